Background: an optimization exercise with open tools, aiming at small area and few clock cycles. Do not read the settings as production practice. Where RTL was checked, it was by simulation tests only, not by an equivalence proof against the original. The runs stand in the order in which they began. Some may have run side by side, so a run need not build on the results above it, and the first need not be the original design. Some runs may be left out. An edit can pass the tests and still lose a function that they never use. Only the layout flow was run in runs 1, 3 to 7 and 26; the RTL was not checked for function there. No activity file was given, so power comes from the tool's default toggle rates.

### config.mk
export PLATFORM = sky130hd
export DESIGN_NAME = eland_tx
export DESIGN_NICKNAME = eland_tx
export VERILOG_FILES = /design/flow/design.v
export SDC_FILE = /design/flow/constraint.sdc
export NUM_CORES = 4
export LEC_CHECK = 0
export CAP_MARGIN = 20
export CORE_MARGIN = 2
export CORE_UTILIZATION = 30
export PLACE_DENSITY = 0.4
export SLEW_MARGIN = 20
### constraint.sdc
create_clock -name core_clock -period 12.0 [get_ports {clk}]
set_input_delay 2.4000 -clock core_clock [delete_from_list [all_inputs] [get_ports {clk}]]
set_output_delay 2.4000 -clock core_clock [all_outputs]
set_load 0.01 [all_outputs]
### design.v
module eland_tx (
    input  wire        clk,
    input  wire        rst,           
    input  wire        start,
    input  wire [10:0] length,        
    input  wire [1:0]  spread,        
    input  wire [6:0]  npre,          
    output wire        start_ready,
    input  wire [7:0]  in_data,
    input  wire        in_valid,
    output wire        in_ready,
    output wire        chip,
    output wire        chip_valid,
    output wire        chip_last,
    input  wire        chip_ready
);
    localparam [31:0] PRE_PAT  = 32'hB856E2D3;
    localparam [63:0] SYNC_PAT = 64'h35CA4FB1D670B94E;
    function automatic [6:0] hb;    
        input integer r;
        input integer c;
        reg [6:0] v;
        begin
            v = 7'd0;
            case (r)
            0:  case (c) 0: v = {1'b1,6'd17}; 1: v = {1'b1,6'd42}; 3: v = {1'b1,6'd5};
                         6: v = {1'b1,6'd58}; 8: v = {1'b1,6'd23}; 11: v = {1'b1,6'd31}; default: v = 7'd0; endcase
            1:  case (c) 0: v = {1'b1,6'd3};  2: v = {1'b1,6'd49}; 4: v = {1'b1,6'd12};
                         7: v = {1'b1,6'd40}; 9: v = {1'b1,6'd61}; default: v = 7'd0; endcase
            2:  case (c) 1: v = {1'b1,6'd27}; 5: v = {1'b1,6'd8};  6: v = {1'b1,6'd36};
                         10: v = {1'b1,6'd14}; 11: v = {1'b1,6'd52}; default: v = 7'd0; endcase
            3:  case (c) 0: v = {1'b1,6'd45}; 3: v = {1'b1,6'd33}; 7: v = {1'b1,6'd19};
                         8: v = {1'b1,6'd60}; 10: v = {1'b1,6'd7}; default: v = 7'd0; endcase
            4:  case (c) 1: v = {1'b1,6'd11}; 2: v = {1'b1,6'd25}; 4: v = {1'b1,6'd55};
                         9: v = {1'b1,6'd38}; 11: v = {1'b1,6'd2}; default: v = 7'd0; endcase
            5:  case (c) 0: v = {1'b1,6'd29}; 3: v = {1'b1,6'd21}; 5: v = {1'b1,6'd47};
                         6: v = {1'b1,6'd9};  10: v = {1'b1,6'd56}; default: v = 7'd0; endcase
            6:  case (c) 1: v = {1'b1,6'd62}; 4: v = {1'b1,6'd30}; 7: v = {1'b1,6'd13};
                         8: v = {1'b1,6'd44}; 11: v = {1'b1,6'd26}; default: v = 7'd0; endcase
            7:  case (c) 0: v = {1'b1,6'd51}; 2: v = {1'b1,6'd6};  5: v = {1'b1,6'd57};
                         9: v = {1'b1,6'd24}; 10: v = {1'b1,6'd39}; default: v = 7'd0; endcase
            8:  case (c) 1: v = {1'b1,6'd35}; 3: v = {1'b1,6'd48}; 6: v = {1'b1,6'd20};
                         8: v = {1'b1,6'd1};  11: v = {1'b1,6'd63}; default: v = 7'd0; endcase
            9:  case (c) 0: v = {1'b1,6'd10}; 1: v = {1'b1,6'd28}; 4: v = {1'b1,6'd41};
                         5: v = {1'b1,6'd16}; 7: v = {1'b1,6'd54}; default: v = 7'd0; endcase
            10: case (c) 2: v = {1'b1,6'd59}; 3: v = {1'b1,6'd37}; 8: v = {1'b1,6'd22};
                         9: v = {1'b1,6'd4};  11: v = {1'b1,6'd46}; default: v = 7'd0; endcase
            11: case (c) 0: v = {1'b1,6'd34}; 4: v = {1'b1,6'd0};  6: v = {1'b1,6'd50};
                         7: v = {1'b1,6'd43}; 10: v = {1'b1,6'd18}; default: v = 7'd0; endcase
            default: v = 7'd0;
            endcase
            hb = v;
        end
    endfunction
    function automatic [63:0] rot;
        input [63:0] v;
        input [5:0]  s;
        begin
            rot = (v >> s) | (v << (7'd64 - {1'b0, s}));
        end
    endfunction
    reg [10:0] len_r;
    reg [1:0]  spread_r;
    reg [6:0]  npre_r;
    reg [767:0]  cw;           
    reg          cw_full;      
    reg          cw_last;      
    reg [9:0]    cw_k;         
    wire         cw_done;      
    localparam F_IDLE = 2'd0, F_LOAD = 2'd1, F_ENC = 2'd2, F_FULL = 2'd3;
    reg [1:0]  fstate;
    reg [10:0] byte_cnt;       
    reg [6:0]  fb;             
    reg [31:0] crc;
    wire        from_host  = (byte_cnt < len_r - 11'd4);
    wire [1:0]  fcs_idx    = byte_cnt[1:0] - len_r[1:0];    
    wire [31:0] fcs        = ~crc;
    wire [7:0]  fcs_byte   = fcs >> {fcs_idx, 3'b000};
    assign in_ready        = (fstate == F_LOAD) && from_host;
    wire        wr_byte    = (fstate == F_LOAD) && (!from_host || in_valid);
    wire [7:0]  wr_data    = from_host ? in_data : fcs_byte;
    function automatic [31:0] crc32_byte;
        input [31:0] c;
        input [7:0]  d;
        integer k;
        reg [31:0] x;
        begin
            x = c ^ {24'd0, d};
            for (k = 0; k < 8; k = k + 1)
                x = x[0] ? ((x >> 1) ^ 32'hEDB88320) : (x >> 1);
            crc32_byte = x;
        end
    endfunction
    reg [63:0] acc [0:11];
    reg [63:0] p0r;            
    reg [63:0] pcur;           
    reg [4:0]  step;
    reg [3:0]  blk;            
    reg [2:0]  boff;           
    reg [63:0] tap [0:11];
    integer r, c, k;
    always @* begin
        for (r = 0; r < 12; r = r + 1) begin
            tap[r] = 64'd0;
            for (c = 0; c < 12; c = c + 1)
                if ((hb(r, c) & 7'h40) && (blk == c))
                    for (k = 0; k < 8; k = k + 1)
                        tap[r][(k - (hb(r, c) & 7'h3F) + 64) % 64] = wr_data[k];
        end
    end
    wire [63:0] head  = acc[0];
    wire [63:0] pnext = head ^ ((step == 5'd12) ? rot(p0r, 6'd1) : pcur) ^
                        ((step == 5'd18) ? p0r : 64'd0);
    reg padding;
    integer q;
    always @(posedge clk) begin
        if (rst) begin
            fstate   <= F_IDLE;
            cw_full  <= 1'b0;
            cw_last  <= 1'b0;
            byte_cnt <= 11'd0;
            fb       <= 7'd0;
            crc      <= 32'hFFFFFFFF;
            cw_k     <= 10'd0;
            padding  <= 1'b0;
            step     <= 5'd0;
            blk      <= 4'd0;
            boff     <= 3'd0;
        end else begin
            case (fstate)
            F_IDLE: begin
                if (start && start_ready) begin
                    fstate   <= F_LOAD;
                    byte_cnt <= 11'd0;
                    fb       <= 7'd0;
                    blk      <= 4'd0;
                    boff     <= 3'd0;
                    padding  <= 1'b0;
                    crc      <= 32'hFFFFFFFF;
                    for (q = 0; q < 12; q = q + 1) acc[q] <= 64'd0;
                end
            end
            F_LOAD: begin
                if (padding) begin
                    for (q = 0; q < 12; q = q + 1) acc[q] <= rot(acc[q], 6'd8);
                    boff <= boff + 3'd1;
                    if (boff == 3'd7) begin
                        padding <= 1'b0;
                        fstate  <= F_ENC;
                        step    <= 5'd0;
                    end
                end else if (wr_byte) begin
                    cw[8*fb +: 8] <= wr_data;
                    if (from_host)
                        crc <= crc32_byte(crc, wr_data);
                    for (q = 0; q < 12; q = q + 1) acc[q] <= rot(acc[q] ^ tap[q], 6'd8);
                    byte_cnt <= byte_cnt + 11'd1;
                    fb       <= fb + 7'd1;
                    boff     <= boff + 3'd1;
                    if (boff == 3'd7) blk <= blk + 4'd1;
                    if (fb == 7'd95 || byte_cnt == len_r - 11'd1) begin
                        if (boff == 3'd7) begin
                            fstate <= F_ENC;
                            step   <= 5'd0;
                        end else begin
                            padding <= 1'b1;
                        end
                    end
                end
            end
            F_ENC: begin
                for (q = 0; q < 11; q = q + 1) acc[q] <= acc[q+1];
                step <= step + 5'd1;
                if (step < 5'd12) begin
                    p0r       <= (step == 5'd0) ? head : p0r ^ head;
                    acc[11]   <= head;
                end else begin
                    pcur      <= pnext;
                    acc[11]   <= (step == 5'd23) ? p0r : pnext;
                end
                if (step == 5'd23) begin
                    cw_full <= 1'b1;
                    cw_last <= (byte_cnt == len_r);
                    cw_k    <= {fb, 3'b000};
                    fstate  <= F_FULL;
                end
            end
            F_FULL: begin
                if (cw_done) begin
                    cw_full <= 1'b0;
                    fb      <= 7'd0;
                    blk     <= 4'd0;
                    boff    <= 3'd0;
                    for (q = 0; q < 12; q = q + 1) acc[q] <= 64'd0;
                    fstate  <= cw_last ? F_IDLE : F_LOAD;
                end
            end
            endcase
        end
    end
    localparam E_IDLE = 3'd0, E_PRE = 3'd1, E_SYNC = 3'd2, E_PHR = 3'd3, E_PAY = 3'd4;
    reg [2:0] estate;
    reg [6:0] rep;             
    reg [5:0] cidx;            
    reg [4:0] pbit;            
    reg [4:0] pchip;           
    reg [8:0] pn;              
    reg [5:0] row;
    reg [4:0] col;
    reg [2:0] srep;            
    assign start_ready = (estate == E_IDLE) && (fstate == F_IDLE);
    wire [7:0]  phr0   = len_r[7:0];
    wire [7:0]  phr1   = {3'b000, spread_r, len_r[10:8]};
    function automatic [7:0] crc8_byte;
        input [7:0] c;
        input [7:0] d;
        integer k;
        reg [7:0] x;
        begin
            x = c ^ d;
            for (k = 0; k < 8; k = k + 1)
                x = x[7] ? ((x << 1) ^ 8'h07) : (x << 1);
            crc8_byte = x;
        end
    endfunction
    wire [23:0] phr    = {crc8_byte(crc8_byte(8'h00, phr0), phr1), phr1, phr0};
    wire [10:0] pos      = {row, col};                  
    wire [2:0]  s_max    = (3'd1 << spread_r) - 3'd1;    
    wire        last_rep = (srep == s_max);
    wire        col_end  = (row == 6'd47);
    wire [5:0]  row_n0   = col_end ? 6'd0 : row + 6'd1;
    wire [4:0]  col_n    = col_end ? col + 5'd1 : col;
    wire        short_n  = (row_n0 < 6'd24) && ({row_n0, col_n} >= {1'b0, cw_k});
    wire [5:0]  row_n    = short_n ? 6'd24 : row_n0;
    wire        cw_end   = col_end && (col == 5'd31);
    wire        ispar  = (pos >= 11'd768);
    wire [10:0] ppos   = pos - 11'd768;
    wire [3:0]  pblk   = ppos[9:6];
    wire [3:0]  prow   = (pblk == 4'd0) ? 4'd11 : pblk - 4'd1;
    wire [63:0] prowv  = acc[prow];
    wire        pbitv  = ispar ? prowv[pos[5:0]] : cw[pos[9:0]];
    reg chip_r;
    always @* begin
        case (estate)
        E_PRE:   chip_r = PRE_PAT[cidx[4:0]];
        E_SYNC:  chip_r = SYNC_PAT[cidx];
        E_PHR:   chip_r = phr[pbit] ^ pn[0];
        E_PAY:   chip_r = pbitv ^ pn[0];
        default: chip_r = 1'b0;
        endcase
    end
    assign chip       = chip_r;
    assign chip_valid = (estate == E_PRE) || (estate == E_SYNC) || (estate == E_PHR) ||
                        ((estate == E_PAY) && cw_full);
    assign chip_last  = (estate == E_PAY) && cw_last && cw_end && last_rep;
    wire   fire       = chip_valid && chip_ready;
    assign cw_done    = (estate == E_PAY) && fire && cw_end && last_rep;
    always @(posedge clk) begin
        if (rst) begin
            estate <= E_IDLE;
            rep    <= 7'd0;
            cidx   <= 6'd0;
            pbit   <= 5'd0;
            pchip  <= 5'd0;
            pn     <= 9'h1FF;
            row    <= 6'd0;
            col    <= 5'd0;
            srep   <= 3'd0;
        end else begin
            case (estate)
            E_IDLE: begin
                if (start && start_ready) begin
                    len_r    <= length;
                    spread_r <= spread;
                    npre_r   <= npre;
                    estate   <= E_PRE;
                    rep      <= 7'd0;
                    cidx     <= 6'd0;
                end
            end
            E_PRE: if (fire) begin
                cidx <= {1'b0, cidx[4:0] + 5'd1};
                if (cidx[4:0] == 5'd31) begin
                    rep  <= rep + 7'd1;
                    cidx <= 6'd0;
                    if (rep == npre_r - 7'd1)
                        estate <= E_SYNC;
                end
            end
            E_SYNC: if (fire) begin
                cidx <= cidx + 6'd1;
                if (cidx == 6'd63) begin
                    estate <= E_PHR;
                    pbit   <= 5'd0;
                    pchip  <= 5'd0;
                    pn     <= 9'h1FF;
                end
            end
            E_PHR: if (fire) begin
                pn    <= {pn[0] ^ pn[5], pn[8:1]};
                pchip <= pchip + 5'd1;
                if (pchip == 5'd31) begin
                    pbit <= pbit + 5'd1;
                    if (pbit == 5'd23) begin
                        estate <= E_PAY;
                        pn     <= 9'h1FF;
                        row    <= 6'd0;
                        col    <= 5'd0;
                        srep   <= 3'd0;
                    end
                end
            end
            E_PAY: if (fire) begin
                pn <= {pn[0] ^ pn[5], pn[8:1]};
                if (last_rep) begin
                    srep <= 3'd0;
                    if (cw_end) begin
                        row <= 6'd0;
                        col <= 5'd0;
                        if (cw_last)
                            estate <= E_IDLE;
                    end else begin
                        row <= row_n;
                        col <= col_n;
                    end
                end else begin
                    srep <= srep + 3'd1;
                end
            end
            default: estate <= E_IDLE;
            endcase
        end
    end
endmodule
### run.sh
#!/bin/bash
# synth_recipe.tcl (not shown) runs the flow's synth.tcl, then flattens the netlist and writes it again
# the make line also repeats each setting of config.mk as NAME=value (left out here)
make -C /OpenROAD-flow-scripts/flow DESIGN_CONFIG=/design/flow/config.mk WORK_HOME=/design/flow/orfs CLKGATE_MAP_FILE= SYNTH_SCRIPT=/design/flow/synth_recipe.tcl finish
==> results of run 1 <==
[per-stage QoR]
| step | std cells | cell area (um^2) | setup WS [ns] | hold WS [ns] |
|---|---|---|---|---|
| after CTS | 13460 | 114200 | 1.455 | 0.5044 |
| after global routing | 13460 | 114200 | 1.493 | 0.5276 |
| after detailed placement | 13070 | 107300 | 2.493 | 0.4901 |
| after floorplan | 9015 | 101400 | -10.55 | 0.4455 |
| final | 13470 | 114200 | 1.456 | 0.5019 |
| after global placement | 13060 | 107200 | 2.564 | 0.4728 |
[kinds of logic after synthesis]
| logic type | share of synthesized area, % |
|---|---|
| xor+xnor | 7.142 |
| compound gates | 15.15 |
| flops | 52.31 |
| simple gates | 12.45 |
| mux | 8.987 |
| buf+inv | 3.223 |
| fa+ha+maj | 0.7406 |
[placed cells by master (no fill, tap or decap), drive strengths merged, types with 30 or more instances in the layout]
cell type      instances
nand3                 80
o22ai                 53
nor3                  67
ha                    60
clkinv                84
o21ai                777
dfxtp                123
mux2                 230
xnor2                300
nand2b                32
a32oi                 34
a221oi                57
and3                  31
mux2i                216
xor2                 500
edfxtp              1684
a22oi                916
nor2b                812
nand4                 33
nand2               1025
a22o                  42
a31oi                 39
a21oi                146
inv                   69
clkbuf               299
a211oi                30
mux4                 192
buf                  258
clkdlybuf4s50         36
nor2                 356
[critical path, delay by kind of cell, from the launching register on]
| kind | cells | cell delay, ns |
|---|---|---|
| flip-flops | 1 | 0.76 |
| buffers and inverters | 3 | 1.68 |
| adder cells (fa/ha/maj) | 1 | 0.72 |
| AO/OA/AOI/OAI | 7 | 2.00 |
| AND/OR/NAND/NOR | 4 | 1.89 |
[final cells by class]
cell class / count / area, um^2
diodes: 11 / 27.53
clock buffers: 299 / 6106
clock inverters: 98 / 770.7
fillers: 33630 / 222400
inverters: 66 / 255.2
multi-input cells: 6384 / 45760
flip-flops and latches: 1807 / 53060
well taps: 4515 / 5649
repair buffers: 294 / 2599
[per-layer routing]
metal  track usage, %  up-vias  share of wire [%]
met5                0        -              0.020
met4            13.59       14                5.8
met3            5.325      808                7.0
met2            42.66     3108                 44
met1            37.00    39360                 43
li1                 -    33180                  -
[worst max path at each step]
| stage | to | from | slack [ns] |
|---|---|---|---|
| 2_1_floorplan | cw[0]$_DFFE_PP_ | in_valid | -10.55 |
| 3_3_place_gp | chip | row[3]$_SDFFE_PP0P_ | 2.56 |
| 3_5_place_dp | chip | row[3]$_SDFFE_PP0P_ | 2.49 |
| 4_1_cts | chip | row[3]$_SDFFE_PP0P_ | 1.46 |
| 5_1_grt | chip | row[3]$_SDFFE_PP0P_ | 1.49 |
| 6_report | chip | row[3]$_SDFFE_PP0P_ | 1.46 |
[sequential cells by signal (all words and copies together) (netlist names), 9 cells and up]
name / flops
acc: 768
byte_cnt: 11
crc: 32
cw: 768
len_r: 11
p0r: 64
pcur: 64
pn: 9
[power by group]
group / switching [W] / internal, W
Sequential: 0.00176 / 0.00867
Combinational: 0.00381 / 0.00212
Clock: 0.00288 / 0.00374
Total: 0.00845 / 0.0145
==> results by group, run 1 <==
Drt
  • Drt drc: 0
  • Routed vias: 76470
  • DRT antenna net count: 0
  • Vias per cell: 5.676
  • Initial drt markers: 9038
  • WL final: 484000 um
  • TritonRoute pass-1 iters: 6
  • WL/cell: 35.92 um

Logic synthesis
  • Mapped Cells: 9015
  • Asr flop ratio synth: 0%
  • Synthesized flop and latch total: 1807
  • Post-synth design cell area: 101400 um^2
  • Syn_area_per_cell: 11.24 um^2
  • Yosys top cell area share: 49.89%
  • Synth Warn #: 3
  • Most numerous cell in the Yosys netlist: edfxtp_1
  • Post-synth EDFFs: 1684
  • Synth area leaders: edfxtp_1 50%, a22oi_1 6.8%, nor2b_1 5.0%
  • Synth top cells by count: 1684 x edfxtp_1, 1025 x nand2_1, 916 x a22oi_1
  • Post-synthesis cell type count: 93
  • Post-synthesis sequential area ratio: 52.31%
  • Area leader, netlist: edfxtp_1
  • Syn nets: 9108
  • Most used DFF post-synth: edfxtp_1

Timing
  • Fin. Hold Viols: 0
  • Period minus WS final: 10.54 ns
  • RSZ-0062 raised after global routing: no
  • Total negative slack: 0 ns
  • Worst slew pin tran: 1.346 ns
  • Rel. slew slack: 10.23%
  • Max Slew Vio Count: 0
  • Max Clock Skew: 0.06961 ns
  • Period utilization: 87.86%
  • Setup-failing EPs final: 0
  • Fmax: 94.84 MHz

Clock network
  • CTS sink cnt: 1807
  • Clock transition at the registers of the reported paths: 0.06 ns
  • Post-cts resize count: 0
  • CTS Hold Bufs: 0
  • Clock Path Buffers: 4
  • Total CTS buffers: 222
  • Worst-skew pair later-pin latency: 0.93 ns
  • CTS root buffer: clkbuf_16
  • H-tree levels: 4
  • Setup repair bufs after CTS: 0
  • CTS tree: built

Worst setup path
  • CP Class: flop to output pin
  • CP required: 9.60 ns
  • Worst reg2reg startpoint: fstate[1]$_SDFFE_PP0P_
  • CP Capture Type: output pin
  • Worst path max stage delay: 0.82 ns
  • R2R setup slack: 5.58 ns
  • Crit Path Max Fanout: 42
  • RR Endpoint: acc[3][58]$_DFFE_PP_
  • Critical path, cell by cell: ha_4 > buf_4 > nand2_1 > nor2_4 > buf_4 > a22oi_1 > nand3_1 > a211oi_1 > o311ai_0 > a211oi_1 > a31oi_1 > o211a_1 > a311oi_1 > nand3_1 > clkdlybuf4s50_1
  • Worst setup SP type: flop
  • Worst path slowest cell: nand2_1
  • Crit path DAT: 8.14 ns
  • Reg2reg path depth: 10

Placement
  • Detailed Place HPWL: 330000 um
  • GP Congestion: 0.9675
  • Count of input and output buffers: 37

GRT
  • Vias in the first global route: 74020
  • GRT Util Overall: 27.62%
  • Initial antenna violation count: 31
  • Global-route wire length before repair: 656300 um
  • Global route overflow: 0
  • Largest net degree at the start of global routing: 234

Power
  • Total power: 0.02297 W
  • Pleak: 37.50 nW
  • Peak VDD IR: 0.2545 mV
  • Power per Cell Area: 201.1 nW/um^2

Hold path
  • Worst hold endpoint: boff[1]$_SDFFE_PP0P_
  • Hold path cells: 2
  • HP Start: boff[1]$_SDFFE_PP0P_
  • Hold Crit Class: flop to flop

Floorplan
  • DIE HEIGHT: 585.3 um
  • Num ports: 38
  • Core Footprint: 336600 um^2
  • Starting Density: 30.12%
  • Full die area: 342600 um^2
  • Cell row count: 213
  • Die width: 585.3 um

Flow run
  • Max cap viols: 0

Final layout
  • Synth-to-Final Area Change: 12.68%
  • Core Util, Final: 33.94%
  • Layout cell share with drive strength beyond 1: 13.03%
  • Fin nets: 8868

Outcome
  • Outcome: complete, no violations
==> run 2, diff against run 1 <==
==> design.v (replaced) <==
module eland_tx (
    input  wire        clk,
    input  wire        rst,           
    input  wire        start,
    input  wire [10:0] length,        
    input  wire [1:0]  spread,        
    input  wire [6:0]  npre,          
    output wire        start_ready,
    input  wire [7:0]  in_data,
    input  wire        in_valid,
    output wire        in_ready,
    output wire        chip,
    output wire        chip_valid,
    output wire        chip_last,
    input  wire        chip_ready
);
    localparam [31:0] PRE_PAT  = 32'hB856E2D3;
    localparam [63:0] SYNC_PAT = 64'h35CA4FB1D670B94E;
    reg  [767:0] ring;                  
    wire [31:0]  r0 = ring[31:0];        
    wire [31:0]  r1 = ring[63:32];       
    reg  [4:0]   ph;                     
    reg  [3:0]   sv;                     
    wire [23:0]  dec = 24'd1 << ph;
    reg         ld;                      
    reg  [1:0]  lq;                      
    reg  [4:0]  ls;                      
    reg  [10:0] rem;                     
    reg  [31:0] crc;
    reg  [6:0]  koct_r;                  
    reg         last_r;                  
    wire        host    = (rem > 11'd4);
    wire        nz      = (rem != 11'd0);
    wire [1:0]  fidx    = 2'd0 - rem[1:0];
    wire [31:0] fcs     = ~crc;
    wire [7:0]  fbyte   = fcs >> {fidx, 3'b000};
    wire [7:0]  ov      = host ? in_data : (nz ? fbyte : 8'd0);
    wire        slot_hit = ld && (ph == ls);
    assign      in_ready = slot_hit && host;
    wire        inj     = slot_hit && (!host || in_valid);
    function automatic [31:0] crc32_byte;
        input [31:0] c;
        input [7:0]  d;
        integer k;
        reg [31:0] x;
        begin
            x = c ^ {24'd0, d};
            for (k = 0; k < 8; k = k + 1)
                x = x[0] ? ((x >> 1) ^ 32'hEDB88320) : (x >> 1);
            crc32_byte = x;
        end
    endfunction
    reg         rdy;                     
    reg  [4:0]  ccol;                    
    reg         comp;                    
    reg  [4:0]  ccnt;
    reg         capf;                    
    reg  [23:0] info;                    
    reg  [11:0] acca, accb;              
    reg         accqa, accqb;            
    reg  [23:0] pbuf;                    
    wire [11:0] sla, slb;
    wire        sqa, sqb;
    assign sla[0] =
        (dec[0] & r0[13]) |
        (dec[2] & r0[1]) |
        (dec[7] & r0[18]) |
        (dec[13] & r0[2]) |
        (dec[18] & r0[23]) |
        (dec[19] & r0[31]);
    assign slb[0] =
        (dec[3] & r0[18]) |
        (dec[4] & r0[13]) |
        (dec[6] & r0[1]) |
        (dec[9] & r0[2]) |
        (dec[22] & r0[23]) |
        (dec[23] & r0[31]);
    assign sla[1] =
        (dec[0] & r0[3]) |
        (dec[7] & r0[29]) |
        (dec[9] & r0[12]) |
        (dec[13] & r0[16]) |
        (dec[22] & r0[1]);
    assign slb[1] =
        (dec[3] & r0[29]) |
        (dec[4] & r0[3]) |
        (dec[9] & r0[16]) |
        (dec[13] & r0[12]) |
        (dec[18] & r0[1]);
    assign sla[2] =
        (dec[4] & r0[20]) |
        (dec[9] & r0[30]) |
        (dec[11] & r0[3]) |
        (dec[17] & r0[8]) |
        (dec[22] & r0[28]);
    assign slb[2] =
        (dec[0] & r0[20]) |
        (dec[13] & r0[30]) |
        (dec[15] & r0[3]) |
        (dec[18] & r0[28]) |
        (dec[21] & r0[8]);
    assign sla[3] =
        (dec[4] & r0[9]) |
        (dec[5] & r0[5]) |
        (dec[8] & r0[31]) |
        (dec[10] & r0[19]) |
        (dec[23] & r0[20]);
    assign slb[3] =
        (dec[0] & r0[9]) |
        (dec[1] & r0[5]) |
        (dec[12] & r0[31]) |
        (dec[14] & r0[19]) |
        (dec[19] & r0[20]);
    assign sla[4] =
        (dec[4] & r0[30]) |
        (dec[9] & r0[3]) |
        (dec[14] & r0[15]) |
        (dec[16] & r0[26]) |
        (dec[19] & r0[1]);
    assign slb[4] =
        (dec[0] & r0[30]) |
        (dec[10] & r0[15]) |
        (dec[13] & r0[3]) |
        (dec[20] & r0[26]) |
        (dec[23] & r0[1]);
    assign sla[5] =
        (dec[1] & r0[17]) |
        (dec[2] & r0[13]) |
        (dec[3] & r0[5]) |
        (dec[15] & r0[24]) |
        (dec[21] & r0[15]);
    assign slb[5] =
        (dec[5] & r0[17]) |
        (dec[6] & r0[13]) |
        (dec[7] & r0[5]) |
        (dec[11] & r0[24]) |
        (dec[17] & r0[15]);
    assign sla[6] =
        (dec[9] & r0[21]) |
        (dec[11] & r0[14]) |
        (dec[15] & r0[6]) |
        (dec[19] & r0[26]) |
        (dec[21] & r0[20]);
    assign slb[6] =
        (dec[11] & r0[6]) |
        (dec[13] & r0[21]) |
        (dec[15] & r0[14]) |
        (dec[17] & r0[20]) |
        (dec[23] & r0[26]);
    assign sla[7] =
        (dec[3] & r0[24]) |
        (dec[6] & r0[3]) |
        (dec[12] & r0[31]) |
        (dec[16] & r0[6]) |
        (dec[23] & r0[9]);
    assign slb[7] =
        (dec[2] & r0[3]) |
        (dec[7] & r0[24]) |
        (dec[8] & r0[31]) |
        (dec[19] & r0[9]) |
        (dec[20] & r0[6]);
    assign sla[8] =
        (dec[2] & r0[20]) |
        (dec[6] & r0[8]) |
        (dec[12] & r0[3]) |
        (dec[16] & r0[17]) |
        (dec[23] & r0[31]);
    assign slb[8] =
        (dec[2] & r0[8]) |
        (dec[6] & r0[20]) |
        (dec[8] & r0[3]) |
        (dec[19] & r0[31]) |
        (dec[20] & r0[17]);
    assign sla[9] =
        (dec[1] & r0[2]) |
        (dec[11] & r0[4]) |
        (dec[13] & r0[9]) |
        (dec[14] & r0[22]) |
        (dec[18] & r0[8]);
    assign slb[9] =
        (dec[5] & r0[2]) |
        (dec[9] & r0[9]) |
        (dec[10] & r0[22]) |
        (dec[15] & r0[4]) |
        (dec[22] & r0[8]);
    assign sla[10] =
        (dec[0] & r0[28]) |
        (dec[4] & r0[13]) |
        (dec[18] & r0[22]) |
        (dec[21] & r0[30]) |
        (dec[23] & r0[3]);
    assign slb[10] =
        (dec[0] & r0[13]) |
        (dec[4] & r0[28]) |
        (dec[17] & r0[30]) |
        (dec[19] & r0[3]) |
        (dec[22] & r0[22]);
    assign sla[11] =
        (dec[4] & r0[2]) |
        (dec[6] & r0[18]) |
        (dec[8] & r0[8]) |
        (dec[10] & r0[26]) |
        (dec[13] & r0[19]);
    assign slb[11] =
        (dec[0] & r0[2]) |
        (dec[2] & r0[18]) |
        (dec[9] & r0[19]) |
        (dec[12] & r0[8]) |
        (dec[14] & r0[26]);
    assign sqa =
        (dec[0] & (r0[4] ^ r0[14] ^ r0[29])) |
        (dec[1] & (r0[3] ^ r0[18])) |
        (dec[2] & (r0[2] ^ r0[14] ^ r0[21])) |
        (dec[3] & (r0[6] ^ r0[25])) |
        (dec[4] & (r0[3] ^ r0[10] ^ r0[14] ^ r0[21] ^ r0[31])) |
        (dec[5] & r0[6]) |
        (dec[6] & (r0[4] ^ r0[9] ^ r0[19])) |
        (dec[7] & (r0[19] ^ r0[30])) |
        (dec[8] & r0[9]) |
        (dec[9] & (r0[4] ^ r0[13] ^ r0[22] ^ r0[24] ^ r0[31])) |
        (dec[10] & (r0[20] ^ r0[27])) |
        (dec[11] & (r0[4] ^ r0[5] ^ r0[15])) |
        (dec[12] & r0[4]) |
        (dec[13] & (r0[3] ^ r0[10] ^ r0[17] ^ r0[20] ^ r0[24])) |
        (dec[14] & r0[23]) |
        (dec[15] & (r0[7] ^ r0[8] ^ r0[25])) |
        (dec[16] & (r0[7] ^ r0[18] ^ r0[24] ^ r0[27])) |
        (dec[17] & r0[9]) |
        (dec[18] & (r0[9] ^ r0[23])) |
        (dec[19] & (r0[2] ^ r0[16] ^ r0[27])) |
        (dec[20] & r0[24]) |
        (dec[21] & (r0[21] ^ r0[31])) |
        (dec[22] & (r0[2] ^ r0[8] ^ r0[29])) |
        (dec[23] & (r0[4] ^ r0[10] ^ r0[21]));
    assign sqb =
        (dec[0] & (r0[3] ^ r0[10] ^ r0[14] ^ r0[21] ^ r0[31])) |
        (dec[1] & r0[6]) |
        (dec[2] & (r0[4] ^ r0[9] ^ r0[19])) |
        (dec[3] & (r0[19] ^ r0[30])) |
        (dec[4] & (r0[4] ^ r0[14] ^ r0[29])) |
        (dec[5] & (r0[3] ^ r0[18])) |
        (dec[6] & (r0[2] ^ r0[14] ^ r0[21])) |
        (dec[7] & (r0[6] ^ r0[25])) |
        (dec[8] & r0[4]) |
        (dec[9] & (r0[3] ^ r0[10] ^ r0[17] ^ r0[20] ^ r0[24])) |
        (dec[10] & r0[23]) |
        (dec[11] & (r0[7] ^ r0[8] ^ r0[25])) |
        (dec[12] & r0[9]) |
        (dec[13] & (r0[4] ^ r0[13] ^ r0[22] ^ r0[24] ^ r0[31])) |
        (dec[14] & (r0[20] ^ r0[27])) |
        (dec[15] & (r0[4] ^ r0[5] ^ r0[15])) |
        (dec[16] & r0[24]) |
        (dec[17] & (r0[21] ^ r0[31])) |
        (dec[18] & (r0[2] ^ r0[8] ^ r0[29])) |
        (dec[19] & (r0[4] ^ r0[10] ^ r0[21])) |
        (dec[20] & (r0[7] ^ r0[18] ^ r0[24] ^ r0[27])) |
        (dec[21] & r0[9]) |
        (dec[22] & (r0[9] ^ r0[23])) |
        (dec[23] & (r0[2] ^ r0[16] ^ r0[27]));
    wire cstart = rdy && !comp && !capf && (ph[2:0] == 3'd7);
    reg [31:0] w;
    integer q;
    always @* begin
        for (q = 0; q < 4; q = q + 1) begin
            if (inj && lq == q)
                w[8*q +: 8] = ov;
            else if (comp)
                w[8*q +: 8] = {(ph[2:0] == 3'd7) ? sv[q] : r1[8*q], r0[8*q+1 +: 7]};
            else
                w[8*q +: 8] = r0[8*q +: 8];
        end
    end
    always @(posedge clk) begin
        ring <= {w, ring[767:32]};
        if (ph[2:0] == 3'd0)
            sv <= {r0[24], r0[16], r0[8], r0[0]};
    end
    function automatic [11:0] parity;
        input [11:0] l;
        input        qn;
        integer k;
        reg p0;
        reg [11:0] p;
        begin
            p0   = ^l;
            p[0] = p0;
            p[1] = l[0] ^ qn;
            for (k = 1; k <= 10; k = k + 1)
                p[k+1] = l[k] ^ p[k] ^ ((k == 6) ? p0 : 1'b0);
            parity = p;
        end
    endfunction
    wire [11:0] pa = parity(acca, accqa);
    wire [11:0] pb = parity(accb, accqb);
    reg  [23:0] pnew;
    integer j;
    always @* begin
        for (j = 0; j < 12; j = j + 1) begin
            pnew[2*j]   = pa[j];
            pnew[2*j+1] = pb[j];
        end
    end
    localparam E_IDLE = 3'd0, E_PRE = 3'd1, E_SYNC = 3'd2, E_PHR = 3'd3, E_PAY = 3'd4;
    reg [2:0]  est;
    reg [9:0]  cnt;
    reg [6:0]  rep;
    reg [8:0]  pn;
    reg [2:0]  srep;
    reg [4:0]  erow;
    reg [4:0]  ecol;
    reg        epar;
    reg [6:0]  ek;
    reg        elast;
    reg [10:0] len_r;
    reg [1:0]  sp_r;
    assign start_ready = (est == E_IDLE);
    wire   accept      = start && start_ready;
    function automatic [7:0] crc8_byte;
        input [7:0] c;
        input [7:0] d;
        integer k;
        reg [7:0] x;
        begin
            x = c ^ d;
            for (k = 0; k < 8; k = k + 1)
                x = x[7] ? ((x << 1) ^ 8'h07) : (x << 1);
            crc8_byte = x;
        end
    endfunction
    wire [7:0]  phr0 = len_r[7:0];
    wire [7:0]  phr1 = {3'b000, sp_r, len_r[10:8]};
    wire [23:0] phr  = {crc8_byte(crc8_byte(8'h00, phr0), phr1), phr1, phr0};
    wire [2:0]  smax    = (3'd1 << sp_r) - 3'd1;
    wire        lastrep = (srep == smax);
    wire [6:0]  rpos    = {erow, 2'b00} + {5'd0, ecol[4:3]};
    wire        row_ok  = rpos < ek;
    wire        nrow_ok = (rpos + 7'd4) < ek;
    wire        pay_ok  = epar || (capf && row_ok);
    reg chip_r;
    always @* begin
        case (est)
        E_PRE:   chip_r = PRE_PAT[cnt[4:0]];
        E_SYNC:  chip_r = SYNC_PAT[cnt[5:0]];
        E_PHR:   chip_r = phr[cnt[9:5]] ^ pn[0];
        E_PAY:   chip_r = (epar ? pbuf[erow] : info[erow]) ^ pn[0];
        default: chip_r = 1'b0;
        endcase
    end
    assign chip       = chip_r;
    assign chip_valid = (est == E_PRE) || (est == E_SYNC) || (est == E_PHR) ||
                        ((est == E_PAY) && pay_ok);
    assign chip_last  = (est == E_PAY) && epar && (erow == 5'd23) && (ecol == 5'd31) &&
                        elast && lastrep;
    wire   fire       = chip_valid && chip_ready;
    wire   xfer       = (est == E_PAY) && !epar && capf &&
                        (!row_ok || (fire && lastrep && (erow == 5'd23 || !nrow_ok)));
    integer m;
    always @(posedge clk) begin
        if (rst) begin
            ld   <= 1'b0;
            rdy  <= 1'b0;
            comp <= 1'b0;
            capf <= 1'b0;
            ph   <= 5'd0;
        end else begin
            ph <= (ph == 5'd23) ? 5'd0 : ph + 5'd1;
            if (accept) begin
                rem    <= length;
                crc    <= 32'hFFFFFFFF;
                ld     <= 1'b1;
                lq     <= 2'd0;
                ls     <= 5'd0;
                ph     <= 5'd0;
                koct_r <= (length > 11'd96) ? 7'd96 : length[6:0];
                last_r <= (length <= 11'd96);
            end
            if (inj) begin
                rem <= rem - {10'd0, nz};
                if (host)
                    crc <= crc32_byte(crc, in_data);
                if (ls == 5'd23) begin
                    ls <= 5'd0;
                    lq <= lq + 2'd1;
                    if (lq == 2'd3) begin
                        ld   <= 1'b0;
                        rdy  <= 1'b1;
                        ccol <= 5'd0;
                    end
                end else begin
                    ls <= ls + 5'd1;
                end
            end
            if (cstart) begin
                comp <= 1'b1;
                ccnt <= 5'd0;
            end
            if (comp) begin
                ccnt <= ccnt + 5'd1;
                if (ccnt == 5'd23) begin
                    comp <= 1'b0;
                    capf <= 1'b1;
                    ccol <= ccol + 5'd1;
                    if (ccol == 5'd31) begin
                        rdy <= 1'b0;
                        if (nz) begin
                            ld     <= 1'b1;
                            lq     <= 2'd0;
                            ls     <= 5'd0;
                            ph     <= 5'd0;
                            koct_r <= (rem > 11'd96) ? 7'd96 : rem[6:0];
                            last_r <= (rem <= 11'd96);
                        end
                    end
                end
            end
            if (xfer)
                capf <= 1'b0;
        end
    end
    always @(posedge clk) begin
        if (comp) begin
            acca  <= ((ccnt == 5'd0) ? 12'd0 : acca) ^ sla;
            accb  <= ((ccnt == 5'd0) ? 12'd0 : accb) ^ slb;
            accqa <= ((ccnt == 5'd0) ? 1'b0 : accqa) ^ sqa;
            accqb <= ((ccnt == 5'd0) ? 1'b0 : accqb) ^ sqb;
            if (ph[1:0] == 2'd0)
                for (m = 0; m < 6; m = m + 1)
                    if (ph[4:2] == m)
                        for (q = 0; q < 4; q = q + 1)
                            info[6*q + m] <= r0[8*q];
        end
        if (xfer)
            pbuf <= pnew;
    end
    always @(posedge clk) begin
        if (rst) begin
            est <= E_IDLE;
        end else begin
            case (est)
            E_IDLE: begin
                if (accept) begin
                    len_r <= length;
                    sp_r  <= spread;
                    rep   <= npre;
                    cnt   <= 10'd0;
                    est   <= E_PRE;
                end
            end
            E_PRE: if (fire) begin
                cnt <= cnt + 10'd1;
                if (cnt[4:0] == 5'd31) begin
                    rep <= rep - 7'd1;
                    if (rep == 7'd1) begin
                        est <= E_SYNC;
                        cnt <= 10'd0;
                    end
                end
            end
            E_SYNC: if (fire) begin
                cnt <= cnt + 10'd1;
                if (cnt[5:0] == 6'd63) begin
                    est <= E_PHR;
                    cnt <= 10'd0;
                    pn  <= 9'h1FF;
                end
            end
            E_PHR: if (fire) begin
                cnt <= cnt + 10'd1;
                pn  <= {pn[0] ^ pn[5], pn[8:1]};
                if (cnt == 10'd767) begin
                    est   <= E_PAY;
                    pn    <= 9'h1FF;
                    epar  <= 1'b0;
                    erow  <= 5'd0;
                    ecol  <= 5'd0;
                    srep  <= 3'd0;
                    ek    <= koct_r;
                    elast <= last_r;
                end
            end
            E_PAY: begin
                if (xfer) begin
                    epar <= 1'b1;
                    erow <= 5'd0;
                end
                if (fire) begin
                    pn <= {pn[0] ^ pn[5], pn[8:1]};
                    if (lastrep) begin
                        srep <= 3'd0;
                        if (!xfer) begin
                            if (epar && erow == 5'd23) begin
                                epar <= 1'b0;
                                erow <= 5'd0;
                                ecol <= ecol + 5'd1;
                                if (ecol == 5'd31) begin
                                    ek    <= koct_r;
                                    elast <= last_r;
                                    if (elast)
                                        est <= E_IDLE;
                                end
                            end else begin
                                erow <= erow + 5'd1;
                            end
                        end
                    end else begin
                        srep <= srep + 3'd1;
                    end
                end
            end
            default: est <= E_IDLE;
            endcase
        end
    end
endmodule
==> run 2 against run 1 <==
Against the previous run: sequential power is 66% lower; worst setup slack better by 4.5 ns; still clean on timing, DRC and antenna; largest power group unchanged; final cell count is 73% lower; first-iteration DRC count shrank 86%; via count is 79% lower; critical path type unchanged; worst hold slack worse by 0.20 ns; sequential share of layout area rose by 16 points; clock skew down 0.026 ns.
==> results by group, run 2 <==
Timing
  • Max Slew Vio Count: 0
  • Fmax: 164.2 MHz
  • Period minus WS final: 6.090 ns
  • Worst slew pin tran: 1.231 ns
  • Setup-failing EPs final: 0
  • Total negative slack: 0 ns
  • Fin. Hold Viols: 0
  • RSZ-0062 raised after global routing: no
  • Period utilization: 50.75%
  • Crit path setup slack, layout: 5.910 ns
  • Rel. slew slack: 17.74%
  • Max Clock Skew: 0.04401 ns

Final layout
  • Fillers: 9595
  • Multi-input gate area: 7726 um^2
  • Commonest non-fill, non-tap cell in the layout: dfxtp_1
  • Flip-flop and latch area: 21830 um^2
  • Most flop-heavy register: ring
  • Fin nets: 2349
  • Largest registers: ring x768, crc x32
  • Synth-to-Final Area Change: 17.04%
  • Layout cell share with drive strength beyond 1: 10.86%
  • Commonest non-fill, non-tap cells in the layout: 779 x dfxtp_1, 207 x edfxtp_1, 164 x nand2_1
  • Largest register FFs: 768
  • Core Util, Final: 35.29%

Placement
  • GP Congestion: 0.8200
  • Count of input and output buffers: 37
  • Placement Setup Slack: 6.530 ns
  • Detailed Place HPWL: 38540 um

Worst setup path
  • Worst setup SP type: flop
  • R2R setup slack: 8.59 ns
  • Critical path, cell by cell: buf_4 > mux4_2 > mux2i_1 > o21ai_1 > a22oi_1 > nor2_1 > o311a_1 > a21oi_1 > clkdlybuf4s50_1
  • Worst path slowest cell: clkdlybuf4s50_1
  • CP required: 9.60 ns
  • Crit path DAT: 3.69 ns
  • CP Class: flop to output pin
  • Crit Path Max Fanout: 23
  • Crit path to: chip
  • Reg2reg path depth: 10
  • Worst reg2reg startpoint: erow[0]$_SDFFCE_PN0P_
  • Worst path max stage delay: 0.58 ns
  • CP Launch Point: epar$_SDFFCE_PN0P_
  • RR Endpoint: pbuf[9]$_DFFE_PP_
  • CP Capture Type: output pin

Drt
  • Vias per cell: 4.357
  • DRT antenna net count: 0
  • Initial drt markers: 1272
  • Routed vias: 15930
  • WL final: 59490 um
  • WL/cell: 16.27 um
  • TritonRoute pass-1 iters: 9
  • Drt drc: 0

Logic synthesis
  • Synth area leaders: dfxtp_1 52%, edfxtp_1 21%, xnor2_1 4.3%
  • Synthesized flop and latch total: 987
  • Yosys top cell area share: 51.94%
  • Mapped Cells: 2214
  • Post-synth EDFFs: 207
  • Most used DFF post-synth: dfxtp_1
  • Synth top cells by count: 780 x dfxtp_1, 207 x edfxtp_1, 164 x nand2_1
  • Most numerous cell in the Yosys netlist: dfxtp_1
  • Post-synthesis sequential area ratio: 72.62%
  • Area leader, netlist: dfxtp_1
  • Post-synth design cell area: 30060 um^2
  • Syn_area_per_cell: 13.58 um^2
  • Post-synthesis cell type count: 76
  • Asr flop ratio synth: 0%
  • Synth Warn #: 1
  • Syn nets: 2288

Floorplan
  • Full die area: 102800 um^2
  • Num ports: 38
  • Starting Density: 30.15%
  • Core Footprint: 99710 um^2
  • DIE HEIGHT: 320.6 um
  • Die width: 320.6 um
  • Cell row count: 116

Power
  • Peak VDD IR: 0.1199 mV
  • Clk pwr share: 43.0%
  • Logic pwr share: 7.3%
  • Pleak: 12.90 nW
  • Pint: 0.005505 W
  • Reg power frac: 49.7%
  • Switch share: 23.29%
  • Total power: 0.007176 W
  • P_sw: 0.001671 W
  • Power per Cell Area: 204.0 nW/um^2

GRT
  • Vias in the first global route: 16170
  • Largest net degree at the start of global routing: 79
  • Initial antenna violation count: 1
  • GRT Util Overall: 11.67%
  • Global-route wire length before repair: 93850 um
  • Global route overflow: 0

Clock network
  • CTS root buffer: clkbuf_16
  • Post-cts resize count: 0
  • Setup repair bufs after CTS: 0
  • Clock transition at the registers of the reported paths: 0.06 ns
  • CTS tree: built
  • CTS sink cnt: 987
  • CTS Hold Bufs: 0
  • Clock Path Buffers: 3
  • H-tree levels: 3
  • Worst-skew pair later-pin latency: 0.67 ns
  • Total CTS buffers: 99

Hold path
  • Hold Crit Class: flop to flop
  • Hold path cells: 0

Flow run
  • Max cap viols: 0

Outcome
  • Outcome: complete, no violations
==> run 2: final cells by class <==
class | instances | share of cell area, %
clock buffers | 129 | 7.760
clock inverters | 54 | 1.807
well taps | 1298 | 4.616
multi-input cells | 1094 | 21.96
inverters | 42 | 0.4481
flip-flops and latches | 987 | 62.05
diodes | 1 | 0.007112
repair buffers | 51 | 1.351
==> run 2: per-stage QoR <==
stage / std cells / area (um^2) / hold WS, ns
floorplan: 2214 / 30060 / 0.3096
global placement: 3472 / 31800 / 0.3098
detailed placement: 3472 / 31800 / 0.3121
CTS: 3655 / 35170 / 0.3079
global route: 3655 / 35180 / 0.3160
finish: 3656 / 35180 / 0.3054
==> run 2: per-layer routing <==
metal	vias up	GRT usage [%]	routed length (um)
li1	7764	-	-
met1	7672	15.67	27820
met2	383	18.00	26650
met3	109	2.791	3421
met4	0	4.789	1602
met5	-	0.1418	0
==> run 2: cells by family after synthesis <==
kind of cell,count (synthesis),synth area share [%]
adder cells (fa/ha/maj),42,1.740
flip-flops,987,72.62
buffers and inverters,133,1.790
XOR/XNOR,232,7.042
AO/OA/AOI/OAI,293,6.243
AND/OR/NAND/NOR,459,7.309
multiplexers,68,3.255
==> run 2: worst min-delay path by stage <==
stage                            from                 to  slack [ns]
floorplan           ring[132]$_DFF_P_  ring[100]$_DFF_P_        0.31
global placement    ring[403]$_DFF_P_  ring[371]$_DFF_P_        0.31
detailed placement  ring[460]$_DFF_P_  ring[428]$_DFF_P_        0.31
CTS                 ring[176]$_DFF_P_  ring[144]$_DFF_P_        0.31
global route        ring[176]$_DFF_P_  ring[144]$_DFF_P_        0.32
finish              ring[176]$_DFF_P_  ring[144]$_DFF_P_        0.31
==> run 2: critical path: cells and delay by family, from the launching register on <==
family | cells | cell delay (ns)
buffers and inverters | 2 | 0.92
AOI/OAI and AO/OA | 4 | 0.93
muxes | 2 | 0.71
and+or+nand+nor | 1 | 0.13
DFF | 1 | 0.32
==> run 2: power groups by stage <==
| stage | combinational [W] | sequential, W | clock [W] |
|---|---|---|---|
| 4_1_cts | 0.000530 | 0.00357 | 0.00320 |
| 6_report | 0.000523 | 0.00357 | 0.00308 |
| 2_1_floorplan | 0.000407 | 0.00359 | 0 |
| 5_1_grt | 0.000584 | 0.00358 | 0.00334 |
| 3_5_place_dp | 0.000527 | 0.00364 | 0 |
| 3_3_place_gp | 0.000521 | 0.00364 | 0 |
Testbench counts for the RTL of run 2, summed over its fixed seeds: cycles 1,812,489.
==> run 3, diff against run 2 <==
--- a/design.v
+++ b/design.v
@@ -53,7 +53,7 @@
     reg         rdy;                     
     reg  [4:0]  ccol;                    
     reg         comp;                    
-    reg  [4:0]  ccnt;
+    reg  [1:0]  cblk;                    
     reg         capf;                    
     reg  [23:0] info;                    
     reg  [11:0] acca, accb;              
@@ -305,31 +305,39 @@
     reg [9:0]  cnt;
     reg [6:0]  rep;
     reg [8:0]  pn;
-    reg [2:0]  srep;
-    reg [4:0]  erow;
-    reg [4:0]  ecol;
-    reg        epar;
+    wire [2:0] srep = cnt[2:0];          
+    wire [4:0] erow = cnt[7:3];          
+    wire       epar = cnt[8];            
+    wire [4:0] ecol = rep[4:0];          
     reg [6:0]  ek;
     reg        elast;
     reg [10:0] len_r;
     reg [1:0]  sp_r;
     assign start_ready = (est == E_IDLE);
     wire   accept      = start && start_ready;
-    function automatic [7:0] crc8_byte;
-        input [7:0] c;
-        input [7:0] d;
-        integer k;
-        reg [7:0] x;
-        begin
-            x = c ^ d;
-            for (k = 0; k < 8; k = k + 1)
-                x = x[7] ? ((x << 1) ^ 8'h07) : (x << 1);
-            crc8_byte = x;
-        end
-    endfunction
-    wire [7:0]  phr0 = len_r[7:0];
-    wire [7:0]  phr1 = {3'b000, sp_r, len_r[10:8]};
-    wire [23:0] phr  = {crc8_byte(crc8_byte(8'h00, phr0), phr1), phr1, phr0};
+    reg [12:0] cmask;
+    always @* begin
+        case (cnt[7:5])
+        3'd0: cmask = 13'h0151;
+        3'd1: cmask = 13'h03f2;
+        3'd2: cmask = 13'h07b5;
+        3'd3: cmask = 13'h0e6a;
+        3'd4: cmask = 13'h1cd5;
+        3'd5: cmask = 13'h18aa;
+        3'd6: cmask = 13'h1054;
+        default: cmask = 13'h00a8;
+        endcase
+    end
+    wire [12:0] phr_in  = {sp_r, len_r};
+    wire        crc8bit = ^(phr_in & cmask);
+    reg         phr_bit;
+    always @* begin
+        case (cnt[9:8])
+        2'd0:    phr_bit = len_r[cnt[7:5]];
+        2'd1:    phr_bit = (cnt[7:5] < 3'd5) ? phr_in[{1'b1, cnt[7:5]}] : 1'b0;
+        default: phr_bit = crc8bit;
+        endcase
+    end
     wire [2:0]  smax    = (3'd1 << sp_r) - 3'd1;
     wire        lastrep = (srep == smax);
     wire [6:0]  rpos    = {erow, 2'b00} + {5'd0, ecol[4:3]};
@@ -341,7 +349,7 @@
         case (est)
         E_PRE:   chip_r = PRE_PAT[cnt[4:0]];
         E_SYNC:  chip_r = SYNC_PAT[cnt[5:0]];
-        E_PHR:   chip_r = phr[cnt[9:5]] ^ pn[0];
+        E_PHR:   chip_r = phr_bit ^ pn[0];
         E_PAY:   chip_r = (epar ? pbuf[erow] : info[erow]) ^ pn[0];
         default: chip_r = 1'b0;
         endcase
@@ -392,11 +400,11 @@
             end
             if (cstart) begin
                 comp <= 1'b1;
-                ccnt <= 5'd0;
+                cblk <= 2'd0;
             end
-            if (comp) begin
-                ccnt <= ccnt + 5'd1;
-                if (ccnt == 5'd23) begin
+            if (comp && ph[2:0] == 3'd7) begin
+                cblk <= cblk + 2'd1;
+                if (cblk == 2'd2) begin
                     comp <= 1'b0;
                     capf <= 1'b1;
                     ccol <= ccol + 5'd1;
@@ -417,12 +425,13 @@
                 capf <= 1'b0;
         end
     end
+    wire cfirst = (cblk == 2'd0) && (ph[2:0] == 3'd0);
     always @(posedge clk) begin
         if (comp) begin
-            acca  <= ((ccnt == 5'd0) ? 12'd0 : acca) ^ sla;
-            accb  <= ((ccnt == 5'd0) ? 12'd0 : accb) ^ slb;
-            accqa <= ((ccnt == 5'd0) ? 1'b0 : accqa) ^ sqa;
-            accqb <= ((ccnt == 5'd0) ? 1'b0 : accqb) ^ sqb;
+            acca  <= (cfirst ? 12'd0 : acca) ^ sla;
+            accb  <= (cfirst ? 12'd0 : accb) ^ slb;
+            accqa <= (cfirst ? 1'b0 : accqa) ^ sqa;
+            accqb <= (cfirst ? 1'b0 : accqb) ^ sqb;
             if (ph[1:0] == 2'd0)
                 for (m = 0; m < 6; m = m + 1)
                     if (ph[4:2] == m)
@@ -470,28 +479,23 @@
                 if (cnt == 10'd767) begin
                     est   <= E_PAY;
                     pn    <= 9'h1FF;
-                    epar  <= 1'b0;
-                    erow  <= 5'd0;
-                    ecol  <= 5'd0;
-                    srep  <= 3'd0;
+                    cnt   <= 10'd0;
+                    rep   <= 7'd0;
                     ek    <= koct_r;
                     elast <= last_r;
                 end
             end
             E_PAY: begin
-                if (xfer) begin
-                    epar <= 1'b1;
-                    erow <= 5'd0;
-                end
+                if (xfer)
+                    cnt[8:3] <= 6'b100000;
                 if (fire) begin
                     pn <= {pn[0] ^ pn[5], pn[8:1]};
                     if (lastrep) begin
-                        srep <= 3'd0;
+                        cnt[2:0] <= 3'd0;
                         if (!xfer) begin
                             if (epar && erow == 5'd23) begin
-                                epar <= 1'b0;
-                                erow <= 5'd0;
-                                ecol <= ecol + 5'd1;
+                                cnt[8:3] <= 6'd0;
+                                rep[4:0] <= ecol + 5'd1;
                                 if (ecol == 5'd31) begin
                                     ek    <= koct_r;
                                     elast <= last_r;
@@ -499,11 +503,11 @@
                                         est <= E_IDLE;
                                 end
                             end else begin
-                                erow <= erow + 5'd1;
+                                cnt[7:3] <= erow + 5'd1;
                             end
                         end
                     end else begin
-                        srep <= srep + 3'd1;
+                        cnt[2:0] <= srep + 3'd1;
                     end
                 end
             end
--- a/config.mk
+++ b/config.mk
@@ -5,8 +5,9 @@
 export SDC_FILE = /design/flow/constraint.sdc
 export NUM_CORES = 4
 export LEC_CHECK = 0
+export ABC_AREA = 1
 export CAP_MARGIN = 20
 export CORE_MARGIN = 2
-export CORE_UTILIZATION = 30
-export PLACE_DENSITY = 0.4
+export CORE_UTILIZATION = 60
+export PLACE_DENSITY = 0.7
 export SLEW_MARGIN = 20
==> run 3 against run 2 <==
Against the previous run: still clean; clock power shrank 9.4%; area after synthesis down 0.22%; first-iteration DRC count increased by 37%; power up 6.2%; routed wire length rose by 13%; cell area is 3.4% lower.
==> results by group, run 3 <==
Final layout
  • Fin nets: 2754
  • Core Util, Final: 69.17%
  • Synth-to-Final Area Change: 13.36%
  • Commonest non-fill, non-tap cells in the layout: 779 x dfxtp_1, 392 x nand2_1, 215 x inv_1
  • Layout cell share with drive strength beyond 1: 7.210%
  • Commonest non-fill, non-tap cell in the layout: dfxtp_1
  • Largest register FFs: 768
  • Most flop-heavy register: ring
  • Ant diodes: 0
  • Finished Layout Cells: 3410
  • Largest registers: ring x768, crc x32
  • Design area: 34000 um^2
  • Fillers: 3361

Drt
  • WL/cell: 19.72 um
  • Vias per cell: 5.382
  • TritonRoute pass-1 iters: 5
  • Metal2 WL: 31940 um
  • Top sig layer: met4
  • Met1 Routed Length: 29480 um
  • Drt drc: 0
  • WL final: 67250 um
  • WL met3: 3609 um
  • DRT antenna net count: 0
  • Initial drt markers: 1747
  • Routed vias: 18350

Worst setup path
  • CP Capture Type: output pin
  • CP required: 9.60 ns
  • Crit Path Max Fanout: 25
  • Crit path DAT: 3.91 ns
  • Worst setup SP type: flop
  • CP Class: flop to output pin

GRT
  • Initial antenna violation count: 0
  • Global route overflow: 0
  • Largest net degree at the start of global routing: 84
  • Global-route wire length before repair: 104700 um
  • GRT Util Overall: 26.61%
  • Vias in the first global route: 18350

Power
  • Logic pwr share: 15.6%
  • P_sw: 0.002115 W
  • Pint: 0.005504 W
  • Switch share: 27.76%
  • Pleak: 13.97 nW
  • Reg power frac: 47.8%
  • Power per Cell Area: 224.1 nW/um^2
  • Clk pwr share: 36.6%
  • Peak VDD IR: 0.1758 mV

Clock network
  • Clock transition at the registers of the reported paths: 0.06 ns
  • CTS sink cnt: 970
  • CTS tree: built
  • CTS root buffer: clkbuf_16
  • Total CTS buffers: 86
  • CTS Hold Bufs: 0
  • Setup repair bufs after CTS: 0
  • H-tree levels: 3
  • Worst-skew pair later-pin latency: 0.66 ns
  • Clock Path Buffers: 3
  • Post-cts resize count: 0

Placement
  • Detailed Place HPWL: 43040 um
  • Placed Area: 31010 um^2
  • GP Congestion: 0.9561
  • Placement Setup Slack: 6.370 ns
  • Cell count after placement: 3256
  • Count of input and output buffers: 37

Flow run
  • Max cap viols: 0

Timing
  • Total negative slack: 0 ns
  • Fin. Hold Viols: 0
  • RSZ-0062 raised after global routing: no
  • Crit path setup slack, layout: 5.691 ns
  • Setup-failing EPs final: 0
  • Period utilization: 52.58%
  • Max Clock Skew: 0.03333 ns
  • Max Slew Vio Count: 0
  • Period minus WS final: 6.309 ns
  • Rel. slew slack: 12.09%
  • Worst slew pin tran: 1.305 ns
  • Fmax: 158.5 MHz

Logic synthesis
  • Post-synth EDFFs: 190
  • Synth area leaders: dfxtp_1 52%, edfxtp_1 19%, nand2_1 4.9%
  • Area leader, netlist: dfxtp_1
  • Yosys top cell area share: 52.06%
  • Post-synthesis sequential area ratio: 71.08%
  • Syn nets: 2677
  • Asr flop ratio synth: 0%
  • Synth top cells by count: 780 x dfxtp_1, 392 x nand2_1, 215 x inv_1
  • Synthesized flop and latch total: 970
  • Post-synthesis cell type count: 52
  • Most used DFF post-synth: dfxtp_1
  • Syn_area_per_cell: 11.52 um^2
  • Synth Warn #: 1
  • Post-synth design cell area: 29990 um^2
  • Most numerous cell in the Yosys netlist: dfxtp_1
  • Mapped Cells: 2604

Floorplan
  • Num ports: 38
  • Core Footprint: 49150 um^2
  • Starting Density: 61.02%
  • Die width: 227.6 um
  • DIE HEIGHT: 227.6 um
  • Full die area: 51790 um^2
  • Cell row count: 81

Outcome
  • Outcome: complete, no violations

Hold path
  • Hold Crit Class: flop to flop
==> run 3: per-stage QoR <==
stage,power [W],hold WS [ns]
after global placement,0.004826,0.3095
after CTS,0.007652,0.3010
after floorplan,0.004511,0.3096
final,0.007619,0.3025
after detailed placement,0.004853,0.3121
after global routing,0.007935,0.3084
==> run 3: worst paths after layout <==
kind | startpoint | end | slack, ns | depth (start not counted)
setup / recovery | cnt[3]$_DFFE_PP_ | chip | 5.69 | 13
hold / removal | ring[436]$_DFF_P_ | ring[404]$_DFF_P_ | 0.30 | 0
setup reg to reg | cnt[3]$_DFFE_PP_ | rep[4]$_DFFE_PP_ | 7.64 | 13
hold reg to reg | ring[436]$_DFF_P_ | ring[404]$_DFF_P_ | 0.30 | 0
==> run 3: kinds of logic after synthesis <==
| family | synth area share (%) |
|---|---|
| buffers and inverters | 3.863 |
| XOR/XNOR | 5.894 |
| adder cells (fa/ha/maj) | 1.669 |
| flip-flops | 71.08 |
| AND/OR/NAND/NOR | 10.32 |
| multiplexers | 0.03337 |
| AO/OA/AOI/OAI | 7.142 |
==> run 3: power by group through the flow <==
stage	registers, W	logic [W]	clock network [W]
6_report	0.00364	0.00119	0.00279
5_1_grt	0.00366	0.00132	0.00296
4_1_cts	0.00364	0.00117	0.00284
3_5_place_dp	0.00371	0.00115	0
3_3_place_gp	0.00370	0.00112	0
2_1_floorplan	0.00364	0.000872	0
==> run 3: layer usage <==
layer	vias to the layer above	track usage [%]
met3	164	4.117
met5	-	0
met4	0	9.909
met1	8769	36.22
li1	8728	-
met2	690	43.32
==> run 3: cell type report <==
cell class | instances | area, um^2 | area share [%]
Sequential cell | 970 | 21320 | 62.71
Multi-Input combinational cell | 1332 | 7521 | 22.12
Clock buffer | 130 | 2613 | 7.684
Inverter | 246 | 924.6 | 2.720
Tap cell | 664 | 830.8 | 2.444
Timing Repair Buffer | 45 | 450.4 | 1.325
Clock inverter | 23 | 339.1 | 0.9973
==> run 3: worst max-delay path, stage by stage (launching register included) <==
cell and delay (ns):
edfxtp_1 0.90, clkinv_1 0.72, a21oi_1 0.32, a22oi_1 0.12
nand2_1 0.07, nand3_1 0.09, nand4_1 0.08, nand2_1 0.06
nand2_1 0.08, nand2_1 0.05, nand2_1 0.05, nand3_1 0.06
nand2_1 0.12, clkdlybuf4s50_1 0.56
==> run 4, diff against run 3 <==
--- a/design.v
+++ b/design.v
@@ -257,7 +257,10 @@
         (dec[21] & r0[9]) |
         (dec[22] & (r0[9] ^ r0[23])) |
         (dec[23] & (r0[2] ^ r0[16] ^ r0[27]));
-    wire cstart = rdy && !comp && !capf && (ph[2:0] == 3'd7);
+    wire ldone  = inj && (lq == 2'd3) && (ls == 5'd23);
+    wire cstart = (rdy || ldone) && !comp && (!capf || xfer) && (ph[2:0] == 3'd7);
+    wire lstart = !ld && nz && (ph == 5'd23) &&
+                  (!rdy || (ccol == 5'd31 && (comp || cstart)));
     reg [31:0] w;
     integer q;
     always @* begin
@@ -382,6 +385,13 @@
                 koct_r <= (length > 11'd96) ? 7'd96 : length[6:0];
                 last_r <= (length <= 11'd96);
             end
+            if (lstart) begin
+                ld     <= 1'b1;
+                lq     <= 2'd0;
+                ls     <= 5'd0;
+                koct_r <= (rem > 11'd96) ? 7'd96 : rem[6:0];
+                last_r <= (rem <= 11'd96);
+            end
             if (inj) begin
                 rem <= rem - {10'd0, nz};
                 if (host)
@@ -408,17 +418,8 @@
                     comp <= 1'b0;
                     capf <= 1'b1;
                     ccol <= ccol + 5'd1;
-                    if (ccol == 5'd31) begin
+                    if (ccol == 5'd31)
                         rdy <= 1'b0;
-                        if (nz) begin
-                            ld     <= 1'b1;
-                            lq     <= 2'd0;
-                            ls     <= 5'd0;
-                            ph     <= 5'd0;
-                            koct_r <= (rem > 11'd96) ? 7'd96 : rem[6:0];
-                            last_r <= (rem <= 11'd96);
-                        end
-                    end
                 end
             end
             if (xfer)
--- a/config.mk
+++ b/config.mk
@@ -9,5 +9,7 @@
 export CAP_MARGIN = 20
 export CORE_MARGIN = 2
 export CORE_UTILIZATION = 60
+export CTS_BUF_LIST = sky130_fd_sc_hd__clkbuf_4
+export CTS_CLUSTER_SIZE = 20
 export PLACE_DENSITY = 0.7
 export SLEW_MARGIN = 20
==> run 4 against run 3 <==
Against the previous run: sequential power down 2%; still clean; sequential share of layout area up 0.42 points; worst hold slack worse by 0.0041 ns; die area down 0.26%; synthesized cell count down 3.6%; register-to-register slack better by 0.11 ns.
==> results by group, run 4 <==
Placement
  • GP Congestion: 0.9556
  • Count of input and output buffers: 37
  • Cell count after placement: 3162
  • Placement Setup Slack: 6.447 ns
  • Placed Area: 30920 um^2
  • Detailed Place HPWL: 44380 um

Logic synthesis
  • Synth top cells by count: 780 x dfxtp_1, 329 x nand2_1, 227 x inv_1
  • XOR/XNOR share of the synthesized area: 6.303%
  • Yosys top cell area share: 52.20%
  • Synth Warn #: 1
  • Mapped Cells: 2511
  • Compound-gate portion of the synthesized area: 7.374%
  • Synthesized flop and latch total: 970
  • Syn nets: 2584
  • Post-synthesis sequential area ratio: 71.27%
  • Most used DFF post-synth: dfxtp_1
  • Largest family of logic cells by synthesized area: simple AND/OR/NAND/NOR gates
  • Post-synth design cell area: 29910 um^2
  • Area leader, netlist: dfxtp_1
  • Multiplexer share of the synthesized area: 0%
  • Adder and majority gate portion of the synthesized area: 1.673%
  • Syn_area_per_cell: 11.91 um^2
  • Post-synthesis cell type count: 60
  • Simple logic cell fraction of the synthesized area: 9.532%
  • Most numerous cell in the Yosys netlist: dfxtp_1
  • Asr flop ratio synth: 0%
  • Synth area leaders: dfxtp_1 52%, edfxtp_1 19%, nand2_1 4.1%
  • Post-synth EDFFs: 190

Worst setup path
  • Worst reg2reg startpoint: cnt[3]$_DFFE_PP_
  • Worst setup SP type: flop
  • CP Class: flop to output pin
  • Crit path DAT: 4.21 ns
  • R2R setup slack: 7.75 ns
  • Reg2reg path depth: 19
  • CP required: 9.60 ns
  • Crit Path Max Fanout: 24
  • CP Capture Type: output pin
  • RR Endpoint: koct_r[0]$_DFFE_PP_

Power
  • Clk pwr share: 36.2%
  • Power per Cell Area: 207.0 nW/um^2
  • Pint: 0.005038 W
  • P_sw: 0.001955 W
  • Pleak: 13.90 nW
  • Switch share: 27.95%
  • Peak VDD IR: 0.1637 mV
  • Logic pwr share: 12.7%
  • Reg power frac: 51.1%

Drt
  • Routed vias: 18350
  • WL/cell: 18.81 um
  • WL final: 67000 um
  • Initial drt markers: 1271
  • Vias per cell: 5.150
  • Drt drc: 0
  • TritonRoute pass-1 iters: 5
  • DRT antenna net count: 0

Timing
  • Setup-failing EPs final: 0
  • Rel. slew slack: 20.76%
  • Total negative slack: 0 ns
  • Crit path setup slack, layout: 5.391 ns
  • RSZ-0062 raised after global routing: no
  • Period utilization: 55.07%
  • Period minus WS final: 6.609 ns
  • Fmax: 151.3 MHz
  • Worst slew pin tran: 1.183 ns
  • Max Slew Vio Count: 0
  • Fin. Hold Viols: 0
  • Max Clock Skew: 0.07311 ns

Final layout
  • Fin nets: 2791
  • Finished Layout Cells: 3562
  • Synth-to-Final Area Change: 12.91%
  • Core Util, Final: 68.86%
  • Largest registers: ring x768, crc x32
  • Largest register FFs: 768
  • Layout cell share with drive strength beyond 1: 14.32%
  • Commonest non-fill, non-tap cell in the layout: dfxtp_1
  • Commonest non-fill, non-tap cells in the layout: 779 x dfxtp_1, 329 x nand2_1, 314 x clkbuf_4
  • Most flop-heavy register: ring
  • Design area: 33780 um^2

Clock network
  • Total CTS buffers: 218
  • CTS root buffer: clkbuf_4
  • Clock transition at the registers of the reported paths: 0.07 ns
  • CTS Hold Bufs: 0
  • CTS sink cnt: 970
  • CTS tree: built
  • Worst-skew pair later-pin latency: 1.05 ns
  • Setup repair bufs after CTS: 0
  • Post-cts resize count: 0
  • H-tree levels: 4
  • Clock Path Buffers: 3

Hold path
  • Hold Crit Class: flop to flop
  • Hold path cells: 0
  • HP Start: ring[217]$_DFF_P_
  • Worst hold endpoint: ring[185]$_DFF_P_

Floorplan
  • DIE HEIGHT: 227.3 um
  • Cell row count: 81
  • Die width: 227.3 um
  • Core Footprint: 49050 um^2
  • Num ports: 38
  • Starting Density: 60.99%
  • Full die area: 51660 um^2

GRT
  • Initial antenna violation count: 4
  • Global-route wire length before repair: 103400 um
  • Largest net degree at the start of global routing: 83
  • Global route overflow: 0
  • GRT Util Overall: 26.71%
  • Vias in the first global route: 18830

Outcome
  • Outcome: complete, no violations

Flow run
  • Max cap viols: 0
-- run 4: cell types whose count changed after synthesis, sizes merged, moves of 5 or more --
cell     previous run  this run
nand2             400       347
nor2              182       150
o211ai             11        37
a21oi              97        73
o21ai             121       103
xnor2              77        89
a22oi              16        21
nand4              24        19
o2111ai            13         8
o221ai             18        23
-- run 4: metal layers --
metal	share of wire, %	vias to the layer above	global-route usage [%]
li1	-	8895	-
met1	43	8658	33.92
met2	47	631	42.60
met3	5.3	162	5.731
met4	4.2	0	15.29
met5	0	-	0
-- run 4: through the flow --
step	total power, W	hold WS (ns)
6_report	0.006992	0.2984
5_1_grt	0.007331	0.2751
4_1_cts	0.007062	0.2972
3_5_place_dp	0.004516	0.3121
3_3_place_gp	0.004495	0.3096
2_1_floorplan	0.004240	0.3096
-- run 4: cell families (layout without fill, tap and decap cells) --
| family | Yosys count | count (layout) |
|---|---|---|
| adder cells (fa/ha/maj) | 40 | 40 |
| buffers and inverters | 297 | 678 |
| XOR/XNOR | 199 | 199 |
| other | 0 | 6 |
| AO/OA/AOI/OAI | 352 | 352 |
| flip-flops | 970 | 970 |
| AND/OR/NAND/NOR | 653 | 653 |
-- run 4: cell type report --
| type | count | area [um^2] |
|---|---|---|
| diodes | 6 | 15.01 |
| multi-input cells | 1244 | 7450 |
| repair buffers | 43 | 415.4 |
| inverters | 241 | 907.1 |
| clock buffers | 314 | 2357 |
| well taps | 664 | 830.8 |
| clock inverters | 80 | 479.2 |
| flip-flops and latches | 970 | 21320 |
| fillers | 3473 | 15280 |
-- run 4: how the worst max path moves through the flow --
| stage | start | end | slack [ns] |
|---|---|---|---|
| floorplan | chip_ready | pn[0]$_DFFE_PP_ | 7.40 |
| global placement | cnt[7]$_DFFE_PP_ | chip | 6.47 |
| detailed placement | cnt[3]$_DFFE_PP_ | chip | 6.45 |
| CTS | cnt[3]$_DFFE_PP_ | chip | 5.30 |
| global route | cnt[3]$_DFFE_PP_ | chip | 5.07 |
| finish | cnt[3]$_DFFE_PP_ | chip | 5.39 |
-- run 4: power by group through the flow --
| stage | combinational (W) | clock, W | sequential, W |
|---|---|---|---|
| after floorplan | 0.000668 | 0 | 0.00357 |
| after global placement | 0.000854 | 0 | 0.00364 |
| after detailed placement | 0.000873 | 0 | 0.00364 |
| after CTS | 0.000882 | 0.00261 | 0.00357 |
| after global routing | 0.000988 | 0.00276 | 0.00358 |
| final | 0.000888 | 0.00253 | 0.00357 |
-- run 4: critical path, cell delays in order (launching register included) --
cell	delay, ns
edfxtp_1	0.89
inv_1	0.57
a21oi_1	0.28
a22oi_1	0.12
nand2_1	0.07
nand3_1	0.09
nand4_1	0.13
nand2_1	0.06
nand3_1	0.10
nand2_1	0.06
nand2_1	0.08
nand3_1	0.09
nand2_1	0.12
clkdlybuf4s50_1	0.54
==> run 5, diff against run 4 <==
--- a/config.mk
+++ b/config.mk
@@ -9,7 +9,7 @@
 export CAP_MARGIN = 20
 export CORE_MARGIN = 2
 export CORE_UTILIZATION = 60
-export CTS_BUF_LIST = sky130_fd_sc_hd__clkbuf_4
-export CTS_CLUSTER_SIZE = 20
+export CTS_BUF_LIST = sky130_fd_sc_hd__clkbuf_8
+export CTS_CLUSTER_SIZE = 40
 export PLACE_DENSITY = 0.7
 export SLEW_MARGIN = 20
==> run 5 against run 4 <==
Against the previous run: still clean; cell area grew 0.21%; first-iteration DRC count grew 2.1%; global-route usage is essentially flat; maximum frequency grew 3.8%; power grew 1.6%; worst setup slack gained 0.24 ns.
==> results by group, run 5 <==
Clock network
  • Post-cts resize count: 0
  • CTS sink cnt: 970
  • CTS Hold Bufs: 0
  • Clock Path Buffers: 3
  • Clock transition at the registers of the reported paths: 0.07 ns
  • H-tree levels: 4
  • Worst-skew pair later-pin latency: 0.78 ns
  • CTS root buffer: clkbuf_8
  • Setup repair bufs after CTS: 0
  • CTS tree: built
  • Total CTS buffers: 141

Floorplan
  • Cell row count: 81
  • Die width: 227.3 um
  • Starting Density: 60.99%
  • Num ports: 38
  • Full die area: 51660 um^2
  • DIE HEIGHT: 227.3 um
  • Core Footprint: 49050 um^2

Logic synthesis
  • Synthesized flop and latch total: 970
  • Asr flop ratio synth: 0%
  • Area leader, netlist: dfxtp_1
  • Post-synth EDFFs: 190
  • Yosys top cell area share: 52.20%
  • Post-synthesis sequential area ratio: 71.27%
  • Synth Warn #: 1
  • Post-synthesis cell type count: 60
  • Most numerous cell in the Yosys netlist: dfxtp_1
  • Synth top cells by count: 780 x dfxtp_1, 329 x nand2_1, 227 x inv_1
  • Synth area leaders: dfxtp_1 52%, edfxtp_1 19%, nand2_1 4.1%
  • Mapped Cells: 2511
  • Syn_area_per_cell: 11.91 um^2
  • Post-synth design cell area: 29910 um^2
  • Most used DFF post-synth: dfxtp_1
  • Syn nets: 2584

Worst setup path
  • CP Class: flop to output pin
  • Crit Path Max Fanout: 24
  • CP required: 9.60 ns
  • Worst setup SP type: flop
  • Reg2reg path depth: 19
  • R2R setup slack: 7.77 ns
  • Worst reg2reg startpoint: cnt[3]$_DFFE_PP_
  • RR Endpoint: koct_r[4]$_DFFE_PP_
  • CP Capture Type: output pin
  • Crit path DAT: 3.97 ns

Drt
  • Routed vias: 17900
  • DRT antenna net count: 0
  • WL/cell: 19.60 um
  • Drt drc: 0
  • WL final: 66990 um
  • TritonRoute pass-1 iters: 5
  • Initial drt markers: 1298
  • Vias per cell: 5.240

Final layout
  • Most flop-heavy register: ring
  • Flip-flop and latch area: 21320 um^2
  • Fin nets: 2714
  • Commonest non-fill, non-tap cells in the layout: 779 x dfxtp_1, 329 x nand2_1, 266 x inv_1
  • Commonest non-fill, non-tap cell in the layout: dfxtp_1
  • Synth-to-Final Area Change: 13.15%
  • Fillers: 3408
  • Largest register FFs: 768
  • Layout cell share with drive strength beyond 1: 10.10%
  • Multi-input gate area: 7450 um^2
  • Largest registers: ring x768, crc x32

GRT
  • Largest net degree at the start of global routing: 83
  • Global-route wire length before repair: 102900 um
  • Initial antenna violation count: 2
  • Global route overflow: 0
  • GRT Util Overall: 26.72%
  • Vias in the first global route: 18190

Timing
  • Fin. Hold Viols: 0
  • Rel. slew slack: 23.97%
  • RSZ-0062 raised after global routing: no
  • Max Slew Vio Count: 0
  • Setup-failing EPs final: 0
  • Fmax: 157.1 MHz
  • Crit path setup slack, layout: 5.635 ns
  • Total negative slack: 0 ns
  • Period minus WS final: 6.365 ns
  • Max Clock Skew: 0.03845 ns
  • Period utilization: 53.04%
  • Worst slew pin tran: 1.135 ns

Placement
  • Placement Setup Slack: 6.447 ns
  • GP Congestion: 0.9556
  • Detailed Place HPWL: 44380 um
  • Count of input and output buffers: 37

Power
  • Power per Cell Area: 209.9 nW/um^2
  • Peak VDD IR: 0.1824 mV
  • Pleak: 13.86 nW

Outcome
  • Outcome: complete, no violations

Hold path
  • Hold path cells: 0
  • HP Start: ring[657]$_DFF_P_
  • Hold Crit Class: flop to flop
  • Worst hold endpoint: ring[625]$_DFF_P_

Flow run
  • Max cap viols: 0
-- run 5: worst max path at each step --
| stage | to | start | slack (ns) |
|---|---|---|---|
| after floorplan | pn[0]$_DFFE_PP_ | chip_ready | 7.40 |
| after global placement | chip | cnt[7]$_DFFE_PP_ | 6.47 |
| after detailed placement | chip | cnt[3]$_DFFE_PP_ | 6.45 |
| after CTS | chip | cnt[3]$_DFFE_PP_ | 5.60 |
| after global routing | chip | cnt[3]$_DFFE_PP_ | 5.37 |
| final | chip | cnt[3]$_DFFE_PP_ | 5.63 |
-- run 5: kinds of logic after synthesis --
| logic type | share of synthesized area (%) |
|---|---|
| flops | 71.27 |
| simple gates | 9.532 |
| compound gates | 7.374 |
| buf+inv | 3.848 |
| xor+xnor | 6.303 |
| fa+ha+maj | 1.673 |
-- run 5: through the flow --
stage                     hold slack [ns]  cells  util [%]  total power, W  area (um^2)
after global placement             0.3096   3161     63.03        0.004495        30920
after floorplan                    0.3096   2511         -        0.004240        29910
after detailed placement           0.3121   3162     63.04        0.004516        30920
after CTS                          0.2936   3416     69.00        0.007157        33850
after global routing               0.3072   3417     69.00        0.007392        33850
final                              0.3074   3417     69.00        0.007104        33850
-- run 5: final cells by class --
type / instances / share of cell area, %
diodes: 1 / 0.007393
clock inverters: 82 / 1.634
multi-input cells: 1244 / 22.01
flip-flops and latches: 970 / 62.99
well taps: 664 / 2.455
repair buffers: 43 / 1.227
clock buffers: 172 / 6.994
inverters: 241 / 2.680
-- run 5: power by group --
part	switching (W)	internal [W]
Clock	0.00123	0.00140
Combinational	0.000580	0.000313
Sequential	0.000120	0.00346
-- run 5: worst max-delay path, stage by stage, from the launching register on --
cell             delay [ns]
edfxtp_1               0.88
inv_1                  0.58
a21oi_1                0.29
a22oi_1                0.12
nand2_1                0.07
nand3_1                0.09
nand4_1                0.13
nand2_1                0.06
nand3_1                0.09
nand2_1                0.06
nand2_1                0.08
nand3_1                0.09
nand2_1                0.12
clkdlybuf4s50_1        0.55
-- run 5: per-layer routing --
layer  vias up  global-route usage (%)  wire (um)
met5         -                       0          0
met3       158                   5.408       3543
met4         0                   14.76       2871
li1       8607                       -          -
met2       616                   42.78      31620
met1      8523                   34.22      28960
==> run 6, diff against run 5 <==
==> flow/run.sh (new file) <==
#!/bin/bash
# Standard layout, with clock tree synthesis told not to add dummy loads.
set -euo pipefail
export CTS_ARGS="-sink_clustering_enable -repair_clock_nets -dont_use_dummy_load"
bash standard.sh > standard.log 2>&1
==> standard.sh (new file) <==
#!/bin/bash
# synth_recipe.tcl (not shown) runs the flow's synth.tcl, then flattens the netlist and writes it again
# the make line also repeats each setting of config.mk as NAME=value (left out here)
make -C /OpenROAD-flow-scripts/flow DESIGN_CONFIG=/design/flow/config.mk WORK_HOME=/design/flow/orfs CLKGATE_MAP_FILE= SYNTH_SCRIPT=/design/flow/synth_recipe.tcl "${@:-finish}"
==> config.mk (replaced) <==
export PLATFORM = sky130hd
export DESIGN_NAME = eland_tx
export DESIGN_NICKNAME = eland_tx
export VERILOG_FILES = /design/flow/design.v
export SDC_FILE = /design/flow/constraint.sdc
export NUM_CORES = 4
export LEC_CHECK = 0
export CAP_MARGIN = 20
export CORE_MARGIN = 2
export CORE_UTILIZATION = 60
export PLACE_DENSITY = 0.7
export SLEW_MARGIN = 20
removed: run.sh
==> run 6 against run 5 <==
Against the previous run: still clean on timing, DRC and antenna; utilization decreased by 2.0 points; area after synthesis decreased by 0.30%; worst setup slack got worse by 0.24 ns; synthesized cell count decreased by 11%; final cell count decreased by 14%; combinational power decreased by 7.4%; clock skew increased by 0.052 ns; cell area decreased by 2.9%; sequential cell count unchanged; maximum frequency decreased by 3.6%; routed wire length decreased by 14%; global-route usage decreased by 3.8 points; largest cell class unchanged; highest routed layer unchanged.
==> results by group, run 6 <==
Outcome
  • Outcome: complete, no violations

Logic synthesis
  • Compound-gate portion of the synthesized area: 7.404%
  • Mapped Cells: 2231
  • Syn nets: 2304
  • Synthesized flop and latch total: 970
  • Largest family of logic cells by synthesized area: simple AND/OR/NAND/NOR gates
  • Post-synthesis sequential area ratio: 71.48%
  • Synth Warn #: 1
  • Post-synth design cell area: 29830 um^2
  • Asr flop ratio synth: 0%
  • Simple logic cell fraction of the synthesized area: 7.568%
  • Post-synth EDFFs: 190
  • Synth top cells by count: 780 x dfxtp_1, 190 x edfxtp_1, 180 x nand2_1
  • Multiplexer share of the synthesized area: 3.436%
  • Area leader, netlist: dfxtp_1
  • Most numerous cell in the Yosys netlist: dfxtp_1
  • XOR/XNOR share of the synthesized area: 6.385%
  • Yosys top cell area share: 52.35%
  • Post-synthesis cell type count: 95
  • Synth area leaders: dfxtp_1 52%, edfxtp_1 19%, xnor2_1 4.5%
  • Adder and majority gate portion of the synthesized area: 1.678%
  • Most used DFF post-synth: dfxtp_1
  • Syn_area_per_cell: 13.37 um^2

Final layout
  • Design area: 32870 um^2
  • Commonest non-fill, non-tap cell in the layout: dfxtp_1
  • Layout cell share with drive strength beyond 1: 8.308%
  • Commonest non-fill, non-tap cells in the layout: 779 x dfxtp_1, 190 x edfxtp_1, 180 x nand2_1
  • Fillers: 3562
  • Synth-to-Final Area Change: 10.20%
  • Core Util, Final: 67.01%
  • Fin nets: 2350
  • Largest register FFs: 768
  • Ant diodes: 0
  • Most flop-heavy register: ring
  • Largest registers: ring x768, crc x32

Worst setup path
  • CP required: 9.60 ns
  • Critical path, cell by cell: buf_4 > mux2i_4 > mux2_2 > o32a_1 > o22ai_1 > a221oi_1 > xnor2_1 > mux2_2 > o211ai_2 > clkdlybuf4s50_1
  • CP Class: flop to output pin
  • Most used cell along the critical path: mux2_2
  • CP Capture Type: output pin
  • Crit Path Max Fanout: 23
  • Crit path DAT: 4.21 ns
  • Crit path buffers/inverters: 2
  • Delay-heaviest family, CP: multiplexers
  • Worst setup SP type: flop
  • Worst path max stage delay: 0.77 ns
  • Worst path slowest cell: edfxtp_1

Drt
  • Vias per cell: 5.453
  • WL final: 57320 um
  • DRT antenna net count: 0
  • Initial drt markers: 1099
  • Met1 Routed Length: 25640 um
  • Metal2 WL: 26750 um
  • WL met3: 3358 um
  • WL/cell: 19.50 um
  • Routed vias: 16030
  • Top sig layer: met4
  • Drt drc: 0
  • TritonRoute pass-1 iters: 7

Timing
  • Max Slew Vio Count: 0
  • Setup-failing EPs final: 0
  • Fmax: 151.4 MHz
  • Period utilization: 55.05%
  • Rel. slew slack: 21.06%
  • Fin. Hold Viols: 0
  • Max Clock Skew: 0.09044 ns
  • Period minus WS final: 6.605 ns
  • Total negative slack: 0 ns
  • RSZ-0062 raised after global routing: no
  • Hold_ws: 0.2823 ns
  • Worst slew pin tran: 1.175 ns
  • Crit path setup slack, layout: 5.395 ns

Floorplan
  • Core Footprint: 49050 um^2
  • DIE HEIGHT: 227.0 um
  • Full die area: 51510 um^2
  • Die width: 227.0 um
  • Num ports: 38
  • Starting Density: 60.81%
  • Cell row count: 81

Placement
  • Count of input and output buffers: 37
  • Detailed Place HPWL: 36840 um
  • GP Congestion: 0.9033
  • Placement Setup Slack: 6.022 ns
  • Placed Area: 30700 um^2

Power
  • Pleak: 12.22 nW
  • Power per Cell Area: 203.5 nW/um^2
  • Peak VDD IR: 0.1669 mV

GRT
  • Global route overflow: 0
  • Largest net degree at the start of global routing: 77
  • Vias in the first global route: 16080
  • Initial antenna violation count: 0
  • GRT Util Overall: 22.93%
  • Global-route wire length before repair: 90040 um

Clock network
  • Post-cts resize count: 0
  • CTS Hold Bufs: 0
  • Total CTS buffers: 86
  • H-tree levels: 3
  • Clock Path Buffers: 3
  • CTS sink cnt: 970
  • Setup repair bufs after CTS: 0
  • CTS root buffer: clkbuf_16
  • Worst-skew pair later-pin latency: 0.64 ns
  • CTS tree: built
  • Clock transition at the registers of the reported paths: 0.06 ns

Hold path
  • Hold Crit Class: flop to flop

Flow run
  • Max cap viols: 0
[run 6: metal layers]
| metal | vias up | track usage [%] |
|---|---|---|
| li1 | 7755 | - |
| met2 | 477 | 36.61 |
| met4 | 0 | 8.729 |
| met3 | 116 | 4.698 |
| met5 | - | 0 |
| met1 | 7679 | 31.14 |
[run 6: kinds of logic after synthesis]
group | after synthesis
DFF | 970
and+or+nand+nor | 479
AOI/OAI and AO/OA | 318
xor gates and xnor gates | 214
buffers and inverters | 140
muxes | 70
adders and majority gates | 40
[run 6: where the power goes]
part	leakage, nW	total, W	internal (W)	switching [W]
clock	1.06	0.00230	0.00126	0.00104
sequential	7.98	0.00356	0.00343	0.000136
combinational	3.17	0.000827	0.000370	0.000457
[run 6: metrics by stage]
stage | total power, W | std cells
after CTS | 0.006747 | 2939
after detailed placement | 0.004447 | 2853
final | 0.006690 | 2939
after floorplan | 0.004246 | 2231
after global routing | 0.006962 | 2939
after global placement | 0.004431 | 2853
[run 6: area by class of cell]
class,count,area [um^2],share of cell area [%]
Sequential cell,970,21320,64.87
Multi-Input combinational cell,1121,7919,24.09
Clock buffer,86,2152,6.548
Tap cell,664,830.8,2.528
Timing Repair Buffer,49,460.4,1.401
Inverter,49,183.9,0.5596
[run 6: final timing paths]
check,from,end,slack (ns),cells after the start
worst max-delay path,cnt[5]$_DFFE_PP_,chip,5.39,10
worst min-delay path,ring[344]$_DFF_P_,ring[312]$_DFF_P_,0.28,0
worst max register to register,cnt[4]$_DFFE_PP_,ls[3]$_SDFFCE_PP0P_,7.61,10
worst min register to register,ring[344]$_DFF_P_,ring[312]$_DFF_P_,0.28,0
[run 6: worst reg2reg max path, cell delays in order, from the launching register on]
cell,delay (ns)
edfxtp_1,0.97
ha_1,0.44
nand3_1,0.15
xnor2_1,0.19
ha_1,0.33
nand4_1,0.10
or2_1,0.23
a31oi_1,0.34
a41oi_2,0.39
a31o_2,0.40
a21oi_1,0.45
==> run 7, diff against run 6 <==
==> flow/run.sh (replaced) <==
#!/bin/bash
# Standard layout, with clock tree synthesis told not to add dummy loads.
set -euo pipefail
export CTS_ARGS="-sink_clustering_enable -repair_clock_nets -dont_use_dummy_load -buf_list sky130_fd_sc_hd__clkbuf_8 -sink_clustering_size 30"
bash standard.sh > standard.log 2>&1
==> run 7 against run 6 <==
Against the previous run: still clean on timing, DRC and antenna; cell area fell by 0.61%; non-clock buffer count is the same; global-route usage down 0.53 points; power down 3.7%; sequential power about the same; synthesized cell count unchanged; largest cell class unchanged; largest power group unchanged.
==> results by group, run 7 <==
Placement
  • GP Congestion: 0.9033
  • Placement Setup Slack: 6.022 ns
  • Detailed Place HPWL: 36840 um
  • Count of input and output buffers: 37
  • Placed Area: 30700 um^2

Power
  • Switch share: 24.81%
  • Pint: 0.004844 W
  • Pleak: 12.18 nW
  • Power per Cell Area: 197.2 nW/um^2
  • P_sw: 0.001598 W
  • Reg power frac: 55.4%
  • Peak VDD IR: 0.1506 mV
  • Logic pwr share: 12.7%
  • Total power: 0.006442 W
  • Clk pwr share: 31.9%

Worst setup path
  • Crit path DAT: 4.35 ns
  • Crit Path Max Fanout: 23
  • CP Launch Point: cnt[5]$_DFFE_PP_
  • Worst reg2reg startpoint: cnt[4]$_DFFE_PP_
  • CP Capture Type: output pin
  • CP Class: flop to output pin
  • Worst setup SP type: flop
  • CP required: 9.60 ns

Final layout
  • Layout cell share with drive strength beyond 1: 10.51%
  • Largest registers: ring x768, crc x32
  • Fin nets: 2406
  • Largest register FFs: 768
  • Design area: 32670 um^2
  • Ant diodes: 0
  • Synth-to-Final Area Change: 9.523%
  • Commonest non-fill, non-tap cell in the layout: dfxtp_1
  • Commonest non-fill, non-tap cells in the layout: 779 x dfxtp_1, 190 x edfxtp_1, 180 x nand2_1
  • Most flop-heavy register: ring

Logic synthesis
  • Most numerous cell in the Yosys netlist: dfxtp_1
  • Synth Warn #: 1
  • Post-synthesis cell type count: 95
  • Post-synth EDFFs: 190
  • Syn nets: 2304
  • Yosys top cell area share: 52.35%
  • Synthesized flop and latch total: 970
  • Most used DFF post-synth: dfxtp_1
  • Synth area leaders: dfxtp_1 52%, edfxtp_1 19%, xnor2_1 4.5%
  • Area leader, netlist: dfxtp_1
  • Post-synthesis sequential area ratio: 71.48%
  • Post-synth design cell area: 29830 um^2
  • Mapped Cells: 2231
  • Synth top cells by count: 780 x dfxtp_1, 190 x edfxtp_1, 180 x nand2_1
  • Asr flop ratio synth: 0%
  • Syn_area_per_cell: 13.37 um^2

Hold path
  • Hold Crit Class: flop to flop
  • HP Start: ring[328]$_DFF_P_

Drt
  • WL final: 55690 um
  • TritonRoute pass-1 iters: 7
  • Drt drc: 0
  • DRT antenna net count: 0
  • Routed vias: 16070
  • WL/cell: 18.59 um
  • Initial drt markers: 1128
  • Vias per cell: 5.366

Outcome
  • Outcome: complete, no violations

Clock network
  • Total CTS buffers: 142
  • Clock transition at the registers of the reported paths: 0.06 ns
  • Setup repair bufs after CTS: 0
  • CTS sink cnt: 970
  • Post-cts resize count: 0
  • CTS tree: built
  • Worst-skew pair later-pin latency: 0.75 ns
  • Clock Path Buffers: 3
  • H-tree levels: 4
  • CTS root buffer: clkbuf_8
  • CTS Hold Bufs: 0

Timing
  • Total negative slack: 0 ns
  • RSZ-0062 raised after global routing: no
  • Worst slew pin tran: 1.167 ns
  • Period minus WS final: 6.750 ns
  • Fmax: 148.1 MHz
  • Period utilization: 56.25%
  • Max Slew Vio Count: 0
  • Rel. slew slack: 21.62%
  • Setup-failing EPs final: 0
  • Max Clock Skew: 0.05583 ns
  • Crit path setup slack, layout: 5.250 ns
  • Fin. Hold Viols: 0

GRT
  • GRT Util Overall: 22.40%
  • Initial antenna violation count: 0
  • Vias in the first global route: 16070
  • Global-route wire length before repair: 87510 um
  • Global route overflow: 0
  • Largest net degree at the start of global routing: 77

Floorplan
  • Num ports: 38
  • Die width: 227.0 um
  • Core Footprint: 49050 um^2
  • Cell row count: 81
  • Starting Density: 60.81%
  • DIE HEIGHT: 227.0 um
  • Full die area: 51510 um^2

Flow run
  • Max cap viols: 0
[run 7: cell counts after synthesis]
Identical to the previous run, type by type.
[run 7: per-stage QoR]
stage          instances  hold WS (ns)  utilization [%]
3_3_place_gp        2853        0.3097            62.59
6_report            2995        0.2955            66.60
2_1_floorplan       2231        0.3096                -
4_1_cts             2995        0.2912            66.57
3_5_place_dp        2853        0.3121            62.59
5_1_grt             2995        0.2915            66.60
[run 7: layout make-up]
| type | instances | area [um^2] |
|---|---|---|
| clock buffers | 142 | 1954 |
| fillers | 3591 | 16390 |
| inverters | 49 | 183.9 |
| multi-input cells | 1121 | 7915 |
| flip-flops and latches | 970 | 21320 |
| well taps | 664 | 830.8 |
| repair buffers | 49 | 460.4 |
[run 7: critical path, cell delays in order, from the launching register on]
cell             delay, ns
edfxtp_1              0.75
buf_4                 0.39
mux2i_4               0.34
mux2_2                0.37
o32a_1                0.17
o22ai_1               0.14
a221oi_1              0.08
xnor2_1               0.27
mux2_2                0.38
o211ai_2              0.17
clkdlybuf4s50_1       0.57
[run 7: cell families after synthesis]
group	after synthesis	share of synthesized area, %
XOR/XNOR	214	6.385
multiplexers	70	3.436
AND/OR/NAND/NOR	479	7.568
buffers and inverters	140	2.047
AO/OA/AOI/OAI	318	7.404
adder cells (fa/ha/maj)	40	1.678
flip-flops	970	71.48
[run 7: metal layers]
layer  track usage (%)  share of wire [%]  up-vias
met4             10.06                2.7        0
met5                 0                  0        -
li1                  -                  -     7843
met3             5.563                6.1      116
met2             34.15                 45      508
met1             30.54                 46     7605
[run 7: path summary, 6_finish.rpt]
path | end | slack (ns) | cells after the start
worst max-delay path | chip | 5.25 | 10
worst min-delay path | ring[296]$_DFF_P_ | 0.30 | 0
worst max register to register | koct_r[0]$_DFFE_PP_ | 7.61 | 10
worst min register to register | ring[296]$_DFF_P_ | 0.30 | 0
[run 7: power by group through the flow]
stage	Combinational [W]	Clock, W	Sequential [W]
2_1_floorplan	0.000699	0	0.00355
3_3_place_gp	0.000805	0	0.00363
3_5_place_dp	0.000815	0	0.00363
6_report	0.000821	0.00205	0.00357
5_1_grt	0.000910	0.00225	0.00358
4_1_cts	0.000821	0.00213	0.00356
==> run 8, diff against run 7 <==
--- a/design.v
+++ b/design.v
@@ -16,6 +16,10 @@
 );
     localparam [31:0] PRE_PAT  = 32'hB856E2D3;
     localparam [63:0] SYNC_PAT = 64'h35CA4FB1D670B94E;
+    localparam E_IDLE = 3'd0, E_PRE = 3'd1, E_SYNC = 3'd2, E_PHR = 3'd3, E_PAY = 3'd4;
+    reg  [2:0]   est;                    
+    wire         cwnext;                 
+    wire         xfer;                   
     reg  [767:0] ring;                  
     wire [31:0]  r0 = ring[31:0];        
     wire [31:0]  r1 = ring[63:32];       
@@ -25,12 +29,14 @@
     reg         ld;                      
     reg  [1:0]  lq;                      
     reg  [4:0]  ls;                      
-    reg  [10:0] rem;                     
+    reg  [10:0] rlen;                    
+    reg         ahead;                   
     reg  [31:0] crc;
-    reg  [6:0]  koct_r;                  
-    reg         last_r;                  
-    wire        host    = (rem > 11'd4);
-    wire        nz      = (rem != 11'd0);
+    wire [6:0]  lo      = {lq, 4'd0} + {1'b0, lq, 3'd0} + {2'd0, ls};
+    wire [7:0]  loff    = {1'b0, lo} + (ahead ? 8'd96 : 8'd0);
+    wire [11:0] rem     = {1'b0, rlen} - {4'd0, loff};
+    wire        host    = !rem[11] && (rem[10:0] > 11'd4);
+    wire        nz      = !rem[11] && (rem[10:0] != 11'd0);
     wire [1:0]  fidx    = 2'd0 - rem[1:0];
     wire [31:0] fcs     = ~crc;
     wire [7:0]  fbyte   = fcs >> {fidx, 3'b000};
@@ -51,7 +57,7 @@
         end
     endfunction
     reg         rdy;                     
-    reg  [4:0]  ccol;                    
+    wire [4:0]  ccol;                    
     reg         comp;                    
     reg  [1:0]  cblk;                    
     reg         capf;                    
@@ -259,7 +265,7 @@
         (dec[23] & (r0[2] ^ r0[16] ^ r0[27]));
     wire ldone  = inj && (lq == 2'd3) && (ls == 5'd23);
     wire cstart = (rdy || ldone) && !comp && (!capf || xfer) && (ph[2:0] == 3'd7);
-    wire lstart = !ld && nz && (ph == 5'd23) &&
+    wire lstart = !ld && (est != E_IDLE) && (rlen > 11'd96) && !ahead && (ph == 5'd23) &&
                   (!rdy || (ccol == 5'd31 && (comp || cstart)));
     reg [31:0] w;
     integer q;
@@ -303,8 +309,6 @@
             pnew[2*j+1] = pb[j];
         end
     end
-    localparam E_IDLE = 3'd0, E_PRE = 3'd1, E_SYNC = 3'd2, E_PHR = 3'd3, E_PAY = 3'd4;
-    reg [2:0]  est;
     reg [9:0]  cnt;
     reg [6:0]  rep;
     reg [8:0]  pn;
@@ -312,9 +316,7 @@
     wire [4:0] erow = cnt[7:3];          
     wire       epar = cnt[8];            
     wire [4:0] ecol = rep[4:0];          
-    reg [6:0]  ek;
-    reg        elast;
-    reg [10:0] len_r;
+    wire       elast = (rlen <= 11'd96);   
     reg [1:0]  sp_r;
     assign start_ready = (est == E_IDLE);
     wire   accept      = start && start_ready;
@@ -331,12 +333,12 @@
         default: cmask = 13'h00a8;
         endcase
     end
-    wire [12:0] phr_in  = {sp_r, len_r};
+    wire [12:0] phr_in  = {sp_r, rlen};    
     wire        crc8bit = ^(phr_in & cmask);
     reg         phr_bit;
     always @* begin
         case (cnt[9:8])
-        2'd0:    phr_bit = len_r[cnt[7:5]];
+        2'd0:    phr_bit = rlen[cnt[7:5]];
         2'd1:    phr_bit = (cnt[7:5] < 3'd5) ? phr_in[{1'b1, cnt[7:5]}] : 1'b0;
         default: phr_bit = crc8bit;
         endcase
@@ -344,8 +346,8 @@
     wire [2:0]  smax    = (3'd1 << sp_r) - 3'd1;
     wire        lastrep = (srep == smax);
     wire [6:0]  rpos    = {erow, 2'b00} + {5'd0, ecol[4:3]};
-    wire        row_ok  = rpos < ek;
-    wire        nrow_ok = (rpos + 7'd4) < ek;
+    wire        row_ok  = {4'd0, rpos} < rlen;
+    wire        nrow_ok = {4'd0, rpos} + 11'd4 < rlen;
     wire        pay_ok  = epar || (capf && row_ok);
     reg chip_r;
     always @* begin
@@ -363,8 +365,11 @@
     assign chip_last  = (est == E_PAY) && epar && (erow == 5'd23) && (ecol == 5'd31) &&
                         elast && lastrep;
     wire   fire       = chip_valid && chip_ready;
-    wire   xfer       = (est == E_PAY) && !epar && capf &&
+    assign xfer       = (est == E_PAY) && !epar && capf &&
                         (!row_ok || (fire && lastrep && (erow == 5'd23 || !nrow_ok)));
+    assign ccol       = (est == E_PAY) ? ecol + {4'd0, epar | xfer} : 5'd0;
+    assign cwnext     = (est == E_PAY) && fire && lastrep && epar && (erow == 5'd23) &&
+                        (ecol == 5'd31) && !elast;
     integer m;
     always @(posedge clk) begin
         if (rst) begin
@@ -376,24 +381,25 @@
         end else begin
             ph <= (ph == 5'd23) ? 5'd0 : ph + 5'd1;
             if (accept) begin
-                rem    <= length;
+                rlen   <= length;
+                ahead  <= 1'b0;
                 crc    <= 32'hFFFFFFFF;
                 ld     <= 1'b1;
                 lq     <= 2'd0;
                 ls     <= 5'd0;
                 ph     <= 5'd0;
-                koct_r <= (length > 11'd96) ? 7'd96 : length[6:0];
-                last_r <= (length <= 11'd96);
             end
             if (lstart) begin
                 ld     <= 1'b1;
+                ahead  <= 1'b1;
                 lq     <= 2'd0;
                 ls     <= 5'd0;
-                koct_r <= (rem > 11'd96) ? 7'd96 : rem[6:0];
-                last_r <= (rem <= 11'd96);
+            end
+            if (cwnext) begin
+                rlen   <= rlen - 11'd96;
+                ahead  <= 1'b0;
             end
             if (inj) begin
-                rem <= rem - {10'd0, nz};
                 if (host)
                     crc <= crc32_byte(crc, in_data);
                 if (ls == 5'd23) begin
@@ -402,7 +408,6 @@
                     if (lq == 2'd3) begin
                         ld   <= 1'b0;
                         rdy  <= 1'b1;
-                        ccol <= 5'd0;
                     end
                 end else begin
                     ls <= ls + 5'd1;
@@ -417,7 +422,6 @@
                 if (cblk == 2'd2) begin
                     comp <= 1'b0;
                     capf <= 1'b1;
-                    ccol <= ccol + 5'd1;
                     if (ccol == 5'd31)
                         rdy <= 1'b0;
                 end
@@ -449,7 +453,6 @@
             case (est)
             E_IDLE: begin
                 if (accept) begin
-                    len_r <= length;
                     sp_r  <= spread;
                     rep   <= npre;
                     cnt   <= 10'd0;
@@ -482,8 +485,6 @@
                     pn    <= 9'h1FF;
                     cnt   <= 10'd0;
                     rep   <= 7'd0;
-                    ek    <= koct_r;
-                    elast <= last_r;
                 end
             end
             E_PAY: begin
@@ -497,12 +498,8 @@
                             if (epar && erow == 5'd23) begin
                                 cnt[8:3] <= 6'd0;
                                 rep[4:0] <= ecol + 5'd1;
-                                if (ecol == 5'd31) begin
-                                    ek    <= koct_r;
-                                    elast <= last_r;
-                                    if (elast)
-                                        est <= E_IDLE;
-                                end
+                                if (ecol == 5'd31 && elast)
+                                    est <= E_IDLE;
                             end else begin
                                 cnt[7:3] <= erow + 5'd1;
                             end
==> flow/run.sh (replaced) <==
#!/bin/bash
# Standard layout; clock tree synthesis without dummy loads and with larger sink clusters.
set -euo pipefail
export CTS_ARGS="-sink_clustering_enable -repair_clock_nets -dont_use_dummy_load -buf_list sky130_fd_sc_hd__clkbuf_16 -sink_clustering_size 24 -sink_clustering_max_diameter 150"
bash standard.sh > standard.log 2>&1
==> run 8 against run 7 <==
Against the previous run: register-to-register slack lost 0.96 ns; clock power down 24%; maximum frequency fell by 9.2%; still clean on timing, DRC and antenna; worst setup slack got worse by 0.69 ns; largest power group unchanged; area after synthesis down 2.6%; count of clock-buffer cells in the layout is 97 lower; via count is 2.4% lower.
==> results by group, run 8 <==
Worst setup path
  • R2R setup slack: 6.65 ns
  • Crit Path Max Fanout: 10
  • CP required: 9.60 ns
  • Crit path DAT: 5.04 ns
  • CP Capture Type: output pin
  • CP Class: flop to output pin
  • Worst setup SP type: flop

Clock network
  • CTS root buffer: clkbuf_16
  • Clock transition at the registers of the reported paths: 0.11 ns
  • Setup repair bufs after CTS: 0
  • Worst-skew pair later-pin latency: 0.59 ns
  • Total CTS buffers: 45
  • CTS Hold Bufs: 0
  • CTS tree: built
  • CTS sink cnt: 939
  • Post-cts resize count: 0
  • Clock Path Buffers: 3
  • H-tree levels: 2

Power
  • Pint: 0.004416 W
  • Peak VDD IR: 0.1655 mV
  • Switch share: 26.92%
  • Clk pwr share: 25.7%
  • Pleak: 11.71 nW
  • Logic pwr share: 18.3%
  • Total power: 0.006042 W
  • P_sw: 0.001626 W
  • Reg power frac: 56.0%
  • Power per Cell Area: 194.5 nW/um^2

Flow run
  • Max cap viols: 0

Final layout
  • Commonest non-fill, non-tap cells in the layout: 779 x dfxtp_1, 159 x edfxtp_1, 139 x xnor2_1, 139 x nand2_1, 94 x a21oi_1
  • Commonest non-fill, non-tap cell in the layout: dfxtp_1
  • Largest register FFs: 768
  • Design area: 31060 um^2
  • Layout cell share with drive strength beyond 1: 6.343%
  • Fin nets: 2301
  • Largest registers: ring x768, crc x32
  • Ant diodes: 0
  • Most flop-heavy register: ring
  • Synth-to-Final Area Change: 6.876%

Timing
  • Period utilization: 61.97%
  • Total negative slack: 0 ns
  • Max Clock Skew: 0.04769 ns
  • Period minus WS final: 7.437 ns
  • Fin. Hold Viols: 0
  • Setup-failing EPs final: 0
  • Worst slew pin tran: 1.198 ns
  • Fmax: 134.5 MHz
  • Rel. slew slack: 19.97%
  • Hold_ws: 0.2826 ns
  • RSZ-0062 raised after global routing: no
  • Max Slew Vio Count: 0

GRT
  • Global route overflow: 0
  • Global-route wire length before repair: 89580 um
  • GRT Util Overall: 23.21%
  • Vias in the first global route: 15460
  • Initial antenna violation count: 0
  • Largest net degree at the start of global routing: 75

Drt
  • WL final: 57710 um
  • WL/cell: 20.45 um
  • Drt drc: 0
  • Vias per cell: 5.559
  • TritonRoute pass-1 iters: 6
  • DRT antenna net count: 0
  • Routed vias: 15690
  • Initial drt markers: 1268

Placement
  • GP Congestion: 0.8722
  • Count of input and output buffers: 37
  • Detailed Place HPWL: 37620 um
  • Placed Area: 29920 um^2

Logic synthesis
  • Most numerous cell in the Yosys netlist: dfxtp_1
  • Most used DFF post-synth: dfxtp_1
  • Synthesized flop and latch total: 939
  • Asr flop ratio synth: 0%
  • Synth area leaders: dfxtp_1 54%, edfxtp_1 16%, xnor2_1 4.2%
  • Mapped Cells: 2209
  • Syn nets: 2301
  • Yosys top cell area share: 53.74%
  • Syn_area_per_cell: 13.15 um^2
  • Synth top cells by count: 780 x dfxtp_1, 159 x edfxtp_1, 139 x nand2_1, 139 x xnor2_1, 94 x a21oi_1
  • Synth Warn #: 1
  • Post-synth design cell area: 29060 um^2
  • Post-synthesis sequential area ratio: 70.17%
  • Post-synthesis cell type count: 81
  • Post-synth EDFFs: 159
  • Area leader, netlist: dfxtp_1

Floorplan
  • DIE HEIGHT: 224.1 um
  • Cell row count: 80
  • Num ports: 38
  • Core Footprint: 47750 um^2
  • Die width: 224.1 um
  • Starting Density: 60.86%
  • Full die area: 50210 um^2

Hold path
  • Hold Crit Class: flop to flop

Outcome
  • Outcome: complete, no violations
-- run 8: cell count changes after synthesis, moves of 8 or more --
cell,before,now
and2_1,12,20
o21ai_0,79,70
nand2_1,180,139
xor2_1,58,67
ha_1,40,53
nor2_1,96,82
edfxtp_1,190,159
a21oi_1,65,94
clkbuf_1,59,70
o211ai_1,15,6
xnor2_1,152,139
inv_1,49,62
nor2b_1,18,10
-- run 8: worst max-delay path, stage by stage, from the launching register on --
cell	delay, ns
edfxtp_1	0.60
inv_1	0.17
ha_1	0.32
xnor2_1	0.20
xor2_1	0.22
inv_1	0.07
ha_1	0.19
or2_2	0.31
fa_1	0.40
nand2_1	0.10
a31oi_1	0.10
o211ai_1	0.24
a211o_1	0.19
nand3_1	0.11
a41oi_2	0.48
and2_1	0.23
clkdlybuf4s50_1	0.53
-- run 8: metrics by stage --
| stage | worst slack [ns] | cells | util, % |
|---|---|---|---|
| after global placement | 5.341 | 2777 | 62.66 |
| after global routing | 4.252 | 2822 | 65.04 |
| after CTS | 4.546 | 2822 | 65.03 |
| after floorplan | 6.112 | 2209 | - |
| after detailed placement | 5.227 | 2777 | 62.67 |
| final | 4.563 | 2822 | 65.04 |
-- run 8: path summary, 6_finish.rpt --
| kind | from | to | cells past startpoint |
|---|---|---|---|
| worst min register to register | ring[638]$_DFF_P_ | ring[606]$_DFF_P_ | 0 |
| worst max-delay path | rlen[2]$_DFFE_PP_ | in_ready | 16 |
| worst min-delay path | ring[638]$_DFF_P_ | ring[606]$_DFF_P_ | 0 |
| worst max register to register | cnt[4]$_DFFE_PP_ | ls[3]$_SDFFCE_PP0P_ | 18 |
-- run 8: power groups by stage --
stage | logic (W) | registers (W) | clock network [W]
final | 0.00110 | 0.00339 | 0.00155
after detailed placement | 0.00109 | 0.00346 | 0
after floorplan | 0.000865 | 0.00340 | 0
after global placement | 0.00108 | 0.00345 | 0
after global routing | 0.00122 | 0.00340 | 0.00169
after CTS | 0.00110 | 0.00338 | 0.00160
-- run 8: logic make-up after synthesis --
logic type / count (synthesis) / synth area share [%]
AO/OA/AOI/OAI: 324 / 7.561
buffers and inverters: 162 / 2.230
flip-flops: 939 / 70.17
XOR/XNOR: 206 / 6.209
adder cells (fa/ha/maj): 59 / 2.696
AND/OR/NAND/NOR: 449 / 7.561
multiplexers: 70 / 3.574
-- run 8: layer usage --
| metal | track usage [%] | routed length [um] | vias to the layer above |
|---|---|---|---|
| met2 | 37.35 | 26920 | 486 |
| li1 | - | - | 7554 |
| met3 | 3.450 | 3413 | 103 |
| met4 | 7.806 | 1663 | 0 |
| met1 | 32.48 | 25710 | 7544 |
| met5 | 0 | 0 | - |
-- run 8: cell type report --
class                   instances  area, um^2
flip-flops and latches        939       20390
well taps                     615       769.5
repair buffers                 53       490.5
inverters                      62       232.7
fillers                      3516       16690
clock buffers                  45        1126
multi-input cells            1108        8046
Testbench counts for the RTL of run 8, summed over its fixed seeds: cycles 1,790,809.
==> run 9, diff against run 8 <==
==> flow/run.sh (replaced) <==
#!/bin/bash
# Standard layout; clock tree synthesis without dummy loads and with larger sink clusters.
set -euo pipefail
export CTS_ARGS="-sink_clustering_enable -repair_clock_nets -dont_use_dummy_load -buf_list sky130_fd_sc_hd__clkbuf_8 -sink_clustering_size 14 -sink_clustering_max_diameter 100"
bash standard.sh > standard.log 2>&1
==> run 9 against run 8 <==
Against the previous run: clock power fell by 6%; still clean on timing, DRC and antenna; critical endpoint unchanged; largest cell class unchanged; sequential power about the same; synthesized cell count did not move.
==> results by group, run 9 <==
Flow run
  • Max cap viols: 0

Drt
  • Drt drc: 0
  • Initial drt markers: 1207
  • Vias per cell: 5.535
  • WL/cell: 19.93 um
  • Routed vias: 15800
  • DRT antenna net count: 0
  • WL final: 56910 um
  • TritonRoute pass-1 iters: 6

Worst setup path
  • Crit Path Max Fanout: 10
  • Crit path buffers/inverters: 3
  • CP required: 9.60 ns
  • Crit path DAT: 5.11 ns
  • CP Capture Type: output pin
  • Worst setup SP type: flop
  • Worst path max stage delay: 0.61 ns
  • CP Class: flop to output pin
  • Worst path slowest cell: edfxtp_1
  • Critical path, cell by cell: inv_1 > ha_1 > xnor2_1 > xor2_1 > inv_1 > ha_1 > or2_2 > fa_1 > nand2_1 > a31oi_1 > o211ai_1 > a211o_1 > nand3_1 > a41oi_2 > and2_1 > clkdlybuf4s50_1
  • Delay-heaviest family, CP: compound AO/OA/AOI/OAI gates

Clock network
  • H-tree levels: 3
  • Total CTS buffers: 77
  • CTS tree: built
  • Clock transition at the registers of the reported paths: 0.09 ns
  • Worst-skew pair later-pin latency: 0.68 ns
  • CTS root buffer: clkbuf_8
  • CTS sink cnt: 939
  • Clock Path Buffers: 3
  • CTS Hold Bufs: 0
  • Setup repair bufs after CTS: 0
  • Post-cts resize count: 0

Placement
  • GP Congestion: 0.8722
  • Count of input and output buffers: 37
  • Detailed Place HPWL: 37620 um

Power
  • Power per Cell Area: 192.1 nW/um^2
  • Logic pwr share: 18.6%
  • Clk pwr share: 24.5%
  • Pint: 0.004320 W
  • P_sw: 0.001634 W
  • Pleak: 11.71 nW
  • Peak VDD IR: 0.1527 mV
  • Switch share: 27.44%
  • Reg power frac: 56.9%

Final layout
  • Layout cell share with drive strength beyond 1: 7.682%
  • Largest register FFs: 768
  • Commonest non-fill, non-tap cells in the layout: 779 x dfxtp_1, 159 x edfxtp_1, 139 x xnor2_1, 139 x nand2_1, 94 x a21oi_1
  • Fillers: 3538
  • Core Util, Final: 64.91%
  • Most flop-heavy register: ring
  • Commonest non-fill, non-tap cell in the layout: dfxtp_1
  • Largest registers: ring x768, crc x32
  • Synth-to-Final Area Change: 6.657%
  • Fin nets: 2333

Floorplan
  • DIE HEIGHT: 224.1 um
  • Cell row count: 80
  • Die width: 224.1 um
  • Starting Density: 60.86%
  • Core Footprint: 47750 um^2
  • Num ports: 38
  • Full die area: 50210 um^2

Logic synthesis
  • Post-synth design cell area: 29060 um^2
  • Most numerous cell in the Yosys netlist: dfxtp_1
  • Post-synthesis sequential area ratio: 70.17%
  • Synth top cells by count: 780 x dfxtp_1, 159 x edfxtp_1, 139 x nand2_1, 139 x xnor2_1, 94 x a21oi_1
  • Synth area leaders: dfxtp_1 54%, edfxtp_1 16%, xnor2_1 4.2%
  • Synth Warn #: 1
  • Syn nets: 2301
  • Post-synth EDFFs: 159
  • Most used DFF post-synth: dfxtp_1
  • Syn_area_per_cell: 13.15 um^2
  • Mapped Cells: 2209
  • Area leader, netlist: dfxtp_1
  • Asr flop ratio synth: 0%
  • Yosys top cell area share: 53.74%
  • Post-synthesis cell type count: 81
  • Synthesized flop and latch total: 939

GRT
  • Global-route wire length before repair: 88750 um
  • Global route overflow: 0
  • GRT Util Overall: 23.03%
  • Largest net degree at the start of global routing: 75
  • Initial antenna violation count: 0
  • Vias in the first global route: 15630

Timing
  • Fin. Hold Viols: 0
  • Fmax: 133.2 MHz
  • Worst slew pin tran: 1.193 ns
  • Period utilization: 62.56%
  • Rel. slew slack: 20.29%
  • Max Slew Vio Count: 0
  • RSZ-0062 raised after global routing: no
  • Hold_ws: 0.2896 ns
  • Setup-failing EPs final: 0
  • Max Clock Skew: 0.06226 ns
  • Period minus WS final: 7.508 ns
  • Total negative slack: 0 ns

Outcome
  • Outcome: complete, no violations

Hold path
  • Hold Crit Class: flop to flop
## run 9: changes by cell type in the layout (fill, tap and decap cells not counted), sizes merged
| cell | previous run | this run |
|---|---|---|
| diode | 0 | 1 |
| clkbuf | 45 | 77 |
## run 9: final timing paths
kind                                        start                  end  slack [ns]  cells past startpoint
worst max-delay path            rlen[2]$_DFFE_PP_             in_ready        4.49                     16
worst min-delay path            ring[522]$_DFF_P_    ring[490]$_DFF_P_        0.29                      0
worst max register to register   cnt[4]$_DFFE_PP_  ls[0]$_SDFFCE_PP0P_        6.67                     18
worst min register to register  ring[522]$_DFF_P_    ring[490]$_DFF_P_        0.29                      0
## run 9: worst register-to-register path: stages, from the launching register on
cell and delay [ns]:
edfxtp_1 0.96, ha_1 0.40, xor2_1 0.19, ha_1 0.26, a21oi_1 0.15, nor2b_1 0.05, o21ai_0 0.16, o2111ai_1 0.19
nand2_2 0.13, nand2_1 0.06, nand3_1 0.20, nand2_1 0.10, ha_1 0.20, ha_1 0.27, nand3_1 0.08, nor4_1 0.45
o21ai_1 0.13, a2111o_1 0.54, a21oi_1 0.44
## run 9: metal layers
layer | global-route usage (%) | wire, um | up-vias
li1 | - | - | 7610
met5 | 0 | 0 | -
met3 | 4.184 | 3544 | 106
met2 | 35.96 | 25710 | 510
met1 | 32.11 | 25900 | 7575
met4 | 9.097 | 1759 | 0
## run 9: cells by family after synthesis
kind of cell / after synthesis / share of synthesized area (%)
DFF: 939 / 70.17
and+or+nand+nor: 449 / 7.561
AOI/OAI and AO/OA: 324 / 7.561
xor gates and xnor gates: 206 / 6.209
buffers and inverters: 162 / 2.230
muxes: 70 / 3.574
adders and majority gates: 59 / 2.696
## run 9: power groups by stage
| stage | logic, W | clock network (W) | registers [W] |
|---|---|---|---|
| after CTS | 0.00110 | 0.00151 | 0.00338 |
| after floorplan | 0.000865 | 0 | 0.00340 |
| after global routing | 0.00122 | 0.00162 | 0.00340 |
| final | 0.00111 | 0.00146 | 0.00338 |
| after global placement | 0.00108 | 0 | 0.00345 |
| after detailed placement | 0.00109 | 0 | 0.00346 |
## run 9: final cells by class
cell class / count / area, um^2 / area share (%)
flip-flops and latches: 939 / 20390 / 65.79
clock buffers: 77 / 1060 / 3.419
well taps: 615 / 769.5 / 2.483
inverters: 62 / 232.7 / 0.7509
diodes: 1 / 2.502 / 0.008074
repair buffers: 53 / 490.5 / 1.583
multi-input cells: 1108 / 8046 / 25.96
## run 9: per-stage QoR
step	cells	worst slack, ns	power, W	cell area, um^2
5_1_grt	2854	4.203	0.006242	30990
2_1_floorplan	2209	6.112	0.004260	29060
4_1_cts	2854	4.481	0.005997	30980
3_3_place_gp	2777	5.341	0.004530	29920
3_5_place_dp	2777	5.227	0.004548	29920
6_report	2855	4.492	0.005954	30990
==> run 10, diff against run 9 <==
==> flow/run.sh (replaced) <==
#!/bin/bash
# Standard layout; clock tree synthesis without dummy loads and with larger
# sink clusters; ports buffered with the smallest buffer.
set -euo pipefail
export CTS_ARGS="-sink_clustering_enable -repair_clock_nets -dont_use_dummy_load -buf_list sky130_fd_sc_hd__clkbuf_8 -sink_clustering_size 14 -sink_clustering_max_diameter 100"
export BUFFER_PORTS_ARGS="-inputs -outputs -buffer_cell sky130_fd_sc_hd__buf_1"
bash standard.sh > standard.log 2>&1
==> run 10 against run 9 <==
Against the previous run: first-iteration DRC count rose by 29%; utilization fell by 0.39 points; routed wire length rose by 0.15%; clock power barely moved; clock skew fell by 0.027 ns; sequential power barely moved; critical path type unchanged; power fell by 0.18%; largest cell class unchanged.
==> results by group, run 10 <==
Clock network
  • CTS sink cnt: 939
  • CTS tree: built
  • Total CTS buffers: 77
  • H-tree levels: 3
  • CTS Hold Bufs: 0
  • CTS root buffer: clkbuf_8
  • Clock transition at the registers of the reported paths: 0.09 ns
  • Setup repair bufs after CTS: 0
  • Clock Path Buffers: 3
  • Post-cts resize count: 0
  • Worst-skew pair later-pin latency: 0.66 ns

Logic synthesis
  • Post-synth design cell area: 29060 um^2
  • Area leader, netlist: dfxtp_1
  • Most numerous cell in the Yosys netlist: dfxtp_1
  • Synth Warn #: 1
  • Syn_area_per_cell: 13.15 um^2
  • Most used DFF post-synth: dfxtp_1
  • Synthesized flop and latch total: 939
  • Syn nets: 2301
  • Synth top cells by count: 780 x dfxtp_1, 159 x edfxtp_1, 139 x nand2_1, 139 x xnor2_1, 94 x a21oi_1
  • Asr flop ratio synth: 0%
  • Post-synth EDFFs: 159
  • Mapped Cells: 2209
  • Yosys top cell area share: 53.74%
  • Post-synthesis cell type count: 81
  • Synth area leaders: dfxtp_1 54%, edfxtp_1 16%, xnor2_1 4.2%
  • Post-synthesis sequential area ratio: 70.17%

GRT
  • Global-route wire length before repair: 89700 um
  • Initial antenna violation count: 0
  • Largest net degree at the start of global routing: 75
  • GRT Util Overall: 23.21%
  • Vias in the first global route: 15850
  • Global route overflow: 0

Final layout
  • Fillers: 3570
  • Flip-flop and latch area: 20390 um^2
  • Fin nets: 2337
  • Layout cell share with drive strength beyond 1: 7.891%
  • Largest registers: ring x768, crc x32
  • Synth-to-Final Area Change: 6.011%
  • Most flop-heavy register: ring
  • Multi-input gate area: 8046 um^2
  • Ant diodes: 0
  • Commonest non-fill, non-tap cell in the layout: dfxtp_1
  • Commonest non-fill, non-tap cells in the layout: 779 x dfxtp_1, 159 x edfxtp_1, 139 x xnor2_1, 139 x nand2_1, 94 x a21oi_1
  • Design area: 30800 um^2
  • Largest register FFs: 768

Drt
  • Initial drt markers: 1552
  • DRT antenna net count: 0
  • Routed vias: 15980
  • TritonRoute pass-1 iters: 8
  • Drt drc: 0
  • WL final: 56990 um
  • WL/cell: 19.94 um
  • Vias per cell: 5.590

Placement
  • Detailed Place HPWL: 37850 um
  • Count of input and output buffers: 37
  • Placed Area: 29700 um^2
  • GP Congestion: 0.8968
  • Placement Setup Slack: 5.595 ns

Floorplan
  • Core Footprint: 47750 um^2
  • DIE HEIGHT: 224.1 um
  • Full die area: 50210 um^2
  • Starting Density: 60.86%
  • Cell row count: 80
  • Die width: 224.1 um
  • Num ports: 38

Outcome
  • Outcome: complete, no violations

Timing
  • Period utilization: 59.28%
  • Max Clock Skew: 0.03515 ns
  • Crit path setup slack, layout: 4.887 ns
  • Period minus WS final: 7.113 ns
  • Fin. Hold Viols: 0
  • Max Slew Vio Count: 0
  • Total negative slack: 0 ns
  • Rel. slew slack: 27.98%
  • Setup-failing EPs final: 0
  • Fmax: 140.6 MHz
  • RSZ-0062 raised after global routing: no
  • Worst slew pin tran: 1.073 ns

Worst setup path
  • CP Capture Type: output pin
  • Crit Path Max Fanout: 10
  • Worst setup SP type: flop
  • CP Class: flop to output pin
  • CP required: 9.60 ns
  • Crit path DAT: 4.71 ns

Flow run
  • Max cap viols: 0

Power
  • Peak VDD IR: 0.1672 mV
  • Total power: 0.005943 W
  • Pleak: 11.64 nW
  • Power per Cell Area: 192.9 nW/um^2

Hold path
  • Hold Crit Class: flop to flop
run 10: worst paths after layout:
kind                      from  slack (ns)  cells past startpoint                  end
max          rlen[2]$_DFFE_PP_        4.89                     16             in_ready
min          ring[478]$_DFF_P_        0.28                      0    ring[446]$_DFF_P_
max reg2reg   cnt[4]$_DFFE_PP_        6.78                     18  ls[2]$_SDFFCE_PP0P_
min reg2reg  ring[478]$_DFF_P_        0.28                      0    ring[446]$_DFF_P_
run 10: worst max-delay path: stages (launching register included):
cell and delay (ns):
edfxtp_1 0.59, inv_1 0.16, ha_1 0.32, xnor2_1 0.18, xor2_1 0.21, inv_1 0.06
ha_1 0.19, or2_2 0.30, fa_1 0.40, nand2_1 0.10, a31oi_1 0.11, o211ai_1 0.27
a211o_1 0.19, nand3_1 0.12, a41oi_2 0.50, and2_1 0.22, buf_1 0.16
run 10: power breakdown:
group          leakage, nW  switching [W]  total, W  internal, W
logic                 3.35       0.000647   0.00109     0.000443
registers             7.74       0.000105   0.00339      0.00329
clock network        0.554       0.000887   0.00146     0.000575
total                 11.6        0.00164   0.00594      0.00430
run 10: cell families (layout without fill, tap and decap cells):
kind of cell	count (synthesis)	after routing	share of synthesized area (%)
compound gates	324	324	7.561
xor+xnor	206	206	6.209
fa+ha+maj	59	59	2.696
buf+inv	162	196	2.230
flops	939	939	70.17
mux	70	70	3.574
simple gates	449	449	7.561
run 10: final cells by class:
type | instances | share of cell area [%]
Inverter | 62 | 0.7555
Timing Repair Buffer | 57 | 0.9911
Clock buffer | 77 | 3.440
Multi-Input combinational cell | 1108 | 26.12
Tap cell | 615 | 2.498
Sequential cell | 939 | 66.19
run 10: routing by layer:
layer  track usage, %  vias to the layer above  part of all wire, %
met3            4.105                      119                  5.4
met1            32.65                     7715                   46
met5                0                        -                    0
li1                 -                     7623                    -
met2            36.16                      520                   45
met4            8.882                        0                  3.4
run 10: stage by stage:
stage / hold slack [ns] / utilization, % / std cells
4_1_cts: 0.2804 / 64.43 / 2856
3_3_place_gp: 0.3097 / 62.21 / 2779
2_1_floorplan: 0.3096 / - / 2209
5_1_grt: 0.2844 / 64.52 / 2858
6_report: 0.2820 / 64.52 / 2858
3_5_place_dp: 0.3121 / 62.21 / 2779
==> run 11, diff against run 10 <==
==> flow/run.sh (replaced) <==
#!/bin/bash
# Standard layout; clock tree synthesis without dummy loads and with larger
# sink clusters; ports buffered with the smallest buffer.
set -euo pipefail
export CTS_ARGS="-sink_clustering_enable -repair_clock_nets -dont_use_dummy_load -buf_list sky130_fd_sc_hd__clkbuf_4 -sink_clustering_size 8 -sink_clustering_max_diameter 80"
export BUFFER_PORTS_ARGS="-inputs -outputs -buffer_cell sky130_fd_sc_hd__buf_1"
bash standard.sh > standard.log 2>&1
==> run 11 against run 10 <==
Against the previous run: first-iteration DRC count decreased by 17%; routed wire length increased by 0.46%; largest cell class unchanged; via count is 1.7% higher; clock skew increased by 0.082 ns; sequential cell count stayed put; worst hold slack worse by 0.018 ns; still clean; maximum frequency decreased by 3.5%; cell area is essentially flat; global-route usage is 0.42 points higher; synthesized cell count did not move; sequential share of layout area barely moved; area after synthesis unchanged.
==> results by group, run 11 <==
Outcome
  • Outcome: complete, no violations

Worst setup path
  • Crit path buffers/inverters: 3
  • Crit path DAT: 4.97 ns
  • CP Class: flop to output pin
  • Worst path max stage delay: 0.59 ns
  • Crit Path Max Fanout: 10
  • CP required: 9.60 ns
  • Worst setup SP type: flop
  • CP Capture Type: output pin
  • Delay-heaviest family, CP: compound AO/OA/AOI/OAI gates
  • Worst path slowest cell: edfxtp_1
  • Critical path, cell by cell: inv_1 > ha_1 > xnor2_1 > xor2_1 > inv_1 > ha_1 > or2_2 > fa_1 > nand2_1 > a31oi_1 > o211ai_1 > a211o_1 > nand3_1 > a41oi_2 > and2_1 > buf_1

Floorplan
  • Num ports: 38
  • Core Footprint: 47750 um^2
  • Cell row count: 80
  • Full die area: 50210 um^2
  • Starting Density: 60.86%
  • DIE HEIGHT: 224.1 um
  • Die width: 224.1 um

Clock network
  • Worst-skew pair later-pin latency: 0.97 ns
  • H-tree levels: 4
  • Setup repair bufs after CTS: 0
  • Clock Path Buffers: 3
  • CTS tree: built
  • Clock transition at the registers of the reported paths: 0.09 ns
  • CTS root buffer: clkbuf_4
  • Post-cts resize count: 0
  • CTS sink cnt: 939
  • Total CTS buffers: 136
  • CTS Hold Bufs: 0

Logic synthesis
  • Synth area leaders: dfxtp_1 54%, edfxtp_1 16%, xnor2_1 4.2%
  • Post-synth design cell area: 29060 um^2
  • Most numerous cell in the Yosys netlist: dfxtp_1
  • Area leader, netlist: dfxtp_1
  • Syn_area_per_cell: 13.15 um^2
  • Mapped Cells: 2209
  • Yosys top cell area share: 53.74%
  • Synthesized flop and latch total: 939
  • Most used DFF post-synth: dfxtp_1
  • Post-synthesis cell type count: 81
  • Synth Warn #: 1
  • Post-synthesis sequential area ratio: 70.17%
  • Post-synth EDFFs: 159
  • Asr flop ratio synth: 0%
  • Syn nets: 2301
  • Synth top cells by count: 780 x dfxtp_1, 159 x edfxtp_1, 139 x nand2_1, 139 x xnor2_1, 94 x a21oi_1

Timing
  • Total negative slack: 0 ns
  • Max Slew Vio Count: 0
  • Fin. Hold Viols: 0
  • Setup-failing EPs final: 0
  • Period utilization: 61.42%
  • Period minus WS final: 7.370 ns
  • Fmax: 135.7 MHz
  • RSZ-0062 raised after global routing: no
  • Max Clock Skew: 0.1171 ns
  • Rel. slew slack: 27.21%
  • Crit path setup slack, layout: 4.630 ns
  • Worst slew pin tran: 1.084 ns

Final layout
  • Commonest non-fill, non-tap cells in the layout: 779 x dfxtp_1, 159 x edfxtp_1, 139 x xnor2_1, 139 x nand2_1, 136 x clkbuf_4
  • Layout cell share with drive strength beyond 1: 10.25%
  • Core Util, Final: 64.47%
  • Largest register FFs: 768
  • Fin nets: 2396
  • Largest registers: ring x768, crc x32
  • Most flop-heavy register: ring
  • Synth-to-Final Area Change: 5.938%
  • Commonest non-fill, non-tap cell in the layout: dfxtp_1
  • Design area: 30780 um^2

Placement
  • Placed Area: 29700 um^2
  • Count of input and output buffers: 37
  • GP Congestion: 0.8968
  • Placement Setup Slack: 5.595 ns
  • Detailed Place HPWL: 37850 um

Drt
  • Initial drt markers: 1287
  • DRT antenna net count: 0
  • WL/cell: 19.58 um
  • TritonRoute pass-1 iters: 5
  • Drt drc: 0
  • Routed vias: 16250
  • Vias per cell: 5.556
  • WL final: 57260 um

Power
  • Peak VDD IR: 0.1344 mV
  • Power per Cell Area: 191.9 nW/um^2
  • Pleak: 11.71 nW
  • Total power: 0.005908 W

GRT
  • Global route overflow: 0
  • Initial antenna violation count: 3
  • Largest net degree at the start of global routing: 75
  • Vias in the first global route: 16330
  • Global-route wire length before repair: 90770 um
  • GRT Util Overall: 23.63%

Flow run
  • Max cap viols: 0

Hold path
  • Hold Crit Class: flop to flop
## run 11: cell families after synthesis
logic type / synth area share, %
compound gates: 7.561
xor+xnor: 6.209
fa+ha+maj: 2.696
buf+inv: 2.230
flops: 70.17
mux: 3.574
simple gates: 7.561
## run 11: layer usage
layer	share of wire, %	wire length, um	global-route usage (%)
met1	45	26000	32.49
met2	46	26290	36.49
met3	5.7	3243	5.063
met4	3.0	1724	10.11
met5	0	0	0
## run 11: worst paths after layout
check,end,from,slack (ns),cells past startpoint
hold / removal,ring[656]$_DFF_P_,ring[688]$_DFF_P_,0.26,0
setup reg to reg,ls[1]$_SDFFCE_PP0P_,cnt[4]$_DFFE_PP_,6.77,18
hold reg to reg,ring[656]$_DFF_P_,ring[688]$_DFF_P_,0.26,0
setup / recovery,in_ready,rlen[2]$_DFFE_PP_,4.63,16
## run 11: per-stage QoR
stage                     std cells  hold WS (ns)
final                          2924        0.2636
after global routing           2923        0.2710
after CTS                      2915        0.2600
after detailed placement       2779        0.3121
after global placement         2779        0.3097
after floorplan                2209        0.3096
## run 11: worst reg2reg max path, stage by stage (launching register included)
cell	delay, ns
edfxtp_1	0.91
ha_1	0.39
xor2_1	0.21
ha_1	0.27
a21oi_1	0.18
nor2b_1	0.06
o21ai_0	0.15
o2111ai_1	0.19
nand2_2	0.14
nand2_1	0.06
nand3_1	0.16
nand2_1	0.09
ha_1	0.20
ha_1	0.19
xnor2_1	0.12
nor4_1	0.44
o21ai_1	0.13
a2111o_1	0.54
a21oi_1	0.44
## run 11: power by group
group	switching, W	total (W)	internal [W]
Sequential	0.000105	0.00339	0.00329
Clock	0.000905	0.00143	0.000523
Combinational	0.000646	0.00109	0.000443
## run 11: cell type report
type / count / area (um^2)
well taps: 615 / 769.5
multi-input cells: 1108 / 8046
fillers: 3608 / 16960
repair buffers: 57 / 305.3
diodes: 7 / 17.52
clock buffers: 136 / 1021
inverters: 62 / 232.7
flip-flops and latches: 939 / 20390
==> run 12, diff against run 11 <==
==> flow/run.sh (replaced) <==
#!/bin/bash
# Standard layout; clock tree synthesis without dummy loads and with larger
# sink clusters; ports buffered with the smallest buffer.
set -euo pipefail
export CTS_ARGS="-sink_clustering_enable -repair_clock_nets -dont_use_dummy_load -buf_list sky130_fd_sc_hd__clkbuf_8 -sink_clustering_size 17 -sink_clustering_max_diameter 120"
export BUFFER_PORTS_ARGS="-inputs -outputs -buffer_cell sky130_fd_sc_hd__buf_1"
bash standard.sh > standard.log 2>&1
==> run 12 against run 11 <==
Against the previous run: worst hold slack better by 0.023 ns; highest routed layer unchanged; sequential cell count stayed put; via count is 2.5% lower; final cell count is 2.8% lower.
==> results by group, run 12 <==
Outcome
  • Outcome: complete, no violations

GRT
  • Global-route wire length before repair: 88800 um
  • Global route overflow: 0
  • GRT Util Overall: 22.85%
  • Largest net degree at the start of global routing: 75
  • Initial antenna violation count: 0
  • Vias in the first global route: 15640

Timing
  • Rel. slew slack: 29.49%
  • Max Clock Skew: 0.07484 ns
  • Crit path setup slack, layout: 4.837 ns
  • Fin. Hold Viols: 0
  • RSZ-0062 raised after global routing: no
  • Fmax: 139.6 MHz
  • Max Slew Vio Count: 0
  • Worst slew pin tran: 1.050 ns
  • Total negative slack: 0 ns
  • Setup-failing EPs final: 0
  • Period utilization: 59.70%
  • Period minus WS final: 7.163 ns

Worst setup path
  • Worst reg2reg startpoint: cnt[4]$_DFFE_PP_
  • CP Capture Type: output pin
  • Crit path DAT: 4.76 ns
  • Worst setup SP type: flop
  • CP required: 9.60 ns
  • R2R setup slack: 6.76 ns
  • Crit Path Max Fanout: 10
  • CP Class: flop to output pin
  • CP Launch Point: rlen[2]$_DFFE_PP_
  • Reg2reg path depth: 18
  • RR Endpoint: ls[2]$_SDFFCE_PP0P_

Final layout
  • Layout cell share with drive strength beyond 1: 7.229%
  • Fin nets: 2321
  • Ant diodes: 0
  • Synth-to-Final Area Change: 5.253%
  • Largest registers: ring x768, crc x32
  • Commonest non-fill, non-tap cells in the layout: 779 x dfxtp_1, 159 x edfxtp_1, 139 x xnor2_1, 139 x nand2_1, 94 x a21oi_1
  • Finished Layout Cells: 2842
  • Largest register FFs: 768
  • Commonest non-fill, non-tap cell in the layout: dfxtp_1
  • Most flop-heavy register: ring

Drt
  • WL/cell: 19.93 um
  • Drt drc: 0
  • Vias per cell: 5.572
  • Initial drt markers: 1436
  • Routed vias: 15840
  • TritonRoute pass-1 iters: 9
  • WL final: 56650 um
  • DRT antenna net count: 0

Logic synthesis
  • Area leader, netlist: dfxtp_1
  • Adder and majority gate portion of the synthesized area: 2.695%
  • Most used DFF post-synth: dfxtp_1
  • Syn nets: 2301
  • Synth Warn #: 1
  • Multiplexer share of the synthesized area: 3.574%
  • Asr flop ratio synth: 0%
  • XOR/XNOR share of the synthesized area: 6.209%
  • Post-synth design cell area: 29060 um^2
  • Synth area leaders: dfxtp_1 54%, edfxtp_1 16%, xnor2_1 4.2%
  • Post-synthesis cell type count: 81
  • Most numerous cell in the Yosys netlist: dfxtp_1
  • Yosys top cell area share: 53.74%
  • Post-synthesis sequential area ratio: 70.17%
  • Synth top cells by count: 780 x dfxtp_1, 159 x edfxtp_1, 139 x nand2_1, 139 x xnor2_1, 94 x a21oi_1
  • Simple logic cell fraction of the synthesized area: 7.561%
  • Mapped Cells: 2209
  • Post-synth EDFFs: 159
  • Compound-gate portion of the synthesized area: 7.561%
  • Syn_area_per_cell: 13.15 um^2
  • Largest family of logic cells by synthesized area: simple AND/OR/NAND/NOR gates
  • Synthesized flop and latch total: 939

Clock network
  • Clock Path Buffers: 3
  • Worst-skew pair later-pin latency: 0.71 ns
  • H-tree levels: 2
  • CTS tree: built
  • Setup repair bufs after CTS: 0
  • Post-cts resize count: 0
  • CTS root buffer: clkbuf_8
  • Clock transition at the registers of the reported paths: 0.12 ns
  • Total CTS buffers: 61
  • CTS sink cnt: 939
  • CTS Hold Bufs: 0

Placement
  • GP Congestion: 0.8968
  • Detailed Place HPWL: 37850 um
  • Placement Setup Slack: 5.595 ns
  • Cell count after placement: 2779
  • Count of input and output buffers: 37

Flow run
  • Max cap viols: 0

Floorplan
  • Num ports: 38
  • Starting Density: 60.86%
  • Cell row count: 80
  • Full die area: 50210 um^2
  • DIE HEIGHT: 224.1 um
  • Die width: 224.1 um
  • Core Footprint: 47750 um^2

Hold path
  • Hold path cells: 0
  • Worst hold endpoint: ring[6]$_DFF_P_
  • Hold Crit Class: flop to flop
  • HP Start: ring[38]$_DFF_P_

Power
  • Pleak: 11.53 nW
  • Power per Cell Area: 189.2 nW/um^2
  • Peak VDD IR: 0.1395 mV
  • Total power: 0.005788 W
## run 12: report_power, final
group          switching, W  leakage, nW  internal, W  total [W]
Combinational      0.000646         3.35     0.000443    0.00109
Clock              0.000853        0.439     0.000454    0.00131
Sequential         0.000106         7.74      0.00329    0.00339
Total               0.00160         11.5      0.00418    0.00579
## run 12: worst max path at each step
stage	slack [ns]	to	depth (start not counted)
2_1_floorplan	6.11	in_ready	16
3_3_place_gp	5.72	in_ready	16
3_5_place_dp	5.59	in_ready	16
4_1_cts	4.81	in_ready	16
5_1_grt	4.50	in_ready	16
6_report	4.84	in_ready	16
## run 12: logic make-up after synthesis
family                   after synthesis
XOR/XNOR                             206
buffers and inverters                162
AO/OA/AOI/OAI                        324
multiplexers                          70
AND/OR/NAND/NOR                      449
flip-flops                           939
adder cells (fa/ha/maj)               59
## run 12: metrics by stage
stage	util, %	instance area (um^2)	hold slack (ns)
finish	64.06	30580	0.2869
global route	64.06	30580	0.2885
CTS	63.97	30540	0.2821
detailed placement	62.21	29700	0.3121
global placement	62.21	29700	0.3097
floorplan	-	29060	0.3096
## run 12: cell type report
type / count / area (um^2)
Clock buffer: 61 / 839.6
Inverter: 62 / 232.7
Timing Repair Buffer: 57 / 305.3
Tap cell: 615 / 769.5
Sequential cell: 939 / 20390
Multi-Input combinational cell: 1108 / 8046
Fill cell: 3584 / 17160
## run 12: routing by layer
layer  share of wire [%]  GRT usage (%)  wire length (um)
met4                 3.2          8.323              1840
met3                 5.7          3.489              3223
met5                   0              0                 0
met2                  45          35.62             25450
met1                  46          32.66             26130
## run 12: worst max-delay path, cell delays in order (launching register included)
cell and delay [ns]:
edfxtp_1 0.61, inv_1 0.17, ha_1 0.32, xnor2_1 0.18
xor2_1 0.21, inv_1 0.06, ha_1 0.19, or2_2 0.30
fa_1 0.40, nand2_1 0.10, a31oi_1 0.11, o211ai_1 0.27
a211o_1 0.19, nand3_1 0.12, a41oi_2 0.50, and2_1 0.22
buf_1 0.16
==> run 13, diff against run 12 <==
--- a/design.v
+++ b/design.v
@@ -25,7 +25,7 @@
     wire [31:0]  r1 = ring[63:32];       
     reg  [4:0]   ph;                     
     reg  [3:0]   sv;                     
-    wire [23:0]  dec = 24'd1 << ph;
+    wire [23:0]  dec;                    
     reg         ld;                      
     reg  [1:0]  lq;                      
     reg  [4:0]  ls;                      
@@ -65,6 +65,7 @@
     reg  [11:0] acca, accb;              
     reg         accqa, accqb;            
     reg  [23:0] pbuf;                    
+    assign      dec = comp ? (24'd1 << ph) : 24'd0;
     wire [11:0] sla, slb;
     wire        sqa, sqb;
     assign sla[0] =
@@ -432,11 +433,11 @@
     end
     wire cfirst = (cblk == 2'd0) && (ph[2:0] == 3'd0);
     always @(posedge clk) begin
+        acca  <= ((comp && cfirst) ? 12'd0 : acca) ^ sla;
+        accb  <= ((comp && cfirst) ? 12'd0 : accb) ^ slb;
+        accqa <= ((comp && cfirst) ? 1'b0 : accqa) ^ sqa;
+        accqb <= ((comp && cfirst) ? 1'b0 : accqb) ^ sqb;
         if (comp) begin
-            acca  <= (cfirst ? 12'd0 : acca) ^ sla;
-            accb  <= (cfirst ? 12'd0 : accb) ^ slb;
-            accqa <= (cfirst ? 1'b0 : accqa) ^ sqa;
-            accqb <= (cfirst ? 1'b0 : accqb) ^ sqb;
             if (ph[1:0] == 2'd0)
                 for (m = 0; m < 6; m = m + 1)
                     if (ph[4:2] == m)
==> flow/run.sh (replaced) <==
#!/bin/bash
# Standard layout; clock tree synthesis without dummy loads and with larger
# sink clusters; ports buffered with the smallest buffer.
set -euo pipefail
export CTS_ARGS="-sink_clustering_enable -repair_clock_nets -dont_use_dummy_load -buf_list sky130_fd_sc_hd__clkbuf_8 -sink_clustering_size 15 -sink_clustering_max_diameter 100"
export BUFFER_PORTS_ARGS="-inputs -outputs -buffer_cell sky130_fd_sc_hd__buf_1"
bash standard.sh > standard.log 2>&1
==> run 13 against run 12 <==
Against the previous run: die area is 0.40% lower; sequential share of layout area shrank 0.98 points; register-to-register slack got worse by 0.31 ns; count of clock-buffer cells in the layout is 11 higher; global-route usage is 0.69 points lower; sequential power is essentially flat; worst setup slack gained 0.12 ns; via count shrank 1.6%; critical path type unchanged; critical endpoint unchanged; largest cell class unchanged.
==> results by group, run 13 <==
Clock network
  • Post-cts resize count: 0
  • CTS root buffer: clkbuf_8
  • Total CTS buffers: 72
  • Clock transition at the registers of the reported paths: 0.10 ns
  • H-tree levels: 3
  • Setup repair bufs after CTS: 0
  • CTS tree: built
  • CTS Hold Bufs: 0
  • Clock Path Buffers: 3
  • Worst-skew pair later-pin latency: 0.65 ns
  • CTS sink cnt: 939

Worst setup path
  • Crit Path Max Fanout: 12
  • Worst setup SP type: flop
  • Crit path DAT: 4.64 ns
  • Crit path buffers/inverters: 3
  • Critical path, cell by cell: inv_1 > ha_1 > xnor2_1 > xnor2_1 > inv_1 > ha_1 > or2_2 > fa_1 > nand2_1 > a21o_1 > a211oi_1 > o22ai_1 > o31a_1 > and2_1 > buf_1
  • Worst path max stage delay: 0.56 ns
  • CP Capture Type: output pin
  • Worst path slowest cell: o31a_1
  • Delay-heaviest family, CP: compound AO/OA/AOI/OAI gates
  • CP Class: flop to output pin
  • CP required: 9.60 ns
  • R2R setup slack: 6.45 ns

Floorplan
  • Starting Density: 60.74%
  • Core Footprint: 47650 um^2
  • Cell row count: 80
  • Full die area: 50010 um^2
  • DIE HEIGHT: 223.6 um
  • Die width: 223.6 um
  • Num ports: 38

Timing
  • Setup-failing EPs final: 0
  • Hold_ws: 0.3028 ns
  • Total negative slack: 0 ns
  • Max Clock Skew: 0.04168 ns
  • Worst slew pin tran: 1.099 ns
  • Fmax: 142.0 MHz
  • Max Slew Vio Count: 0
  • Period utilization: 58.70%
  • Fin. Hold Viols: 0
  • RSZ-0062 raised after global routing: no
  • Rel. slew slack: 26.16%
  • Period minus WS final: 7.044 ns

Logic synthesis
  • Synth area leaders: dfxtp_1 56%, edfxtp_1 14%, xnor2_1 4.5%
  • Compound-gate portion of the synthesized area: 7.501%
  • Synth top cells by count: 806 x dfxtp_1, 148 x xnor2_1, 133 x edfxtp_1, 133 x nor2_1, 118 x nand2_1
  • Adder and majority gate portion of the synthesized area: 2.715%
  • Simple logic cell fraction of the synthesized area: 6.978%
  • Most numerous cell in the Yosys netlist: dfxtp_1
  • Area leader, netlist: dfxtp_1
  • Synth Warn #: 1
  • Asr flop ratio synth: 0%
  • Mapped Cells: 2197
  • XOR/XNOR share of the synthesized area: 6.489%
  • Post-synthesis sequential area ratio: 69.55%
  • Yosys top cell area share: 55.75%
  • Post-synth EDFFs: 133
  • Syn_area_per_cell: 13.17 um^2
  • Multiplexer share of the synthesized area: 4.626%
  • Syn nets: 2289
  • Post-synthesis cell type count: 86
  • Largest family of logic cells by synthesized area: compound AO/OA/AOI/OAI gates
  • Post-synth design cell area: 28940 um^2
  • Synthesized flop and latch total: 939
  • Most used DFF post-synth: dfxtp_1

Outcome
  • Outcome: complete, no violations

Flow run
  • Max cap viols: 0

Final layout
  • Fin nets: 2325
  • Commonest non-fill, non-tap cells in the layout: 805 x dfxtp_1, 148 x xnor2_1, 133 x edfxtp_1
  • Largest registers: ring x768, crc x32
  • Layout cell share with drive strength beyond 1: 6.723%
  • Most flop-heavy register: ring
  • Largest register FFs: 768
  • Design area: 30650 um^2
  • Synth-to-Final Area Change: 5.893%
  • Commonest non-fill, non-tap cell in the layout: dfxtp_1

Drt
  • Drt drc: 0
  • WL/cell: 19.17 um
  • WL final: 54570 um
  • TritonRoute pass-1 iters: 6
  • Initial drt markers: 1332
  • Routed vias: 15580
  • DRT antenna net count: 0
  • Vias per cell: 5.473

Placement
  • Placed Area: 29610 um^2
  • Count of input and output buffers: 37
  • Detailed Place HPWL: 36290 um
  • GP Congestion: 0.9040

GRT
  • Global-route wire length before repair: 85380 um
  • Largest net degree at the start of global routing: 65
  • Vias in the first global route: 15490
  • GRT Util Overall: 22.16%
  • Initial antenna violation count: 0
  • Global route overflow: 0

Power
  • Power per Cell Area: 185.1 nW/um^2
  • Peak VDD IR: 0.1552 mV
  • Pleak: 11.71 nW
  • Total power: 0.005674 W

Hold path
  • Hold Crit Class: flop to flop
[run 13: changes by cell type after synthesis, sizes merged, moves of 18 or more]
cell    previous run  this run
mux2              30         4
edfxtp           159       133
and2              22         3
nor3              57        25
mux2i             16        73
nand2            140       122
nor2              83       135
o21ai             75        51
dfxtp            780       806
[run 13: layer usage]
metal / routed length (um) / part of all wire, % / global-route usage, % / up-vias
met4: 1746 / 3.2 / 8.796 / 0
met5: 0 / 0 / 0 / -
met2: 24670 / 45 / 35.14 / 422
met1: 25380 / 47 / 30.68 / 7465
li1: - / - / - / 7580
met3: 2773 / 5.1 / 3.699 / 115
[run 13: cells by family (layout without fill, tap and decap cells)]
kind of cell,after synthesis,count (layout)
AOI/OAI and AO/OA,308,308
adders and majority gates,60,60
buffers and inverters,157,191
DFF,939,939
muxes,102,102
xor gates and xnor gates,212,212
other,0,1
and+or+nand+nor,419,419
[run 13: final timing paths]
check / start / to / cells past startpoint
setup / recovery: rlen[2]$_DFFE_PP_ / in_ready / 15
hold / removal: ring[293]$_DFF_P_ / ring[261]$_DFF_P_ / 0
setup reg to reg: cnt[4]$_DFFE_PP_ / ls[3]$_SDFFCE_PP0P_ / 19
hold reg to reg: ring[293]$_DFF_P_ / ring[261]$_DFF_P_ / 0
[run 13: area by class of cell]
class	count	area, um^2
sequential	939	20130
fill	3632	17000
antenna	1	2.502
clock buffer	72	991.0
tap	615	769.5
multi-input combinational	1101	8210
inverter	62	232.7
timing repair buffer	57	309.0
[run 13: report_power, final]
| part | leakage (nW) | switching, W | internal (W) | total (W) |
|---|---|---|---|---|
| sequential | 7.70 | 0.0000937 | 0.00327 | 0.00336 |
| combinational | 3.49 | 0.000519 | 0.000385 | 0.000904 |
| clock | 0.518 | 0.000869 | 0.000540 | 0.00141 |
| total | 11.7 | 0.00148 | 0.00419 | 0.00567 |
[run 13: metrics by stage]
step | setup slack (ns) | std cells | util [%]
2_1_floorplan | 6.185 | 2197 | -
3_3_place_gp | 5.777 | 2773 | 62.16
3_5_place_dp | 5.660 | 2773 | 62.16
4_1_cts | 4.923 | 2845 | 64.24
5_1_grt | 4.640 | 2846 | 64.31
6_report | 4.956 | 2847 | 64.32
[run 13: worst reg2reg max path, delay by kind of cell, from the launching register on]
| kind | cells | cell delay [ns] |
|---|---|---|
| XOR/XNOR | 2 | 0.38 |
| flip-flops | 1 | 0.95 |
| adder cells (fa/ha/maj) | 4 | 1.11 |
| AND/OR/NAND/NOR | 6 | 1.16 |
| AO/OA/AOI/OAI | 7 | 1.62 |
Testbench counts for the RTL of run 13, summed over its fixed seeds: cycles 1,790,809.
==> run 14, diff against run 13 <==
==> flow/run.sh (replaced) <==
#!/bin/bash
# Standard layout; clock tree synthesis without dummy loads and with larger
# sink clusters; ports buffered with the smallest buffer.
set -euo pipefail
export CTS_ARGS="-sink_clustering_enable -repair_clock_nets -dont_use_dummy_load -buf_list sky130_fd_sc_hd__clkbuf_8 -sink_clustering_size 16 -sink_clustering_max_diameter 100"
export BUFFER_PORTS_ARGS="-inputs -outputs -buffer_cell sky130_fd_sc_hd__buf_1"
bash standard.sh > standard.log 2>&1
--- a/config.mk
+++ b/config.mk
@@ -7,6 +7,6 @@
 export LEC_CHECK = 0
 export CAP_MARGIN = 20
 export CORE_MARGIN = 2
-export CORE_UTILIZATION = 60
-export PLACE_DENSITY = 0.7
+export CORE_UTILIZATION = 70
+export PLACE_DENSITY = 0.85
 export SLEW_MARGIN = 20
==> run 14 against run 13 <==
Against the previous run: sequential power is essentially flat; worst hold slack lost 0.012 ns; maximum frequency grew 0.43%; routed wire length grew 9.0%; sequential share of layout area grew 0.40 points; clock power is essentially flat; power grew 0.34%; area after synthesis is the same; critical path type unchanged; largest power group unchanged.
==> results by group, run 14 <==
Clock network
  • CTS Hold Bufs: 0
  • CTS sink cnt: 939
  • Total CTS buffers: 68
  • Setup repair bufs after CTS: 0
  • Clock transition at the registers of the reported paths: 0.12 ns
  • Post-cts resize count: 0
  • CTS root buffer: clkbuf_8
  • Clock Path Buffers: 3
  • CTS tree: built
  • Worst-skew pair later-pin latency: 0.66 ns
  • H-tree levels: 3

Worst setup path
  • CP Capture Type: output pin
  • Worst setup SP type: flop
  • Crit path to: in_ready
  • Worst path max stage delay: 0.56 ns
  • CP Class: flop to output pin
  • RR Endpoint: ls[3]$_SDFFCE_PP0P_
  • Crit path DAT: 4.61 ns
  • Worst reg2reg startpoint: cnt[5]$_DFFE_PP_
  • Worst path slowest cell: o31a_1
  • CP required: 9.60 ns
  • CP Launch Point: rlen[2]$_DFFE_PP_
  • Reg2reg path depth: 19
  • R2R setup slack: 6.56 ns
  • Critical path, cell by cell: inv_1 > ha_1 > xnor2_1 > xnor2_1 > inv_1 > ha_1 > or2_2 > fa_1 > nand2_1 > a21o_1 > a211oi_1 > o22ai_1 > o31a_1 > and2_1 > buf_1
  • Crit Path Max Fanout: 12

Timing
  • Hold_ws: 0.2911 ns
  • Setup-failing EPs final: 0
  • Rel. slew slack: 24.36%
  • Total negative slack: 0 ns
  • Max Slew Vio Count: 0
  • Worst slew pin tran: 1.130 ns
  • Max Clock Skew: 0.05357 ns
  • RSZ-0062 raised after global routing: no
  • Period minus WS final: 7.013 ns
  • Period utilization: 58.44%
  • Fmax: 142.6 MHz
  • Fin. Hold Viols: 0

Drt
  • Vias per cell: 5.884
  • WL/cell: 21.56 um
  • Routed vias: 16230
  • TritonRoute pass-1 iters: 9
  • Initial drt markers: 1558
  • DRT antenna net count: 0
  • WL final: 59450 um
  • Drt drc: 0

Placement
  • Cell count after placement: 2687
  • Count of input and output buffers: 37
  • GP Congestion: 0.8914
  • Detailed Place HPWL: 40220 um
  • Placed Area: 29490 um^2

Floorplan
  • Starting Density: 70.88%
  • DIE HEIGHT: 207.3 um
  • Die width: 207.3 um
  • Full die area: 42990 um^2
  • Cell row count: 74
  • Core Footprint: 40830 um^2
  • Num ports: 38

Hold path
  • Hold Crit Class: flop to flop

Logic synthesis
  • Synth top cells by count: 806 x dfxtp_1, 148 x xnor2_1, 133 x edfxtp_1, 133 x nor2_1, 118 x nand2_1
  • Synth area leaders: dfxtp_1 56%, edfxtp_1 14%, xnor2_1 4.5%
  • Synth Warn #: 1
  • Area leader, netlist: dfxtp_1
  • Yosys top cell area share: 55.75%
  • Syn_area_per_cell: 13.17 um^2
  • Syn nets: 2289
  • Mapped Cells: 2197
  • Asr flop ratio synth: 0%
  • Post-synth EDFFs: 133
  • Most used DFF post-synth: dfxtp_1
  • Synthesized flop and latch total: 939
  • Most numerous cell in the Yosys netlist: dfxtp_1
  • Post-synthesis cell type count: 86
  • Post-synth design cell area: 28940 um^2
  • Post-synthesis sequential area ratio: 69.55%

Power
  • Logic pwr share: 16.4%
  • Pleak: 11.66 nW
  • Reg power frac: 59.0%
  • Peak VDD IR: 0.1514 mV
  • Power per Cell Area: 186.9 nW/um^2
  • Switch share: 26.85%
  • P_sw: 0.001529 W
  • Clk pwr share: 24.5%
  • Pint: 0.004165 W

Final layout
  • Finished Layout Cells: 2758
  • Commonest non-fill, non-tap cells in the layout: 805 x dfxtp_1, 148 x xnor2_1, 133 x edfxtp_1
  • Synth-to-Final Area Change: 5.253%
  • Design area: 30460 um^2
  • Layout cell share with drive strength beyond 1: 6.427%
  • Most flop-heavy register: ring
  • Largest registers: ring x768, crc x32
  • Largest register FFs: 768
  • Fin nets: 2319
  • Commonest non-fill, non-tap cell in the layout: dfxtp_1

GRT
  • Largest net degree at the start of global routing: 65
  • Global route overflow: 0
  • Global-route wire length before repair: 93070 um
  • Initial antenna violation count: 0
  • GRT Util Overall: 27.94%
  • Vias in the first global route: 16560

Outcome
  • Outcome: complete, no violations

Flow run
  • Max cap viols: 0
-- run 14: cell counts after synthesis --
Identical to the previous run, type by type.
-- run 14: worst min-delay path by stage --
stage                                 start                end  cells after the start
after floorplan           ring[132]$_DFF_P_  ring[100]$_DFF_P_                      0
after global placement    ring[420]$_DFF_P_  ring[388]$_DFF_P_                      0
after detailed placement  ring[517]$_DFF_P_  ring[485]$_DFF_P_                      0
after CTS                 ring[405]$_DFF_P_  ring[373]$_DFF_P_                      0
after global routing      ring[405]$_DFF_P_  ring[373]$_DFF_P_                      0
final                     ring[661]$_DFF_P_  ring[629]$_DFF_P_                      0
-- run 14: worst max-delay path: cells and delay by family, from the launching register on --
kind	cells	cell delay (ns)
AOI/OAI and AO/OA	4	1.03
buffers and inverters	3	0.47
and+or+nand+nor	3	0.61
xor gates and xnor gates	2	0.38
adders and majority gates	3	0.94
DFF	1	0.55
-- run 14: layer usage --
| metal | track usage (%) | vias to the layer above | part of all wire, % |
|---|---|---|---|
| li1 | - | 7554 | - |
| met4 | 11.18 | 0 | 3.4 |
| met3 | 4.796 | 158 | 6.9 |
| met2 | 46.15 | 676 | 48 |
| met5 | 0 | - | 0 |
| met1 | 37.07 | 7840 | 42 |
-- run 14: cell type report --
class	instances	area, um^2
Sequential cell	939	20130
Fill cell	2411	10370
Multi-Input combinational cell	1101	8208
Clock buffer	68	935.9
Tap cell	532	665.6
Timing Repair Buffer	55	285.3
Inverter	62	232.7
Antenna cell	1	2.502
-- run 14: power groups by stage --
stage          registers, W  logic, W  clock network (W)
2_1_floorplan       0.00337  0.000733                  0
3_3_place_gp        0.00343  0.000876                  0
3_5_place_dp        0.00344  0.000914                  0
4_1_cts             0.00336  0.000921            0.00142
5_1_grt             0.00337   0.00102            0.00153
6_report            0.00336  0.000935            0.00140
-- run 14: metrics by stage --
step	utilization [%]	power [W]	setup slack, ns
finish	74.60	0.005694	4.987
global route	74.59	0.005925	4.651
CTS	74.52	0.005708	5.021
detailed placement	72.23	0.004350	5.738
global placement	72.20	0.004307	5.910
floorplan	-	0.004105	6.185
-- run 14: cells by family (layout without fill, tap and decap cells) --
kind of cell / count (synthesis) / in the layout / share of synthesized area [%]
AO/OA/AOI/OAI: 308 / 308 / 7.501
XOR/XNOR: 212 / 212 / 6.489
flip-flops: 939 / 939 / 69.55
adder cells (fa/ha/maj): 60 / 60 / 2.715
buffers and inverters: 157 / 185 / 2.136
other: 0 / 1 / 0
multiplexers: 102 / 102 / 4.626
AND/OR/NAND/NOR: 419 / 419 / 6.978
==> run 15, diff against run 14 <==
==> flow/run.sh (replaced) <==
#!/bin/bash
# Standard layout; clock tree synthesis without dummy loads and with larger
# sink clusters; ports buffered with the smallest buffer.
set -euo pipefail
export CTS_ARGS="-sink_clustering_enable -repair_clock_nets -dont_use_dummy_load -buf_list sky130_fd_sc_hd__clkbuf_8 -sink_clustering_size 15 -sink_clustering_max_diameter 100"
export BUFFER_PORTS_ARGS="-inputs -outputs -buffer_cell sky130_fd_sc_hd__buf_1"
bash standard.sh > standard.log 2>&1
==> config.mk (replaced) <==
export PLATFORM = sky130hd
export DESIGN_NAME = eland_tx
export DESIGN_NICKNAME = eland_tx
export VERILOG_FILES = /design/flow/design.v
export SDC_FILE = /design/flow/constraint.sdc
export NUM_CORES = 4
export LEC_CHECK = 0
export CAP_MARGIN = 0
export CORE_MARGIN = 2
export CORE_UTILIZATION = 60
export PLACE_DENSITY = 0.7
export SLEW_MARGIN = 0
==> run 15 against run 14 <==
Against the previous run: synthesized cell count stayed put; die area is 16% higher; via count is 4.2% lower; sequential share of layout area is 0.32 points lower; largest power group unchanged; routed wire length is 8.3% lower; register-to-register slack worse by 0.10 ns; global-route usage is 5.8 points lower; cell area is 0.48% higher; area after synthesis stayed put; clock power hardly changed; count of clock-buffer cells in the layout is 4 higher; critical path type unchanged.
==> results by group, run 15 <==
Drt
  • DRT antenna net count: 0
  • Top sig layer: met4
  • Routed vias: 15550
  • TritonRoute pass-1 iters: 7
  • WL/cell: 19.15 um
  • WL met3: 2757 um
  • Drt drc: 0
  • Initial drt markers: 1338
  • Met1 Routed Length: 25420 um
  • Vias per cell: 5.463
  • WL final: 54510 um
  • Metal2 WL: 24700 um

Clock network
  • CTS sink cnt: 939
  • CTS Hold Bufs: 0
  • CTS root buffer: clkbuf_8
  • Clock Path Buffers: 3
  • Setup repair bufs after CTS: 0
  • CTS tree: built
  • Clock transition at the registers of the reported paths: 0.10 ns
  • H-tree levels: 3
  • Worst-skew pair later-pin latency: 0.66 ns
  • Total CTS buffers: 72
  • Post-cts resize count: 0

Worst setup path
  • CP required: 9.60 ns
  • Crit Path Max Fanout: 12
  • Reg2reg path depth: 19
  • CP Class: flop to output pin
  • Crit path DAT: 4.60 ns
  • Worst reg2reg startpoint: cnt[4]$_DFFE_PP_
  • R2R setup slack: 6.46 ns
  • RR Endpoint: ls[3]$_SDFFCE_PP0P_
  • CP Capture Type: output pin
  • Worst setup SP type: flop

Floorplan
  • Die width: 223.6 um
  • DIE HEIGHT: 223.6 um
  • Starting Density: 60.74%
  • Full die area: 50010 um^2
  • Num ports: 38
  • Cell row count: 80
  • Core Footprint: 47650 um^2

GRT
  • Vias in the first global route: 15490
  • Global-route wire length before repair: 85380 um
  • Initial antenna violation count: 0
  • GRT Util Overall: 22.16%
  • Largest net degree at the start of global routing: 65
  • Global route overflow: 0

Timing
  • RSZ-0062 raised after global routing: no
  • Hold_ws: 0.3016 ns
  • Period utilization: 58.37%
  • Max Clock Skew: 0.04350 ns
  • Worst slew pin tran: 1.226 ns
  • Fmax: 142.8 MHz
  • Setup-failing EPs final: 0
  • Rel. slew slack: 17.96%
  • Max Slew Vio Count: 0
  • Fin. Hold Viols: 0
  • Total negative slack: 0 ns
  • Period minus WS final: 7.004 ns

Final layout
  • Synth-to-Final Area Change: 5.763%
  • Flip-flop and latch area: 20130 um^2
  • Largest registers: ring x768, crc x32
  • Multi-input gate area: 8200 um^2
  • Largest register FFs: 768
  • Most flop-heavy register: ring
  • Fillers: 3632
  • Fin nets: 2324
  • Layout cell share with drive strength beyond 1: 6.637%
  • Commonest non-fill, non-tap cells in the layout: 805 x dfxtp_1, 148 x xnor2_1, 133 x edfxtp_1
  • Commonest non-fill, non-tap cell in the layout: dfxtp_1
  • Finished Layout Cells: 2846

Logic synthesis
  • Synth Warn #: 1
  • Syn_area_per_cell: 13.17 um^2
  • Area leader, netlist: dfxtp_1
  • Post-synthesis cell type count: 86
  • Syn nets: 2289
  • Yosys top cell area share: 55.75%
  • Asr flop ratio synth: 0%
  • Synth top cells by count: 806 x dfxtp_1, 148 x xnor2_1, 133 x edfxtp_1, 133 x nor2_1, 118 x nand2_1
  • Most used DFF post-synth: dfxtp_1
  • Post-synthesis sequential area ratio: 69.55%
  • Synthesized flop and latch total: 939
  • Most numerous cell in the Yosys netlist: dfxtp_1
  • Post-synth EDFFs: 133
  • Mapped Cells: 2197
  • Synth area leaders: dfxtp_1 56%, edfxtp_1 14%, xnor2_1 4.5%
  • Post-synth design cell area: 28940 um^2

Hold path
  • HP Start: ring[293]$_DFF_P_
  • Hold Crit Class: flop to flop
  • Hold path cells: 0
  • Worst hold endpoint: ring[261]$_DFF_P_

Placement
  • Cell count after placement: 2773
  • Count of input and output buffers: 37
  • Detailed Place HPWL: 36290 um
  • GP Congestion: 0.9040

Power
  • Peak VDD IR: 0.1552 mV
  • Pleak: 11.70 nW
  • Power per Cell Area: 185.2 nW/um^2

Flow run
  • Max cap viols: 0

Outcome
  • Outcome: complete, no violations
==> run 15: cell counts after synthesis <==
Identical to the previous run, type by type.
==> run 15: cell families (layout without fill, tap and decap cells) <==
family,after synthesis,count (layout),share of synthesized area (%)
DFF,939,939,69.55
other,0,1,0
muxes,102,102,4.626
xor gates and xnor gates,212,212,6.489
adders and majority gates,60,60,2.715
AOI/OAI and AO/OA,308,308,7.501
buffers and inverters,157,190,2.136
and+or+nand+nor,419,419,6.978
==> run 15: layer usage <==
| metal | vias to the layer above | GRT usage, % |
|---|---|---|
| met5 | - | 0 |
| met2 | 394 | 35.14 |
| met3 | 104 | 3.699 |
| met4 | 0 | 8.796 |
| li1 | 7565 | - |
| met1 | 7484 | 30.68 |
==> run 15: metrics by stage <==
step	worst slack (ns)	total power (W)	util, %	area [um^2]
5_1_grt	4.670	0.005931	64.24	30610
4_1_cts	4.923	0.005726	64.24	30610
3_3_place_gp	5.777	0.004309	62.16	29610
2_1_floorplan	6.185	0.004105	-	28940
3_5_place_dp	5.660	0.004329	62.16	29610
6_report	4.996	0.005670	64.24	30610
==> run 15: worst max-delay path by stage <==
stage,from,endpoint,slack (ns),cells after the start
finish,rlen[2]$_DFFE_PP_,in_ready,5.00,15
global route,rlen[2]$_DFFE_PP_,in_ready,4.67,15
CTS,rlen[2]$_DFFE_PP_,in_ready,4.92,15
detailed placement,rlen[2]$_DFFE_PP_,in_ready,5.66,15
global placement,rlen[2]$_DFFE_PP_,in_ready,5.78,15
floorplan,rlen[2]$_DFFE_PP_,in_ready,6.18,12
==> run 15: cell type report <==
cell class,count,area share [%]
Tap cell,615,2.514
Multi-Input combinational cell,1101,26.79
Timing Repair Buffer,56,0.9198
Antenna cell,1,0.008176
Inverter,62,0.7603
Clock buffer,72,3.238
Sequential cell,939,65.77
==> run 15: report_power, final <==
part	total, W	internal [W]	switching (W)
registers	0.00337	0.00327	0.0000973
logic	0.000895	0.000381	0.000514
clock network	0.00141	0.000540	0.000871
total	0.00567	0.00419	0.00148
==> run 15: critical path, stage by stage, from the launching register on <==
cell and delay, ns:
edfxtp_1 0.54, inv_1 0.28, ha_1 0.30, xnor2_1 0.14
xnor2_1 0.22, inv_1 0.07, ha_1 0.20, or2_2 0.31
fa_1 0.45, nand2_1 0.09, a21o_1 0.17, a211oi_1 0.09
o22ai_1 0.22, o31a_1 0.53, and2_1 0.21, buf_1 0.15
==> run 16, diff against run 15 <==
--- a/config.mk
+++ b/config.mk
@@ -7,6 +7,6 @@
 export LEC_CHECK = 0
 export CAP_MARGIN = 0
 export CORE_MARGIN = 2
-export CORE_UTILIZATION = 60
-export PLACE_DENSITY = 0.7
+export CORE_UTILIZATION = 65
+export PLACE_DENSITY = 0.78
 export SLEW_MARGIN = 0
==> run 16 against run 15 <==
Against the previous run: global-route usage rose by 1.6 points; still clean on timing, DRC and antenna; power rose by 0.13%; count of clock-buffer cells in the layout did not move; routed wire length fell by 0.44%; sequential cell count did not move; highest routed layer unchanged.
==> results by group, run 16 <==
Clock network
  • Setup repair bufs after CTS: 0
  • Post-cts resize count: 0
  • Clock transition at the registers of the reported paths: 0.10 ns
  • CTS root buffer: clkbuf_8
  • CTS sink cnt: 939
  • CTS Hold Bufs: 0
  • CTS tree: built
  • Worst-skew pair later-pin latency: 0.67 ns
  • Total CTS buffers: 72
  • H-tree levels: 3
  • Clock Path Buffers: 3

Logic synthesis
  • Post-synth design cell area: 28940 um^2
  • Asr flop ratio synth: 0%
  • Post-synthesis cell type count: 86
  • Most numerous cell in the Yosys netlist: dfxtp_1
  • Synth Warn #: 1
  • Syn_area_per_cell: 13.17 um^2
  • Yosys top cell area share: 55.75%
  • Syn nets: 2289
  • Synth top cells by count: 806 x dfxtp_1, 148 x xnor2_1, 133 x edfxtp_1, 133 x nor2_1, 118 x nand2_1
  • Mapped Cells: 2197
  • Post-synth EDFFs: 133
  • Synth area leaders: dfxtp_1 56%, edfxtp_1 14%, xnor2_1 4.5%
  • Most used DFF post-synth: dfxtp_1
  • Post-synthesis sequential area ratio: 69.55%
  • Synthesized flop and latch total: 939
  • Area leader, netlist: dfxtp_1

Final layout
  • Fin nets: 2317
  • Most flop-heavy register: ring
  • Largest register FFs: 768
  • Commonest non-fill, non-tap cells in the layout: 805 x dfxtp_1, 148 x xnor2_1, 133 x edfxtp_1
  • Layout cell share with drive strength beyond 1: 6.343%
  • Commonest non-fill, non-tap cell in the layout: dfxtp_1
  • Largest registers: ring x768, crc x32
  • Synth-to-Final Area Change: 5.482%
  • Finished Layout Cells: 2816

Placement
  • GP Congestion: 0.9056
  • Detailed Place HPWL: 36690 um
  • Cell count after placement: 2743
  • Count of input and output buffers: 37

Power
  • Power per Cell Area: 186.0 nW/um^2
  • P_sw: 0.001490 W
  • Switch share: 26.25%
  • Reg power frac: 59.6%
  • Pint: 0.004187 W
  • Clk pwr share: 25.0%
  • Logic pwr share: 15.5%
  • Peak VDD IR: 0.1329 mV
  • Pleak: 11.66 nW

Drt
  • WL final: 54280 um
  • DRT antenna net count: 0
  • Vias per cell: 5.620
  • WL/cell: 19.27 um
  • Initial drt markers: 1468
  • Drt drc: 0
  • TritonRoute pass-1 iters: 7
  • Routed vias: 15830

Floorplan
  • Num ports: 38
  • Core Footprint: 44120 um^2
  • Starting Density: 65.59%
  • DIE HEIGHT: 215.0 um
  • Cell row count: 77
  • Full die area: 46230 um^2
  • Die width: 215.0 um

GRT
  • GRT Util Overall: 23.81%
  • Global route overflow: 0
  • Global-route wire length before repair: 85530 um
  • Largest net degree at the start of global routing: 65
  • Initial antenna violation count: 2
  • Vias in the first global route: 15600

Timing
  • Hold_ws: 0.2779 ns
  • Period utilization: 58.17%
  • Period minus WS final: 6.980 ns
  • Max Slew Vio Count: 0
  • Total negative slack: 0 ns
  • Worst slew pin tran: 1.186 ns
  • Rel. slew slack: 20.12%
  • Fin. Hold Viols: 0
  • Setup-failing EPs final: 0
  • Fmax: 143.3 MHz
  • Max Clock Skew: 0.07195 ns
  • RSZ-0062 raised after global routing: no

Worst setup path
  • CP required: 9.60 ns
  • CP Class: flop to output pin
  • Crit Path Max Fanout: 12
  • Worst setup SP type: flop
  • CP Capture Type: output pin
  • Crit path DAT: 4.58 ns

Hold path
  • Hold Crit Class: flop to flop

Outcome
  • Outcome: complete, no violations

Flow run
  • Max cap viols: 0
==> run 16: changes by cell type in the layout (fill, tap and decap cells not counted), sizes merged <==
| cell | delta |
|---|---|
| buf | -7 |
==> run 16: through the flow <==
| step | power (W) | utilization, % | setup WS [ns] | cell area, um^2 |
|---|---|---|---|---|
| finish | 0.005677 | 69.18 | 5.020 | 30530 |
| global route | 0.005929 | 69.18 | 4.718 | 30530 |
| CTS | 0.005726 | 69.18 | 4.918 | 30520 |
| detailed placement | 0.004327 | 66.93 | 5.710 | 29530 |
| global placement | 0.004301 | 66.93 | 5.776 | 29530 |
| floorplan | 0.004105 | - | 6.185 | 28940 |
==> run 16: kinds of logic (layout without fill, tap and decap cells) <==
group | count (synthesis) | in the layout | share of synthesized area, %
AOI/OAI and AO/OA | 308 | 308 | 7.501
xor gates and xnor gates | 212 | 212 | 6.489
adders and majority gates | 60 | 60 | 2.715
buffers and inverters | 157 | 183 | 2.136
DFF | 939 | 939 | 69.55
muxes | 102 | 102 | 4.626
other | 0 | 1 | 0
and+or+nand+nor | 419 | 419 | 6.978
==> run 16: worst max-delay path: stages, from the launching register on <==
cell,delay (ns)
edfxtp_1,0.55
inv_1,0.30
ha_1,0.30
xnor2_1,0.14
xnor2_1,0.21
inv_1,0.07
ha_1,0.20
or2_2,0.31
fa_1,0.45
nand2_1,0.09
a21o_1,0.17
a211oi_1,0.09
o22ai_1,0.22
o31a_1,0.50
and2_1,0.21
buf_1,0.15
==> run 16: metal layers <==
layer	track usage (%)	routed length, um	part of all wire [%]	vias to the layer above
met2	37.16	25100	46	572
met5	0	0	0	-
met4	8.782	1421	2.6	0
met1	33.56	24210	45	7580
met3	4.416	3545	6.5	119
li1	-	-	-	7554
==> run 16: final cells by class <==
cell class / count / area, um^2
fill: 3079 / 13600
antenna: 1 / 2.502
timing repair buffer: 49 / 229.0
tap: 592 / 740.7
sequential: 939 / 20130
inverter: 62 / 232.7
clock buffer: 72 / 991.0
multi-input combinational: 1101 / 8200
==> run 16: power by group through the flow <==
stage                     Clock (W)  Combinational [W]  Sequential (W)
final                       0.00142           0.000879         0.00338
after global routing        0.00157           0.000965         0.00340
after CTS                   0.00147           0.000875         0.00338
after detailed placement          0           0.000873         0.00345
after global placement            0           0.000851         0.00345
after floorplan                   0           0.000733         0.00337
==> run 16: worst paths after layout <==
check | startpoint | end | slack, ns | depth (start not counted)
worst max-delay path | rlen[2]$_DFFE_PP_ | in_ready | 5.02 | 15
worst min register to register | ring[727]$_DFF_P_ | ring[695]$_DFF_P_ | 0.28 | 0
worst max register to register | cnt[3]$_DFFE_PP_ | ls[4]$_SDFFCE_PP0P_ | 6.25 | 19
worst min-delay path | ring[727]$_DFF_P_ | ring[695]$_DFF_P_ | 0.28 | 0
==> run 17, diff against run 16 <==
==> flow/run.sh (replaced) <==
#!/bin/bash
# Standard layout; clock tree synthesis without dummy loads and with larger
# sink clusters; ports buffered with the smallest buffer.
set -euo pipefail
export CTS_ARGS="-sink_clustering_enable -repair_clock_nets -dont_use_dummy_load -buf_list sky130_fd_sc_hd__clkbuf_16 -sink_clustering_size 28 -sink_clustering_max_diameter 60"
export BUFFER_PORTS_ARGS="-inputs -outputs -buffer_cell sky130_fd_sc_hd__buf_1"
bash standard.sh > standard.log 2>&1
--- a/config.mk
+++ b/config.mk
@@ -7,6 +7,6 @@
 export LEC_CHECK = 0
 export CAP_MARGIN = 0
 export CORE_MARGIN = 2
-export CORE_UTILIZATION = 65
-export PLACE_DENSITY = 0.78
+export CORE_UTILIZATION = 60
+export PLACE_DENSITY = 0.7
 export SLEW_MARGIN = 0
==> run 17 against run 16 <==
Against the previous run: still clean; synthesized cell count did not move; clock skew rose by 0.0059 ns; register-to-register slack improved by 0.23 ns; worst setup slack improved by 0.062 ns; sequential share of layout area fell by 0.67 points; final cell count rose by 0.21%; worst hold slack got worse by 0.0020 ns; area after synthesis did not move; utilization fell by 4.5 points; routed wire length rose by 1.6%; count of clock-buffer cells in the layout fell by 23; critical path type unchanged; critical endpoint unchanged.
==> results by group, run 17 <==
Final layout
  • Fillers: 3560
  • Synth-to-Final Area Change: 6.567%
  • Commonest non-fill, non-tap cell in the layout: dfxtp_1
  • Fin nets: 2301
  • Layout cell share with drive strength beyond 1: 5.664%
  • Largest register FFs: 768
  • Commonest non-fill, non-tap cells in the layout: 805 x dfxtp_1, 148 x xnor2_1, 133 x edfxtp_1
  • Core Util, Final: 64.73%
  • Ant diodes: 0
  • Most flop-heavy register: ring
  • Largest registers: ring x768, crc x32

Floorplan
  • Cell row count: 80
  • Die width: 223.6 um
  • Full die area: 50010 um^2
  • Starting Density: 60.74%
  • Core Footprint: 47650 um^2
  • Num ports: 38
  • DIE HEIGHT: 223.6 um

Worst setup path
  • Critical path, cell by cell: inv_1 > ha_1 > xnor2_1 > xnor2_1 > inv_1 > ha_1 > or2_2 > fa_1 > nand2_1 > a21o_1 > a211oi_1 > o22ai_1 > o31a_1 > and2_1 > buf_1
  • Worst setup SP type: flop
  • Crit path buffers/inverters: 3
  • Worst reg2reg startpoint: cnt[4]$_DFFE_PP_
  • Worst path slowest cell: edfxtp_1
  • Crit Path Max Fanout: 12
  • RR Endpoint: ls[3]$_SDFFCE_PP0P_
  • Crit path DAT: 4.52 ns
  • Reg2reg path depth: 19
  • CP required: 9.60 ns
  • Worst path max stage delay: 0.53 ns
  • R2R setup slack: 6.48 ns
  • CP Class: flop to output pin
  • Delay-heaviest family, CP: compound AO/OA/AOI/OAI gates
  • CP Capture Type: output pin

Power
  • Pleak: 11.78 nW
  • Peak VDD IR: 0.1566 mV
  • Power per Cell Area: 190.5 nW/um^2

Timing
  • Setup-failing EPs final: 0
  • Fin. Hold Viols: 0
  • Worst slew pin tran: 1.216 ns
  • Fmax: 144.5 MHz
  • RSZ-0062 raised after global routing: no
  • Max Clock Skew: 0.07780 ns
  • Rel. slew slack: 18.62%
  • Period minus WS final: 6.919 ns
  • Total negative slack: 0 ns
  • Period utilization: 57.66%
  • Max Slew Vio Count: 0

GRT
  • Initial antenna violation count: 0
  • Global route overflow: 0
  • GRT Util Overall: 22.20%
  • Vias in the first global route: 15320
  • Global-route wire length before repair: 85900 um
  • Largest net degree at the start of global routing: 65

Clock network
  • Worst-skew pair later-pin latency: 0.62 ns
  • CTS Hold Bufs: 0
  • CTS root buffer: clkbuf_16
  • H-tree levels: 2
  • Total CTS buffers: 49
  • Clock transition at the registers of the reported paths: 0.10 ns
  • Clock Path Buffers: 3
  • CTS sink cnt: 939
  • Post-cts resize count: 0
  • Setup repair bufs after CTS: 0
  • CTS tree: built

Logic synthesis
  • Post-synth EDFFs: 133
  • Most used DFF post-synth: dfxtp_1
  • Mapped Cells: 2197
  • Area leader, netlist: dfxtp_1
  • Synth Warn #: 1
  • Most numerous cell in the Yosys netlist: dfxtp_1
  • Syn nets: 2289
  • Asr flop ratio synth: 0%
  • Synth area leaders: dfxtp_1 56%, edfxtp_1 14%, xnor2_1 4.5%
  • Synthesized flop and latch total: 939
  • Yosys top cell area share: 55.75%
  • Post-synthesis sequential area ratio: 69.55%
  • Syn_area_per_cell: 13.17 um^2
  • Post-synthesis cell type count: 86
  • Synth top cells by count: 806 x dfxtp_1, 148 x xnor2_1, 133 x edfxtp_1, 133 x nor2_1, 118 x nand2_1
  • Post-synth design cell area: 28940 um^2

Drt
  • DRT antenna net count: 0
  • Vias per cell: 5.505
  • WL/cell: 19.54 um
  • TritonRoute pass-1 iters: 8
  • Metal2 WL: 25250 um
  • Routed vias: 15540
  • WL final: 55130 um
  • Top sig layer: met4
  • WL met3: 2889 um
  • Met1 Routed Length: 25470 um
  • Initial drt markers: 1493
  • Drt drc: 0

Placement
  • Detailed Place HPWL: 36290 um
  • Count of input and output buffers: 37
  • GP Congestion: 0.9040

Hold path
  • Hold path cells: 0
  • Hold Crit Class: flop to flop
  • Worst hold endpoint: ring[25]$_DFF_P_
  • HP Start: ring[57]$_DFF_P_

Outcome
  • Outcome: complete, no violations

Flow run
  • Max cap viols: 0
==> run 17: cell families (layout without fill, tap and decap cells) <==
kind of cell | count (synthesis) | in the layout | synth area share [%]
multiplexers | 102 | 102 | 4.626
AO/OA/AOI/OAI | 308 | 308 | 7.501
AND/OR/NAND/NOR | 419 | 419 | 6.978
adder cells (fa/ha/maj) | 60 | 60 | 2.715
buffers and inverters | 157 | 167 | 2.136
flip-flops | 939 | 939 | 69.55
XOR/XNOR | 212 | 212 | 6.489
==> run 17: layout make-up <==
| type | count | area, um^2 | area share [%] |
|---|---|---|---|
| sequential | 939 | 20130 | 65.27 |
| multi-input combinational | 1101 | 8200 | 26.59 |
| clock buffer | 49 | 1226 | 3.976 |
| tap | 615 | 769.5 | 2.495 |
| timing repair buffer | 56 | 281.5 | 0.9128 |
| inverter | 62 | 232.7 | 0.7546 |
==> run 17: worst max path at each step <==
stage                 startpoint       end  slack (ns)  cells after the start
2_1_floorplan  rlen[2]$_DFFE_PP_  in_ready        6.18                     12
3_3_place_gp   rlen[2]$_DFFE_PP_  in_ready        5.78                     15
3_5_place_dp   rlen[2]$_DFFE_PP_  in_ready        5.66                     15
4_1_cts        rlen[2]$_DFFE_PP_  in_ready        5.06                     15
5_1_grt        rlen[2]$_DFFE_PP_  in_ready        4.79                     15
6_report       rlen[2]$_DFFE_PP_  in_ready        5.08                     15
==> run 17: stage by stage <==
stage	cells	setup WS, ns	power [W]	hold slack [ns]	cell area (um^2)
after floorplan	2197	6.185	0.004105	0.3096	28940
after global placement	2773	5.777	0.004309	0.3095	29610
after detailed placement	2773	5.660	0.004329	0.3121	29610
after CTS	2822	5.057	0.005918	0.2751	30840
after global routing	2822	4.787	0.006124	0.2757	30840
final	2822	5.081	0.005876	0.2758	30840
==> run 17: power by group <==
part,total (W),switching [W],internal [W]
clock,0.00161,0.000883,0.000726
combinational,0.000898,0.000517,0.000381
sequential,0.00337,0.0000979,0.00327
total,0.00588,0.00150,0.00438
==> run 17: per-layer routing <==
layer / GRT usage (%) / up-vias
met4: 7.914 / 0
li1: - / 7539
met1: 31.13 / 7450
met2: 35.78 / 439
met3: 2.912 / 108
met5: 0 / -
==> run 18, diff against run 17 <==
--- a/design.v
+++ b/design.v
@@ -44,18 +44,58 @@
     wire        slot_hit = ld && (ph == ls);
     assign      in_ready = slot_hit && host;
     wire        inj     = slot_hit && (!host || in_valid);
-    function automatic [31:0] crc32_byte;
-        input [31:0] c;
-        input [7:0]  d;
-        integer k;
-        reg [31:0] x;
-        begin
-            x = c ^ {24'd0, d};
-            for (k = 0; k < 8; k = k + 1)
-                x = x[0] ? ((x >> 1) ^ 32'hEDB88320) : (x >> 1);
-            crc32_byte = x;
-        end
-    endfunction
+    wire [31:0] crc_next;
+    wire [24:0] ct;
+    assign ct[7:0] = crc[7:0] ^ in_data;
+    assign ct[8] = ct[0] ^ ct[1];
+    assign ct[9] = ct[2] ^ ct[3];
+    assign ct[10] = ct[4] ^ ct[5];
+    assign ct[11] = ct[6] ^ ct[7];
+    assign ct[12] = ct[0] ^ ct[6];
+    assign ct[13] = ct[1] ^ ct[7];
+    assign ct[14] = ct[2] ^ ct[10];
+    assign ct[15] = ct[3] ^ ct[4];
+    assign ct[16] = ct[5] ^ ct[8];
+    assign ct[17] = ct[0] ^ ct[4];
+    assign ct[18] = ct[1] ^ ct[2];
+    assign ct[19] = ct[1] ^ ct[11];
+    assign ct[20] = ct[3] ^ ct[10];
+    assign ct[21] = ct[4] ^ ct[8];
+    assign ct[22] = ct[5] ^ ct[9];
+    assign ct[23] = ct[7] ^ ct[14];
+    assign ct[24] = ct[11] ^ ct[15];
+    assign crc_next[0] = ct[2] ^ crc[8];
+    assign crc_next[1] = ct[0] ^ ct[3] ^ crc[9];
+    assign crc_next[2] = ct[21] ^ crc[10];
+    assign crc_next[3] = ct[5] ^ ct[18] ^ crc[11];
+    assign crc_next[4] = ct[9] ^ ct[12] ^ crc[12];
+    assign crc_next[5] = ct[13] ^ ct[15] ^ crc[13];
+    assign crc_next[6] = ct[10] ^ crc[14];
+    assign crc_next[7] = ct[5] ^ ct[12] ^ crc[15];
+    assign crc_next[8] = ct[19] ^ crc[16];
+    assign crc_next[9] = ct[7] ^ crc[17];
+    assign crc_next[10] = ct[2] ^ crc[18];
+    assign crc_next[11] = ct[3] ^ crc[19];
+    assign crc_next[12] = ct[17] ^ crc[20];
+    assign crc_next[13] = ct[16] ^ crc[21];
+    assign crc_next[14] = ct[6] ^ ct[18] ^ crc[22];
+    assign crc_next[15] = ct[7] ^ ct[9] ^ crc[23];
+    assign crc_next[16] = ct[9] ^ ct[17] ^ crc[24];
+    assign crc_next[17] = ct[8] ^ ct[20] ^ crc[25];
+    assign crc_next[18] = ct[6] ^ ct[8] ^ ct[14] ^ crc[26];
+    assign crc_next[19] = ct[19] ^ ct[22] ^ crc[27];
+    assign crc_next[20] = ct[24] ^ crc[28];
+    assign crc_next[21] = ct[23] ^ crc[29];
+    assign crc_next[22] = ct[6] ^ ct[22] ^ crc[30];
+    assign crc_next[23] = ct[24] ^ crc[31];
+    assign crc_next[24] = ct[0] ^ ct[23];
+    assign crc_next[25] = ct[6] ^ ct[9] ^ ct[16];
+    assign crc_next[26] = ct[9] ^ ct[11] ^ ct[21];
+    assign crc_next[27] = ct[13] ^ ct[20];
+    assign crc_next[28] = ct[10] ^ ct[12];
+    assign crc_next[29] = ct[11] ^ ct[16];
+    assign crc_next[30] = ct[8] ^ ct[11];
+    assign crc_next[31] = ct[13];
     reg         rdy;                     
     wire [4:0]  ccol;                    
     reg         comp;                    
@@ -348,7 +388,6 @@
     wire        lastrep = (srep == smax);
     wire [6:0]  rpos    = {erow, 2'b00} + {5'd0, ecol[4:3]};
     wire        row_ok  = {4'd0, rpos} < rlen;
-    wire        nrow_ok = {4'd0, rpos} + 11'd4 < rlen;
     wire        pay_ok  = epar || (capf && row_ok);
     reg chip_r;
     always @* begin
@@ -367,7 +406,7 @@
                         elast && lastrep;
     wire   fire       = chip_valid && chip_ready;
     assign xfer       = (est == E_PAY) && !epar && capf &&
-                        (!row_ok || (fire && lastrep && (erow == 5'd23 || !nrow_ok)));
+                        (!row_ok || (fire && lastrep && erow == 5'd23));
     assign ccol       = (est == E_PAY) ? ecol + {4'd0, epar | xfer} : 5'd0;
     assign cwnext     = (est == E_PAY) && fire && lastrep && epar && (erow == 5'd23) &&
                         (ecol == 5'd31) && !elast;
@@ -402,7 +441,7 @@
             end
             if (inj) begin
                 if (host)
-                    crc <= crc32_byte(crc, in_data);
+                    crc <= crc_next;
                 if (ls == 5'd23) begin
                     ls <= 5'd0;
                     lq <= lq + 2'd1;
==> flow/run.sh (replaced) <==
#!/bin/bash
# Standard layout; clock tree synthesis without dummy loads and with larger
# sink clusters; ports buffered with the smallest buffer.
set -euo pipefail
export CTS_ARGS="-sink_clustering_enable -repair_clock_nets -dont_use_dummy_load -buf_list sky130_fd_sc_hd__clkbuf_8 -sink_clustering_size 15 -sink_clustering_max_diameter 100"
export BUFFER_PORTS_ARGS="-inputs -outputs -buffer_cell sky130_fd_sc_hd__buf_1"
bash standard.sh > standard.log 2>&1
==> run 18 against run 17 <==
Against the previous run: still clean; via count is 2.4% lower; non-clock buffer count is 5 lower; clock skew is 0.015 ns lower; synthesized cell count shrank 4.1%; sequential power hardly changed; critical path type unchanged.
==> results by group, run 18 <==
Worst setup path
  • Crit path DAT: 4.75 ns
  • Crit path buffers/inverters: 2
  • Delay-heaviest family, CP: adder cells
  • CP required: 9.60 ns
  • Worst setup SP type: flop
  • Worst path max stage delay: 0.54 ns
  • CP Class: flop to output pin
  • Crit Path Max Fanout: 10
  • Worst path slowest cell: or4b_4
  • Critical path, cell by cell: ha_1 > fa_1 > fa_1 > inv_1 > ha_1 > a2111oi_0 > a21oi_1 > xnor2_1 > or4b_4 > a21boi_2 > and2_1 > buf_1
  • CP Capture Type: output pin

Power
  • Switch share: 26.37%
  • Logic pwr share: 17.4%
  • Reg power frac: 58.3%
  • Total power: 0.005792 W
  • P_sw: 0.001527 W
  • Pint: 0.004264 W
  • Peak VDD IR: 0.1416 mV
  • Pleak: 11.39 nW
  • Clk pwr share: 24.3%
  • Power per Cell Area: 191.3 nW/um^2

Clock network
  • CTS tree: built
  • CTS sink cnt: 939
  • Setup repair bufs after CTS: 0
  • CTS root buffer: clkbuf_8
  • Total CTS buffers: 72
  • CTS Hold Bufs: 0
  • Worst-skew pair later-pin latency: 0.67 ns
  • Clock transition at the registers of the reported paths: 0.09 ns
  • Post-cts resize count: 0
  • Clock Path Buffers: 3
  • H-tree levels: 3

Hold path
  • Hold Crit Class: flop to flop

Timing
  • Setup-failing EPs final: 0
  • Rel. slew slack: 15.93%
  • Max Slew Vio Count: 0
  • Period minus WS final: 7.151 ns
  • Fin. Hold Viols: 0
  • Total negative slack: 0 ns
  • Max Clock Skew: 0.06285 ns
  • Fmax: 139.8 MHz
  • RSZ-0062 raised after global routing: no
  • Period utilization: 59.60%
  • Worst slew pin tran: 1.253 ns

Final layout
  • Core Util, Final: 63.80%
  • Commonest non-fill, non-tap cell in the layout: dfxtp_1
  • Largest register FFs: 768
  • Most flop-heavy register: ring
  • Fillers: 3581
  • Synth-to-Final Area Change: 5.531%
  • Fin nets: 2231
  • Largest registers: ring x768, crc x32
  • Layout cell share with drive strength beyond 1: 7.280%
  • Ant diodes: 0
  • Commonest non-fill, non-tap cells in the layout: 805 x dfxtp_1, 155 x xnor2_1, 133 x edfxtp_1

Drt
  • WL/cell: 19.30 um
  • Vias per cell: 5.496
  • Routed vias: 15160
  • Drt drc: 0
  • Initial drt markers: 1332
  • WL final: 53240 um
  • DRT antenna net count: 0
  • TritonRoute pass-1 iters: 7

GRT
  • GRT Util Overall: 21.86%
  • Largest net degree at the start of global routing: 35
  • Vias in the first global route: 15060
  • Global-route wire length before repair: 84110 um
  • Global Route met3 Usage: 4.099%
  • Initial antenna violation count: 0
  • Met2 Use GR: 33.98%
  • M1 GR Usage: 30.93%
  • Global route overflow: 0
  • Top Usage Layer GRT: met2

Logic synthesis
  • Area leader, netlist: dfxtp_1
  • Asr flop ratio synth: 0%
  • Synthesized flop and latch total: 939
  • Mapped Cells: 2107
  • Post-synthesis sequential area ratio: 70.18%
  • Synth area leaders: dfxtp_1 56%, edfxtp_1 14%, xnor2_1 4.7%
  • Yosys top cell area share: 56.25%
  • Syn nets: 2193
  • Most used DFF post-synth: dfxtp_1
  • Post-synthesis cell type count: 88
  • Synth top cells by count: 806 x dfxtp_1, 155 x xnor2_1, 133 x edfxtp_1
  • Synth Warn #: 1
  • Most numerous cell in the Yosys netlist: dfxtp_1
  • Syn_area_per_cell: 13.61 um^2
  • Post-synth EDFFs: 133
  • Post-synth design cell area: 28680 um^2

Placement
  • Detailed Place HPWL: 35400 um
  • Count of input and output buffers: 37
  • GP Congestion: 0.9293

Floorplan
  • Die width: 222.6 um
  • Full die area: 49570 um^2
  • Num ports: 38
  • DIE HEIGHT: 222.6 um
  • Cell row count: 80
  • Starting Density: 60.46%
  • Core Footprint: 47450 um^2

Outcome
  • Outcome: complete, no violations

Flow run
  • Max cap viols: 0
[run 18: path summary, 6_finish.rpt]
| check | startpoint | end | slack [ns] | cells after the start |
|---|---|---|---|---|
| worst max-delay path | lq[1]$_DFFE_PN_ | in_ready | 4.85 | 12 |
| worst min-delay path | ring[255]$_DFF_P_ | ring[223]$_DFF_P_ | 0.31 | 0 |
| worst max register to register | lq[1]$_DFFE_PN_ | ring[737]$_DFF_P_ | 6.92 | 12 |
| worst min register to register | ring[255]$_DFF_P_ | ring[223]$_DFF_P_ | 0.31 | 0 |
[run 18: final cells by class]
cell class	instances	area (um^2)	share of cell area [%]
Timing Repair Buffer	51	244.0	0.8060
Sequential cell	939	20130	66.50
Clock buffer	72	991.0	3.274
Multi-Input combinational cell	1027	7933	26.21
Tap cell	615	769.5	2.542
Inverter	54	202.7	0.6696
[run 18: power by group through the flow]
stage | logic (W) | clock network (W) | registers, W
2_1_floorplan | 0.000821 | 0 | 0.00339
3_3_place_gp | 0.000977 | 0 | 0.00345
6_report | 0.00101 | 0.00141 | 0.00338
5_1_grt | 0.00111 | 0.00157 | 0.00339
3_5_place_dp | 0.00100 | 0 | 0.00345
4_1_cts | 0.00101 | 0.00147 | 0.00338
[run 18: worst reg2reg max path: cells and delay by family, from the launching register on]
family / cells / cell delay [ns]
AND/OR/NAND/NOR: 2 / 1.22
buffers and inverters: 1 / 0.04
XOR/XNOR: 1 / 0.18
AO/OA/AOI/OAI: 3 / 0.96
adder cells (fa/ha/maj): 4 / 1.65
multiplexers: 1 / 0.44
flip-flops: 1 / 0.47
[run 18: per-stage QoR]
stage	hold WS [ns]	setup slack (ns)	cell area, um^2	instances
after floorplan	0.3096	5.944	28680	2107
after global placement	0.3095	5.676	29280	2686
after detailed placement	0.3121	5.531	29280	2686
after CTS	0.3133	4.766	30270	2758
after global routing	0.3223	4.462	30270	2758
final	0.3140	4.849	30270	2758
[run 18: cell families after synthesis]
logic type | Yosys count | share of synthesized area (%)
and+or+nand+nor | 385 | 6.517
buffers and inverters | 141 | 2.190
xor gates and xnor gates | 213 | 6.552
adders and majority gates | 53 | 2.469
DFF | 939 | 70.18
muxes | 136 | 5.941
AOI/OAI and AO/OA | 240 | 6.155
[run 18: metal layers]
layer	up-vias	routed length, um
met5	-	0
met4	0	1611
met3	106	2752
met2	425	24100
met1	7374	24770
li1	7253	-
Testbench counts for the RTL of run 18, summed over its fixed seeds: cycles 1,792,826.
==> run 19, diff against run 18 <==
==> flow/run.sh (replaced) <==
#!/bin/bash
# Standard layout; clock tree synthesis without dummy loads and with larger
# sink clusters; ports buffered with the smallest buffer.
set -euo pipefail
export CTS_ARGS="-sink_clustering_enable -repair_clock_nets -dont_use_dummy_load -buf_list sky130_fd_sc_hd__clkbuf_8 -sink_clustering_size 17 -sink_clustering_max_diameter 80"
export BUFFER_PORTS_ARGS="-inputs -outputs -buffer_cell sky130_fd_sc_hd__buf_1"
bash standard.sh > standard.log 2>&1
==> run 19 against run 18 <==
Against the previous run: largest cell class unchanged; cell area down 0.23%; non-clock buffer count unchanged; critical path depth unchanged; critical endpoint unchanged; via count down 0.47%; routed wire length rose by 0.26%; worst hold slack lost 0.026 ns; sequential power about the same; count of clock-buffer cells in the layout fell by 5; final cell count fell by 0.18%; worst setup slack gained 0.012 ns.
==> results by group, run 19 <==
Logic synthesis
  • Area leader, netlist: dfxtp_1
  • Post-synth EDFFs: 133
  • Yosys top cell area share: 56.25%
  • Synthesized flop and latch total: 939
  • Most used DFF post-synth: dfxtp_1
  • Syn_area_per_cell: 13.61 um^2
  • Post-synth design cell area: 28680 um^2
  • Syn nets: 2193
  • Mapped Cells: 2107
  • Post-synthesis sequential area ratio: 70.18%
  • Post-synthesis cell type count: 88
  • Synth top cells by count: 806 x dfxtp_1, 155 x xnor2_1, 133 x edfxtp_1
  • Synth Warn #: 1
  • Synth area leaders: dfxtp_1 56%, edfxtp_1 14%, xnor2_1 4.7%
  • Most numerous cell in the Yosys netlist: dfxtp_1
  • Asr flop ratio synth: 0%

Worst setup path
  • CP required: 9.60 ns
  • Worst path slowest cell: fa_1
  • R2R setup slack: 6.95 ns
  • CP Class: flop to output pin
  • Critical path, cell by cell: ha_1 > fa_1 > fa_1 > inv_1 > ha_1 > a2111oi_0 > a21oi_1 > xnor2_1 > or4b_4 > a21boi_2 > and2_1 > buf_1
  • Crit Path Max Fanout: 10
  • Worst reg2reg startpoint: lq[1]$_DFFE_PN_
  • Worst path max stage delay: 0.49 ns
  • Crit path buffers/inverters: 2
  • Crit path DAT: 4.74 ns
  • CP Capture Type: output pin
  • Delay-heaviest family, CP: adder cells
  • RR Endpoint: ring[737]$_DFF_P_
  • Reg2reg path depth: 12
  • Worst setup SP type: flop

Timing
  • Fmax: 140.1 MHz
  • Period minus WS final: 7.139 ns
  • Max Slew Vio Count: 0
  • Setup-failing EPs final: 0
  • Fin. Hold Viols: 0
  • Period utilization: 59.49%
  • Rel. slew slack: 16.35%
  • Total negative slack: 0 ns
  • Max Clock Skew: 0.1222 ns
  • Worst slew pin tran: 1.250 ns
  • Crit path setup slack, layout: 4.861 ns
  • RSZ-0062 raised after global routing: no

Hold path
  • Hold Crit Class: flop to flop
  • Worst hold endpoint: ring[213]$_DFF_P_
  • Hold path cells: 0
  • HP Start: ring[245]$_DFF_P_

Floorplan
  • Cell row count: 80
  • Num ports: 38
  • Full die area: 49570 um^2
  • Die width: 222.6 um
  • DIE HEIGHT: 222.6 um
  • Core Footprint: 47450 um^2
  • Starting Density: 60.46%

Power
  • Peak VDD IR: 0.1364 mV
  • Pleak: 11.36 nW
  • Power per Cell Area: 190.6 nW/um^2

Drt
  • WL/cell: 19.39 um
  • DRT antenna net count: 0
  • WL final: 53370 um
  • Vias per cell: 5.480
  • Initial drt markers: 1276
  • Drt drc: 0
  • TritonRoute pass-1 iters: 7
  • Routed vias: 15090

Placement
  • Detailed Place HPWL: 35400 um
  • Cell count after placement: 2686
  • Placement Setup Slack: 5.531 ns
  • Count of input and output buffers: 37
  • GP Congestion: 0.9293

Clock network
  • CTS tree: built
  • Worst-skew pair later-pin latency: 0.69 ns
  • CTS root buffer: clkbuf_8
  • H-tree levels: 3
  • CTS sink cnt: 939
  • Post-cts resize count: 0
  • Clock Path Buffers: 3
  • Total CTS buffers: 67
  • CTS Hold Bufs: 0
  • Setup repair bufs after CTS: 0
  • Clock transition at the registers of the reported paths: 0.11 ns

Final layout
  • Most flop-heavy register: ring
  • Synth-to-Final Area Change: 5.291%
  • Commonest non-fill, non-tap cell in the layout: dfxtp_1
  • Largest register FFs: 768
  • Fillers: 3590
  • Ant diodes: 0
  • Finished Layout Cells: 2753
  • Commonest non-fill, non-tap cells in the layout: 805 x dfxtp_1, 155 x xnor2_1, 133 x edfxtp_1
  • Fin nets: 2226
  • Largest registers: ring x768, crc x32
  • Layout cell share with drive strength beyond 1: 7.063%

GRT
  • GRT Util Overall: 21.86%
  • Vias in the first global route: 15080
  • Global route overflow: 0
  • Largest net degree at the start of global routing: 35
  • Global-route wire length before repair: 84320 um
  • Initial antenna violation count: 0

Outcome
  • Outcome: complete, no violations

Flow run
  • Max cap viols: 0
## run 19: cell counts after synthesis
No cell type changed its count.
## run 19: worst max-delay path by stage
stage | startpoint | end | slack (ns) | depth (start not counted)
2_1_floorplan | rlen[2]$_DFFE_PP_ | in_ready | 5.94 | 15
3_3_place_gp | rlen[2]$_DFFE_PP_ | in_ready | 5.68 | 15
3_5_place_dp | lq[1]$_DFFE_PN_ | in_ready | 5.53 | 12
4_1_cts | lq[1]$_DFFE_PN_ | in_ready | 4.82 | 12
5_1_grt | lq[1]$_DFFE_PN_ | in_ready | 4.49 | 12
6_report | lq[1]$_DFFE_PN_ | in_ready | 4.86 | 12
## run 19: cell families (layout without fill, tap and decap cells)
group / after synthesis / count (layout) / synth area share [%]
xor+xnor: 213 / 213 / 6.552
simple gates: 385 / 385 / 6.517
flops: 939 / 939 / 70.18
mux: 136 / 136 / 5.941
compound gates: 240 / 240 / 6.155
buf+inv: 141 / 172 / 2.190
fa+ha+maj: 53 / 53 / 2.469
## run 19: layout make-up
class / instances / area [um^2] / area share [%]
Sequential cell: 939 / 20130 / 66.65
Multi-Input combinational cell: 1027 / 7933 / 26.27
Clock buffer: 67 / 922.1 / 3.053
Tap cell: 615 / 769.5 / 2.548
Timing Repair Buffer: 51 / 244.0 / 0.8079
Inverter: 54 / 202.7 / 0.6711
## run 19: stage by stage
stage,instance area (um^2),power [W],util [%],hold slack (ns)
floorplan,28680,0.004211,-,0.3096
global placement,29280,0.004423,61.71,0.3095
detailed placement,29280,0.004452,61.71,0.3121
CTS,30200,0.005807,63.66,0.2866
global route,30200,0.006030,63.66,0.2976
finish,30200,0.005756,63.66,0.2881
## run 19: where the power goes
part / total (W) / internal, W / switching (W)
registers: 0.00338 / 0.00327 / 0.000106
clock network: 0.00137 / 0.000504 / 0.000863
logic: 0.00101 / 0.000454 / 0.000556
total: 0.00576 / 0.00423 / 0.00153
## run 19: per-layer routing
layer	up-vias	track usage (%)	share of wire, %
met5	-	0	0
met1	7319	31.15	47
met3	110	3.901	5.1
li1	7250	-	-
met2	408	33.81	45
met4	0	7.794	3.3
==> run 20, diff against run 19 <==
==> flow/run.sh (replaced) <==
#!/bin/bash
# Standard layout; clock tree synthesis without dummy loads and with larger
# sink clusters; ports buffered with the smallest buffer.
set -euo pipefail
export CTS_ARGS="-sink_clustering_enable -repair_clock_nets -dont_use_dummy_load -buf_list sky130_fd_sc_hd__clkbuf_8 -sink_clustering_size 16 -sink_clustering_max_diameter 70"
export BUFFER_PORTS_ARGS="-inputs -outputs -buffer_cell sky130_fd_sc_hd__buf_1"
bash standard.sh > standard.log 2>&1
==> run 20 against run 19 <==
Against the previous run: area after synthesis unchanged; routed wire length increased by 0.19%; maximum frequency up 0.55%; critical endpoint unchanged.
==> results by group, run 20 <==
Final layout
  • Fillers: 3597
  • Core Util, Final: 63.78%
  • Most flop-heavy register: ring
  • Flip-flop and latch area: 20130 um^2
  • Fin nets: 2230
  • Design area: 30260 um^2
  • Commonest non-fill, non-tap cells in the layout: 805 x dfxtp_1, 155 x xnor2_1, 133 x edfxtp_1
  • Multi-input gate area: 7933 um^2
  • Largest registers: ring x768, crc x32
  • Commonest non-fill, non-tap cell in the layout: dfxtp_1
  • Synth-to-Final Area Change: 5.492%
  • Largest register FFs: 768
  • Layout cell share with drive strength beyond 1: 7.236%
  • Finished Layout Cells: 2758

Worst setup path
  • Crit path DAT: 4.70 ns
  • CP required: 9.60 ns
  • Worst path slowest cell: or4b_4
  • Critical path, cell by cell: ha_1 > fa_1 > fa_1 > inv_1 > ha_1 > a2111oi_0 > a21oi_1 > xnor2_1 > or4b_4 > a21boi_2 > and2_1 > buf_1
  • Delay-heaviest family, CP: adder cells
  • Worst path max stage delay: 0.54 ns
  • Worst reg2reg startpoint: ls[4]$_SDFFCE_PP0P_
  • CP Class: flop to output pin
  • Crit path buffers/inverters: 2
  • CP Capture Type: output pin
  • Reg2reg path depth: 12
  • Worst setup SP type: flop
  • RR Endpoint: ring[737]$_DFF_P_
  • Crit Path Max Fanout: 10
  • R2R setup slack: 6.99 ns

Clock network
  • CTS Hold Bufs: 0
  • Clock Path Buffers: 3
  • CTS tree: built
  • Worst-skew pair later-pin latency: 0.68 ns
  • Post-cts resize count: 0
  • CTS sink cnt: 939
  • H-tree levels: 3
  • Total CTS buffers: 71
  • Setup repair bufs after CTS: 0
  • Clock transition at the registers of the reported paths: 0.09 ns
  • CTS root buffer: clkbuf_8

Logic synthesis
  • Synth top cells by count: 806 x dfxtp_1, 155 x xnor2_1, 133 x edfxtp_1
  • Most numerous cell in the Yosys netlist: dfxtp_1
  • Yosys top cell area share: 56.25%
  • Synth area leaders: dfxtp_1 56%, edfxtp_1 14%, xnor2_1 4.7%
  • Asr flop ratio synth: 0%
  • Mapped Cells: 2107
  • Syn nets: 2193
  • Post-synth EDFFs: 133
  • Syn_area_per_cell: 13.61 um^2
  • Synth Warn #: 1
  • Synthesized flop and latch total: 939
  • Post-synthesis sequential area ratio: 70.18%
  • Post-synth design cell area: 28680 um^2
  • Post-synthesis cell type count: 88
  • Area leader, netlist: dfxtp_1
  • Most used DFF post-synth: dfxtp_1

Flow run
  • Max cap viols: 0

Placement
  • Detailed Place HPWL: 35400 um
  • Cell count after placement: 2686
  • Placed Area: 29280 um^2
  • GP Congestion: 0.9293
  • Count of input and output buffers: 37

Power
  • Reg power frac: 58.4%
  • Pleak: 11.38 nW
  • Logic pwr share: 17.4%
  • Clk pwr share: 24.2%
  • Switch share: 26.40%
  • Pint: 0.004258 W
  • P_sw: 0.001527 W
  • Peak VDD IR: 0.1582 mV
  • Power per Cell Area: 191.2 nW/um^2

GRT
  • GRT Util Overall: 21.92%
  • Global-route wire length before repair: 84460 um
  • Vias in the first global route: 15120
  • Largest net degree at the start of global routing: 35
  • Initial antenna violation count: 0
  • Global route overflow: 0

Timing
  • Total negative slack: 0 ns
  • Fin. Hold Viols: 0
  • Period utilization: 59.17%
  • Max Clock Skew: 0.09828 ns
  • RSZ-0062 raised after global routing: no
  • Setup-failing EPs final: 0
  • Max Slew Vio Count: 0
  • Worst slew pin tran: 1.250 ns
  • Period minus WS final: 7.100 ns
  • Fmax: 140.8 MHz
  • Rel. slew slack: 16.13%

Drt
  • Drt drc: 0
  • WL/cell: 19.39 um
  • Routed vias: 15120
  • Initial drt markers: 1365
  • WL final: 53470 um
  • TritonRoute pass-1 iters: 7
  • Vias per cell: 5.481
  • DRT antenna net count: 0

Hold path
  • Worst hold endpoint: ring[444]$_DFF_P_
  • HP Start: ring[476]$_DFF_P_
  • Hold Crit Class: flop to flop
  • Hold path cells: 0

Floorplan
  • Cell row count: 80
  • Starting Density: 60.46%
  • Die width: 222.6 um
  • Full die area: 49570 um^2
  • Num ports: 38
  • DIE HEIGHT: 222.6 um
  • Core Footprint: 47450 um^2

Outcome
  • Outcome: complete, no violations
[run 20: final cells by class]
type	instances	area share, %
well taps	615	2.543
repair buffers	51	0.8063
multi-input cells	1027	26.22
diodes	1	0.008270
inverters	54	0.6699
clock buffers	71	3.229
flip-flops and latches	939	66.53
[run 20: worst max-delay path by stage]
| stage | slack, ns | from | end | depth (start not counted) |
|---|---|---|---|---|
| finish | 4.90 | ls[4]$_SDFFCE_PP0P_ | in_ready | 12 |
| global route | 4.51 | ls[4]$_SDFFCE_PP0P_ | in_ready | 12 |
| CTS | 4.81 | ls[4]$_SDFFCE_PP0P_ | in_ready | 12 |
| detailed placement | 5.53 | lq[1]$_DFFE_PN_ | in_ready | 12 |
| global placement | 5.68 | rlen[2]$_DFFE_PP_ | in_ready | 15 |
| floorplan | 5.94 | rlen[2]$_DFFE_PP_ | in_ready | 15 |
[run 20: logic make-up (layout without fill, tap and decap cells)]
| family | after synthesis | in the layout | synth area share, % |
|---|---|---|---|
| xor+xnor | 213 | 213 | 6.552 |
| flops | 939 | 939 | 70.18 |
| other cells | 0 | 1 | 0 |
| buf+inv | 141 | 176 | 2.190 |
| compound gates | 240 | 240 | 6.155 |
| fa+ha+maj | 53 | 53 | 2.469 |
| simple gates | 385 | 385 | 6.517 |
| mux | 136 | 136 | 5.941 |
[run 20: power groups by stage]
stage / clock (W) / combinational (W) / sequential (W)
2_1_floorplan: 0 / 0.000821 / 0.00339
6_report: 0.00140 / 0.00101 / 0.00338
5_1_grt: 0.00156 / 0.00111 / 0.00339
4_1_cts: 0.00146 / 0.00101 / 0.00338
3_5_place_dp: 0 / 0.00100 / 0.00345
3_3_place_gp: 0 / 0.000977 / 0.00345
[run 20: through the flow]
step	worst slack (ns)	hold WS, ns	total power (W)
2_1_floorplan	5.944	0.3096	0.004211
3_3_place_gp	5.676	0.3095	0.004423
3_5_place_dp	5.531	0.3121	0.004452
4_1_cts	4.814	0.2831	0.005843
5_1_grt	4.515	0.2967	0.006066
6_report	4.900	0.2923	0.005785
[run 20: routing by layer]
metal / vias to the layer above / global-route usage (%) / part of all wire [%]
li1: 7253 / - / -
met1: 7342 / 31.16 / 47
met2: 420 / 33.91 / 45
met3: 101 / 4.033 / 5.1
met4: 0 / 7.837 / 2.9
met5: - / 0 / 0
==> run 21, diff against run 20 <==
==> flow/run.sh (replaced) <==
#!/bin/bash
# Standard layout; clock tree synthesis without dummy loads and with larger
# sink clusters; ports buffered with the smallest buffer.
set -euo pipefail
export CTS_ARGS="-sink_clustering_enable -repair_clock_nets -dont_use_dummy_load -buf_list sky130_fd_sc_hd__clkbuf_8 -sink_clustering_size 21 -sink_clustering_max_diameter 60"
export BUFFER_PORTS_ARGS="-inputs -outputs -buffer_cell sky130_fd_sc_hd__buf_1"
bash standard.sh > standard.log 2>&1
==> run 21 against run 20 <==
Against the previous run: via count shrank 0.60%; count of clock-buffer cells in the layout shrank 15; critical path depth is the same; register-to-register slack about the same; combinational power barely moved; routed wire length down 1.2%; still clean; final cell count down 0.58%; area after synthesis unchanged; first-iteration DRC count about the same.
==> results by group, run 21 <==
Clock network
  • Post-cts resize count: 0
  • CTS Hold Bufs: 0
  • H-tree levels: 2
  • Worst-skew pair later-pin latency: 0.68 ns
  • Clock transition at the registers of the reported paths: 0.11 ns
  • CTS tree: built
  • CTS sink cnt: 939
  • CTS root buffer: clkbuf_8
  • Total CTS buffers: 56
  • Clock Path Buffers: 3
  • Setup repair bufs after CTS: 0

GRT
  • Met2 Use GR: 33.69%
  • Global route overflow: 0
  • Global-route wire length before repair: 83500 um
  • Vias in the first global route: 14920
  • Global Route met3 Usage: 3.161%
  • Largest net degree at the start of global routing: 35
  • GRT Util Overall: 21.53%
  • M1 GR Usage: 30.82%
  • Initial antenna violation count: 0
  • Top Usage Layer GRT: met2

Power
  • Power per Cell Area: 187.8 nW/um^2
  • Peak VDD IR: 0.1367 mV
  • Pleak: 11.28 nW

Worst setup path
  • Worst path slowest cell: or4b_4
  • Reg2reg path depth: 12
  • CP Class: flop to output pin
  • CP required: 9.60 ns
  • Worst setup SP type: flop
  • CP Capture Type: output pin
  • Crit path DAT: 4.73 ns
  • CP Launch Point: ls[4]$_SDFFCE_PP0P_
  • Worst path max stage delay: 0.54 ns
  • Delay-heaviest family, CP: adder cells
  • R2R setup slack: 6.99 ns
  • Crit path buffers/inverters: 2
  • RR Endpoint: ring[750]$_DFF_P_
  • Critical path, cell by cell: ha_1 > fa_1 > fa_1 > inv_1 > ha_1 > a2111oi_0 > a21oi_1 > xnor2_1 > or4b_4 > a21boi_2 > and2_1 > buf_1
  • Crit Path Max Fanout: 10
  • Worst reg2reg startpoint: ls[4]$_SDFFCE_PP0P_

Hold path
  • Hold Crit Class: flop to flop
  • HP Start: ring[585]$_DFF_P_
  • Hold path cells: 0
  • Worst hold endpoint: ring[553]$_DFF_P_

Floorplan
  • Cell row count: 80
  • DIE HEIGHT: 222.6 um
  • Core Footprint: 47450 um^2
  • Full die area: 49570 um^2
  • Starting Density: 60.46%
  • Num ports: 38
  • Die width: 222.6 um

Logic synthesis
  • Asr flop ratio synth: 0%
  • Post-synthesis sequential area ratio: 70.18%
  • Synth area leaders: dfxtp_1 56%, edfxtp_1 14%, xnor2_1 4.7%
  • Most used DFF post-synth: dfxtp_1
  • Post-synth design cell area: 28680 um^2
  • Syn_area_per_cell: 13.61 um^2
  • Mapped Cells: 2107
  • Post-synthesis cell type count: 88
  • Synth top cells by count: 806 x dfxtp_1, 155 x xnor2_1, 133 x edfxtp_1
  • Yosys top cell area share: 56.25%
  • Post-synth EDFFs: 133
  • Most numerous cell in the Yosys netlist: dfxtp_1
  • Area leader, netlist: dfxtp_1
  • Synth Warn #: 1
  • Synthesized flop and latch total: 939
  • Syn nets: 2193

Final layout
  • Synth-to-Final Area Change: 4.763%
  • Layout cell share with drive strength beyond 1: 6.582%
  • Most flop-heavy register: ring
  • Largest registers: ring x768, crc x32
  • Fin nets: 2215
  • Commonest non-fill, non-tap cells in the layout: 805 x dfxtp_1, 155 x xnor2_1, 133 x edfxtp_1
  • Finished Layout Cells: 2742
  • Commonest non-fill, non-tap cell in the layout: dfxtp_1
  • Largest register FFs: 768
  • Ant diodes: 0

Timing
  • Total negative slack: 0 ns
  • Max Clock Skew: 0.07798 ns
  • RSZ-0062 raised after global routing: no
  • Setup-failing EPs final: 0
  • Rel. slew slack: 17.50%
  • Fin. Hold Viols: 0
  • Period minus WS final: 7.128 ns
  • Period utilization: 59.40%
  • Max Slew Vio Count: 0
  • Worst slew pin tran: 1.230 ns
  • Fmax: 140.3 MHz

Drt
  • WL/cell: 19.27 um
  • Initial drt markers: 1364
  • Drt drc: 0
  • WL final: 52850 um
  • TritonRoute pass-1 iters: 7
  • Routed vias: 15030
  • Vias per cell: 5.480
  • DRT antenna net count: 0

Outcome
  • Outcome: complete, no violations

Placement
  • Cell count after placement: 2686
  • Count of input and output buffers: 37
  • Detailed Place HPWL: 35400 um
  • GP Congestion: 0.9293

Flow run
  • Max cap viols: 0
## run 21: cell counts after synthesis
No cell type changed its count.
## run 21: power by group
group          switching (W)  internal, W
Sequential          0.000107      0.00327
Clock               0.000837     0.000420
Combinational       0.000553     0.000454
## run 21: routing by layer
layer | share of wire [%] | routed length [um]
met1 | 47 | 24810
met2 | 45 | 23890
met3 | 4.8 | 2526
met4 | 3.1 | 1630
met5 | 0 | 0
## run 21: worst max path at each step
stage | endpoint | depth (start not counted)
after floorplan | in_ready | 15
after global placement | in_ready | 15
after detailed placement | in_ready | 12
after CTS | in_ready | 12
after global routing | in_ready | 12
final | in_ready | 12
## run 21: layout make-up
class	instances	area (um^2)
multi-input combinational	1027	7933
fill	3614	17400
timing repair buffer	51	244.0
tap	615	769.5
inverter	54	202.7
sequential	939	20130
clock buffer	56	770.7
## run 21: logic make-up after synthesis
group                    after synthesis  share of synthesized area, %
AO/OA/AOI/OAI                        240                         6.155
XOR/XNOR                             213                         6.552
multiplexers                         136                         5.941
AND/OR/NAND/NOR                      385                         6.517
adder cells (fa/ha/maj)               53                         2.469
flip-flops                           939                         70.18
buffers and inverters                141                         2.190
## run 21: through the flow
stage	util [%]	hold WS, ns	cell area (um^2)	setup slack [ns]	total power, W
after CTS	63.34	0.2615	30050	4.785	0.005693
after global routing	63.34	0.2469	30050	4.498	0.005912
after global placement	61.71	0.3095	29280	5.676	0.004423
after floorplan	-	0.3096	28680	5.944	0.004211
final	63.34	0.2546	30050	4.872	0.005644
after detailed placement	61.71	0.3121	29280	5.531	0.004452
==> run 22, diff against run 21 <==
==> flow/run.sh (replaced) <==
#!/bin/bash
# Standard layout; clock tree synthesis without dummy loads and with larger
# sink clusters; ports buffered with the smallest buffer.
set -euo pipefail
export CTS_ARGS="-sink_clustering_enable -repair_clock_nets -dont_use_dummy_load -buf_list sky130_fd_sc_hd__clkbuf_8 -sink_clustering_size 19 -sink_clustering_max_diameter 70"
export BUFFER_PORTS_ARGS="-inputs -outputs -buffer_cell sky130_fd_sc_hd__buf_1"
bash standard.sh > standard.log 2>&1
--- a/config.mk
+++ b/config.mk
@@ -5,6 +5,7 @@
 export SDC_FILE = /design/flow/constraint.sdc
 export NUM_CORES = 4
 export LEC_CHECK = 0
+export ABC_AREA = 1
 export CAP_MARGIN = 0
 export CORE_MARGIN = 2
 export CORE_UTILIZATION = 60
==> run 22 against run 21 <==
Against the previous run: still clean on timing, DRC and antenna; worst hold slack improved by 0.012 ns; clock skew increased by 0.056 ns; non-clock buffer count decreased by 4; critical path type unchanged; largest power group unchanged.
==> results by group, run 22 <==
Drt
  • Vias per cell: 5.349
  • Drt drc: 0
  • WL final: 59570 um
  • Routed vias: 16480
  • TritonRoute pass-1 iters: 5
  • Initial drt markers: 1235
  • DRT antenna net count: 0
  • WL/cell: 19.34 um

Timing
  • Fmax: 141.9 MHz
  • Max Slew Vio Count: 0
  • RSZ-0062 raised after global routing: no
  • Worst slew pin tran: 1.149 ns
  • Hold_ws: 0.2662 ns
  • Setup-failing EPs final: 0
  • Period minus WS final: 7.047 ns
  • Total negative slack: 0 ns
  • Period utilization: 58.73%
  • Fin. Hold Viols: 0
  • Rel. slew slack: 23.12%
  • Max Clock Skew: 0.1336 ns

Floorplan
  • Cell row count: 79
  • Die width: 222.3 um
  • Full die area: 49420 um^2
  • Num ports: 38
  • DIE HEIGHT: 222.3 um
  • Core Footprint: 46750 um^2
  • Starting Density: 61.15%

Power
  • P_sw: 0.001692 W
  • Pint: 0.004113 W
  • Clk pwr share: 22.0%
  • Logic pwr share: 19.2%
  • Total power: 0.005805 W
  • Peak VDD IR: 0.1619 mV
  • Pleak: 12.03 nW
  • Switch share: 29.15%
  • Reg power frac: 58.7%
  • Power per Cell Area: 192.6 nW/um^2

Logic synthesis
  • Largest family of logic cells by synthesized area: compound AO/OA/AOI/OAI gates
  • Post-synthesis sequential area ratio: 70.40%
  • Post-synthesis cell type count: 61
  • Yosys top cell area share: 56.44%
  • Compound-gate portion of the synthesized area: 8.341%
  • Multiplexer share of the synthesized area: 0.03501%
  • Synth area leaders: dfxtp_1 56%, edfxtp_1 14%, nand2_1 3.8%
  • Syn nets: 2510
  • Synth top cells by count: 806 x dfxtp_1, 290 x nand2_1, 228 x inv_1
  • Area leader, netlist: dfxtp_1
  • Synthesized flop and latch total: 939
  • Mapped Cells: 2424
  • Syn_area_per_cell: 11.80 um^2
  • Post-synth EDFFs: 133
  • Asr flop ratio synth: 0%
  • Simple logic cell fraction of the synthesized area: 7.943%
  • Most used DFF post-synth: dfxtp_1
  • Adder and majority gate portion of the synthesized area: 2.477%
  • Post-synth design cell area: 28590 um^2
  • Most numerous cell in the Yosys netlist: dfxtp_1
  • Synth Warn #: 1
  • XOR/XNOR share of the synthesized area: 6.796%

Worst setup path
  • Worst setup SP type: flop
  • Worst path max stage delay: 0.66 ns
  • CP Capture Type: output pin
  • Most used cell along the critical path: inv_1
  • Reg2reg path depth: 20
  • CP required: 9.60 ns
  • Delay-heaviest family, CP: simple AND/OR/NAND/NOR gates
  • Levels on crit path: 19
  • CP Class: flop to output pin
  • Critical path, cell by cell: inv_1 > ha_1 > xor2_1 > xor2_1 > inv_1 > ha_1 > or2_2 > nand2_1 > ha_1 > inv_1 > nor2_1 > nand3_1 > nand2_1 > nand3_1 > nand2_2 > inv_1 > nand2_2 > inv_1 > buf_1
  • Crit path buffers/inverters: 6
  • Worst path slowest cell: nand2_1
  • Crit path DAT: 4.65 ns
  • Crit Path Max Fanout: 25

Clock network
  • CTS tree: built
  • CTS Hold Bufs: 0
  • Total CTS buffers: 58
  • CTS sink cnt: 939
  • Post-cts resize count: 0
  • Clock Path Buffers: 3
  • H-tree levels: 2
  • Clock transition at the registers of the reported paths: 0.10 ns
  • Worst-skew pair later-pin latency: 0.70 ns
  • Setup repair bufs after CTS: 0
  • CTS root buffer: clkbuf_8

Hold path
  • Hold Crit Class: flop to flop
  • Hold path cells: 0

Final layout
  • Commonest non-fill, non-tap cell in the layout: dfxtp_1
  • Synth-to-Final Area Change: 5.405%
  • Fillers: 3502
  • Most flop-heavy register: ring
  • Design area: 30140 um^2
  • Ant diodes: 0
  • Commonest non-fill, non-tap cells in the layout: 805 x dfxtp_1, 290 x nand2_1, 228 x inv_1
  • Core Util, Final: 64.46%
  • Largest registers: ring x768, crc x32
  • Fin nets: 2562
  • Layout cell share with drive strength beyond 1: 4.850%
  • Largest register FFs: 768

GRT
  • Initial antenna violation count: 0
  • Global-route wire length before repair: 94010 um
  • GRT Util Overall: 24.49%
  • Vias in the first global route: 16670
  • Global route overflow: 0
  • Largest net degree at the start of global routing: 67

Placement
  • Placed Area: 29340 um^2
  • Detailed Place HPWL: 42130 um
  • Count of input and output buffers: 37
  • GP Congestion: 0.9568

Outcome
  • Outcome: complete, no violations

Flow run
  • Max cap viols: 0
==> run 22: cell types whose count changed in the layout (fill, tap and decap cells not counted), moves of 40 or more <==
cell and delta:
xor2_1 +51, o211ai_1 +40, nand2_1 +178, mux2i_1 -101, o21ai_0 +90, xnor2_1 -82, inv_1 +175
==> run 22: cells by family after synthesis <==
kind of cell / after synthesis
muxes: 1
buffers and inverters: 297
AOI/OAI and AO/OA: 381
adders and majority gates: 53
and+or+nand+nor: 550
DFF: 939
xor gates and xnor gates: 203
==> run 22: worst paths after layout <==
check / startpoint / end / slack [ns]
min reg2reg: ring[256]$_DFF_P_ / ring[224]$_DFF_P_ / 0.27
max: rlen[2]$_DFFE_PP_ / in_ready / 4.95
max reg2reg: cnt[8]$_DFFE_PP_ / ls[1]$_SDFFCE_PP0P_ / 6.90
min: ring[256]$_DFF_P_ / ring[224]$_DFF_P_ / 0.27
==> run 22: area by class of cell <==
| class | instances | area [um^2] | area share (%) |
|---|---|---|---|
| Clock buffer | 58 | 798.3 | 2.649 |
| Inverter | 242 | 910.9 | 3.023 |
| Multi-Input combinational cell | 1188 | 7323 | 24.30 |
| Sequential cell | 939 | 20130 | 66.80 |
| Tap cell | 607 | 759.5 | 2.520 |
| Timing Repair Buffer | 47 | 214.0 | 0.7100 |
==> run 22: per-stage QoR <==
stage / setup WS, ns / std cells
2_1_floorplan: 6.479 / 2424
5_1_grt: 4.562 / 3081
3_3_place_gp: 5.677 / 3023
4_1_cts: 4.913 / 3081
3_5_place_dp: 5.634 / 3023
6_report: 4.953 / 3081
==> run 22: layer usage <==
metal	global-route usage (%)	part of all wire (%)
met3	3.451	4.9
met4	9.133	3.3
met1	33.83	46
met5	0	0
met2	39.57	45
==> run 22: power groups by stage <==
stage / combinational, W / sequential (W) / clock, W
2_1_floorplan: 0.000851 / 0.00342 / 0
3_3_place_gp: 0.00109 / 0.00348 / 0
3_5_place_dp: 0.00110 / 0.00348 / 0
4_1_cts: 0.00111 / 0.00341 / 0.00131
5_1_grt: 0.00126 / 0.00343 / 0.00142
6_report: 0.00112 / 0.00341 / 0.00128
==> run 22: worst register-to-register path, delay by kind of cell, from the launching register on <==
kind | cells | cell delay (ns)
xor gates and xnor gates | 1 | 0.15
adders and majority gates | 2 | 0.37
DFF | 1 | 1.04
AOI/OAI and AO/OA | 3 | 0.66
and+or+nand+nor | 11 | 1.86
buffers and inverters | 3 | 0.67
==> run 23, diff against run 22 <==
==> flow/run.sh (replaced) <==
#!/bin/bash
# Standard layout; clock tree synthesis without dummy loads and with larger
# sink clusters; ports buffered with the smallest buffer.
set -euo pipefail
export CTS_ARGS="-sink_clustering_enable -repair_clock_nets -dont_use_dummy_load -buf_list sky130_fd_sc_hd__clkbuf_8 -sink_clustering_size 17 -sink_clustering_max_diameter 80"
export BUFFER_PORTS_ARGS="-inputs -outputs -buffer_cell sky130_fd_sc_hd__buf_1"
bash standard.sh > standard.log 2>&1
==> run 23 against run 22 <==
Against the previous run: final cell count increased by 0.29%; clock skew decreased by 0.051 ns; utilization grew 0.27 points; clock power up 7%; non-clock buffer count stayed put; sequential cell count is the same; largest cell class unchanged; first-iteration DRC count is 13% higher; worst setup slack improved by 0.038 ns; worst hold slack worse by 0.015 ns; maximum frequency grew 0.54%; via count increased by 0.83%; largest power group unchanged.
==> results by group, run 23 <==
Outcome
  • Outcome: complete, no violations

Drt
  • Drt drc: 0
  • DRT antenna net count: 0
  • Routed vias: 16620
  • WL final: 59840 um
  • TritonRoute pass-1 iters: 6
  • Vias per cell: 5.378
  • Initial drt markers: 1394
  • WL/cell: 19.36 um

Timing
  • Period minus WS final: 7.010 ns
  • Total negative slack: 0 ns
  • Period utilization: 58.41%
  • Fin. Hold Viols: 0
  • Setup-failing EPs final: 0
  • Max Clock Skew: 0.08285 ns
  • Rel. slew slack: 20.70%
  • Max Slew Vio Count: 0
  • Fmax: 142.7 MHz
  • Worst slew pin tran: 1.185 ns
  • RSZ-0062 raised after global routing: no

GRT
  • Global route overflow: 0
  • Largest net degree at the start of global routing: 67
  • Initial antenna violation count: 1
  • Top Usage Layer GRT: met2
  • GRT Util Overall: 24.77%
  • Vias in the first global route: 16760
  • M1 GR Usage: 33.98%
  • Met2 Use GR: 40.08%
  • Global-route wire length before repair: 94500 um
  • Global Route met3 Usage: 3.504%

Worst setup path
  • Delay-heaviest family, CP: simple AND/OR/NAND/NOR gates
  • RR Endpoint: ls[1]$_SDFFCE_PP0P_
  • Most used cell along the critical path: inv_1
  • CP Capture Type: output pin
  • Crit Path Max Fanout: 25
  • Crit path DAT: 4.61 ns
  • Critical path, cell by cell: inv_1 > ha_1 > xor2_1 > xor2_1 > inv_1 > ha_1 > or2_2 > nand2_1 > ha_1 > inv_1 > nor2_1 > nand3_1 > nand2_1 > nand3_1 > nand2_2 > inv_1 > nand2_2 > inv_1 > buf_1
  • CP required: 9.60 ns
  • Worst setup SP type: flop
  • Worst path slowest cell: nand2_1
  • Reg2reg path depth: 20
  • R2R setup slack: 6.87 ns
  • CP Class: flop to output pin
  • Crit path buffers/inverters: 6
  • Worst path max stage delay: 0.64 ns
  • Worst reg2reg startpoint: cnt[8]$_DFFE_PP_

Logic synthesis
  • Asr flop ratio synth: 0%
  • Synth Warn #: 1
  • Most used DFF post-synth: dfxtp_1
  • Area leader, netlist: dfxtp_1
  • Post-synthesis sequential area ratio: 70.40%
  • Syn nets: 2510
  • Synthesized flop and latch total: 939
  • Synth top cells by count: 806 x dfxtp_1, 290 x nand2_1, 228 x inv_1
  • Synth area leaders: dfxtp_1 56%, edfxtp_1 14%, nand2_1 3.8%
  • Post-synth EDFFs: 133
  • Mapped Cells: 2424
  • Yosys top cell area share: 56.44%
  • Syn_area_per_cell: 11.80 um^2
  • Post-synthesis cell type count: 61
  • Post-synth design cell area: 28590 um^2
  • Most numerous cell in the Yosys netlist: dfxtp_1

Floorplan
  • Die width: 222.3 um
  • Full die area: 49420 um^2
  • Cell row count: 79
  • Num ports: 38
  • DIE HEIGHT: 222.3 um
  • Starting Density: 61.15%
  • Core Footprint: 46750 um^2

Power
  • Pint: 0.004183 W
  • Peak VDD IR: 0.1518 mV
  • Logic pwr share: 18.9%
  • Power per Cell Area: 194.8 nW/um^2
  • P_sw: 0.001713 W
  • Clk pwr share: 23.3%
  • Reg power frac: 57.8%
  • Pleak: 12.09 nW
  • Switch share: 29.06%

Final layout
  • Commonest non-fill, non-tap cell in the layout: dfxtp_1
  • Finished Layout Cells: 3090
  • Synth-to-Final Area Change: 5.838%
  • Largest registers: ring x768, crc x32
  • Ant diodes: 0
  • Most flop-heavy register: ring
  • Largest register FFs: 768
  • Commonest non-fill, non-tap cells in the layout: 805 x dfxtp_1, 290 x nand2_1, 228 x inv_1
  • Fin nets: 2571
  • Layout cell share with drive strength beyond 1: 5.195%

Clock network
  • H-tree levels: 3
  • Post-cts resize count: 0
  • Clock Path Buffers: 3
  • Total CTS buffers: 67
  • Setup repair bufs after CTS: 0
  • Worst-skew pair later-pin latency: 0.66 ns
  • CTS sink cnt: 939
  • CTS tree: built
  • CTS root buffer: clkbuf_8
  • CTS Hold Bufs: 0
  • Clock transition at the registers of the reported paths: 0.10 ns

Hold path
  • Hold path cells: 0
  • Worst hold endpoint: ring[486]$_DFF_P_
  • HP Start: ring[518]$_DFF_P_
  • Hold Crit Class: flop to flop

Placement
  • Count of input and output buffers: 37
  • Detailed Place HPWL: 42130 um
  • GP Congestion: 0.9568
  • Cell count after placement: 3023

Flow run
  • Max cap viols: 0
-- run 23: cell count changes in the layout (fill, tap and decap cells not counted), sizes merged --
cell,previous run,this run
clkbuf,58,67
-- run 23: power groups by stage --
stage | clock (W) | sequential, W | combinational [W]
after floorplan | 0 | 0.00342 | 0.000851
after global placement | 0 | 0.00348 | 0.00109
after detailed placement | 0 | 0.00348 | 0.00110
after CTS | 0.00142 | 0.00341 | 0.00111
after global routing | 0.00152 | 0.00342 | 0.00126
final | 0.00137 | 0.00341 | 0.00112
-- run 23: cell type report --
type                    count  area [um^2]
clock buffers              67        922.1
fillers                  3491        16490
inverters                 242        910.9
multi-input cells        1188         7323
flip-flops and latches    939        20130
well taps                 607        759.5
repair buffers             47        214.0
-- run 23: metrics by stage --
step | hold slack, ns | utilization [%] | setup WS (ns) | power [W] | cell area [um^2]
detailed placement | 0.3121 | 62.75 | 5.634 | 0.004584 | 29340
global placement | 0.3098 | 62.75 | 5.677 | 0.004563 | 29340
floorplan | 0.3096 | - | 6.479 | 0.004268 | 28590
finish | 0.2513 | 64.72 | 4.990 | 0.005896 | 30260
global route | 0.2518 | 64.72 | 4.567 | 0.006204 | 30260
CTS | 0.2434 | 64.72 | 4.915 | 0.005935 | 30260
-- run 23: worst max path at each step --
stage	from	end	slack, ns	cells after the start
2_1_floorplan	rlen[2]$_DFFE_PP_	in_ready	6.48	19
3_3_place_gp	rlen[2]$_DFFE_PP_	in_ready	5.68	19
3_5_place_dp	rlen[2]$_DFFE_PP_	in_ready	5.63	19
4_1_cts	rlen[2]$_DFFE_PP_	in_ready	4.91	19
5_1_grt	rlen[2]$_DFFE_PP_	in_ready	4.57	19
6_report	rlen[2]$_DFFE_PP_	in_ready	4.99	19
-- run 23: cell families (layout without fill, tap and decap cells) --
group,Yosys count,count (layout),synth area share (%)
AOI/OAI and AO/OA,381,381,8.341
xor gates and xnor gates,203,203,6.796
adders and majority gates,53,53,2.477
buffers and inverters,297,356,4.004
DFF,939,939,70.40
muxes,1,1,0.03501
and+or+nand+nor,550,550,7.943
-- run 23: routing by layer --
| layer | up-vias | part of all wire (%) |
|---|---|---|
| li1 | 8018 | - |
| met1 | 7945 | 46 |
| met2 | 538 | 46 |
| met3 | 116 | 5.4 |
| met4 | 0 | 3.2 |
| met5 | - | 0 |
==> run 24, diff against run 23 <==
==> flow/run.sh (replaced) <==
#!/bin/bash
# Standard layout; clock tree synthesis without dummy loads and with larger
# sink clusters; ports buffered with the smallest buffer.
set -euo pipefail
export CTS_ARGS="-sink_clustering_enable -repair_clock_nets -dont_use_dummy_load -buf_list sky130_fd_sc_hd__clkbuf_8 -sink_clustering_size 15 -sink_clustering_max_diameter 100"
export BUFFER_PORTS_ARGS="-inputs -outputs -buffer_cell sky130_fd_sc_hd__buf_1"
bash standard.sh > standard.log 2>&1
==> run 24 against run 23 <==
Against the previous run: still clean on timing, DRC and antenna; cell area increased by 0.23%; worst hold slack improved by 0.013 ns; power increased by 0.61%; die area unchanged; first-iteration DRC count decreased by 6.7%; critical path type unchanged; highest routed layer unchanged.
==> results by group, run 24 <==
Outcome
  • Outcome: complete, no violations

Power
  • Clk pwr share: 23.8%
  • Logic pwr share: 18.8%
  • Switch share: 28.90%
  • Pleak: 12.13 nW
  • Pint: 0.004218 W
  • Power per Cell Area: 195.6 nW/um^2
  • Total power: 0.005932 W
  • P_sw: 0.001714 W
  • Reg power frac: 57.5%
  • Peak VDD IR: 0.1450 mV

GRT
  • Largest net degree at the start of global routing: 67
  • Initial antenna violation count: 1
  • GRT Util Overall: 24.86%
  • Vias in the first global route: 16810
  • Global route overflow: 0
  • Global-route wire length before repair: 94760 um

Final layout
  • Largest register FFs: 768
  • Most flop-heavy register: ring
  • Finished Layout Cells: 3095
  • Ant diodes: 0
  • Fin nets: 2576
  • Commonest non-fill, non-tap cells in the layout: 805 x dfxtp_1, 290 x nand2_1, 228 x inv_1
  • Layout cell share with drive strength beyond 1: 5.386%
  • Largest registers: ring x768, crc x32
  • Commonest non-fill, non-tap cell in the layout: dfxtp_1
  • Synth-to-Final Area Change: 6.079%

Placement
  • Detailed Place HPWL: 42130 um
  • GP Congestion: 0.9568
  • Cell count after placement: 3023
  • Count of input and output buffers: 37
  • Placement Setup Slack: 5.634 ns

Drt
  • Routed vias: 16610
  • Initial drt markers: 1300
  • Vias per cell: 5.366
  • TritonRoute pass-1 iters: 7
  • WL/cell: 19.37 um
  • Drt drc: 0
  • WL final: 59950 um
  • DRT antenna net count: 0

Timing
  • Fmax: 142.9 MHz
  • Period utilization: 58.31%
  • Period minus WS final: 6.997 ns
  • Setup-failing EPs final: 0
  • Total negative slack: 0 ns
  • Hold_ws: 0.2645 ns
  • Rel. slew slack: 23.47%
  • Crit path setup slack, layout: 5.003 ns
  • Max Clock Skew: 0.08926 ns
  • RSZ-0062 raised after global routing: no
  • Worst slew pin tran: 1.144 ns
  • Fin. Hold Viols: 0
  • Max Slew Vio Count: 0

Logic synthesis
  • Post-synth EDFFs: 133
  • Synthesized flop and latch total: 939
  • Most numerous cell in the Yosys netlist: dfxtp_1
  • Yosys top cell area share: 56.44%
  • Mapped Cells: 2424
  • Post-synthesis sequential area ratio: 70.40%
  • Area leader, netlist: dfxtp_1
  • Synth top cells by count: 806 x dfxtp_1, 290 x nand2_1, 228 x inv_1
  • Synth Warn #: 1
  • Most used DFF post-synth: dfxtp_1
  • Syn nets: 2510
  • Syn_area_per_cell: 11.80 um^2
  • Post-synth design cell area: 28590 um^2
  • Post-synthesis cell type count: 61
  • Asr flop ratio synth: 0%
  • Synth area leaders: dfxtp_1 56%, edfxtp_1 14%, nand2_1 3.8%

Worst setup path
  • Crit path DAT: 4.60 ns
  • Crit Path Max Fanout: 25
  • CP Class: flop to output pin
  • CP Capture Type: output pin
  • CP required: 9.60 ns
  • Worst setup SP type: flop

Clock network
  • Setup repair bufs after CTS: 0
  • Clock transition at the registers of the reported paths: 0.09 ns
  • CTS Hold Bufs: 0
  • CTS tree: built
  • Post-cts resize count: 0
  • Clock Path Buffers: 3
  • Total CTS buffers: 72
  • Worst-skew pair later-pin latency: 0.70 ns
  • CTS root buffer: clkbuf_8
  • H-tree levels: 3
  • CTS sink cnt: 939

Floorplan
  • Starting Density: 61.15%
  • Core Footprint: 46750 um^2
  • Cell row count: 79
  • DIE HEIGHT: 222.3 um
  • Num ports: 38
  • Full die area: 49420 um^2
  • Die width: 222.3 um

Hold path
  • Hold Crit Class: flop to flop

Flow run
  • Max cap viols: 0
run 24: cell families (layout without fill, tap and decap cells):
group / Yosys count / after routing / synth area share, %
flip-flops: 939 / 939 / 70.40
AND/OR/NAND/NOR: 550 / 550 / 7.943
XOR/XNOR: 203 / 203 / 6.796
multiplexers: 1 / 1 / 0.03501
adder cells (fa/ha/maj): 53 / 53 / 2.477
buffers and inverters: 297 / 361 / 4.004
AO/OA/AOI/OAI: 381 / 381 / 8.341
run 24: routing by layer:
metal | wire (um) | GRT usage [%]
met2 | 27360 | 39.99
met4 | 1896 | 10.27
met5 | 0 | 0
met3 | 3304 | 3.504
met1 | 27390 | 34.10
run 24: worst paths after layout:
| kind | start | end | slack [ns] | depth (start not counted) |
|---|---|---|---|---|
| max | rlen[2]$_DFFE_PP_ | in_ready | 5.00 | 19 |
| max reg2reg | cnt[8]$_DFFE_PP_ | ls[1]$_SDFFCE_PP0P_ | 6.83 | 20 |
| min | ring[260]$_DFF_P_ | ring[228]$_DFF_P_ | 0.26 | 0 |
| min reg2reg | ring[260]$_DFF_P_ | ring[228]$_DFF_P_ | 0.26 | 0 |
run 24: power by group through the flow:
stage / sequential (W) / clock (W) / combinational (W)
final: 0.00341 / 0.00141 / 0.00111
after global routing: 0.00342 / 0.00157 / 0.00126
after CTS: 0.00341 / 0.00146 / 0.00111
after detailed placement: 0.00348 / 0 / 0.00110
after global placement: 0.00348 / 0 / 0.00109
after floorplan: 0.00342 / 0 / 0.000851
run 24: cell type report:
cell class	count	area [um^2]
clock buffers	72	991.0
fillers	3491	16420
inverters	242	910.9
multi-input cells	1188	7323
flip-flops and latches	939	20130
well taps	607	759.5
repair buffers	47	214.0
run 24: per-stage QoR:
stage               area [um^2]  utilization, %
finish                    30330           64.87
global route              30330           64.87
floorplan                 28590               -
global placement          29340           62.75
detailed placement        29340           62.75
CTS                       30330           64.87
run 24: critical path, cell delays in order (launching register included):
cell and delay, ns:
edfxtp_1 0.48, inv_1 0.21, ha_1 0.27, xor2_1 0.16
xor2_1 0.21, inv_1 0.07, ha_1 0.28, or2_2 0.29
nand2_1 0.64, ha_1 0.27, inv_1 0.04, nor2_1 0.10
nand3_1 0.10, nand2_1 0.07, nand3_1 0.10, nand2_2 0.27
inv_1 0.09, nand2_2 0.16, inv_1 0.06, buf_1 0.12
==> run 25, diff against run 24 <==
==> flow/run.sh (replaced) <==
#!/bin/bash
# Standard layout; clock tree synthesis without dummy loads and with larger
# sink clusters; ports buffered with the smallest buffer.
set -euo pipefail
export CTS_ARGS="-sink_clustering_enable -repair_clock_nets -dont_use_dummy_load -buf_list sky130_fd_sc_hd__clkbuf_8 -sink_clustering_size 19 -sink_clustering_max_diameter 70"
export BUFFER_PORTS_ARGS="-inputs -outputs -buffer_cell sky130_fd_sc_hd__buf_1"
bash standard.sh > standard.log 2>&1
--- a/config.mk
+++ b/config.mk
@@ -5,7 +5,6 @@
 export SDC_FILE = /design/flow/constraint.sdc
 export NUM_CORES = 4
 export LEC_CHECK = 0
-export ABC_AREA = 1
 export CAP_MARGIN = 0
 export CORE_MARGIN = 2
 export CORE_UTILIZATION = 60
==> run 25 against run 24 <==
Against the previous run: via count fell by 9.4%; highest routed layer unchanged; critical endpoint unchanged; non-clock buffer count increased by 4; sequential cell count is the same; global-route usage fell by 3.2 points; still clean on timing, DRC and antenna.
==> results by group, run 25 <==
Outcome
  • Outcome: complete, no violations

Logic synthesis
  • Synth top cells by count: 806 x dfxtp_1, 155 x xnor2_1, 133 x edfxtp_1
  • Simple logic cell fraction of the synthesized area: 6.517%
  • Most numerous cell in the Yosys netlist: dfxtp_1
  • Synth area leaders: dfxtp_1 56%, edfxtp_1 14%, xnor2_1 4.7%
  • Largest family of logic cells by synthesized area: XOR/XNOR gates
  • Post-synth EDFFs: 133
  • Asr flop ratio synth: 0%
  • Syn_area_per_cell: 13.61 um^2
  • Post-synthesis cell type count: 88
  • Yosys top cell area share: 56.25%
  • Area leader, netlist: dfxtp_1
  • Syn nets: 2193
  • Synth Warn #: 1
  • Compound-gate portion of the synthesized area: 6.155%
  • Adder and majority gate portion of the synthesized area: 2.469%
  • Mapped Cells: 2107
  • Most used DFF post-synth: dfxtp_1
  • Multiplexer share of the synthesized area: 5.941%
  • Synthesized flop and latch total: 939
  • Post-synthesis sequential area ratio: 70.18%
  • Post-synth design cell area: 28680 um^2
  • XOR/XNOR share of the synthesized area: 6.552%

Worst setup path
  • RR Endpoint: ring[743]$_DFF_P_
  • Crit path to: in_ready
  • CP Launch Point: lq[1]$_DFFE_PN_
  • Crit path DAT: 4.72 ns
  • Critical path, cell by cell: ha_1 > fa_1 > fa_1 > inv_1 > ha_1 > a2111oi_0 > a21oi_1 > xnor2_1 > or4b_4 > a21boi_2 > and2_1 > buf_1
  • CP required: 9.60 ns
  • Crit Path Max Fanout: 10
  • CP Class: flop to output pin
  • Worst setup SP type: flop
  • Worst path max stage delay: 0.54 ns
  • Reg2reg path depth: 12
  • Worst path slowest cell: or4b_4
  • Worst reg2reg startpoint: lq[1]$_DFFE_PN_
  • CP Capture Type: output pin
  • R2R setup slack: 6.96 ns
  • Levels on crit path: 12
  • Crit path buffers/inverters: 2
  • Delay-heaviest family, CP: adder cells

Clock network
  • Post-cts resize count: 0
  • CTS Hold Bufs: 0
  • CTS tree: built
  • Worst-skew pair later-pin latency: 0.69 ns
  • Clock Path Buffers: 3
  • Total CTS buffers: 60
  • CTS sink cnt: 939
  • Setup repair bufs after CTS: 0
  • CTS root buffer: clkbuf_8
  • H-tree levels: 2
  • Clock transition at the registers of the reported paths: 0.10 ns

Final layout
  • Design area: 30110 um^2
  • Commonest non-fill, non-tap cells in the layout: 805 x dfxtp_1, 155 x xnor2_1, 133 x edfxtp_1
  • Ant diodes: 0
  • Commonest non-fill, non-tap cell in the layout: dfxtp_1
  • Fin nets: 2219
  • Finished Layout Cells: 2746
  • Most flop-heavy register: ring
  • Largest registers: ring x768, crc x32
  • Synth-to-Final Area Change: 4.955%
  • Largest register FFs: 768
  • Layout cell share with drive strength beyond 1: 6.757%

Timing
  • Period utilization: 59.33%
  • Max Clock Skew: 0.1026 ns
  • Crit path setup slack, layout: 4.880 ns
  • Period minus WS final: 7.120 ns
  • Setup-failing EPs final: 0
  • Worst slew pin tran: 1.256 ns
  • Max Slew Vio Count: 0
  • Total negative slack: 0 ns
  • Fmax: 140.5 MHz
  • Rel. slew slack: 15.74%
  • RSZ-0062 raised after global routing: no
  • Fin. Hold Viols: 0

Floorplan
  • Die width: 222.6 um
  • DIE HEIGHT: 222.6 um
  • Starting Density: 60.46%
  • Cell row count: 80
  • Core Footprint: 47450 um^2
  • Num ports: 38
  • Full die area: 49570 um^2

Drt
  • Vias per cell: 5.482
  • DRT antenna net count: 0
  • Routed vias: 15050
  • Drt drc: 0
  • Initial drt markers: 1246
  • TritonRoute pass-1 iters: 9
  • WL final: 53010 um
  • WL/cell: 19.30 um

Placement
  • GP Congestion: 0.9293
  • Count of input and output buffers: 37
  • Cell count after placement: 2686
  • Placed Area: 29280 um^2
  • Detailed Place HPWL: 35400 um
  • Placement Setup Slack: 5.531 ns

GRT
  • GRT Util Overall: 21.63%
  • Global route overflow: 0
  • Initial antenna violation count: 0
  • Global-route wire length before repair: 83870 um
  • Vias in the first global route: 14980
  • Largest net degree at the start of global routing: 35

Power
  • Total power: 0.005678 W
  • Pleak: 11.31 nW
  • Power per Cell Area: 188.6 nW/um^2
  • Peak VDD IR: 0.1627 mV

Flow run
  • Max cap viols: 0

Hold path
  • Hold Crit Class: flop to flop
-- run 25: cell types whose count changed after synthesis, sizes merged, moves of 61 or more --
cell,delta
nand2,-182
inv,-182
o21ai,-92
xnor2,+70
xor2,-61
mux2i,+101
-- run 25: how the worst min path moves through the flow --
stage | from | end | slack [ns] | cells after the start
after floorplan | ring[132]$_DFF_P_ | ring[100]$_DFF_P_ | 0.31 | 0
after global placement | ring[294]$_DFF_P_ | ring[262]$_DFF_P_ | 0.31 | 0
after detailed placement | ring[55]$_DFF_P_ | ring[23]$_DFF_P_ | 0.31 | 0
after CTS | ring[585]$_DFF_P_ | ring[553]$_DFF_P_ | 0.27 | 0
after global routing | ring[585]$_DFF_P_ | ring[553]$_DFF_P_ | 0.28 | 0
final | ring[585]$_DFF_P_ | ring[553]$_DFF_P_ | 0.28 | 0
-- run 25: cell families after synthesis --
family,Yosys count
DFF,939
and+or+nand+nor,385
AOI/OAI and AO/OA,240
xor gates and xnor gates,213
buffers and inverters,141
muxes,136
adders and majority gates,53
-- run 25: power by group --
part / switching (W) / total (W) / internal [W]
sequential: 0.000106 / 0.00338 / 0.00327
clock: 0.000846 / 0.00129 / 0.000448
combinational: 0.000552 / 0.00101 / 0.000454
-- run 25: routing by layer --
layer	vias up	wire, um	part of all wire [%]	GRT usage, %
li1	7236	-	-	-
met1	7309	24870	47	30.89
met2	419	23930	45	34.07
met3	90	2788	5.3	3.187
met4	0	1419	2.7	7.339
met5	-	0	0	0
-- run 25: final cells by class --
cell class / instances / area, um^2
sequential: 939 / 20130
fill: 3616 / 17340
multi-input combinational: 1027 / 7933
clock buffer: 60 / 825.8
tap: 615 / 769.5
timing repair buffer: 51 / 244.0
inverter: 54 / 202.7
-- run 25: per-stage QoR --
stage | hold slack [ns] | utilization (%)
4_1_cts | 0.2735 | 63.45
3_3_place_gp | 0.3095 | 61.71
3_5_place_dp | 0.3121 | 61.71
6_report | 0.2812 | 63.45
5_1_grt | 0.2814 | 63.45
2_1_floorplan | 0.3096 | -
==> run 26, diff against run 25 <==
--- a/design.v
+++ b/design.v
@@ -37,16 +37,14 @@
     wire [11:0] rem     = {1'b0, rlen} - {4'd0, loff};
     wire        host    = !rem[11] && (rem[10:0] > 11'd4);
     wire        nz      = !rem[11] && (rem[10:0] != 11'd0);
-    wire [1:0]  fidx    = 2'd0 - rem[1:0];
-    wire [31:0] fcs     = ~crc;
-    wire [7:0]  fbyte   = fcs >> {fidx, 3'b000};
+    wire [7:0]  fbyte   = ~crc[7:0];
     wire [7:0]  ov      = host ? in_data : (nz ? fbyte : 8'd0);
     wire        slot_hit = ld && (ph == ls);
     assign      in_ready = slot_hit && host;
     wire        inj     = slot_hit && (!host || in_valid);
     wire [31:0] crc_next;
     wire [24:0] ct;
-    assign ct[7:0] = crc[7:0] ^ in_data;
+    assign ct[7:0] = {8{host}} & (crc[7:0] ^ in_data);
     assign ct[8] = ct[0] ^ ct[1];
     assign ct[9] = ct[2] ^ ct[3];
     assign ct[10] = ct[4] ^ ct[5];
@@ -440,7 +438,7 @@
                 ahead  <= 1'b0;
             end
             if (inj) begin
-                if (host)
+                if (nz)
                     crc <= crc_next;
                 if (ls == 5'd23) begin
                     ls <= 5'd0;
==> run 26 against run 25 <==
Against the previous run: clock power about the same; still clean; routed wire length increased by 1.4%; highest routed layer unchanged; combinational power shrank 9.8%; sequential cell count is the same; sequential power about the same; critical path depth grew 1; area after synthesis rose by 0.46%; power decreased by 1.6%; maximum frequency down 9.2%.
==> results by group, run 26 <==
Outcome
  • Outcome: complete, no violations

Placement
  • GP Congestion: 0.9181
  • Count of input and output buffers: 37
  • Detailed Place HPWL: 36200 um

Timing
  • Period minus WS final: 7.837 ns
  • Max Slew Vio Count: 0
  • Hold_ws: 0.2877 ns
  • Max Clock Skew: 0.07806 ns
  • RSZ-0062 raised after global routing: no
  • Rel. slew slack: 23.63%
  • Fmax: 127.6 MHz
  • Worst slew pin tran: 1.145 ns
  • Setup-failing EPs final: 0
  • Total negative slack: 0 ns
  • Period utilization: 65.31%
  • Fin. Hold Viols: 0

Final layout
  • Commonest non-fill, non-tap cell in the layout: dfxtp_1
  • Most flop-heavy register: ring
  • Ant diodes: 0
  • Fin nets: 2299
  • Commonest non-fill, non-tap cells in the layout: 805 x dfxtp_1, 133 x edfxtp_1, 132 x xnor2_1
  • Synth-to-Final Area Change: 5.133%
  • Largest registers: ring x768, crc x32
  • Largest register FFs: 768
  • Core Util, Final: 63.72%
  • Layout cell share with drive strength beyond 1: 6.103%

Worst setup path
  • CP Class: flop to output pin
  • CP Capture Type: output pin
  • Crit Path Max Fanout: 24
  • Worst setup SP type: flop
  • CP required: 9.60 ns
  • Crit path buffers/inverters: 2
  • Delay-heaviest family, CP: adder cells
  • Worst path slowest cell: o21ba_2
  • Crit path DAT: 5.44 ns
  • Worst path max stage delay: 0.55 ns
  • Critical path, cell by cell: ha_1 > fa_1 > fa_1 > inv_1 > ha_1 > a21o_1 > a21o_1 > a2111oi_0 > xnor2_1 > nand3b_1 > o21ba_2 > and2_1 > buf_1

Logic synthesis
  • Most numerous cell in the Yosys netlist: dfxtp_1
  • Mapped Cells: 2195
  • Post-synthesis cell type count: 84
  • Synth top cells by count: 806 x dfxtp_1, 133 x edfxtp_1, 132 x xnor2_1
  • Yosys top cell area share: 56.00%
  • Synth Warn #: 1
  • Post-synth EDFFs: 133
  • Most used DFF post-synth: dfxtp_1
  • Post-synthesis sequential area ratio: 69.86%
  • Syn nets: 2280
  • Synthesized flop and latch total: 939
  • Post-synth design cell area: 28820 um^2
  • Asr flop ratio synth: 0%
  • Synth area leaders: dfxtp_1 56%, edfxtp_1 14%, xnor2_1 4.0%
  • Area leader, netlist: dfxtp_1
  • Syn_area_per_cell: 13.13 um^2

Hold path
  • Hold Crit Class: flop to flop

Power
  • Switch share: 26.60%
  • Pleak: 11.77 nW
  • Peak VDD IR: 0.1941 mV
  • Pint: 0.004100 W
  • Power per Cell Area: 184.4 nW/um^2
  • P_sw: 0.001486 W
  • Logic pwr share: 16.3%
  • Reg power frac: 60.6%
  • Clk pwr share: 23.1%

Drt
  • TritonRoute pass-1 iters: 8
  • WL final: 53780 um
  • Initial drt markers: 1258
  • Routed vias: 15360
  • Vias per cell: 5.433
  • Drt drc: 0
  • DRT antenna net count: 0
  • WL/cell: 19.02 um

Clock network
  • Worst-skew pair later-pin latency: 0.70 ns
  • CTS tree: built
  • Setup repair bufs after CTS: 0
  • H-tree levels: 2
  • CTS sink cnt: 939
  • Clock Path Buffers: 3
  • CTS root buffer: clkbuf_8
  • Clock transition at the registers of the reported paths: 0.11 ns
  • Total CTS buffers: 60
  • Post-cts resize count: 0
  • CTS Hold Bufs: 0

Floorplan
  • Core Footprint: 47550 um^2
  • DIE HEIGHT: 223.1 um
  • Starting Density: 60.61%
  • Cell row count: 80
  • Die width: 223.1 um
  • Full die area: 49790 um^2
  • Num ports: 38

Flow run
  • Max cap viols: 0

GRT
  • Global route overflow: 0
  • Initial antenna violation count: 0
  • Largest net degree at the start of global routing: 34
  • Global-route wire length before repair: 83650 um
  • Vias in the first global route: 15090
  • GRT Util Overall: 21.63%
-- run 26: changes by cell type after synthesis, moves of 11 or more --
cell / change
xor2_1: +20
xnor2_1: -23
nand2_1: +14
nor2_1: +11
buf_2: +16
and2_1: +11
o21ai_0: +32
-- run 26: worst paths after layout --
check                    startpoint                end  slack [ns]  cells past startpoint
hold / removal    ring[617]$_DFF_P_  ring[585]$_DFF_P_        0.29                      0
setup / recovery    lq[1]$_DFFE_PN_           in_ready        4.16                     13
hold reg to reg   ring[617]$_DFF_P_  ring[585]$_DFF_P_        0.29                      0
setup reg to reg    lq[1]$_DFFE_PN_  ring[762]$_DFF_P_        6.16                     14
-- run 26: cell type report --
| type | count | area (um^2) |
|---|---|---|
| Clock buffer | 60 | 825.8 |
| Fill cell | 3606 | 17250 |
| Inverter | 62 | 232.7 |
| Multi-Input combinational cell | 1091 | 8024 |
| Sequential cell | 939 | 20130 |
| Tap cell | 615 | 769.5 |
| Timing Repair Buffer | 60 | 311.5 |
-- run 26: cells by family after synthesis --
kind of cell               after synthesis  synth area share (%)
buffers and inverters                  165                 2.314
xor gates and xnor gates               210                 6.431
DFF                                    939                 69.86
adders and majority gates               52                 2.388
AOI/OAI and AO/OA                      285                 6.922
and+or+nand+nor                        421                 7.060
muxes                                  123                 5.028
-- run 26: power by group through the flow --
stage / clock network, W / logic (W) / registers (W)
4_1_cts: 0.00134 / 0.000907 / 0.00338
3_3_place_gp: 0 / 0.000879 / 0.00345
3_5_place_dp: 0 / 0.000900 / 0.00345
6_report: 0.00129 / 0.000911 / 0.00339
5_1_grt: 0.00144 / 0.00101 / 0.00340
2_1_floorplan: 0 / 0.000763 / 0.00338
-- run 26: worst reg2reg max path: cells and delay by family, from the launching register on --
kind | cells | cell delay (ns)
flip-flops | 1 | 0.50
multiplexers | 1 | 0.51
adder cells (fa/ha/maj) | 4 | 1.66
XOR/XNOR | 1 | 0.19
AO/OA/AOI/OAI | 4 | 1.30
buffers and inverters | 2 | 0.29
AND/OR/NAND/NOR | 2 | 1.30
-- run 26: routing by layer --
layer	vias up	routed length (um)	part of all wire [%]	track usage [%]
li1	7479	-	-	-
met1	7392	25270	47	30.74
met2	386	24390	45	34.08
met3	101	2619	4.9	3.569
met4	0	1496	2.8	7.101
met5	-	0	0	0
-- run 26: stage by stage --
stage | cells | cell area, um^2 | setup slack [ns] | power, W
2_1_floorplan | 2195 | 28820 | 5.629 | 0.004142
3_3_place_gp | 2767 | 29470 | 4.981 | 0.004330
3_5_place_dp | 2767 | 29470 | 4.872 | 0.004355
4_1_cts | 2827 | 30290 | 4.114 | 0.005633
5_1_grt | 2827 | 30290 | 3.824 | 0.005849
6_report | 2827 | 30290 | 4.163 | 0.005586

separate check: timing with driven ports:
The results above use ideal ports. As a check the final layouts listed here were re-extracted and re-timed, cells and wires unchanged.
Step 1: set_driving_cell puts a clkbuf_16 on clk and a buf_2 on each other input, an assumption about the parent block.
Step 2, shift: input delay + t, output delay - t, t = (earliest + latest rising clock arrival at the registers) / 2. This alone moves slack from input paths to output paths.
Three values: no drivers, after step 1, after step 2; two values: the first two.
run | t, ns | setup slack, ns | clock arrival spread, ns | worst data-port slew with drivers (ns) | pins driven straight from the clock port
run 1 | 1.004 | 1.456 / 1.355 / 2.359 | 0.078 / 0.078 | 0.05 | 1
run 2 | 0.714 | 5.910 / 5.848 / 6.562 | 0.044 / 0.044 | 0.04 | 1
run 3 | 0.695 | 5.691 / 5.629 / 6.324 | 0.049 / 0.048 | 0.04 | 1
run 4 | 1.072 | 5.391 / 5.332 / 6.404 | 0.073 / 0.074 | 0.07 | 1
run 5 | 0.821 | 5.635 / 5.576 / 6.397 | 0.039 / 0.039 | 0.09 | 1
run 6 | 0.649 | 5.395 / 5.337 / 5.986 | 0.092 / 0.092 | 0.04 | 1
run 7 | 0.773 | 5.250 / 5.196 / 5.969 | 0.062 / 0.062 | 0.04 | 1
run 8 | 0.625 | 4.563 / 4.508 / 5.133 | 0.056 / 0.057 | 0.06 | 1
run 9 | 0.703 | 4.492 / 4.437 / 5.140 | 0.064 / 0.063 | 0.05 | 1
run 10 | 0.697 | 4.887 / 4.832 / 5.529 | 0.039 / 0.039 | 0.06 | 1
run 11 | 0.965 | 4.630 / 4.576 / 5.541 | 0.117 / 0.118 | 0.06 | 1
run 12 | 0.722 | 4.837 / 4.783 / 5.504 | 0.077 / 0.077 | 0.06 | 1
run 13 | 0.688 | 4.956 / 4.903 / 5.591 | 0.047 / 0.047 | 0.05 | 1
run 14 | 0.683 | 4.987 / 4.932 / 5.615 | 0.063 / 0.064 | 0.05 | 1
run 15 | 0.689 | 4.996 / 4.943 / 5.632 | 0.045 / 0.046 | 0.05 | 1
run 16 | 0.692 | 5.020 / 4.961 / 5.653 | 0.074 / 0.073 | 0.05 | 1
run 17 | 0.639 | 5.081 / 5.021 / 5.660 | 0.086 / 0.086 | 0.05 | 1
run 18 | 0.697 | 4.849 / 4.790 / 5.487 | 0.063 / 0.064 | 0.04 | 1
run 19 | 0.684 | 4.861 / 4.807 / 5.491 | 0.123 / 0.122 | 0.04 | 1
run 20 | 0.685 | 4.900 / 4.846 / 5.531 | 0.098 / 0.098 | 0.04 | 1
run 21 | 0.694 | 4.872 / 4.816 / 5.510 | 0.088 / 0.088 | 0.04 | 1
run 22 | 0.694 | 4.953 / 4.896 / 5.590 | 0.134 / 0.134 | 0.04 | 1
run 23 | 0.679 | 4.990 / 4.936 / 5.615 | 0.091 / 0.092 | 0.04 | 1
run 24 | 0.703 | 5.003 / 4.949 / 5.652 | 0.092 / 0.092 | 0.04 | 1
run 25 | 0.702 | 4.880 / 4.822 / 5.524 | 0.104 / 0.104 | 0.04 | 1
run 26 | 0.715 | 4.163 / 4.108 / 4.822 | 0.079 / 0.079 | 0.04 | 1
After both steps every run listed still meets setup and hold.
